Background: an optimization exercise with open tools, aiming at small area, a short achievable clock period and few clock cycles per item. Do not read the settings as production practice. Where RTL was checked, it was by simulation tests only, not by an equivalence proof against the original. Runs are listed by start time; runs that overlapped did not see each other's results, and the first one shown may already differ from the original design. Not every run is shown, and edits may drop behaviour that the tests do not exercise. Only the layout flow was run in runs 2 to 5; the RTL was not checked for function there. Power figures rest on the tool's default switching activity, not on a simulated workload.

File: design/flow/config.mk
export PLATFORM = sky130hd
export DESIGN_NAME = stripe_engine
export DESIGN_NICKNAME = stripe_engine
export VERILOG_FILES = /design/flow/design.v
export SDC_FILE = /design/flow/constraint.sdc
export NUM_CORES = 4
export LEC_CHECK = 0
export CAP_MARGIN = 20
export CORE_MARGIN = 2
export CORE_UTILIZATION = 40
export SLEW_MARGIN = 20
File: design/flow/constraint.sdc
create_clock -name core_clock -period 20.0 [get_ports {clk}]
set_input_delay 4.0000 -clock core_clock [delete_from_list [all_inputs] [get_ports {clk}]]
set_output_delay 4.0000 -clock core_clock [all_outputs]
set_load 0.01 [all_outputs]
File: design/flow/run.sh
#!/bin/bash
# synth_recipe.tcl (not shown) runs the flow's synth.tcl, then flattens the netlist and writes it again
# the make line also repeats each setting of config.mk as NAME=value (left out here)
make -C /OpenROAD-flow-scripts/flow DESIGN_CONFIG=/design/flow/config.mk WORK_HOME=/design/flow/orfs CLKGATE_MAP_FILE= SYNTH_SCRIPT=/design/flow/synth_recipe.tcl finish
File: design/flow/design.v
module stripe_engine (
    input  wire         clk,
    input  wire         rst,
    input  wire         in_valid,
    output wire         in_ready,
    input  wire [127:0] in_data,
    input  wire [4:0]   in_col,
    input  wire         in_last,
    input  wire [4:0]   in_a,
    input  wire [4:0]   in_b,
    output wire         out_valid,
    input  wire         out_ready,
    output wire [127:0] out_a,
    output wire [127:0] out_b
);
    localparam COL_P = 5'd30;
    localparam COL_Q = 5'd31;
    localparam S_ACC  = 2'd0;    
    localparam S_CALC = 2'd1;    
    localparam S_OUT  = 2'd2;    
    function [7:0] gf_mul;
        input [7:0] a;
        input [7:0] b;
        integer i;
        reg [7:0] p;
        reg [7:0] t;
        begin
            p = 8'h00;
            t = a;
            for (i = 0; i < 8; i = i + 1) begin
                if (b[i])
                    p = p ^ t;
                t = {t[6:0], 1'b0} ^ (t[7] ? 8'h1D : 8'h00);
            end
            gf_mul = p;
        end
    endfunction
    function [7:0] gf_inv;
        input [7:0] a;
        integer i;
        reg [7:0] sq;
        reg [7:0] r;
        begin
            r  = 8'h01;
            sq = a;
            for (i = 1; i < 8; i = i + 1) begin
                sq = gf_mul(sq, sq);    
                r  = gf_mul(r, sq);
            end
            gf_inv = r;
        end
    endfunction
    function [7:0] gf_pow;
        input [4:0] i;
        begin
            case (i)
                5'd0:  gf_pow = 8'h01;  5'd1:  gf_pow = 8'h02;
                5'd2:  gf_pow = 8'h04;  5'd3:  gf_pow = 8'h08;
                5'd4:  gf_pow = 8'h10;  5'd5:  gf_pow = 8'h20;
                5'd6:  gf_pow = 8'h40;  5'd7:  gf_pow = 8'h80;
                5'd8:  gf_pow = 8'h1D;  5'd9:  gf_pow = 8'h3A;
                5'd10: gf_pow = 8'h74;  5'd11: gf_pow = 8'hE8;
                5'd12: gf_pow = 8'hCD;  5'd13: gf_pow = 8'h87;
                5'd14: gf_pow = 8'h13;  5'd15: gf_pow = 8'h26;
                5'd16: gf_pow = 8'h4C;  5'd17: gf_pow = 8'h98;
                5'd18: gf_pow = 8'h2D;  5'd19: gf_pow = 8'h5A;
                5'd20: gf_pow = 8'hB4;  5'd21: gf_pow = 8'h75;
                5'd22: gf_pow = 8'hEA;  5'd23: gf_pow = 8'hC9;
                5'd24: gf_pow = 8'h8F;  5'd25: gf_pow = 8'h03;
                5'd26: gf_pow = 8'h06;  5'd27: gf_pow = 8'h0C;
                5'd28: gf_pow = 8'h18;  5'd29: gf_pow = 8'h30;
                default: gf_pow = 8'h00;
            endcase
        end
    endfunction
    function [7:0] gf_pow_neg;
        input [4:0] i;
        begin
            case (i)
                5'd0:  gf_pow_neg = 8'h01;  5'd1:  gf_pow_neg = 8'h8E;
                5'd2:  gf_pow_neg = 8'h47;  5'd3:  gf_pow_neg = 8'hAD;
                5'd4:  gf_pow_neg = 8'hD8;  5'd5:  gf_pow_neg = 8'h6C;
                5'd6:  gf_pow_neg = 8'h36;  5'd7:  gf_pow_neg = 8'h1B;
                5'd8:  gf_pow_neg = 8'h83;  5'd9:  gf_pow_neg = 8'hCF;
                5'd10: gf_pow_neg = 8'hE9;  5'd11: gf_pow_neg = 8'hFA;
                5'd12: gf_pow_neg = 8'h7D;  5'd13: gf_pow_neg = 8'hB0;
                5'd14: gf_pow_neg = 8'h58;  5'd15: gf_pow_neg = 8'h2C;
                5'd16: gf_pow_neg = 8'h16;  5'd17: gf_pow_neg = 8'h0B;
                5'd18: gf_pow_neg = 8'h8B;  5'd19: gf_pow_neg = 8'hCB;
                5'd20: gf_pow_neg = 8'hEB;  5'd21: gf_pow_neg = 8'hFB;
                5'd22: gf_pow_neg = 8'hF3;  5'd23: gf_pow_neg = 8'hF7;
                5'd24: gf_pow_neg = 8'hF5;  5'd25: gf_pow_neg = 8'hF4;
                5'd26: gf_pow_neg = 8'h7A;  5'd27: gf_pow_neg = 8'h3D;
                5'd28: gf_pow_neg = 8'h90;  5'd29: gf_pow_neg = 8'h48;
                default: gf_pow_neg = 8'h00;
            endcase
        end
    endfunction
    function [127:0] gf_mul_vec;
        input [127:0] v;
        input [7:0]   c;
        integer j;
        begin
            for (j = 0; j < 16; j = j + 1)
                gf_mul_vec[8*j +: 8] = gf_mul(v[8*j +: 8], c);
        end
    endfunction
    reg [1:0]   state;
    reg [127:0] sp;         
    reg [127:0] sq;         
    reg [4:0]   a_q;
    reg [4:0]   b_q;
    reg [127:0] res_a;
    reg [127:0] res_b;
    assign in_ready  = (state == S_ACC);
    assign out_valid = (state == S_OUT);
    assign out_a     = res_a;
    assign out_b     = res_b;
    wire take = in_valid && in_ready;
    reg [7:0] alpha, beta, gamma, delta;
    reg [7:0] gx, gy, inv_xy;
    always @(*) begin
        gx     = gf_pow(a_q);
        gy     = gf_pow(b_q);
        inv_xy = gf_inv(gx ^ gy);
        if (a_q == COL_P) begin
            alpha = 8'h01; beta = 8'h00; gamma = 8'h00; delta = 8'h01;
        end else if (b_q == COL_Q) begin
            alpha = 8'h01; beta = 8'h00; gamma = gx; delta = 8'h01;
        end else if (b_q == COL_P) begin
            alpha = 8'h00; beta = gf_pow_neg(a_q); gamma = 8'h01; delta = gf_pow_neg(a_q);
        end else begin
            alpha = gf_mul(inv_xy, gy); beta = inv_xy;
            gamma = alpha ^ 8'h01;      delta = inv_xy;
        end
    end
    always @(posedge clk) begin
        if (rst) begin
            state <= S_ACC;
            sp    <= 128'd0;
            sq    <= 128'd0;
            a_q   <= 5'd0;
            b_q   <= 5'd0;
        end else begin
            case (state)
                S_ACC: begin
                    if (take) begin
                        if (in_col == COL_P) begin
                            sp <= sp ^ in_data;
                        end else if (in_col == COL_Q) begin
                            sq <= sq ^ in_data;
                        end else begin
                            sp <= sp ^ in_data;
                            sq <= sq ^ gf_mul_vec(in_data, gf_pow(in_col));
                        end
                        if (in_last) begin
                            a_q   <= in_a;
                            b_q   <= in_b;
                            state <= S_CALC;
                        end
                    end
                end
                S_CALC: begin
                    res_a <= gf_mul_vec(sp, alpha) ^ gf_mul_vec(sq, beta);
                    res_b <= gf_mul_vec(sp, gamma) ^ gf_mul_vec(sq, delta);
                    sp    <= 128'd0;
                    sq    <= 128'd0;
                    state <= S_OUT;
                end
                S_OUT: begin
                    if (out_ready)
                        state <= S_ACC;
                end
                default: state <= S_ACC;
            endcase
        end
    end
endmodule
==> qor.yml, run 1 <==
run_status:
  status: "timing/DRC/antenna clean"
global_route:
  grt_max_degree: 146
  grt_pass1_wl_mm: 805
  grt_usage_pct: 37.5
  grt-ovfl-total: 0
  grt_pass1_vias: 105626
  grt_antenna_before_repair: 78
cts:
  ctsHoldBuffers: 0
  clock-root-buffer: "clkbuf_16"
  cts_sinks: 548
  cts.htree.levels: 3
  clkTransAtPathRegs_ps: 60
  insertion_delay_ps: 750
  tritoncts: "done"
  cts_buffer_depth: 3
  numCtsBuffers: 78
cells_and_area:
  fin_area_um2: 127000
  nNetsFinal: 15847
  drive_gt1_share_pct: 6.59
  areaGrowthSynthToFinish_pct: 9.87
  finish.utilization_pct: 44.1
sta:
  rsz0062_at_grt: "no"
  slew_headroom_pct: 14.4
  fin_crit_sh_pct: 96.6
  fmax_mhz: 51.8
  hold_violations: 0
  finalSetupViolCount: 0
  fin_setup_tns_ps: 0
  tightest_slew_ps: 1280
  slew_viol_final: 0
  finalClockSkew_ps: 44.4
  layout_min_cycle_time_ps: 19320
  hold_ws_ps: 521
floorplan:
  die_w_um: 541
  pin_count: 406
  num_rows: 197
  die-area_um2: 293000
  start_util_pct: 40.1
  coreArea_um2: 287000
  die_h_um: 541
drt:
  wl_per_cell_um: 29.3
  wirelength_mm: 572
  antenna_left: 0
  drtIter0Drc: 17797
  drc_errors: 0
  via_count: 117746
  via_per_inst: 6.03
  first_pass_iters: 9
job:
  maxCapViolCount: 0
yosys:
  synth-edff-count: 256
  ys_top_cells_by_area: "xnor2_1 28%, xor2_1 9.4%, nand2_1 8.2%, nor2_1 7.0%, edfxtp_1 6.7%"
  seq_area_frac_synth_pct: 11.7
  ys_ff_latch: 548
  synth_top_area_share_pct: 28.4
  synthCells: 16034
  syn_avg_cell_area_um2: 7.20
  yosys.area.top_type: "xnor2_1"
  synthArstFlopShare_pct: 0
  synth.distinct_cells: 107
  syn_area_um2: 115000
  ys_warn_count: 1
  yosys_most_used_dff: "dfxtp_1"
  synth_nets: 16217
setup_path:
  cp_num_buf_inv: 5
  crit_arrival_ps: 19810
  critPathSlowestCell: "or4_4"
  criticalPathCategory: "flop to flop"
  endpoint_kind: "flop"
  cpLargestDelayFamily: "XOR/XNOR gates"
  startpoint_type: "flop"
  crit_fanout: 17
  worst_path_largest_cell_delay_ps: 730
  crit_path_frequent_cell: "xnor3_1"
  cp_data_required_time_ps: 20490
placement:
  dpl_cell_area_um2: 124000
  place_congestion: 1.05
  dp_hpwl_mm: 417
  io_buffers: 405
min_path:
  min_path_type: "flop to flop"
==> Yosys cell counts (all sizes together), types with 56 or more instances <==
cell type,count
a221o,56
o221ai,76
nand2,2513
inv,109
xor2,1248
and2,63
a211oi,153
xnor3,342
a31oi,92
nor3,264
o22ai,178
a21oi,771
a22oi,224
a32oi,67
mux2i,139
buf,720
dfxtp,292
clkbuf,769
nand3,211
edfxtp,256
xnor2,3780
a221oi,73
o21ai,798
nor2,2161
==> per-layer routing <==
| metal | track usage [%] | wire, um | share of wire, % |
|---|---|---|---|
| met2 | 54.0 | 232000 | 41 |
| met1 | 48.6 | 217000 | 38 |
| met3 | 10.7 | 76600 | 13 |
| met4 | 24.1 | 45700 | 8.0 |
| met5 | 0 | 565 | 0.099 |
==> layout make-up <==
| class | instances | area, um2 |
|---|---|---|
| Fill cell | 29298 | 161000 |
| Multi-Input combinational cell | 13879 | 95700 |
| Sequential cell | 548 | 13500 |
| Timing Repair Buffer | 1038 | 9510 |
| Tap cell | 3781 | 4730 |
| Clock buffer | 89 | 2080 |
| Clock inverter | 53 | 693 |
| Inverter | 119 | 447 |
| Antenna cell | 17 | 42.5 |
==> per-stage QoR <==
stage | std cells | setup slack, ps
floorplan | 16034 | 2000
global placement | 19350 | 783
detailed placement | 19351 | 571
CTS | 19493 | 473
global route | 19514 | 35.0
finish | 19524 | 681
==> what timing repair did <==
item | 4_1_cts | 5_1_grt
endpoints found under the setup margin | 0 | 232
gates resized for setup | 0 | 19
setup buffers | 0 | 12
endpoints found under the hold margin | 0 | 0
==> flip-flops by register name, summed over array words and instances (netlist names), named ones only <==
signal / count
res_a: 128
b_q: 5
gy: 8
res_b: 128
a_q: 5
sp: 128
state: 2
gx: 8
sq: 128
==> cell usage in the layout (no fill, tap or decap), types with 56 or more instances in the layout <==
master / instances
a21oi_1: 763
o22ai_1: 178
inv_1: 102
xnor2_1: 3718
dfxtp_1: 291
nor3_1: 262
a221oi_1: 70
a32oi_1: 66
buf_4: 575
a22oi_1: 223
nand2_1: 2505
o21ai_1: 87
nor2_1: 2141
xnor3_1: 329
buf_12: 56
o221ai_1: 76
mux2i_1: 136
nand3_1: 211
xor2_1: 1227
a211oi_1: 150
a31oi_1: 91
edfxtp_1: 256
o21ai_0: 701
clkdlybuf4s50_1: 405
clkbuf_16: 81
a221o_1: 56
==> worst min-delay path, delay by kind of cell (launching register included) <==
kind / cells / cell delay (ps)
flops: 1 / 350
simple gates: 1 / 70
xor+xnor: 1 / 70
==> worst paths after layout <==
check / startpoint / to / slack (ps) / cells past startpoint
hold / removal: sp[100]$_SDFFE_PP0P_ / sp[100]$_SDFFE_PP0P_ / 520 / 2
setup / recovery: gy[6]$_DFF_P_ / res_a[121]$_DFFE_PP_ / 680 / 55
hold reg to reg: sp[100]$_SDFFE_PP0P_ / sp[100]$_SDFFE_PP0P_ / 520 / 2
setup reg to reg: gy[6]$_DFF_P_ / res_a[121]$_DFFE_PP_ / 680 / 55
==> cell families (layout without fill, tap and decap cells) <==
kind of cell,after synthesis,in the layout,share of synthesized area [%]
xor gates and xnor gates,5403,5403,46.1
AOI/OAI and AO/OA,2825,2825,15.4
buffers and inverters,1608,1299,5.97
DFF,548,548,11.7
and+or+nand+nor,5444,5445,19.0
adders and majority gates,35,35,0.380
other,0,17,0
muxes,171,171,1.52
Testbench counts, summed over its fixed seeds: cycles 28,728, groups 2,400.
Power of run 1 is not shown: default switching activity piles up to over one toggle a cycle in this logic, so the estimate is an artifact.
==> run 2, diff against run 1 <==
==> design/flow/design.v (replaced) <==
module stripe_engine (
    input  wire         clk,
    input  wire         rst,
    input  wire         in_valid,
    output wire         in_ready,
    input  wire [127:0] in_data,
    input  wire [4:0]   in_col,
    input  wire         in_last,
    input  wire [4:0]   in_a,
    input  wire [4:0]   in_b,
    output wire         out_valid,
    input  wire         out_ready,
    output wire [127:0] out_a,
    output wire [127:0] out_b
);
    function [7:0] mulx;
        input [7:0] v;
        begin
            mulx = {v[6:0], 1'b0} ^ (v[7] ? 8'h1D : 8'h00);
        end
    endfunction
    function [7:0] divx;
        input [7:0] v;
        begin
            divx = {v[0], v[7:1]} ^ (v[0] ? 8'h0E : 8'h00);
        end
    endfunction
    function [7:0] div_pow;
        input [7:0] v;
        input [4:0] e;
        reg [7:0] t;
        begin
            t = v;
            if (e[0]) t = divx(t);
            if (e[1]) t = divx(divx(t));
            if (e[2]) t = divx(divx(divx(divx(t))));
            if (e[3]) t = divx(divx(divx(divx(divx(divx(divx(divx(t))))))));
            if (e[4]) t = divx(divx(divx(divx(divx(divx(divx(divx(
                          divx(divx(divx(divx(divx(divx(divx(divx(t))))))))))))))));
            div_pow = t;
        end
    endfunction
    function [7:0] gf_pow;
        input [4:0] i;
        begin
            gf_pow = 8'h00
                   | ({8{i == 5'd0}} & 8'h01)
                   | ({8{i == 5'd1}} & 8'h02)
                   | ({8{i == 5'd2}} & 8'h04)
                   | ({8{i == 5'd3}} & 8'h08)
                   | ({8{i == 5'd4}} & 8'h10)
                   | ({8{i == 5'd5}} & 8'h20)
                   | ({8{i == 5'd6}} & 8'h40)
                   | ({8{i == 5'd7}} & 8'h80)
                   | ({8{i == 5'd8}} & 8'h1D)
                   | ({8{i == 5'd9}} & 8'h3A)
                   | ({8{i == 5'd10}} & 8'h74)
                   | ({8{i == 5'd11}} & 8'hE8)
                   | ({8{i == 5'd12}} & 8'hCD)
                   | ({8{i == 5'd13}} & 8'h87)
                   | ({8{i == 5'd14}} & 8'h13)
                   | ({8{i == 5'd15}} & 8'h26)
                   | ({8{i == 5'd16}} & 8'h4C)
                   | ({8{i == 5'd17}} & 8'h98)
                   | ({8{i == 5'd18}} & 8'h2D)
                   | ({8{i == 5'd19}} & 8'h5A)
                   | ({8{i == 5'd20}} & 8'hB4)
                   | ({8{i == 5'd21}} & 8'h75)
                   | ({8{i == 5'd22}} & 8'hEA)
                   | ({8{i == 5'd23}} & 8'hC9)
                   | ({8{i == 5'd24}} & 8'h8F)
                   | ({8{i == 5'd25}} & 8'h03)
                   | ({8{i == 5'd26}} & 8'h06)
                   | ({8{i == 5'd27}} & 8'h0C)
                   | ({8{i == 5'd28}} & 8'h18)
                   | ({8{i == 5'd29}} & 8'h30);
        end
    endfunction
    function [7:0] gf_t;
        input [4:0] d;
        begin
            gf_t = 8'h00
                   | ({8{d == 5'd1}} & 8'hF4)
                   | ({8{d == 5'd2}} & 8'hA7)
                   | ({8{d == 5'd3}} & 8'h9D)
                   | ({8{d == 5'd4}} & 8'h72)
                   | ({8{d == 5'd5}} & 8'hED)
                   | ({8{d == 5'd6}} & 8'h5F)
                   | ({8{d == 5'd7}} & 8'h54)
                   | ({8{d == 5'd8}} & 8'hA0)
                   | ({8{d == 5'd9}} & 8'hA9)
                   | ({8{d == 5'd10}} & 8'hFB)
                   | ({8{d == 5'd11}} & 8'h74)
                   | ({8{d == 5'd12}} & 8'h85)
                   | ({8{d == 5'd13}} & 8'hE4)
                   | ({8{d == 5'd14}} & 8'hC0)
                   | ({8{d == 5'd15}} & 8'h8A)
                   | ({8{d == 5'd16}} & 8'h67)
                   | ({8{d == 5'd17}} & 8'hDC)
                   | ({8{d == 5'd18}} & 8'h26)
                   | ({8{d == 5'd19}} & 8'h63)
                   | ({8{d == 5'd20}} & 8'hF2)
                   | ({8{d == 5'd21}} & 8'hE9)
                   | ({8{d == 5'd22}} & 8'hB4)
                   | ({8{d == 5'd23}} & 8'hD2)
                   | ({8{d == 5'd24}} & 8'h02)
                   | ({8{d == 5'd25}} & 8'h8E)
                   | ({8{d == 5'd26}} & 8'hBA)
                   | ({8{d == 5'd27}} & 8'hAA)
                   | ({8{d == 5'd28}} & 8'hDE)
                   | ({8{d == 5'd29}} & 8'h89);
        end
    endfunction
    reg [127:0] d0;
    reg [4:0]   col0;
    reg         p0;         
    reg         q0;         
    reg         last0;
    reg [4:0]   a0;
    reg [4:0]   b0;
    reg         v0;
    reg         setup;      
    reg         fst;        
    reg         ov;         
    reg         modeA;
    reg [7:0]   k0, k1, r;
    reg [127:0] acc_a, acc_b;
    reg         rdy;        
    wire go  = v0 && !setup && !ov;   
    wire acc_rdy = !v0 || go;         
    assign in_ready  = rdy;
    assign out_valid = ov;
    assign out_a     = acc_a;
    assign out_b     = acc_b;
    wire take = in_valid && rdy;
    always @(posedge clk) begin
        if (acc_rdy) begin
            d0    <= in_data;
            col0  <= in_col;
            p0    <= (in_col == 5'd30);
            q0    <= (in_col == 5'd31);
            last0 <= in_last;
            a0    <= in_a;
            b0    <= in_b;
        end
    end
    wire is_p = p0;
    wire is_q = q0;
    wire [7:0] c = !go ? 8'h00 : is_p ? k0 : is_q ? k1 : (k0 ^ r);
    wire [7:0] mc0 = c;
    wire [7:0] mc1 = mulx(mc0);
    wire [7:0] mc2 = mulx(mc1);
    wire [7:0] mc3 = mulx(mc2);
    wire [7:0] mc4 = mulx(mc3);
    wire [7:0] mc5 = mulx(mc4);
    wire [7:0] mc6 = mulx(mc5);
    wire [7:0] mc7 = mulx(mc6);
    wire         sel_da = go && !modeA;           
    wire         sel_db = go && modeA && !is_q;   
    wire         clr    = go && fst;
    reg [127:0] m;
    integer j;
    always @(*) begin
        for (j = 0; j < 16; j = j + 1)
            m[8*j +: 8] = ({8{d0[8*j+0]}} & mc0) ^ ({8{d0[8*j+1]}} & mc1)
                        ^ ({8{d0[8*j+2]}} & mc2) ^ ({8{d0[8*j+3]}} & mc3)
                        ^ ({8{d0[8*j+4]}} & mc4) ^ ({8{d0[8*j+5]}} & mc5)
                        ^ ({8{d0[8*j+6]}} & mc6) ^ ({8{d0[8*j+7]}} & mc7);
    end
    wire [127:0] term_a = modeA ? m : (d0 & {128{sel_da}});
    wire [127:0] term_b = m ^ (d0 & {128{sel_db}});
    always @(posedge clk) begin
        acc_a <= (acc_a & {128{!clr}}) ^ term_a;
        acc_b <= (acc_b & {128{!clr}}) ^ term_b;
    end
    wire [4:0] n1 = col0 + 5'd1;
    wire [4:0] n2 = col0 + 5'd2;
    wire       skip2 = (n1 == a0) && (n2 == b0);
    wire       skip1 = (n1 == a0) || (n1 == b0);
    wire [7:0] r1 = mulx(r);
    wire [7:0] r2 = mulx(r1);
    wire [7:0] r3 = mulx(r2);
    wire       u_pq = (a0 == 5'd30);                  
    wire       u_dq = (b0 == 5'd31) && !u_pq;         
    wire       u_dp = (b0 == 5'd30);                  
    wire       u_dd = (b0 < 5'd30);                   
    wire [7:0] t_d  = gf_t(b0 - a0);
    wire [7:0] gk0  = u_dq ? gf_pow(a0) : u_dd ? (t_d ^ 8'h01) : 8'h00;
    wire [7:0] gk1  = div_pow(u_dd ? t_d : 8'h01, (u_dd || u_dp) ? a0 : 5'd0);
    wire [7:0] gr0  = (a0 != 5'd0) ? gk1 : (b0 == 5'd1) ? mulx(mulx(gk1)) : mulx(gk1);
    wire [24:0] gc  = {u_dd || u_dp, gk0, gk1, gr0};
    wire v0_n    = take || (v0 && !go);
    wire setup_n = (go && last0) || (setup && !v0);
    wire ov_n    = (go && last0) || (ov && !out_ready);
    always @(posedge clk) begin
        if (rst)
            rdy <= 1'b1;
        else
            rdy <= !v0_n || (!setup_n && !ov_n);
    end
    always @(posedge clk) begin
        if (rst) begin
            v0    <= 1'b0;
            setup <= 1'b1;
            fst   <= 1'b1;
            ov    <= 1'b0;
        end else begin
            if (take)
                v0 <= 1'b1;
            else if (go)
                v0 <= 1'b0;
            if (ov && out_ready)
                ov <= 1'b0;
            if (v0 && setup) begin
                setup <= 1'b0;
                modeA <= gc[24];
                k0    <= gc[23:16];
                k1    <= gc[15:8];
                r     <= gc[7:0];
            end
            if (go) begin
                fst <= last0;
                if (last0) begin
                    ov    <= 1'b1;
                    setup <= 1'b1;
                end
                if (!is_p && !is_q)
                    r <= skip2 ? r3 : skip1 ? r2 : r1;
            end
        end
    end
endmodule
==> design/flow/flow/run.sh (new file) <==
#!/bin/bash
# Standard layout (standard.sh: standard synthesis, floorplan, place,
# CTS, route, finish) with one change: repair_timing is asked to keep a
# setup margin, so it works on paths well inside the 20 ns period.
set -euo pipefail
MARGIN=$(cat flow/margin.txt)
bash standard.sh SETUP_SLACK_MARGIN="$MARGIN" finish > flow_make.log 2>&1
==> design/flow/flow/margin.txt (new file) <==
14.5
==> design/flow/standard.sh (new file) <==
#!/bin/bash
# synth_recipe.tcl (not shown) runs the flow's synth.tcl, then flattens the netlist and writes it again
# the make line also repeats each setting of config.mk as NAME=value (left out here)
make -C /OpenROAD-flow-scripts/flow DESIGN_CONFIG=/design/flow/config.mk WORK_HOME=/design/flow/orfs CLKGATE_MAP_FILE= SYNTH_SCRIPT=/design/flow/synth_recipe.tcl "${@:-finish}"
removed: design/flow/run.sh
==> run 2 against run 1 <==
  * Final cell count down 67%
  * Critical path depth down 28
  * Clock skew down 8.3 ps
  * Via count down 70%
  * Synthesized area down 68%
  * Clock-buffer cell count down 14
  * Largest cell class unchanged
  * First-iteration DRC count down 81%
  * Final area down 65%
  * Still clean on timing, DRC and antenna
  * Setup slack better by 13000 ps
  * Maximum frequency rose to 3.1 times the previous value
  * Sequential share of layout area up 12 points
==> qor.yml, run 2 <==
yosys:
  yosysMostFrequentCell: "nand2_1"  # was xnor2_1
  yosys_most_used_dff: "dfxtp_1"  # unchanged
  synth.distinct_cells: 101  # was 107
  syn_area_um2: 37100  # was 115000 um2
  synthCells: 5085  # was 16034
  synth_nets: 5240  # was 16217
  synth_top_area_share_pct: 23.5  # was 28.4%
  syn_avg_cell_area_um2: 7.29  # was 7.20 um2
  yosys.area.top_type: "xnor2_1"  # unchanged
  synthArstFlopShare_pct: 0  # unchanged
  ys_ff_latch: 432  # was 548
  ys_warn_count: 1  # unchanged
  seq_area_frac_synth_pct: 28.0  # was 11.7%
  synth_commonest_cells: "1420 x nand2_1, 995 x xnor2_1, 480 x a21oi_1, 348 x clkbuf_1, 261 x dfxtp_1"  # was 3736 x xnor2_1, 2513 x nand2_1, 2159 x nor2_1, 1234 x xor2_1
  ys_top_cells_by_area: "xnor2_1 24%, nand2_1 14%, dfxtp_1 14%, edfxtp_1 14%, a21oi_1 6.5%"  # was xnor2_1 28%, xor2_1 9.4%, nand2_1 8.2%, nor2_1 7.0%, edfxtp_1 6.7%
  synth-edff-count: 171  # was 256
sta:
  finalSetupViolCount: 0  # unchanged
  tightest_slew_ps: 1140  # was 1280 ps
  setup_ws_ps: 13830  # was 681 ps
  slew_headroom_pct: 24.2  # was 14.4%
  fmax_mhz: 162  # was 51.8 MHz
  finalClockSkew_ps: 36.2  # was 44.4 ps
  layout_min_cycle_time_ps: 6170  # was 19320 ps
  rsz0062_at_grt: "yes"  # was no
  fin_setup_tns_ps: 0  # unchanged
  hold_violations: 0  # unchanged
  slew_viol_final: 0  # unchanged
  fin_crit_sh_pct: 30.8  # was 96.6%
placement:
  place_congestion: 0.866  # was 1.05
  io_buffers: 405  # unchanged
  pre_cts_ws_ps: 12300  # was 571 ps
  dpl_cell_area_um2: 41900  # was 124000 um2
  dp_hpwl_mm: 84.4  # was 417 mm
drt:
  antenna_left: 0  # unchanged
  wirelength_mm: 136  # was 572 mm
  wl_per_cell_um: 20.9  # was 29.3 um
  via_per_inst: 5.46  # was 6.03
  drc_errors: 0  # unchanged
  first_pass_iters: 6  # was 9
  drtIter0Drc: 3361  # was 17797
  via_count: 35622  # was 117746
setup_path:
  crit_arrival_ps: 6540  # was 19810 ps
  criticalPathCategory: "flop to flop"  # unchanged
  reg2regPathDepth: 27  # was 55
  crit_fanout: 7  # was 17
  cp_data_required_time_ps: 20380  # was 20490 ps
  startpoint_type: "flop"  # unchanged
  endpoint_kind: "flop"  # unchanged
floorplan:
  start_util_pct: 40.4  # was 40.1%
  die-area_um2: 95100  # was 293000 um2
  die_w_um: 308  # was 541 um
  pin_count: 406  # unchanged
  die_h_um: 308  # was 541 um
  coreArea_um2: 91700  # was 287000 um2
  num_rows: 111  # was 197
cts:
  insertion_delay_ps: 650  # was 750 ps
  cts.htree.levels: 2  # was 3
  clock-root-buffer: "clkbuf_16"  # unchanged
  cts_buffer_depth: 3  # unchanged
  ctsHoldBuffers: 0  # unchanged
  clkTransAtPathRegs_ps: 60  # about the same
  cts_sinks: 432  # was 548
  numCtsBuffers: 54  # was 78
  tritoncts: "done"  # unchanged
pwr:
  internal_power_mw: 3.80
  seqPwrFrac_pct: 24.4
  power_leakage_nw: 15.3
  p_comb_share_pct: 59.7
  p_sw_share_pct: 42.8
  p_clk_share_pct: 15.9
  ir_worst_vdd_mv: 0.189
  power.density_nw_per_um2: 148
  power.net_switching_mw: 2.84
cells_and_area:
  fin_area_um2: 44800  # was 127000 um2
  layout_common_cells: "1410 x nand2_1, 976 x xnor2_1, 475 x a21oi_1"  # was 3718 x xnor2_1, 2505 x nand2_1, 2141 x nor2_1
  nNetsFinal: 5446  # was 15847
  final_common_cell: "nand2_1"  # was xnor2_1
  top_regs: "acc_a x128, acc_b x128, d0 x128"
  areaGrowthSynthToFinish_pct: 20.9  # was 9.87%
  drive_gt1_share_pct: 7.68  # was 6.59%
  finish.utilization_pct: 48.9  # was 44.1%
global_route:
  grt-ovfl-total: 0  # unchanged
  grt_max_degree: 88  # was 146
  grt_pass1_vias: 33728  # was 105626
  grt_usage_pct: 27.7  # was 37.5%
  grt_pass1_wl_mm: 205  # was 805 mm
  grt_antenna_before_repair: 1  # was 78
job:
  maxCapViolCount: 0  # unchanged
run_status:
  status: "timing/DRC/antenna clean"  # unchanged
min_path:
  hold_depth: 1  # was 2
  min_path_type: "flop to flop"  # unchanged
[run 2: logic make-up (layout without fill, tap and decap cells)]
logic type / after synthesis / after routing / synth area share, %
AOI/OAI and AO/OA: 926 / 926 / 14.9
xor gates and xnor gates: 1173 / 1173 / 28.3
adders and majority gates: 7 / 7 / 0.257
buffers and inverters: 513 / 762 / 5.27
DFF: 432 / 432 / 28.0
muxes: 18 / 18 / 0.571
other: 0 / 1 / 0
and+or+nand+nor: 2016 / 2019 / 22.8
[run 2: routing by layer]
layer / track usage (%) / part of all wire [%]
met5: 0 / 0
met1: 36.7 / 43
met2: 46.0 / 46
met4: 9.57 / 3.3
met3: 4.00 / 7.5
[run 2: timing repair]
item / in CTS / in global routing
hold endpoints to repair: 0 / 0
setup buffers: 76 / 20
endpoints found under the setup margin: 465 / 107
gates resized for setup: 351 / 24
cloned: 2 / 2
pin swaps: 40 / 23
[run 2: cell type report]
class                           count  area, um2
Multi-Input combinational cell   4143      25800
Clock buffer                       75       1510
Clock inverter                     27        358
Tap cell                         1186       1480
Sequential cell                   432      10400
Timing Repair Buffer              547       4880
Antenna cell                        1       2.50
Inverter                          113        433
Fill cell                        8898      46900
[run 2: power by group through the flow]
stage / logic (mW) / registers [mW] / clock network, mW
6_report: 3.97 / 1.62 / 1.06
5_1_grt: 4.31 / 1.66 / 1.11
4_1_cts: 3.88 / 1.62 / 1.07
3_5_place_dp: 3.66 / 1.64 / 0
3_3_place_gp: 3.61 / 1.64 / 0
2_1_floorplan: 2.52 / 1.59 / 0
[run 2: metrics by stage]
stage / std cells / power [mW] / hold WS, ps
detailed placement: 6321 / 5.30 / 485
floorplan: 5085 / 4.11 / 463
global route: 6523 / 7.08 / 515
CTS: 6501 / 6.57 / 501
finish: 6524 / 6.65 / 499
global placement: 6321 / 5.25 / 487
[run 2: critical path: stages, from the launching register on]
cell and delay (ps):
edfxtp_1 430, buf_12 160, ha_4 150, inv_2 50
fa_2 350, and3_4 270, nor3_4 60, or2_4 310
buf_4 150, o32a_1 380, a21oi_1 410, a2111oi_4 130
buf_4 170, o211ai_1 190, a2bb2o_4 240, a211o_1 240
and3_1 190, nor2b_1 120, a221o_1 290, xnor3_2 270
xor2_2 160, mux2i_1 240, xor2_1 240, inv_2 80
buf_4 160, xnor2_2 140, nand3_1 90, a31o_1 230
[run 2: final timing paths]
path	start	to	slack [ps]
min	acc_a[120]$_DFF_P_	acc_a[120]$_DFF_P_	500
min reg2reg	acc_a[120]$_DFF_P_	acc_a[120]$_DFF_P_	500
max reg2reg	a0[0]$_DFFE_PP_	r[3]$_DFFE_PN_	13830
max	a0[0]$_DFFE_PP_	r[3]$_DFFE_PN_	13830
==> run 3, diff against run 2 <==
==> design/flow/run.sh (new file) <==
#!/bin/bash
# synth_recipe.tcl (not shown) runs the flow's synth.tcl, then flattens the netlist and writes it again
# the make line also repeats each setting of config.mk as NAME=value (left out here)
make -C /OpenROAD-flow-scripts/flow DESIGN_CONFIG=/design/flow/config.mk WORK_HOME=/design/flow/orfs CLKGATE_MAP_FILE= SYNTH_SCRIPT=/design/flow/synth_recipe.tcl finish
removed: design/flow/flow/run.sh
removed: design/flow/flow/margin.txt
removed: design/flow/standard.sh
==> run 3 against run 2 <==
  * Still clean on timing, DRC and antenna
  * Combinational power decreased by 8.6%
  * Sequential cell count stayed put
  * Non-clock buffer count down 98
  * Wire length down 3.6%
  * Synthesized area unchanged
  * Final cell count fell by 1.6%
  * Hold slack gained 16 ps
  * Critical path type unchanged
==> qor.yml, run 3 <==
yosys:
  yosys.area.top_type: "xnor2_1"  # unchanged
  synth_nets: 5240  # unchanged
  synth_commonest_cells: "1420 x nand2_1, 995 x xnor2_1, 480 x a21oi_1, 348 x clkbuf_1, 261 x dfxtp_1"  # unchanged
  synthArstFlopShare_pct: 0  # unchanged
  syn_area_um2: 37100  # unchanged
  ys_top_cells_by_area: "xnor2_1 24%, nand2_1 14%, dfxtp_1 14%, edfxtp_1 14%, a21oi_1 6.5%"  # unchanged
  synth_xor_xnor_area_share_pct: 28.3  # unchanged
  synth-edff-count: 171  # unchanged
  synth.distinct_cells: 101  # unchanged
  synth-adder-area-share_pct: 0.257  # unchanged
  seq_area_frac_synth_pct: 28.0  # unchanged
  yosysMostFrequentCell: "nand2_1"  # unchanged
  ys_ff_latch: 432  # unchanged
  synth_comb_area_leader: "XOR/XNOR gates"  # unchanged
  synthCells: 5085  # unchanged
  synth_top_area_share_pct: 23.5  # unchanged
  synthSimpleGateAreaFrac_pct: 22.8  # unchanged
  synthMuxAreaShare_pct: 0.571  # unchanged
  syn_avg_cell_area_um2: 7.29  # unchanged
  synth_compound_area_share_pct: 14.9  # unchanged
  yosys_most_used_dff: "dfxtp_1"  # unchanged
  ys_warn_count: 1  # unchanged
setup_path:
  reg2reg_from: "a0[1]$_DFFE_PP_"  # was a0[0]$_DFFE_PP_
  crit_fanout: 20  # was 7
  criticalPathCategory: "flop to flop"  # unchanged
  startpoint_type: "flop"  # unchanged
  cp_data_required_time_ps: 20390  # was 20380 ps
  cp-startpoint: "a0[1]$_DFFE_PP_"  # was a0[0]$_DFFE_PP_
  crit_arrival_ps: 8720  # was 6540 ps
  r2r_slack_ps: 11670  # was 13830 ps
  endpoint_kind: "flop"  # unchanged
floorplan:
  pin_count: 406  # unchanged
  die-area_um2: 95100  # unchanged
  die_h_um: 308  # unchanged
  num_rows: 111  # unchanged
  die_w_um: 308  # unchanged
  coreArea_um2: 91700  # unchanged
  start_util_pct: 40.4  # unchanged
min_path:
  holdCritStartpoint: "acc_a[83]$_DFF_P_"  # was acc_a[120]$_DFF_P_
  min_path_type: "flop to flop"  # unchanged
cts:
  clkTransAtPathRegs_ps: 60  # about the same
  post_cts_buffers: 0  # was 76
  cts_sinks: 432  # unchanged
  cts_buffer_depth: 3  # unchanged
  tritoncts: "done"  # unchanged
  clock-root-buffer: "clkbuf_16"  # unchanged
  numCtsBuffers: 54  # unchanged
  cts_resized: 0  # was 351
  ctsHoldBuffers: 0  # unchanged
  cts.htree.levels: 2  # unchanged
  insertion_delay_ps: 650  # about the same
sta:
  tightest_slew_ps: 1180  # was 1140 ps
  hold_violations: 0  # unchanged
  slew_headroom_pct: 21.1  # was 24.2%
  finalSetupViolCount: 0  # unchanged
  hold_ws_ps: 516  # was 499 ps
  fin_setup_tns_ps: 0  # unchanged
  slew_viol_final: 0  # unchanged
  rsz0062_at_grt: "no"  # was yes
  finalClockSkew_ps: 25.6  # was 36.2 ps
  layout_min_cycle_time_ps: 8330  # was 6170 ps
  fin_crit_sh_pct: 41.6  # was 30.8%
  fmax_mhz: 120  # was 162 MHz
drt:
  drc_errors: 0  # unchanged
  antenna_left: 0  # unchanged
  via_count: 34769  # was 35622
  first_pass_iters: 5  # was 6
  wl_per_cell_um: 20.4  # was 20.9 um
  via_per_inst: 5.41  # was 5.46
  wirelength_mm: 131  # was 136 mm
  drtIter0Drc: 3194  # was 3361
placement:
  place_congestion: 0.859  # was 0.866
  dp_hpwl_mm: 83.1  # was 84.4 mm
  dpl_cell_area_um2: 41800  # was 41900 um2
  io_buffers: 405  # unchanged
global_route:
  grt_pass1_wl_mm: 199  # was 205 mm
  grt_max_degree: 180  # was 88
  grt-ovfl-total: 0  # unchanged
  grt_antenna_before_repair: 1  # unchanged
  grt_usage_pct: 26.9  # was 27.7%
  grt_pass1_vias: 32841  # was 33728
cells_and_area:
  n_fill_cell: 8937  # was 8898
  layout_common_cells: "1415 x nand2_1, 988 x xnor2_1, 480 x a21oi_1"  # was 1410 x nand2_1, 976 x xnor2_1, 475 x a21oi_1
  top_regs: "acc_a x128, acc_b x128, d0 x128"  # unchanged
  fin_area_um2: 43600  # was 44800 um2
  diodes: 0  # was 1
  areaGrowthSynthToFinish_pct: 17.6  # was 20.9%
  drive_gt1_share_pct: 4.15  # was 7.68%
  nNetsFinal: 5345  # was 5446
  final_common_cell: "nand2_1"  # unchanged
pwr:
  power_leakage_nw: 14.1  # was 15.3 nW
  ir_worst_vdd_mv: 0.165  # was 0.189 mV
  power.density_nw_per_um2: 143  # was 148 nW/um2
job:
  maxCapViolCount: 0  # unchanged
run_status:
  status: "timing/DRC/antenna clean"  # unchanged
## run 3: metal layers
layer | track usage, % | up-vias | wire [um]
li1 | - | 16729 | -
met2 | 44.0 | 1307 | 60100
met1 | 36.4 | 16491 | 57800
met5 | 0 | - | 0
met4 | 8.64 | 0 | 4170
met3 | 3.99 | 242 | 9240
## run 3: layout make-up
type                    instances  area [um2]  share of cell area [%]
clock buffers                  82        1570                    3.60
repair buffers                449        4410                    10.1
inverters                     113         424                   0.974
multi-input cells            4140       25100                    57.7
well taps                    1186        1480                    3.41
flip-flops and latches        432       10400                    23.8
clock inverters                19         170                   0.391
## run 3: kinds of logic (layout without fill, tap and decap cells)
group	count (synthesis)	in the layout
AO/OA/AOI/OAI	926	926
XOR/XNOR	1173	1173
adder cells (fa/ha/maj)	7	7
buffers and inverters	513	663
flip-flops	432	432
multiplexers	18	18
AND/OR/NAND/NOR	2016	2016
## run 3: final timing paths
| check | endpoint | cells after the start |
|---|---|---|
| min reg2reg | acc_a[83]$_DFF_P_ | 2 |
| max reg2reg | r[4]$_DFFE_PN_ | 23 |
| max | r[4]$_DFFE_PN_ | 23 |
| min | acc_a[83]$_DFF_P_ | 2 |
## run 3: metrics by stage
step | utilization [%] | setup slack [ps] | power [mW] | instances
global placement | 45.6 | 11790 | 5.21 | 6319
floorplan | - | 13650 | 4.07 | 5085
detailed placement | 45.6 | 11790 | 5.25 | 6319
global route | 47.5 | 11200 | 6.66 | 6421
finish | 47.5 | 11670 | 6.24 | 6421
CTS | 47.5 | 11750 | 6.26 | 6420
## run 3: report_power, final
| group | switching, mW | internal [mW] |
|---|---|---|
| clock | 0.416 | 0.567 |
| combinational | 1.89 | 1.74 |
| sequential | 0.341 | 1.29 |
## run 3: worst max-delay path, cell delays in order (launching register included)
cell and delay [ps]:
edfxtp_1 860, inv_1 510, fa_1 700, xnor2_2 670, o21ai_2 150, a221oi_4 380
a21oi_1 110, or4_1 550, o31a_2 190, a2111oi_4 590, nor2_1 220, xnor3_1 330
nor2_1 40, a211oi_1 430, nor2b_1 100, a221o_1 360, xnor3_2 420, xor2_1 200
mux2i_1 240, xor2_1 250, inv_2 120, xnor2_1 150, or3_1 340, and3_1 160
==> run 4, diff against run 3 <==
--- a/design/flow/design.v
+++ b/design/flow/design.v
@@ -19,25 +19,57 @@
             mulx = {v[6:0], 1'b0} ^ (v[7] ? 8'h1D : 8'h00);
         end
     endfunction
-    function [7:0] divx;
-        input [7:0] v;
-        begin
-            divx = {v[0], v[7:1]} ^ (v[0] ? 8'h0E : 8'h00);
-        end
-    endfunction
-    function [7:0] div_pow;
-        input [7:0] v;
-        input [4:0] e;
+    function [7:0] gf_mul;
+        input [7:0] a;
+        input [7:0] b;
+        integer i;
+        reg [7:0] p;
         reg [7:0] t;
         begin
-            t = v;
-            if (e[0]) t = divx(t);
-            if (e[1]) t = divx(divx(t));
-            if (e[2]) t = divx(divx(divx(divx(t))));
-            if (e[3]) t = divx(divx(divx(divx(divx(divx(divx(divx(t))))))));
-            if (e[4]) t = divx(divx(divx(divx(divx(divx(divx(divx(
-                          divx(divx(divx(divx(divx(divx(divx(divx(t))))))))))))))));
-            div_pow = t;
+            p = 8'h00;
+            t = a;
+            for (i = 0; i < 8; i = i + 1) begin
+                if (b[i])
+                    p = p ^ t;
+                t = mulx(t);
+            end
+            gf_mul = p;
+        end
+    endfunction
+    function [7:0] gf_pow_neg;
+        input [4:0] i;
+        begin
+            gf_pow_neg = 8'h00
+                   | ({8{i == 5'd0}} & 8'h01)
+                   | ({8{i == 5'd1}} & 8'h8E)
+                   | ({8{i == 5'd2}} & 8'h47)
+                   | ({8{i == 5'd3}} & 8'hAD)
+                   | ({8{i == 5'd4}} & 8'hD8)
+                   | ({8{i == 5'd5}} & 8'h6C)
+                   | ({8{i == 5'd6}} & 8'h36)
+                   | ({8{i == 5'd7}} & 8'h1B)
+                   | ({8{i == 5'd8}} & 8'h83)
+                   | ({8{i == 5'd9}} & 8'hCF)
+                   | ({8{i == 5'd10}} & 8'hE9)
+                   | ({8{i == 5'd11}} & 8'hFA)
+                   | ({8{i == 5'd12}} & 8'h7D)
+                   | ({8{i == 5'd13}} & 8'hB0)
+                   | ({8{i == 5'd14}} & 8'h58)
+                   | ({8{i == 5'd15}} & 8'h2C)
+                   | ({8{i == 5'd16}} & 8'h16)
+                   | ({8{i == 5'd17}} & 8'h0B)
+                   | ({8{i == 5'd18}} & 8'h8B)
+                   | ({8{i == 5'd19}} & 8'hCB)
+                   | ({8{i == 5'd20}} & 8'hEB)
+                   | ({8{i == 5'd21}} & 8'hFB)
+                   | ({8{i == 5'd22}} & 8'hF3)
+                   | ({8{i == 5'd23}} & 8'hF7)
+                   | ({8{i == 5'd24}} & 8'hF5)
+                   | ({8{i == 5'd25}} & 8'hF4)
+                   | ({8{i == 5'd26}} & 8'h7A)
+                   | ({8{i == 5'd27}} & 8'h3D)
+                   | ({8{i == 5'd28}} & 8'h90)
+                   | ({8{i == 5'd29}} & 8'h48);
         end
     endfunction
     function [7:0] gf_pow;
@@ -118,6 +150,7 @@
     reg         last0;
     reg [4:0]   a0;
     reg [4:0]   b0;
+    reg [4:0]   dab0;       
     reg         v0;
     reg         setup;      
     reg         fst;        
@@ -142,6 +175,7 @@
             last0 <= in_last;
             a0    <= in_a;
             b0    <= in_b;
+            dab0  <= in_b - in_a;
         end
     end
     wire is_p = p0;
@@ -184,10 +218,12 @@
     wire       u_dq = (b0 == 5'd31) && !u_pq;         
     wire       u_dp = (b0 == 5'd30);                  
     wire       u_dd = (b0 < 5'd30);                   
-    wire [7:0] t_d  = gf_t(b0 - a0);
+    wire [7:0] t_d  = gf_t(dab0);
+    wire [7:0] t_s  = u_dd ? t_d : 8'h01;
+    wire [7:0] g_na = (u_dd || u_dp) ? gf_pow_neg(a0) : 8'h01;
     wire [7:0] gk0  = u_dq ? gf_pow(a0) : u_dd ? (t_d ^ 8'h01) : 8'h00;
-    wire [7:0] gk1  = div_pow(u_dd ? t_d : 8'h01, (u_dd || u_dp) ? a0 : 5'd0);
-    wire [7:0] gr0  = (a0 != 5'd0) ? gk1 : (b0 == 5'd1) ? mulx(mulx(gk1)) : mulx(gk1);
+    wire [7:0] gk1  = gf_mul(t_s, g_na);
+    wire [7:0] gr0  = (a0 != 5'd0) ? gk1 : (b0 == 5'd1) ? mulx(mulx(t_s)) : mulx(t_s);
     wire [24:0] gc  = {u_dd || u_dp, gk0, gk1, gr0};
     wire v0_n    = take || (v0 && !go);
     wire setup_n = (go && last0) || (setup && !v0);
==> design/flow/flow/run.sh (new file) <==
#!/bin/bash
# Standard layout (standard.sh: standard synthesis, floorplan, place,
# CTS, route, finish) with one change: repair_timing is asked to keep a
# setup margin, so it works on paths well inside the 20 ns period.
set -euo pipefail
MARGIN=$(cat flow/margin.txt)
bash standard.sh SETUP_SLACK_MARGIN="$MARGIN" finish > flow_make.log 2>&1
==> design/flow/flow/margin.txt (new file) <==
14.5
==> design/flow/standard.sh (new file) <==
#!/bin/bash
# synth_recipe.tcl (not shown) runs the flow's synth.tcl, then flattens the netlist and writes it again
# the make line also repeats each setting of config.mk as NAME=value (left out here)
make -C /OpenROAD-flow-scripts/flow DESIGN_CONFIG=/design/flow/config.mk WORK_HOME=/design/flow/orfs CLKGATE_MAP_FILE= SYNTH_SCRIPT=/design/flow/synth_recipe.tcl "${@:-finish}"
removed: design/flow/run.sh
==> run 4 against run 3 <==
  * Still clean on timing, DRC and antenna
  * Sequential cell count grew 5
  * First-iteration DRC count rose by 40%
  * Synthesized cell count decreased by 2.1%
  * Wire length grew 13%
  * Final cell count down 0.79%
  * Non-clock buffer count grew 24
  * Final area grew 0.44%
  * Largest power group unchanged
  * Highest routed layer is now met5
==> qor.yml, run 4 <==
run_status:
  status: "timing/DRC/antenna clean"  # unchanged
setup_path:
  criticalPathCategory: "flop to output pin"  # was flop to flop
  worst_path_largest_cell_delay_ps: 440  # was 860 ps
  cp_num_buf_inv: 1  # was 2
  reg2reg_to: "acc_a[42]$_DFF_P_"  # was r[4]$_DFFE_PN_
  cp-startpoint: "acc_a[9]$_DFF_P_"  # was a0[1]$_DFFE_PP_
  reg2regPathDepth: 12  # was 23
  crit_end: "out_a[9]"  # was r[4]$_DFFE_PN_
  crit_fanout: 4  # was 20
  cp_data_required_time_ps: 16000  # was 20390 ps
  critPathSlowestCell: "clkdlybuf4s15_1"  # was edfxtp_1
  r2r_slack_ps: 14740  # was 11670 ps
  cpLargestDelayFamily: "buffers and inverters"  # was compound AO/OA/AOI/OAI gates
  path_cells: "clkdlybuf4s15_1"  # was inv_1 > fa_1 > xnor2_2 > o21ai_2 > a221oi_4 > a21oi_1 > or4_1 > o31a_2 > a2111oi_4 > nor2_1 > xnor3_1 > nor2_1 > a211oi_1 > nor2b_1 > a221o_1 > xnor3_2 > xor2_1 > mux2i_1 > xor2_1 > inv_2 > xnor2_1 > or3_1 > and3_1
  crit_arrival_ps: 1480  # was 8720 ps
  crit_cells: 1  # was 23
  startpoint_type: "flop"  # unchanged
  reg2reg_from: "q0$_DFFE_PP_"  # was a0[1]$_DFFE_PP_
  endpoint_kind: "output pin"  # was flop
yosys:
  ys_warn_count: 1  # unchanged
  yosysMostFrequentCell: "nand2_1"  # unchanged
  synth_commonest_cells: "1376 x nand2_1, 975 x xnor2_1, 348 x clkbuf_1, 261 x dfxtp_1, 242 x nand3_1"  # was 1420 x nand2_1, 995 x xnor2_1, 480 x a21oi_1, 348 x clkbuf_1, 261 x dfxtp_1
  synthArstFlopShare_pct: 0  # unchanged
  seq_area_frac_synth_pct: 27.8  # was 28.0%
  yosys.area.top_type: "xnor2_1"  # unchanged
  synth_nets: 5131  # was 5240
  synth-edff-count: 176  # was 171
  yosys_most_used_dff: "dfxtp_1"  # unchanged
  ys_top_cells_by_area: "xnor2_1 23%, edfxtp_1 14%, dfxtp_1 14%, nand2_1 14%, xor2_1 4.9%"  # was xnor2_1 24%, nand2_1 14%, dfxtp_1 14%, edfxtp_1 14%, a21oi_1 6.5%
  synthCells: 4976  # was 5085
  synth_top_area_share_pct: 22.6  # was 23.5%
  syn_avg_cell_area_um2: 7.58  # was 7.29 um2
  syn_area_um2: 37700  # was 37100 um2
  synth.distinct_cells: 83  # was 101
  ys_ff_latch: 437  # was 432
cts:
  cts_sinks: 437  # was 432
  ctsHoldBuffers: 0  # unchanged
  numCtsBuffers: 55  # was 54
  insertion_delay_ps: 670  # was 650 ps
  clock-root-buffer: "clkbuf_16"  # unchanged
  cts.htree.levels: 2  # unchanged
  cts_buffer_depth: 3  # unchanged
  tritoncts: "done"  # unchanged
  clkTransAtPathRegs_ps: 60  # about the same
cells_and_area:
  nNetsFinal: 5221  # was 5345
  final_cell_count_no_fill: 6370  # was 6421
  layout_common_cells: "1373 x nand2_1, 974 x xnor2_1, 252 x dlygate4sd2_1"  # was 1415 x nand2_1, 988 x xnor2_1, 480 x a21oi_1
  areaGrowthSynthToFinish_pct: 15.9  # was 17.6%
  final_common_cell: "nand2_1"  # unchanged
  top_regs: "acc_a x128, acc_b x128, d0 x128"  # unchanged
  fin_area_um2: 43700  # was 43600 um2
  drive_gt1_share_pct: 4.89  # was 4.15%
global_route:
  grt-ovfl-total: 0  # unchanged
  use_met2_pct: 44.8  # was 44.0%
  busiest_layer: "met2"  # unchanged
  grt_max_degree: 135  # was 180
  grt_pass1_vias: 32442  # was 32841
  grt_usage_pct: 29.6  # was 26.9%
  grt_antenna_before_repair: 6  # was 1
  met1_usage_pct: 42.4  # was 36.4%
  grt_pass1_wl_mm: 220  # was 199 mm
  grtUsageMet3_pct: 5.46  # was 3.99%
drt:
  first_pass_iters: 8  # was 5
  drc_errors: 0  # unchanged
  drtIter0Drc: 4473  # was 3194
  antenna_left: 0  # unchanged
  via_per_inst: 5.61  # was 5.41
  wirelength_mm: 148  # was 131 mm
  via_count: 35704  # was 34769
  wl_per_cell_um: 23.3  # was 20.4 um
job:
  maxCapViolCount: 0  # unchanged
placement:
  io_buffers: 405  # unchanged
  dpl_cell_area_um2: 42300  # was 41800 um2
  place_congestion: 0.910  # was 0.859
  dp_hpwl_mm: 99.6  # was 83.1 mm
  placed_cells: 6260  # was 6319
pwr:
  power.density_nw_per_um2: 126  # was 143 nW/um2
  ir_worst_vdd_mv: 0.0994  # was 0.165 mV
  power_leakage_nw: 15.2  # was 14.1 nW
min_path:
  min_path_type: "flop to flop"  # unchanged
floorplan:
  coreArea_um2: 93500  # was 91700 um2
  die-area_um2: 96800  # was 95100 um2
  die_w_um: 311  # was 308 um
  start_util_pct: 40.4  # about the same
  pin_count: 406  # unchanged
  die_h_um: 311  # was 308 um
  num_rows: 112  # was 111
sta:
  fin_setup_tns_ps: 0  # unchanged
  hold_ws_ps: 474  # was 516 ps
  finalSetupViolCount: 0  # unchanged
  fin_crit_sh_pct: 27.4  # was 41.6%
  slew_viol_final: 0  # unchanged
  rsz0062_at_grt: "no"  # unchanged
  tightest_slew_ps: 1160  # was 1180 ps
  fmax_mhz: 183  # was 120 MHz
  hold_violations: 0  # unchanged
  layout_min_cycle_time_ps: 5480  # was 8330 ps
  finalClockSkew_ps: 46.7  # was 25.6 ps
  slew_headroom_pct: 22.2  # was 21.1%
-- run 4: kinds of logic (layout without fill, tap and decap cells) --
| family | count (synthesis) | after routing | synth area share [%] |
|---|---|---|---|
| fa+ha+maj | 7 | 7 | 0.252 |
| simple gates | 2145 | 2145 | 24.6 |
| other cells | 0 | 3 | 0 |
| compound gates | 656 | 656 | 11.8 |
| mux | 38 | 38 | 1.06 |
| flops | 437 | 437 | 27.8 |
| buf+inv | 472 | 608 | 4.94 |
| xor+xnor | 1221 | 1222 | 29.5 |
-- run 4: worst min path at each step --
stage | slack [ps] | cells after the start | end | from
floorplan | 490 | 2 | setup$_SDFF_PP1_ | last0$_DFFE_PP_
global placement | 470 | 2 | acc_a[126]$_DFF_P_ | acc_a[126]$_DFF_P_
detailed placement | 470 | 2 | acc_a[22]$_DFF_P_ | acc_a[22]$_DFF_P_
CTS | 480 | 2 | acc_a[22]$_DFF_P_ | acc_a[22]$_DFF_P_
global route | 490 | 2 | acc_a[38]$_DFF_P_ | acc_a[38]$_DFF_P_
finish | 470 | 2 | acc_a[94]$_DFF_P_ | acc_a[94]$_DFF_P_
-- run 4: cell type report --
type	count	area, um2
Antenna cell	3	7.51
Clock buffer	74	1470
Timing Repair Buffer	473	4260
Sequential cell	437	10500
Multi-Input combinational cell	4068	25500
Fill cell	9239	49700
Clock inverter	30	241
Inverter	31	120
Tap cell	1254	1570
-- run 4: per-layer routing --
layer	vias up	wire [um]	part of all wire, %
met5	-	12	0.0081
met4	2	4670	3.1
met3	250	14600	9.8
met2	1805	63600	43
met1	17009	65300	44
li1	16638	-	-
-- run 4: power breakdown --
group          total, mW  internal [mW]  switching [mW]
clock              0.973          0.532           0.441
sequential          1.69           1.29           0.404
combinational       2.84           1.20            1.64
total               5.51           3.02            2.49
-- run 4: through the flow --
| step | utilization [%] | setup WS, ps | total power [mW] |
|---|---|---|---|
| after global placement | 45.2 | 14200 | 4.63 |
| after detailed placement | 45.2 | 14220 | 4.67 |
| final | 46.8 | 14520 | 5.51 |
| after CTS | 46.8 | 14460 | 5.48 |
| after floorplan | - | 14800 | 3.42 |
| after global routing | 46.8 | 14500 | 5.80 |
-- run 4: repair_timing --
item,in CTS,in global routing
setup endpoints to repair,258,86
setup buffers,0,2
resized for setup,287,5
cloned,0,1
pin swaps,0,2
==> run 5, diff against run 4 <==
--- a/design/flow/config.mk
+++ b/design/flow/config.mk
@@ -5,6 +5,7 @@
 export SDC_FILE = /design/flow/constraint.sdc
 export NUM_CORES = 4
 export LEC_CHECK = 0
+export ABC_AREA = 1
 export CAP_MARGIN = 20
 export CORE_MARGIN = 2
 export CORE_UTILIZATION = 40
==> run 5 against run 4 <==
  * Core utilization up 0.45 points
  * Critical path type unchanged
  * Combinational power up 3%
  * Non-clock buffer count down 44
  * Sequential power down 7%
  * Clock skew down 23 ps
  * Largest cell class unchanged
  * Setup slack worse by 7.4 ps
  * Power up 0.41%
  * Critical endpoint is now out_b[53]
==> qor.yml, run 5 <==
setup_path:
  cp_data_required_time_ps: 16000  # about the same
  cpLargestDelayFamily: "buffers and inverters"  # unchanged
  cp_num_buf_inv: 1  # unchanged
  worst_path_largest_cell_delay_ps: 450  # was 440 ps
  crit_arrival_ps: 1480  # about the same
  critPathSlowestCell: "dlygate4sd2_1"  # was clkdlybuf4s15_1
  criticalPathCategory: "flop to output pin"  # unchanged
  startpoint_type: "flop"  # unchanged
  endpoint_kind: "output pin"  # unchanged
  crit_fanout: 2  # was 4
  path_cells: "dlygate4sd2_1"  # was clkdlybuf4s15_1
yosys:
  synth-edff-count: 176  # unchanged
  synth_compound_area_share_pct: 4.16  # was 11.8%
  synth_xor_xnor_area_share_pct: 21.2  # was 29.5%
  synth_commonest_cells: "1921 x nand2_1, 937 x nor2_1, 595 x nand3_1, 585 x inv_1, 521 x xor2_1"  # was 1376 x nand2_1, 975 x xnor2_1, 348 x clkbuf_1, 261 x dfxtp_1, 242 x nand3_1
  yosys_most_used_dff: "dfxtp_1"  # unchanged
  synthSimpleGateAreaFrac_pct: 38.6  # was 24.6%
  synth_comb_area_leader: "simple AND/OR/NAND/NOR gates"  # was XOR/XNOR gates
  yosysMostFrequentCell: "nand2_1"  # unchanged
  ys_ff_latch: 437  # unchanged
  synth-adder-area-share_pct: 0.243  # was 0.252%
  synth.distinct_cells: 54  # was 83
  seq_area_frac_synth_pct: 26.9  # was 27.8%
  synth_top_area_share_pct: 18.4  # was 22.6%
  synth_nets: 6354  # was 5131
  ys_warn_count: 1  # unchanged
  ys_top_cells_by_area: "nand2_1 18%, edfxtp_1 14%, dfxtp_1 13%, xor2_1 12%, xnor2_1 9.3%"  # was xnor2_1 23%, edfxtp_1 14%, dfxtp_1 14%, nand2_1 14%, xor2_1 4.9%
  syn_avg_cell_area_um2: 6.31  # was 7.58 um2
  synthCells: 6199  # was 4976
  synthArstFlopShare_pct: 0  # unchanged
  yosys.area.top_type: "nand2_1"  # was xnor2_1
  synthMuxAreaShare_pct: 0  # was 1.06%
  syn_area_um2: 39100  # was 37700 um2
cts:
  cts_buffer_depth: 3  # unchanged
  cts_sinks: 437  # unchanged
  insertion_delay_ps: 670  # about the same
  clock-root-buffer: "clkbuf_16"  # unchanged
  tritoncts: "done"  # unchanged
  numCtsBuffers: 54  # was 55
  clkTransAtPathRegs_ps: 60  # about the same
  cts.htree.levels: 2  # unchanged
sta:
  slew_headroom_pct: 23.4  # was 22.2%
  fin_crit_sh_pct: 27.4  # about the same
  finalClockSkew_ps: 23.2  # was 46.7 ps
  layout_min_cycle_time_ps: 5480  # about the same
  fin_setup_tns_ps: 0  # unchanged
  tightest_slew_ps: 1150  # was 1160 ps
  slew_viol_final: 0  # unchanged
  finalSetupViolCount: 0  # unchanged
  fmax_mhz: 182  # was 183 MHz
  setup_ws_ps: 14520  # about the same
  hold_violations: 0  # unchanged
  rsz0062_at_grt: "yes"  # was no
  hold_ws_ps: 478  # was 474 ps
global_route:
  grt_pass1_wl_mm: 227  # was 220 mm
  grt-ovfl-total: 0  # unchanged
  grt_usage_pct: 29.7  # was 29.6%
  grt_antenna_before_repair: 3  # was 6
  grt_pass1_vias: 36705  # was 32442
  use_met2_pct: 46.2  # was 44.8%
  busiest_layer: "met2"  # unchanged
  met1_usage_pct: 40.5  # was 42.4%
  grt_max_degree: 163  # was 135
  grtUsageMet3_pct: 6.19  # was 5.46%
drt:
  wirelength_mm: 154  # was 148 mm
  antenna_left: 0  # unchanged
  drc_errors: 0  # unchanged
  via_count: 40641  # was 35704
  drtIter0Drc: 4178  # was 4473
  via_per_inst: 5.21  # was 5.61
  wl_per_cell_um: 19.7  # was 23.3 um
  first_pass_iters: 7  # was 8
floorplan:
  pin_count: 406  # unchanged
  die_w_um: 317  # was 311 um
  start_util_pct: 40.4  # about the same
  coreArea_um2: 96900  # was 93500 um2
  die-area_um2: 100000  # was 96800 um2
  die_h_um: 317  # was 311 um
  num_rows: 114  # was 112
cells_and_area:
  top_regs: "acc_a x128, acc_b x128, d0 x128"  # unchanged
  layout_common_cells: "1914 x nand2_1, 934 x nor2_1, 594 x nand3_1"  # was 1373 x nand2_1, 974 x xnor2_1, 252 x dlygate4sd2_1
  nNetsFinal: 6639  # was 5221
  drive_gt1_share_pct: 4.47  # was 4.89%
  final_common_cell: "nand2_1"  # unchanged
  areaGrowthSynthToFinish_pct: 17.0  # was 15.9%
placement:
  dp_hpwl_mm: 106  # was 99.6 mm
  pre_cts_ws_ps: 12410  # was 14220 ps
  place_congestion: 0.942  # was 0.910
  io_buffers: 405  # unchanged
pwr:
  power.density_nw_per_um2: 121  # was 126 nW/um2
  power_leakage_nw: 22.5  # was 15.2 nW
  ir_worst_vdd_mv: 0.0919  # was 0.0994 mV
run_status:
  status: "timing/DRC/antenna clean"  # unchanged
job:
  maxCapViolCount: 0  # unchanged
min_path:
  min_path_type: "flop to flop"  # unchanged
-- run 5: cell types whose count changed after synthesis, moves of 47 or more --
cell / delta
clkbuf_1: -254
a21oi_1: -74
a311oi_1: -61
nor2b_1: -110
a211oi_1: -57
xnor2_1: -559
nand3_1: +353
xor2_1: +311
nor2_1: +748
inv_1: +558
nand2_1: +545
a221oi_1: -47
-- run 5: where the power goes --
part	switching [mW]	internal [mW]	total, mW
clock network	0.440	0.586	1.03
registers	0.278	1.29	1.57
logic	1.84	1.09	2.93
total	2.56	2.97	5.53
-- run 5: worst reg2reg max path: stages, from the launching register on --
cell,delay (ps)
dfxtp_1,420
inv_2,80
nor2_4,280
nand2_8,290
nor2_4,330
nand2_4,260
nand2_1,200
nand2_4,270
inv_6,510
nand2_1,200
nand2_4,360
nand2_1,160
nand2_4,550
inv_1,370
nand2_1,230
o21bai_1,130
nand2_1,120
inv_2,70
nand2_1,60
nand2_1,100
xor2_1,150
inv_1,50
-- run 5: area by class of cell --
| cell class | count | area, um2 |
|---|---|---|
| Antenna cell | 1 | 2.50 |
| Fill cell | 9991 | 51100 |
| Inverter | 659 | 2520 |
| Sequential cell | 437 | 10500 |
| Clock inverter | 29 | 249 |
| Clock buffer | 73 | 1560 |
| Timing Repair Buffer | 429 | 3930 |
| Multi-Input combinational cell | 4903 | 25400 |
| Tap cell | 1276 | 1600 |
-- run 5: cells by family (layout without fill, tap and decap cells) --
family	count (synthesis)	count (layout)
AOI/OAI and AO/OA	291	291
xor gates and xnor gates	942	942
adders and majority gates	7	7
buffers and inverters	864	1190
DFF	437	437
other	0	1
and+or+nand+nor	3658	3663
-- run 5: worst paths after layout --
| kind | endpoint | slack [ps] | depth (start not counted) | from |
|---|---|---|---|---|
| max | out_b[53] | 14520 | 1 | acc_b[53]$_DFF_P_ |
| min | acc_a[111]$_DFF_P_ | 480 | 2 | acc_a[111]$_DFF_P_ |
| max reg2reg | acc_b[68]$_DFF_P_ | 14710 | 21 | v0$_SDFFE_PP0P_ |
| min reg2reg | acc_a[111]$_DFF_P_ | 480 | 2 | acc_a[111]$_DFF_P_ |
-- run 5: through the flow --
stage / utilization (%) / instance area (um2) / cells / power [mW]
CTS: 47.2 / 45700 / 7805 / 5.51
finish: 47.3 / 45800 / 7807 / 5.53
detailed placement: 45.5 / 44000 / 7698 / 4.64
global placement: 45.5 / 44000 / 7698 / 4.60
floorplan: - / 39100 / 6199 / 3.42
global route: 47.2 / 45800 / 7806 / 5.94
-- run 5: what timing repair did --
item,4_1_cts,5_1_grt
cloned,4,1
pin swaps,4,1
hold buffers,0,0
setup buffers,1,0
setup endpoints to repair,492,68
resized for setup,305,21
-- run 5: per-layer routing --
metal | wire [um] | part of all wire [%]
met5 | 0 | 0
met4 | 5810 | 3.8
met2 | 66800 | 43
met3 | 14900 | 9.7
met1 | 66200 | 43
==> run 6, diff against run 5 <==
--- a/design/flow/design.v
+++ b/design/flow/design.v
@@ -180,7 +180,8 @@
     end
     wire is_p = p0;
     wire is_q = q0;
-    wire [7:0] c = !go ? 8'h00 : is_p ? k0 : is_q ? k1 : (k0 ^ r);
+    reg  [7:0] c_r;
+    wire [7:0] c = c_r;
     wire [7:0] mc0 = c;
     wire [7:0] mc1 = mulx(mc0);
     wire [7:0] mc2 = mulx(mc1);
@@ -214,6 +215,7 @@
     wire [7:0] r1 = mulx(r);
     wire [7:0] r2 = mulx(r1);
     wire [7:0] r3 = mulx(r2);
+    wire [7:0] r_step = skip2 ? r3 : skip1 ? r2 : r1;
     wire       u_pq = (a0 == 5'd30);                  
     wire       u_dq = (b0 == 5'd31) && !u_pq;         
     wire       u_dp = (b0 == 5'd30);                  
@@ -228,6 +230,19 @@
     wire v0_n    = take || (v0 && !go);
     wire setup_n = (go && last0) || (setup && !v0);
     wire ov_n    = (go && last0) || (ov && !out_ready);
+    wire       setup_now = v0 && setup;
+    wire       go_n  = v0_n && !setup_n && !ov_n;
+    wire       p_n   = acc_rdy ? (in_col == 5'd30) : p0;
+    wire       q_n   = acc_rdy ? (in_col == 5'd31) : q0;
+    wire [7:0] k0_n  = setup_now ? gc[23:16] : k0;
+    wire [7:0] k1_n  = setup_now ? gc[15:8] : k1;
+    wire [7:0] r_n   = setup_now ? gc[7:0] : (go && !is_p && !is_q) ? r_step : r;
+    always @(posedge clk) begin
+        if (rst || !go_n)
+            c_r <= 8'h00;
+        else
+            c_r <= p_n ? k0_n : q_n ? k1_n : (k0_n ^ r_n);
+    end
     always @(posedge clk) begin
         if (rst)
             rdy <= 1'b1;
@@ -261,7 +276,7 @@
                     setup <= 1'b1;
                 end
                 if (!is_p && !is_q)
-                    r <= skip2 ? r3 : skip1 ? r2 : r1;
+                    r <= r_step;
             end
         end
     end
==> design/flow/flow/run.sh (replaced) <==
#!/bin/bash
# Standard layout (standard.sh: standard synthesis, floorplan, place,
# CTS, route, finish) with two changes:
#  - repair_timing keeps a setup margin (flow/margin.txt), so it works on
#    paths well inside the 20 ns period;
#  - the port buffers that buffer_ports inserts are a plain buffer cell
#    (flow/portbuf.txt) rather than the resizer's default pick.
set -euo pipefail
MARGIN=$(cat flow/margin.txt)
PORTBUF=$(cat flow/portbuf.txt)
bash standard.sh SETUP_SLACK_MARGIN="$MARGIN" BUFFER_PORTS_ARGS="-buffer_cell $PORTBUF" finish > flow_make.log 2>&1
==> design/flow/flow/margin.txt (replaced) <==
15.0
==> design/flow/flow/portbuf.txt (new file) <==
sky130_fd_sc_hd__buf_2
--- a/design/flow/config.mk
+++ b/design/flow/config.mk
@@ -5,7 +5,6 @@
 export SDC_FILE = /design/flow/constraint.sdc
 export NUM_CORES = 4
 export LEC_CHECK = 0
-export ABC_AREA = 1
 export CAP_MARGIN = 20
 export CORE_MARGIN = 2
 export CORE_UTILIZATION = 40
==> run 6 against run 5 <==
  * Sequential cell count up 8
  * Non-clock buffer count up 194
  * First-iteration DRC count down 14%
  * Clock-buffer cell count unchanged
  * Register-to-register slack better by 510 ps
  * Critical path depth unchanged
  * Final cell count down 18%
  * Highest routed layer is now met5
==> qor.yml, run 6 <==
pwr:
  seqPwrFrac_pct: 22.5  # was 28.5%
  power_leakage_nw: 16.1  # was 22.5 nW
  internal_power_mw: 4.64  # was 2.97 mW
  ir_worst_vdd_mv: 0.0976  # was 0.0919 mV
  power.density_nw_per_um2: 177  # was 121 nW/um2
  power.net_switching_mw: 3.42  # was 2.56 mW
  p_sw_share_pct: 42.5  # was 46.3%
  p_comb_share_pct: 63.8  # was 53.0%
  p_clk_share_pct: 13.7  # was 18.6%
cts:
  cts_buffer_depth: 3  # unchanged
  insertion_delay_ps: 650  # was 670 ps
  cts.htree.levels: 2  # unchanged
  cts_sinks: 445  # was 437
  tritoncts: "done"  # unchanged
  numCtsBuffers: 55  # was 54
  clkTransAtPathRegs_ps: 60  # about the same
  clock-root-buffer: "clkbuf_16"  # unchanged
placement:
  io_buffers: 405  # unchanged
  dp_hpwl_mm: 86.2  # was 106 mm
  place_congestion: 0.907  # was 0.942
min_path:
  min_path_type: "flop to flop"  # unchanged
setup_path:
  path_cells: "buf_6"  # was dlygate4sd2_1
  crit_fanout: 2  # unchanged
  startpoint_type: "flop"  # unchanged
  reg2reg_to: "c_r[6]$_SDFF_PP0_"  # was acc_b[68]$_DFF_P_
  reg2reg_from: "b0[2]$_DFFE_PN_"  # was v0$_SDFFE_PP0P_
  crit_end: "out_b[27]"  # was out_b[53]
  cp_num_buf_inv: 1  # unchanged
  critPathSlowestCell: "dfxtp_4"  # was dlygate4sd2_1
  r2r_slack_ps: 15220  # was 14710 ps
  cp-startpoint: "acc_b[27]$_DFF_P_"  # was acc_b[53]$_DFF_P_
  worst_path_largest_cell_delay_ps: 380  # was 450 ps
  crit_arrival_ps: 1150  # was 1480 ps
  endpoint_kind: "output pin"  # unchanged
  crit_cells: 1  # unchanged
  reg2regPathDepth: 12  # was 21
  cp_data_required_time_ps: 16000  # about the same
  cpLargestDelayFamily: "flip-flops"  # was buffers and inverters
  criticalPathCategory: "flop to output pin"  # unchanged
cells_and_area:
  finish.utilization_pct: 48.8  # was 47.3%
  final_common_cell: "nand2_1"  # unchanged
  top_regs: "acc_a x128, acc_b x128, d0 x128"  # unchanged
  areaGrowthSynthToFinish_pct: 21.5  # was 17.0%
  drive_gt1_share_pct: 20.6  # was 4.47%
  nNetsFinal: 5281  # was 6639
  layout_common_cells: "1509 x nand2_1, 1036 x xnor2_1, 261 x buf_6"  # was 1914 x nand2_1, 934 x nor2_1, 594 x nand3_1
floorplan:
  start_util_pct: 40.2  # was 40.4%
  pin_count: 406  # unchanged
  die_w_um: 310  # was 317 um
  die-area_um2: 96000  # was 100000 um2
  coreArea_um2: 93000  # was 96900 um2
  num_rows: 112  # was 114
  die_h_um: 310  # was 317 um
drt:
  antenna_left: 0  # unchanged
  via_per_inst: 5.54  # was 5.21
  wirelength_mm: 139  # was 154 mm
  drc_errors: 0  # unchanged
  drtIter0Drc: 3592  # was 4178
  via_count: 35616  # was 40641
  first_pass_iters: 5  # was 7
  wl_per_cell_um: 21.6  # was 19.7 um
yosys:
  ys_top_cells_by_area: "xnor2_1 24%, nand2_1 15%, dfxtp_1 15%, edfxtp_1 14%, xor2_1 3.6%"  # was nand2_1 18%, edfxtp_1 14%, dfxtp_1 13%, xor2_1 12%, xnor2_1 9.3%
  seq_area_frac_synth_pct: 28.5  # was 26.9%
  yosys_most_used_dff: "dfxtp_1"  # unchanged
  ys_ff_latch: 445  # was 437
  syn_avg_cell_area_um2: 7.69  # was 6.31 um2
  synthArstFlopShare_pct: 0  # unchanged
  synthCells: 4864  # was 6199
  synth.distinct_cells: 75  # was 54
  synth_nets: 5019  # was 6354
  yosys.area.top_type: "xnor2_1"  # was nand2_1
  synth_commonest_cells: "1514 x nand2_1, 1037 x xnor2_1, 336 x clkbuf_1, 271 x dfxtp_1, 216 x a21oi_1"  # was 1921 x nand2_1, 937 x nor2_1, 595 x nand3_1, 585 x inv_1, 521 x xor2_1
  synth_top_area_share_pct: 24.3  # was 18.4%
  syn_area_um2: 37400  # was 39100 um2
  yosysMostFrequentCell: "nand2_1"  # unchanged
  synth-edff-count: 174  # was 176
  ys_warn_count: 1  # unchanged
sta:
  fin_setup_tns_ps: 0  # unchanged
  finalClockSkew_ps: 20.7  # was 23.2 ps
  slew_headroom_pct: 25.2  # was 23.4%
  slew_viol_final: 0  # unchanged
  hold_violations: 0  # unchanged
  fin_crit_sh_pct: 25.7  # was 27.4%
  rsz0062_at_grt: "yes"  # unchanged
  layout_min_cycle_time_ps: 5150  # was 5480 ps
  fmax_mhz: 194  # was 182 MHz
  finalSetupViolCount: 0  # unchanged
  tightest_slew_ps: 1120  # was 1150 ps
run_status:
  status: "timing/DRC/antenna clean"  # unchanged
global_route:
  grt_usage_pct: 27.9  # was 29.7%
  use_met2_pct: 45.4  # was 46.2%
  grt-ovfl-total: 0  # unchanged
  busiest_layer: "met2"  # unchanged
  grtUsageMet3_pct: 4.65  # was 6.19%
  grt_pass1_wl_mm: 207  # was 227 mm
  met1_usage_pct: 37.4  # was 40.5%
  grt_pass1_vias: 33593  # was 36705
  grt_max_degree: 93  # was 163
  grt_antenna_before_repair: 13  # was 3
job:
  maxCapViolCount: 0  # unchanged
## run 6: cell type report
class / instances / area [um2]
clock inverters: 28 / 395
inverters: 33 / 144
clock buffers: 73 / 1580
repair buffers: 623 / 5330
diodes: 6 / 15.0
flip-flops and latches: 445 / 11100
well taps: 1254 / 1570
fillers: 9004 / 47600
multi-input cells: 3968 / 25400
## run 6: worst min path at each step
stage,depth (start not counted),endpoint,start,slack [ps]
after CTS,1,acc_a[18]$_DFF_P_,acc_a[18]$_DFF_P_,520
after detailed placement,2,fst$_SDFFE_PP1P_,last0$_DFFE_PN_,510
after floorplan,2,fst$_SDFFE_PP1P_,last0$_DFFE_PN_,460
after global placement,1,acc_a[37]$_DFF_P_,acc_a[37]$_DFF_P_,520
after global routing,1,acc_a[58]$_DFF_P_,acc_a[58]$_DFF_P_,530
final,1,acc_a[48]$_DFF_P_,acc_a[48]$_DFF_P_,520
## run 6: kinds of logic after synthesis
logic type               Yosys count  share of synthesized area (%)
AO/OA/AOI/OAI                    778                           15.2
XOR/XNOR                        1210                           28.9
adder cells (fa/ha/maj)            7                          0.254
buffers and inverters            452                           4.72
flip-flops                       445                           28.5
multiplexers                      53                           1.54
AND/OR/NAND/NOR                 1919                           21.0
## run 6: per-layer routing
layer | vias up | share of wire [%] | wire (um)
li1 | 16787 | - | -
met1 | 17170 | 44 | 60600
met2 | 1428 | 46 | 63400
met3 | 229 | 7.5 | 10500
met4 | 2 | 3.2 | 4480
met5 | - | 0.0086 | 12
## run 6: repair_timing
item | 4_1_cts | 5_1_grt
cloned | 1 | 0
pin swaps | 7 | 1
setup buffers | 143 | 26
hold buffers | 0 | 0
resized for setup | 602 | 16
endpoints found under the setup margin | 402 | 297
## run 6: power by group through the flow
stage / Sequential, mW / Combinational (mW) / Clock, mW
6_report: 1.81 / 5.14 / 1.11
5_1_grt: 1.85 / 5.57 / 1.16
4_1_cts: 1.80 / 5.07 / 1.12
3_5_place_dp: 1.75 / 4.45 / 0
3_3_place_gp: 1.74 / 4.37 / 0
2_1_floorplan: 1.70 / 3.29 / 0
## run 6: metrics by stage
| step | area (um2) | cells | hold slack [ps] | total power [mW] | setup WS, ps |
|---|---|---|---|---|---|
| after global routing | 45500 | 6429 | 533 | 8.58 | 14820 |
| final | 45500 | 6430 | 524 | 8.06 | 14850 |
| after CTS | 45200 | 6398 | 520 | 7.99 | 14820 |
| after floorplan | 37500 | 4864 | 463 | 4.99 | 14830 |
| after detailed placement | 40100 | 6153 | 514 | 6.19 | 14180 |
| after global placement | 40100 | 6153 | 519 | 6.12 | 14220 |
Testbench counts for the RTL of run 6, summed over its fixed seeds: cycles 26,344, groups 2,400.
==> run 7, diff against run 6 <==
--- a/design/flow/config.mk
+++ b/design/flow/config.mk
@@ -7,5 +7,5 @@
 export LEC_CHECK = 0
 export CAP_MARGIN = 20
 export CORE_MARGIN = 2
-export CORE_UTILIZATION = 40
+export CORE_UTILIZATION = 60
 export SLEW_MARGIN = 20
==> run 7 against run 6 <==
  * Hold slack got worse by 0.84 ps
  * Synthesized cell count did not move
  * Maximum frequency rose by 0.64%
  * Final area down 1.6%
  * Core utilization increased by 24 points
  * Register-to-register slack got worse by 160 ps
  * Clock skew increased by 3.5 ps
  * Wire length shrank 9.8%
  * Clock-buffer cell count is 6 lower
  * Global-route usage is 9.9 points higher
  * Power down 1.8%
  * Sequential power about the same
  * Critical endpoint is now out_a[44]
  * Largest power group unchanged
==> qor.yml, run 7 <==
run_status:
  status: "timing/DRC/antenna clean"  # unchanged
pwr:
  power.net_switching_mw: 3.38  # was 3.42 mW
  ir_worst_vdd_mv: 0.102  # was 0.0976 mV
  seqPwrFrac_pct: 22.6  # was 22.5%
  power.density_nw_per_um2: 177  # about the same
  p_comb_share_pct: 65.2  # was 63.8%
  p_sw_share_pct: 42.7  # was 42.5%
  p_clk_share_pct: 12.2  # was 13.7%
  internal_power_mw: 4.53  # was 4.64 mW
  power_leakage_nw: 16.0  # was 16.1 nW
sta:
  layout_min_cycle_time_ps: 5110  # was 5150 ps
  fmax_mhz: 196  # was 194 MHz
  finalClockSkew_ps: 24.2  # was 20.7 ps
  fin_crit_sh_pct: 25.6  # was 25.7%
  rsz0062_at_grt: "yes"  # unchanged
  finalSetupViolCount: 0  # unchanged
  hold_violations: 0  # unchanged
  slew_viol_final: 0  # unchanged
  fin_setup_tns_ps: 0  # unchanged
  tightest_slew_ps: 1200  # was 1120 ps
  hold_ws_ps: 523  # was 524 ps
  slew_headroom_pct: 20.3  # was 25.2%
placement:
  dpl_cell_area_um2: 39600  # was 40100 um2
  io_buffers: 405  # unchanged
  place_congestion: 0.905  # was 0.907
  dp_hpwl_mm: 76.9  # was 86.2 mm
drt:
  first_pass_iters: 6  # was 5
  antenna_left: 0  # unchanged
  via_per_inst: 6.03  # was 5.54
  drtIter0Drc: 3683  # was 3592
  wl_per_cell_um: 20.8  # was 21.6 um
  wirelength_mm: 125  # was 139 mm
  drc_errors: 0  # unchanged
  via_count: 36247  # was 35616
yosys:
  yosys.area.top_type: "xnor2_1"  # unchanged
  ys_top_cells_by_area: "xnor2_1 24%, nand2_1 15%, dfxtp_1 15%, edfxtp_1 14%, xor2_1 3.6%"  # unchanged
  synth.distinct_cells: 75  # unchanged
  seq_area_frac_synth_pct: 28.5  # unchanged
  synth_commonest_cells: "1514 x nand2_1, 1037 x xnor2_1, 336 x clkbuf_1, 271 x dfxtp_1, 216 x a21oi_1"  # unchanged
  synthArstFlopShare_pct: 0  # unchanged
  syn_area_um2: 37400  # unchanged
  syn_avg_cell_area_um2: 7.69  # unchanged
  synthCells: 4864  # unchanged
  synth_top_area_share_pct: 24.3  # unchanged
  yosys_most_used_dff: "dfxtp_1"  # unchanged
  ys_ff_latch: 445  # unchanged
  ys_warn_count: 1  # unchanged
  synth-edff-count: 174  # unchanged
  yosysMostFrequentCell: "nand2_1"  # unchanged
  synth_nets: 5019  # unchanged
global_route:
  grt_antenna_before_repair: 1  # was 13
  grt-ovfl-total: 0  # unchanged
  grt_pass1_wl_mm: 193  # was 207 mm
  grt_max_degree: 188  # was 93
  grt_usage_pct: 37.8  # was 27.9%
  grt_pass1_vias: 33993  # was 33593
setup_path:
  cp_data_required_time_ps: 16000  # about the same
  reg2reg_from: "c_r[7]$_SDFF_PP0_"  # was b0[2]$_DFFE_PN_
  crit_end: "out_a[44]"  # was out_b[27]
  r2r_slack_ps: 15060  # was 15220 ps
  cp-startpoint: "acc_a[44]$_DFF_P_"  # was acc_b[27]$_DFF_P_
  reg2reg_to: "acc_a[74]$_DFF_P_"  # was c_r[6]$_SDFF_PP0_
  startpoint_type: "flop"  # unchanged
  crit_arrival_ps: 1110  # was 1150 ps
  reg2regPathDepth: 12  # unchanged
  cp_num_buf_inv: 1  # unchanged
  crit_fanout: 2  # unchanged
  path_cells: "buf_6"  # unchanged
  endpoint_kind: "output pin"  # unchanged
  worst_path_largest_cell_delay_ps: 350  # was 380 ps
  cpLargestDelayFamily: "flip-flops"  # unchanged
  crit_cells: 1  # unchanged
  criticalPathCategory: "flop to output pin"  # unchanged
  critPathSlowestCell: "dfxtp_2"  # was dfxtp_4
job:
  maxCapViolCount: 0  # unchanged
cts:
  cts.htree.levels: 2  # unchanged
  cts_buffer_depth: 3  # unchanged
  cts_sinks: 445  # unchanged
  insertion_delay_ps: 630  # was 650 ps
  clkTransAtPathRegs_ps: 70  # was 60 ps
  clock-root-buffer: "clkbuf_16"  # unchanged
  ctsHoldBuffers: 0  # unchanged
  tritoncts: "done"  # unchanged
  numCtsBuffers: 50  # was 55
floorplan:
  die-area_um2: 64400  # was 96000 um2
  die_w_um: 254  # was 310 um
  start_util_pct: 60.6  # was 40.2%
  pin_count: 406  # unchanged
  coreArea_um2: 61700  # was 93000 um2
  num_rows: 91  # was 112
  die_h_um: 254  # was 310 um
cells_and_area:
  top_regs: "acc_a x128, acc_b x128, d0 x128"  # unchanged
  fin_area_um2: 44700  # was 45500 um2
  areaGrowthSynthToFinish_pct: 19.5  # was 21.5%
  drive_gt1_share_pct: 20.6  # about the same
  layout_common_cells: "1511 x nand2_1, 1036 x xnor2_1, 264 x buf_6"  # was 1509 x nand2_1, 1036 x xnor2_1, 261 x buf_6
  final_common_cell: "nand2_1"  # unchanged
  nNetsFinal: 5291  # was 5281
min_path:
  min_path_type: "flop to flop"  # unchanged
==> run 7: changes by cell type in the layout (fill, tap and decap cells not counted), sizes merged <==
| cell | previous run | this run |
|---|---|---|
| buf | 623 | 637 |
| clkbuf | 73 | 67 |
| bufinv | 9 | 4 |
| clkinv | 12 | 17 |
| diode | 6 | 1 |
| inv | 34 | 33 |
| xor2 | 165 | 166 |
==> run 7: layer usage <==
layer	GRT usage [%]	routed length, um	up-vias
met5	0	0	-
met4	17.5	5680	0
met3	6.69	12400	338
met2	60.8	57100	1877
met1	49.4	50200	17244
li1	-	-	16788
==> run 7: per-stage QoR <==
step / instances / power [mW] / utilization [%] / setup WS (ps)
after detailed placement: 5736 / 6.11 / 64.1 / 14000
after global routing: 6015 / 8.39 / 72.5 / 14870
final: 6016 / 7.91 / 72.5 / 14890
after CTS: 5969 / 7.75 / 71.8 / 14880
after floorplan: 4864 / 4.99 / - / 14830
after global placement: 5736 / 6.02 / 64.1 / 14120
==> run 7: logic make-up after synthesis <==
family	after synthesis	synth area share, %
simple gates	1919	21.0
xor+xnor	1210	28.9
compound gates	778	15.2
buf+inv	452	4.72
flops	445	28.5
mux	53	1.54
fa+ha+maj	7	0.254
==> run 7: worst min-delay path by stage <==
stage / start / endpoint / slack (ps) / cells past startpoint
2_1_floorplan: last0$_DFFE_PN_ / fst$_SDFFE_PP1P_ / 460 / 2
3_3_place_gp: acc_a[120]$_DFF_P_ / acc_a[120]$_DFF_P_ / 520 / 1
3_5_place_dp: acc_a[70]$_DFF_P_ / acc_a[70]$_DFF_P_ / 520 / 1
4_1_cts: acc_a[47]$_DFF_P_ / acc_a[47]$_DFF_P_ / 520 / 1
5_1_grt: acc_a[46]$_DFF_P_ / acc_a[46]$_DFF_P_ / 540 / 1
6_report: acc_a[46]$_DFF_P_ / acc_a[46]$_DFF_P_ / 520 / 1
==> run 7: what timing repair did <==
| item | in CTS | in global routing |
|---|---|---|
| setup buffers | 138 | 45 |
| pin swaps | 8 | 2 |
| setup endpoints to repair | 389 | 348 |
| endpoints found under the hold margin | 0 | 0 |
| gates cloned | 1 | 1 |
| resized for setup | 579 | 17 |
==> run 7: area by class of cell <==
type / count / area, um2
inverter: 33 / 141
fill: 4949 / 17000
clock buffer: 67 / 1420
clock inverter: 27 / 258
antenna: 1 / 2.50
multi-input combinational: 3969 / 25400
sequential: 445 / 11000
timing repair buffer: 637 / 5440
tap: 837 / 1050
==> run 7: power by group through the flow <==
stage	Sequential, mW	Clock (mW)	Combinational (mW)
global placement	1.72	0	4.30
detailed placement	1.72	0	4.39
global route	1.82	1.00	5.56
finish	1.79	0.963	5.16
CTS	1.77	0.969	5.01
floorplan	1.70	0	3.29
==> run 8, diff against run 7 <==
--- a/design/flow/config.mk
+++ b/design/flow/config.mk
@@ -7,5 +7,5 @@
 export LEC_CHECK = 0
 export CAP_MARGIN = 20
 export CORE_MARGIN = 2
-export CORE_UTILIZATION = 60
+export CORE_UTILIZATION = 70
 export SLEW_MARGIN = 20
==> run 8 against run 7 <==
  * Sequential cell count did not move
  * First-iteration DRC count rose by 53%
  * Sequential power barely moved
  * Clock power fell by 2.6%
  * Combinational power rose by 5.4%
  * Sequential share of layout area barely moved
  * Clock-buffer cell count fell by 9
  * Final area fell by 0.22%
  * Synthesized cell count did not move
  * Synthesized area did not move
  * Critical path depth did not move
  * Still clean on timing, DRC and antenna
==> qor.yml, run 8 <==
run_status:
  status: "timing/DRC/antenna clean"  # unchanged
global_route:
  grt_usage_pct: 44.9  # was 37.8%
  grt_pass1_wl_mm: 202  # was 193 mm
  grt-ovfl-total: 0  # unchanged
  grt_pass1_vias: 36330  # was 33993
  grt_antenna_before_repair: 3  # was 1
  grt_max_degree: 103  # was 188
drt:
  wirelength_mm: 136  # was 125 mm
  drtIter0Drc: 5630  # was 3683
  via_per_inst: 6.61  # was 6.03
  via_count: 38907  # was 36247
  drc_errors: 0  # unchanged
  first_pass_iters: 6  # unchanged
  wl_per_cell_um: 23.1  # was 20.8 um
  antenna_left: 0  # unchanged
placement:
  placed_cells: 5588  # was 5736
  dp_hpwl_mm: 74.4  # was 76.9 mm
  place_congestion: 0.927  # was 0.905
  io_buffers: 405  # unchanged
  dpl_cell_area_um2: 39400  # was 39600 um2
yosys:
  syn_area_um2: 37400  # unchanged
  yosysMostFrequentCell: "nand2_1"  # unchanged
  yosys.area.top_type: "xnor2_1"  # unchanged
  synth_top_area_share_pct: 24.3  # unchanged
  synthArstFlopShare_pct: 0  # unchanged
  synth_nets: 5019  # unchanged
  synth_commonest_cells: "1514 x nand2_1, 1037 x xnor2_1, 336 x clkbuf_1, 271 x dfxtp_1, 216 x a21oi_1"  # unchanged
  yosys_most_used_dff: "dfxtp_1"  # unchanged
  seq_area_frac_synth_pct: 28.5  # unchanged
  ys_warn_count: 1  # unchanged
  synth.distinct_cells: 75  # unchanged
  syn_avg_cell_area_um2: 7.69  # unchanged
  ys_ff_latch: 445  # unchanged
  ys_top_cells_by_area: "xnor2_1 24%, nand2_1 15%, dfxtp_1 15%, edfxtp_1 14%, xor2_1 3.6%"  # unchanged
  synth-edff-count: 174  # unchanged
  synthCells: 4864  # unchanged
cells_and_area:
  top_regs: "acc_a x128, acc_b x128, d0 x128"  # unchanged
  final_cell_count_no_fill: 5889  # was 6016
  fin_area_um2: 44600  # was 44700 um2
  areaGrowthSynthToFinish_pct: 19.3  # was 19.5%
  final_common_cell: "nand2_1"  # unchanged
  drive_gt1_share_pct: 21.0  # was 20.6%
  nNetsFinal: 5314  # was 5291
  layout_common_cells: "1510 x nand2_1, 1036 x xnor2_1, 263 x buf_6"  # was 1511 x nand2_1, 1036 x xnor2_1, 264 x buf_6
setup_path:
  cpLargestDelayFamily: "flip-flops"  # unchanged
  path_cells: "buf_6"  # unchanged
  crit_fanout: 2  # unchanged
  endpoint_kind: "output pin"  # unchanged
  critPathSlowestCell: "dfxtp_2"  # unchanged
  criticalPathCategory: "flop to output pin"  # unchanged
  cp_data_required_time_ps: 16000  # about the same
  startpoint_type: "flop"  # unchanged
  crit_arrival_ps: 1120  # was 1110 ps
  cp_num_buf_inv: 1  # unchanged
  worst_path_largest_cell_delay_ps: 370  # was 350 ps
sta:
  fin_setup_tns_ps: 0  # unchanged
  rsz0062_at_grt: "yes"  # unchanged
  layout_min_cycle_time_ps: 5120  # was 5110 ps
  fin_crit_sh_pct: 25.6  # about the same
  finalClockSkew_ps: 21.4  # was 24.2 ps
  tightest_slew_ps: 1170  # was 1200 ps
  slew_viol_final: 0  # unchanged
  slew_headroom_pct: 21.5  # was 20.3%
  hold_violations: 0  # unchanged
  fmax_mhz: 195  # was 196 MHz
  finalSetupViolCount: 0  # unchanged
cts:
  numCtsBuffers: 48  # was 50
  clkTransAtPathRegs_ps: 70  # about the same
  clock-root-buffer: "clkbuf_16"  # unchanged
  insertion_delay_ps: 610  # was 630 ps
  tritoncts: "done"  # unchanged
  cts_sinks: 445  # unchanged
  cts_buffer_depth: 3  # unchanged
  ctsHoldBuffers: 0  # unchanged
  cts.htree.levels: 2  # unchanged
floorplan:
  pin_count: 406  # unchanged
  coreArea_um2: 52700  # was 61700 um2
  die-area_um2: 55300  # was 64400 um2
  start_util_pct: 71.0  # was 60.6%
  num_rows: 84  # was 91
  die_h_um: 235  # was 254 um
  die_w_um: 235  # was 254 um
job:
  maxCapViolCount: 0  # unchanged
pwr:
  power_leakage_nw: 16.1  # was 16.0 nW
  power.density_nw_per_um2: 183  # was 177 nW/um2
  ir_worst_vdd_mv: 0.145  # was 0.102 mV
min_path:
  min_path_type: "flop to flop"  # unchanged
## run 8: cell counts after synthesis
No cell type changed its count.
## run 8: repair_timing
action / in CTS / in global routing
gates resized for setup: 589 / 14
gates cloned: 0 / 2
setup buffers: 145 / 62
setup endpoints to repair: 331 / 300
pin swaps: 2 / 4
## run 8: path summary, 6_finish.rpt
check	from	to	slack [ps]	cells after the start
setup reg to reg	c_r[6]$_SDFF_PP0_	acc_a[61]$_DFF_P_	15070	12
setup / recovery	acc_b[40]$_DFF_P_	out_b[40]	14880	1
hold reg to reg	acc_a[59]$_DFF_P_	acc_a[59]$_DFF_P_	520	1
hold / removal	acc_a[59]$_DFF_P_	acc_a[59]$_DFF_P_	520	1
## run 8: area by class of cell
| type | instances | area, um2 |
|---|---|---|
| multi-input combinational | 3969 | 25300 |
| sequential | 445 | 11000 |
| fill | 3008 | 8040 |
| timing repair buffer | 662 | 5630 |
| clock buffer | 58 | 1320 |
| tap | 688 | 861 |
| clock inverter | 31 | 275 |
| inverter | 33 | 141 |
| antenna | 3 | 7.51 |
## run 8: per-stage QoR
step	util, %	setup WS (ps)	total power, mW	hold WS, ps
detailed placement	74.8	14370	6.08	510
global placement	74.8	14350	5.96	493
floorplan	-	14830	4.99	463
finish	84.7	14880	8.17	521
global route	84.7	14880	8.51	530
CTS	83.6	14880	7.69	520
## run 8: cell families (layout without fill, tap and decap cells)
group,Yosys count,after routing,share of synthesized area (%)
AO/OA/AOI/OAI,778,778,15.2
XOR/XNOR,1210,1212,28.9
adder cells (fa/ha/maj),7,7,0.254
buffers and inverters,452,784,4.72
flip-flops,445,445,28.5
multiplexers,53,53,1.54
other,0,3,0
AND/OR/NAND/NOR,1919,1919,21.0
## run 8: per-layer routing
| metal | vias up | share of wire (%) | track usage, % |
|---|---|---|---|
| met5 | - | 0.020 | 0 |
| met4 | 2 | 7.1 | 27.1 |
| met3 | 769 | 13 | 9.71 |
| met2 | 3270 | 45 | 70.9 |
| met1 | 18037 | 35 | 56.3 |
| li1 | 16829 | - | - |
## run 8: where the power goes
group	leakage, nW	internal, mW	switching [mW]
logic	11.3	2.60	2.84
registers	4.06	1.42	0.374
clock network	0.788	0.515	0.423
==> run 9, diff against run 8 <==
--- a/design/flow/config.mk
+++ b/design/flow/config.mk
@@ -5,7 +5,8 @@
 export SDC_FILE = /design/flow/constraint.sdc
 export NUM_CORES = 4
 export LEC_CHECK = 0
+export ABC_AREA = 1
 export CAP_MARGIN = 20
 export CORE_MARGIN = 2
-export CORE_UTILIZATION = 70
+export CORE_UTILIZATION = 60
 export SLEW_MARGIN = 20
==> run 9 against run 8 <==
  * Still clean on timing, DRC and antenna
  * Register-to-register slack improved by 80 ps
  * Final area fell by 6.4%
  * Sequential power fell by 2%
  * Global-route usage fell by 6.3 points
  * Wire length fell by 12%
  * Combinational power fell by 18%
  * Sequential cell count did not move
==> qor.yml, run 9 <==
run_status:
  status: "timing/DRC/antenna clean"  # unchanged
setup_path:
  path_cells: "buf_6"  # unchanged
  crit_fanout: 2  # unchanged
  cp_num_buf_inv: 1  # unchanged
  worst_path_largest_cell_delay_ps: 390  # was 370 ps
  crit_arrival_ps: 1130  # was 1120 ps
  critPathSlowestCell: "dfxtp_4"  # was dfxtp_2
  endpoint_kind: "output pin"  # unchanged
  startpoint_type: "flop"  # unchanged
  cpLargestDelayFamily: "flip-flops"  # unchanged
  cp_data_required_time_ps: 16000  # about the same
  criticalPathCategory: "flop to output pin"  # unchanged
yosys:
  yosys.area.top_type: "xor2_1"  # was xnor2_1
  seq_area_frac_synth_pct: 30.6  # was 28.5%
  ys_top_cells_by_area: "xor2_1 18%, xnor2_1 16%, dfxtp_1 16%, edfxtp_1 15%, nand2_1 14%"  # was xnor2_1 24%, nand2_1 15%, dfxtp_1 15%, edfxtp_1 14%, xor2_1 3.6%
  synth_commonest_cells: "1273 x nand2_1, 711 x xor2_1, 624 x xnor2_1, 617 x nor2_1, 318 x inv_1"  # was 1514 x nand2_1, 1037 x xnor2_1, 336 x clkbuf_1, 271 x dfxtp_1, 216 x a21oi_1
  ys_warn_count: 1  # unchanged
  synth_nets: 4891  # was 5019
  syn_area_um2: 34800  # was 37400 um2
  synth.distinct_cells: 56  # was 75
  yosys_most_used_dff: "dfxtp_1"  # unchanged
  synth_top_area_share_pct: 17.9  # was 24.3%
  syn_avg_cell_area_um2: 7.35  # was 7.69 um2
  synth-edff-count: 174  # unchanged
  synthArstFlopShare_pct: 0  # unchanged
  yosysMostFrequentCell: "nand2_1"  # unchanged
  ys_ff_latch: 445  # unchanged
  synthCells: 4736  # was 4864
cells_and_area:
  top_regs: "acc_a x128, acc_b x128, d0 x128"  # unchanged
  layout_common_cells: "1267 x nand2_1, 708 x xor2_1, 623 x xnor2_1"  # was 1510 x nand2_1, 1036 x xnor2_1, 263 x buf_6
  drive_gt1_share_pct: 18.9  # was 21.0%
  multi_input_area_um2: 22200  # was 25300 um2
  nNetsFinal: 5256  # was 5314
  final_cell_count_no_fill: 5907  # was 5889
  seqCellArea_um2: 11000  # about the same
  final_common_cell: "nand2_1"  # unchanged
  n_fill_cell: 4456  # was 3008
  areaGrowthSynthToFinish_pct: 20.0  # was 19.3%
pwr:
  ir_worst_vdd_mv: 0.181  # was 0.145 mV
  power.density_nw_per_um2: 172  # was 183 nW/um2
  power_leakage_nw: 18.4  # was 16.1 nW
sta:
  fin_crit_sh_pct: 25.6  # about the same
  hold_violations: 0  # unchanged
  slew_headroom_pct: 23.9  # was 21.5%
  finalSetupViolCount: 0  # unchanged
  rsz0062_at_grt: "yes"  # unchanged
  fin_setup_tns_ps: 0  # unchanged
  layout_min_cycle_time_ps: 5130  # was 5120 ps
  hold_ws_ps: 495  # was 521 ps
  tightest_slew_ps: 1140  # was 1170 ps
  finalClockSkew_ps: 28.0  # was 21.4 ps
  slew_viol_final: 0  # unchanged
  fmax_mhz: 195  # about the same
global_route:
  grt_max_degree: 186  # was 103
  grt_antenna_before_repair: 3  # unchanged
  grt_pass1_vias: 30850  # was 36330
  grt_pass1_wl_mm: 181  # was 202 mm
  grt_usage_pct: 38.6  # was 44.9%
  grt-ovfl-total: 0  # unchanged
floorplan:
  die_h_um: 245  # was 235 um
  start_util_pct: 60.6  # was 71.0%
  num_rows: 88  # was 84
  die_w_um: 245  # was 235 um
  pin_count: 406  # unchanged
  coreArea_um2: 57500  # was 52700 um2
  die-area_um2: 60000  # was 55300 um2
job:
  maxCapViolCount: 0  # unchanged
drt:
  first_pass_iters: 5  # was 6
  wl_per_cell_um: 20.4  # was 23.1 um
  antenna_left: 0  # unchanged
  via_count: 32915  # was 38907
  via_per_inst: 5.57  # was 6.61
  drc_errors: 0  # unchanged
  wirelength_mm: 120  # was 136 mm
  drtIter0Drc: 3300  # was 5630
cts:
  clock-root-buffer: "clkbuf_16"  # unchanged
  cts_sinks: 445  # unchanged
  clkTransAtPathRegs_ps: 70  # about the same
  tritoncts: "done"  # unchanged
  ctsHoldBuffers: 0  # unchanged
  cts_buffer_depth: 3  # unchanged
  cts.htree.levels: 2  # unchanged
  numCtsBuffers: 49  # was 48
  insertion_delay_ps: 620  # was 610 ps
placement:
  dp_hpwl_mm: 79.3  # was 74.4 mm
  placed_cells: 5718  # was 5588
  io_buffers: 405  # unchanged
  place_congestion: 0.950  # was 0.927
min_path:
  min_path_type: "flop to flop"  # unchanged
[run 9: cell types whose count changed in the layout (fill, tap and decap cells not counted), sizes merged, moves of 112 or more]
cell	previous run	this run
inv	36	334
nor2	148	636
xor2	165	716
nand2	1514	1288
a221o	130	0
a21oi	216	17
a32o	112	0
xnor2	1041	627
and3	115	3
buf	662	535
nand3	19	193
[run 9: layout make-up]
class                      instances  area share, %
clock inverter                    29          0.788
tap                              765           2.29
timing repair buffer             535           11.1
antenna                            1        0.00599
inverter                         335           3.08
multi-input combinational       3735           53.1
sequential                       445           26.4
clock buffer                      62           3.25
[run 9: where the power goes]
part | internal, mW | total (mW) | switching (mW)
Clock | 0.561 | 0.970 | 0.409
Combinational | 1.98 | 4.45 | 2.47
Sequential | 1.42 | 1.75 | 0.336
[run 9: path summary, 6_finish.rpt]
| kind | start | end | slack, ps | depth (start not counted) |
|---|---|---|---|---|
| worst min register to register | acc_a[119]$_DFF_P_ | acc_a[119]$_DFF_P_ | 500 | 2 |
| worst max-delay path | acc_b[66]$_DFF_P_ | out_b[66] | 14870 | 1 |
| worst max register to register | c_r[7]$_SDFF_PP0_ | acc_a[93]$_DFF_P_ | 15150 | 12 |
| worst min-delay path | acc_a[119]$_DFF_P_ | acc_a[119]$_DFF_P_ | 500 | 2 |
[run 9: cell families (layout without fill, tap and decap cells)]
group,Yosys count,count (layout),share of synthesized area [%]
compound gates,209,209,3.66
other cells,0,1,0
fa+ha+maj,7,7,0.273
flops,445,445,30.6
buf+inv,556,961,6.27
simple gates,2176,2176,25.1
xor+xnor,1343,1343,34.1
[run 9: metrics by stage]
step	instance area (um2)	worst slack [ps]	util [%]	total power [mW]
after floorplan	34900	14750	-	4.41
after global placement	37300	14270	65.0	5.41
after detailed placement	37300	14200	65.0	5.48
after CTS	41400	14860	72.0	6.97
after global routing	41800	14870	72.7	7.59
final	41800	14870	72.7	7.18
[run 9: timing repair]
action                     4_1_cts  5_1_grt
pin swaps                        1        0
gates resized for setup        561        8
setup endpoints to repair      282      260
setup buffers                   47       50
[run 9: metal layers]
metal,GRT usage (%),share of wire (%)
met1,50.6,40
met2,62.6,46
met3,5.71,9.2
met4,18.3,5.0
met5,0,0.011
==> run 10, diff against run 9 <==
--- a/design/flow/config.mk
+++ b/design/flow/config.mk
@@ -5,8 +5,9 @@
 export SDC_FILE = /design/flow/constraint.sdc
 export NUM_CORES = 4
 export LEC_CHECK = 0
-export ABC_AREA = 1
 export CAP_MARGIN = 20
 export CORE_MARGIN = 2
 export CORE_UTILIZATION = 60
+export CTS_CLUSTER_DIAMETER = 60
+export CTS_CLUSTER_SIZE = 25
 export SLEW_MARGIN = 20
==> run 10 against run 9 <==
  * Still clean on timing, DRC and antenna
  * Final cell count increased by 1.5%
  * Clock power decreased by 13%
  * Register-to-register slack about the same
  * Via count increased by 9.8%
  * Largest cell class unchanged
  * Largest power group unchanged
  * Highest routed layer unchanged
==> qor.yml, run 10 <==
run_status:
  status: "timing/DRC/antenna clean"  # unchanged
min_path:
  holdCritStartpoint: "acc_a[31]$_DFF_P_"  # was acc_a[119]$_DFF_P_
  min_path_type: "flop to flop"  # unchanged
  hold_path_end: "acc_a[31]$_DFF_P_"  # was acc_a[119]$_DFF_P_
  hold_depth: 1  # was 2
job:
  maxCapViolCount: 0  # unchanged
setup_path:
  path_cells: "buf_6"  # unchanged
  reg2reg_to: "acc_a[6]$_DFF_P_"  # was acc_a[93]$_DFF_P_
  crit_arrival_ps: 1100  # was 1130 ps
  cp_num_buf_inv: 1  # unchanged
  reg2regPathDepth: 13  # was 12
  crit_fanout: 2  # unchanged
  cpLargestDelayFamily: "flip-flops"  # unchanged
  critPathSlowestCell: "dfxtp_4"  # unchanged
  criticalPathCategory: "flop to output pin"  # unchanged
  startpoint_type: "flop"  # unchanged
  worst_path_largest_cell_delay_ps: 370  # was 390 ps
  endpoint_kind: "output pin"  # unchanged
  cp_data_required_time_ps: 16000  # about the same
  reg2reg_from: "c_r[7]$_SDFF_PP0_"  # unchanged
  r2r_slack_ps: 15150  # about the same
global_route:
  grt_antenna_before_repair: 2  # was 3
  grt_usage_pct: 37.4  # was 38.6%
  grt-ovfl-total: 0  # unchanged
  grt_pass1_wl_mm: 192  # was 181 mm
  grt_pass1_vias: 33691  # was 30850
  grt_max_degree: 188  # was 186
cells_and_area:
  multi_input_area_um2: 25400  # was 22200 um2
  drive_gt1_share_pct: 20.5  # was 18.9%
  areaGrowthSynthToFinish_pct: 18.7  # was 20.0%
  layout_common_cells: "1510 x nand2_1, 1036 x xnor2_1, 262 x buf_6"  # was 1267 x nand2_1, 708 x xor2_1, 623 x xnor2_1
  seqCellArea_um2: 11000  # about the same
  top_regs: "acc_a x128, acc_b x128, d0 x128"  # unchanged
  final_cell_count_no_fill: 5995  # was 5907
  n_fill_cell: 5001  # was 4456
  nNetsFinal: 5279  # was 5256
  final_common_cell: "nand2_1"  # unchanged
yosys:
  synthArstFlopShare_pct: 0  # unchanged
  synth_top_area_share_pct: 24.3  # was 17.9%
  synth-edff-count: 174  # unchanged
  yosys_most_used_dff: "dfxtp_1"  # unchanged
  ys_top_cells_by_area: "xnor2_1 24%, nand2_1 15%, dfxtp_1 15%, edfxtp_1 14%, xor2_1 3.6%"  # was xor2_1 18%, xnor2_1 16%, dfxtp_1 16%, edfxtp_1 15%, nand2_1 14%
  synth_commonest_cells: "1514 x nand2_1, 1037 x xnor2_1, 336 x clkbuf_1, 271 x dfxtp_1, 216 x a21oi_1"  # was 1273 x nand2_1, 711 x xor2_1, 624 x xnor2_1, 617 x nor2_1, 318 x inv_1
  synth.distinct_cells: 75  # was 56
  yosysMostFrequentCell: "nand2_1"  # unchanged
  syn_avg_cell_area_um2: 7.69  # was 7.35 um2
  ys_ff_latch: 445  # unchanged
  synth_nets: 5019  # was 4891
  syn_area_um2: 37400  # was 34800 um2
  yosys.area.top_type: "xnor2_1"  # was xor2_1
  ys_warn_count: 1  # unchanged
  seq_area_frac_synth_pct: 28.5  # was 30.6%
  synthCells: 4864  # was 4736
drt:
  via_count: 36137  # was 32915
  drc_errors: 0  # unchanged
  antenna_left: 0  # unchanged
  drtIter0Drc: 3653  # was 3300
  first_pass_iters: 5  # unchanged
  via_per_inst: 6.03  # was 5.57
  wirelength_mm: 124  # was 120 mm
  wl_per_cell_um: 20.7  # was 20.4 um
pwr:
  power_leakage_nw: 15.9  # was 18.4 nW
  power_mw: 7.78  # was 7.18 mW
  power.density_nw_per_um2: 175  # was 172 nW/um2
  ir_worst_vdd_mv: 0.115  # was 0.181 mV
sta:
  slew_headroom_pct: 19.3  # was 23.9%
  finalSetupViolCount: 0  # unchanged
  rsz0062_at_grt: "yes"  # unchanged
  fin_setup_tns_ps: 0  # unchanged
  hold_violations: 0  # unchanged
  slew_viol_final: 0  # unchanged
  fin_crit_sh_pct: 25.5  # was 25.6%
  tightest_slew_ps: 1210  # was 1140 ps
  layout_min_cycle_time_ps: 5100  # was 5130 ps
  finalClockSkew_ps: 34.9  # was 28.0 ps
  fmax_mhz: 196  # was 195 MHz
cts:
  clkTransAtPathRegs_ps: 70  # about the same
  insertion_delay_ps: 610  # was 620 ps
  cts.htree.levels: 2  # unchanged
  cts_sinks: 445  # unchanged
  ctsHoldBuffers: 0  # unchanged
  tritoncts: "done"  # unchanged
  numCtsBuffers: 41  # was 49
  cts_buffer_depth: 3  # unchanged
  clock-root-buffer: "clkbuf_16"  # unchanged
placement:
  placed_cells: 5736  # was 5718
  io_buffers: 405  # unchanged
  dp_hpwl_mm: 76.9  # was 79.3 mm
  place_congestion: 0.905  # was 0.950
floorplan:
  coreArea_um2: 61700  # was 57500 um2
  die-area_um2: 64400  # was 60000 um2
  num_rows: 91  # was 88
  pin_count: 406  # unchanged
  die_h_um: 254  # was 245 um
  start_util_pct: 60.6  # about the same
  die_w_um: 254  # was 245 um
==> run 10: changes by cell type after synthesis, moves of 80 or more <==
cell,before,now
nor2_1,617,148
a21oi_1,17,216
a221o_1,0,130
xor2_1,711,153
xnor2_1,624,1037
and3_1,3,115
nand3_1,185,19
inv_1,318,30
nand2_1,1273,1514
o22ai_1,102,22
clkbuf_1,127,336
a32o_1,0,112
==> run 10: area by class of cell <==
class	instances	area share [%]
flip-flops and latches	445	24.8
inverters	33	0.316
repair buffers	634	12.2
clock buffers	47	2.50
diodes	1	0.00563
well taps	837	2.36
clock inverters	29	0.651
multi-input cells	3969	57.1
==> run 10: cells by family after synthesis <==
| group | count (synthesis) | synth area share, % |
|---|---|---|
| buffers and inverters | 452 | 4.72 |
| and+or+nand+nor | 1919 | 21.0 |
| adders and majority gates | 7 | 0.254 |
| xor gates and xnor gates | 1210 | 28.9 |
| AOI/OAI and AO/OA | 778 | 15.2 |
| DFF | 445 | 28.5 |
| muxes | 53 | 1.54 |
==> run 10: power breakdown <==
part	internal (mW)	switching [mW]
Clock	0.423	0.419
Combinational	2.56	2.59
Sequential	1.41	0.370
==> run 10: stage by stage <==
step                hold WS, ps  worst slack (ps)  utilization, %  instance area [um2]
floorplan                   463             14830               -                37500
global placement            519             14120            64.1                39600
detailed placement          519             14000            64.1                39600
CTS                         527             14890            71.4                44100
global route                543             14890            72.0                44400
finish                      528             14900            72.0                44400
==> run 10: how the worst max path moves through the flow <==
stage | endpoint | depth (start not counted) | startpoint
after global routing | out_a[85] | 1 | acc_a[85]$_DFF_P_
after floorplan | c_r[6]$_SDFF_PP0_ | 8 | in_col[1]
after detailed placement | acc_a[76]$_DFF_P_ | 12 | c_r[7]$_SDFF_PP0_
after CTS | out_b[35] | 1 | acc_b[35]$_DFF_P_
after global placement | acc_a[69]$_DFF_P_ | 14 | c_r[7]$_SDFF_PP0_
final | out_b[35] | 1 | acc_b[35]$_DFF_P_
==> run 10: metal layers <==
metal	wire, um	vias to the layer above	global-route usage, %
met2	56700	1846	59.9
met4	5900	4	17.5
met5	27	-	0
li1	-	16754	-
met1	50200	17181	49.4
met3	11500	352	6.21
==> run 10: timing repair <==
action                                  in CTS  in global routing
resized for setup                          579                 16
pin swaps                                    8                  2
gates cloned                                 1                  1
endpoints found under the setup margin     390                314
setup buffers                              143                 37
==> run 11, diff against run 10 <==
==> design/flow/flow/margin.txt (replaced) <==
15.2
--- a/design/flow/config.mk
+++ b/design/flow/config.mk
@@ -5,9 +5,8 @@
 export SDC_FILE = /design/flow/constraint.sdc
 export NUM_CORES = 4
 export LEC_CHECK = 0
+export ABC_AREA = 1
 export CAP_MARGIN = 20
 export CORE_MARGIN = 2
 export CORE_UTILIZATION = 60
-export CTS_CLUSTER_DIAMETER = 60
-export CTS_CLUSTER_SIZE = 25
 export SLEW_MARGIN = 20
==> run 11 against run 10 <==
  * Critical endpoint is now out_b[68]
  * Clock power increased by 12%
  * Clock-buffer cell count increased by 12
  * Largest cell class unchanged
  * Power decreased by 8.6%
  * Still clean on timing, DRC and antenna
  * Core utilization increased by 0.78 points
  * Via count decreased by 10%
  * Sequential cell count unchanged
  * Largest power group unchanged
  * Non-clock buffer count decreased by 94
==> qor.yml, run 11 <==
setup_path:
  criticalPathCategory: "flop to output pin"  # unchanged
  endpoint_kind: "output pin"  # unchanged
  worst_path_largest_cell_delay_ps: 390  # was 370 ps
  path_cells: "buf_6"  # unchanged
  reg2reg_to: "acc_a[45]$_DFF_P_"  # was acc_a[6]$_DFF_P_
  startpoint_type: "flop"  # unchanged
  crit_arrival_ps: 1120  # was 1100 ps
  cp_num_buf_inv: 1  # unchanged
  crit_fanout: 2  # unchanged
  r2r_slack_ps: 15360  # was 15150 ps
  cp_data_required_time_ps: 16000  # about the same
  reg2reg_from: "c_r[7]$_SDFF_PP0_"  # unchanged
  reg2regPathDepth: 16  # was 13
  cpLargestDelayFamily: "flip-flops"  # unchanged
  critPathSlowestCell: "dfxtp_4"  # unchanged
sta:
  rsz0062_at_grt: "yes"  # unchanged
  layout_min_cycle_time_ps: 5120  # was 5100 ps
  fin_crit_sh_pct: 25.6  # was 25.5%
  slew_viol_final: 0  # unchanged
  finalSetupViolCount: 0  # unchanged
  hold_violations: 0  # unchanged
  slew_headroom_pct: 28.8  # was 19.3%
  fin_setup_tns_ps: 0  # unchanged
  fmax_mhz: 195  # was 196 MHz
  finalClockSkew_ps: 24.8  # was 34.9 ps
  tightest_slew_ps: 1070  # was 1210 ps
floorplan:
  coreArea_um2: 57500  # was 61700 um2
  pin_count: 406  # unchanged
  num_rows: 88  # was 91
  die_w_um: 245  # was 254 um
  start_util_pct: 60.6  # about the same
  die-area_um2: 60000  # was 64400 um2
  die_h_um: 245  # was 254 um
run_status:
  status: "timing/DRC/antenna clean"  # unchanged
placement:
  dp_hpwl_mm: 77.9  # was 76.9 mm
  place_congestion: 0.962  # was 0.905
  io_buffers: 405  # unchanged
  placed_cells: 5721  # was 5736
yosys:
  synth_nets: 4891  # was 5019
  synth.distinct_cells: 56  # was 75
  ys_ff_latch: 445  # unchanged
  syn_avg_cell_area_um2: 7.35  # was 7.69 um2
  yosysMostFrequentCell: "nand2_1"  # unchanged
  synth-edff-count: 174  # unchanged
  ys_top_cells_by_area: "xor2_1 18%, xnor2_1 16%, dfxtp_1 16%, edfxtp_1 15%, nand2_1 14%"  # was xnor2_1 24%, nand2_1 15%, dfxtp_1 15%, edfxtp_1 14%, xor2_1 3.6%
  yosys_most_used_dff: "dfxtp_1"  # unchanged
  seq_area_frac_synth_pct: 30.6  # was 28.5%
  synth_commonest_cells: "1273 x nand2_1, 711 x xor2_1, 624 x xnor2_1, 617 x nor2_1, 318 x inv_1"  # was 1514 x nand2_1, 1037 x xnor2_1, 336 x clkbuf_1, 271 x dfxtp_1, 216 x a21oi_1
  yosys.area.top_type: "xor2_1"  # was xnor2_1
  synthArstFlopShare_pct: 0  # unchanged
  syn_area_um2: 34800  # was 37400 um2
  synthCells: 4736  # was 4864
  synth_top_area_share_pct: 17.9  # was 24.3%
  ys_warn_count: 1  # unchanged
cts:
  tritoncts: "done"  # unchanged
  cts_sinks: 445  # unchanged
  cts.htree.levels: 2  # unchanged
  clock-root-buffer: "clkbuf_16"  # unchanged
  insertion_delay_ps: 630  # was 610 ps
  clkTransAtPathRegs_ps: 70  # about the same
  numCtsBuffers: 48  # was 41
  cts_buffer_depth: 3  # unchanged
min_path:
  holdCritStartpoint: "acc_a[114]$_DFF_P_"  # was acc_a[31]$_DFF_P_
  hold_depth: 2  # was 1
  min_path_type: "flop to flop"  # unchanged
  hold_path_end: "acc_a[114]$_DFF_P_"  # was acc_a[31]$_DFF_P_
global_route:
  grt_pass1_wl_mm: 177  # was 192 mm
  grt_usage_pct: 37.7  # was 37.4%
  grt-ovfl-total: 0  # unchanged
  grt_antenna_before_repair: 4  # was 2
  grtUsageMet3_pct: 6.67  # was 6.21%
  grt_pass1_vias: 30374  # was 33691
  use_met2_pct: 60.1  # was 59.9%
  grt_max_degree: 76  # was 188
  met1_usage_pct: 50.2  # was 49.4%
  busiest_layer: "met2"  # unchanged
pwr:
  power.density_nw_per_um2: 170  # was 175 nW/um2
  ir_worst_vdd_mv: 0.134  # was 0.115 mV
  power_leakage_nw: 18.4  # was 15.9 nW
drt:
  drc_errors: 0  # unchanged
  antenna_left: 0  # unchanged
  via_per_inst: 5.49  # was 6.03
  drtIter0Drc: 2990  # was 3653
  wirelength_mm: 117  # was 124 mm
  first_pass_iters: 6  # was 5
  via_count: 32447  # was 36137
  wl_per_cell_um: 19.8  # was 20.7 um
cells_and_area:
  top_regs: "acc_a x128, acc_b x128, d0 x128"  # unchanged
  final_common_cell: "nand2_1"  # unchanged
  drive_gt1_share_pct: 19.0  # was 20.5%
  layout_common_cells: "1267 x nand2_1, 708 x xor2_1, 623 x xnor2_1"  # was 1510 x nand2_1, 1036 x xnor2_1, 262 x buf_6
  areaGrowthSynthToFinish_pct: 20.1  # was 18.7%
  nNetsFinal: 5261  # was 5279
  finish.utilization_pct: 72.7  # was 72.0%
  final_cell_count_no_fill: 5911  # was 5995
job:
  maxCapViolCount: 0  # unchanged
==> run 11: per-layer routing <==
layer	share of wire, %	vias up
li1	-	15313
met1	41	15160
met2	45	1632
met3	9.4	336
met4	4.7	6
met5	0.029	-
==> run 11: timing repair <==
action / 4_1_cts / 5_1_grt
gates cloned: 1 / 0
setup buffers: 45 / 54
hold endpoints to repair: 0 / 0
hold buffers: 0 / 0
gates resized for setup: 581 / 14
endpoints found under the setup margin: 295 / 345
pin swaps: 1 / 1
==> run 11: power breakdown <==
group | internal [mW] | switching (mW) | leakage, nW | total (mW)
logic | 1.99 | 2.44 | 13.6 | 4.43
registers | 1.42 | 0.321 | 4.06 | 1.74
clock network | 0.538 | 0.405 | 0.792 | 0.943
==> run 11: worst max path at each step <==
stage	startpoint	endpoint	slack, ps	cells after the start
3_5_place_dp	in_col[2]	c_r[6]$_SDFF_PP0_	14340	7
4_1_cts	acc_b[68]$_DFF_P_	out_b[68]	14860	1
2_1_floorplan	in_col[4]	c_r[5]$_SDFF_PP0_	14750	10
3_3_place_gp	in_col[2]	c_r[2]$_SDFF_PP0_	14390	10
5_1_grt	acc_b[68]$_DFF_P_	out_b[68]	14870	1
6_report	acc_b[68]$_DFF_P_	out_b[68]	14880	1
==> run 11: worst reg2reg max path: stages (launching register included) <==
cell,delay (ps)
dfxtp_2,320
buf_6,420
nand2_1,230
nand2_2,490
nand2_1,220
nand2_1,130
nand2_1,90
nand2_4,420
buf_4,550
inv_1,290
buf_4,320
nand2_1,150
xnor2_1,170
xnor2_1,190
xor2_1,250
o22ai_1,120
xnor2_1,180
==> run 11: final cells by class <==
cell class	count	area, um2
multi-input combinational	3735	22200
fill	4578	15700
sequential	445	11000
timing repair buffer	540	4690
clock buffer	59	1280
inverter	335	1280
tap	765	957
clock inverter	30	337
timing repair inverter	1	5.00
antenna	1	2.50
==> run 11: logic make-up after synthesis <==
group / count (synthesis) / synth area share, %
and+or+nand+nor: 2176 / 25.1
xor gates and xnor gates: 1343 / 34.1
buffers and inverters: 556 / 6.27
DFF: 445 / 30.6
AOI/OAI and AO/OA: 209 / 3.66
adders and majority gates: 7 / 0.273
==> run 11: stage by stage <==
| step | setup slack, ps | total power [mW] | hold slack [ps] | cell area, um2 |
|---|---|---|---|---|
| after global routing | 14870 | 7.54 | 512 | 41800 |
| after global placement | 14390 | 5.40 | 476 | 37400 |
| after CTS | 14860 | 6.94 | 495 | 41300 |
| final | 14880 | 7.11 | 497 | 41800 |
| after floorplan | 14750 | 4.41 | 429 | 34900 |
| after detailed placement | 14340 | 5.47 | 477 | 37400 |
==> run 12, diff against run 11 <==
==> design/flow/flow/margin.txt (replaced) <==
14.6
==> run 12 against run 11 <==
  * Critical endpoint is now c_r[0]$_SDFF_PP0_
  * Final cell count fell by 1.6%
  * Non-clock buffer count fell by 102
  * Power fell by 7.9%
==> qor.yml, run 12 <==
run_status:
  status: "timing/DRC/antenna clean"  # unchanged
cts:
  cts_buffer_depth: 3  # unchanged
  clock-root-buffer: "clkbuf_16"  # unchanged
  clkTransAtPathRegs_ps: 60  # was 70 ps
  numCtsBuffers: 50  # was 48
  cts.htree.levels: 2  # unchanged
  insertion_delay_ps: 630  # about the same
  ctsHoldBuffers: 0  # unchanged
  tritoncts: "done"  # unchanged
  cts_sinks: 445  # unchanged
cells_and_area:
  drive_gt1_share_pct: 12.1  # was 19.0%
  top_regs: "acc_a x128, acc_b x128, d0 x128"  # unchanged
  nNetsFinal: 5160  # was 5261
  finish.utilization_pct: 68.1  # was 72.7%
  layout_common_cells: "1269 x nand2_1, 708 x xor2_1, 623 x xnor2_1"  # was 1267 x nand2_1, 708 x xor2_1, 623 x xnor2_1
  final_common_cell: "nand2_1"  # unchanged
  areaGrowthSynthToFinish_pct: 12.5  # was 20.1%
yosys:
  yosys_most_used_dff: "dfxtp_1"  # unchanged
  synthCells: 4736  # unchanged
  synth_top_area_share_pct: 17.9  # unchanged
  synth_compound_area_share_pct: 3.66  # unchanged
  syn_avg_cell_area_um2: 7.35  # unchanged
  synth.distinct_cells: 56  # unchanged
  synthArstFlopShare_pct: 0  # unchanged
  ys_ff_latch: 445  # unchanged
  synth-edff-count: 174  # unchanged
  synth_commonest_cells: "1273 x nand2_1, 711 x xor2_1, 624 x xnor2_1, 617 x nor2_1, 318 x inv_1"  # unchanged
  synthMuxAreaShare_pct: 0  # unchanged
  synth_nets: 4891  # unchanged
  synth_xor_xnor_area_share_pct: 34.1  # unchanged
  synth_comb_area_leader: "XOR/XNOR gates"  # unchanged
  seq_area_frac_synth_pct: 30.6  # unchanged
  yosys.area.top_type: "xor2_1"  # unchanged
  synth-adder-area-share_pct: 0.273  # unchanged
  yosysMostFrequentCell: "nand2_1"  # unchanged
  ys_warn_count: 1  # unchanged
  synthSimpleGateAreaFrac_pct: 25.1  # unchanged
  syn_area_um2: 34800  # unchanged
  ys_top_cells_by_area: "xor2_1 18%, xnor2_1 16%, dfxtp_1 16%, edfxtp_1 15%, nand2_1 14%"  # unchanged
global_route:
  grt_pass1_vias: 29928  # was 30374
  grt_usage_pct: 36.9  # was 37.7%
  grt-ovfl-total: 0  # unchanged
  grt_antenna_before_repair: 8  # was 4
  grt_pass1_wl_mm: 173  # was 177 mm
  grt_max_degree: 79  # was 76
setup_path:
  cp_num_buf_inv: 3  # was 1
  worst_path_largest_cell_delay_ps: 700  # was 390 ps
  crit_fanout: 10  # was 2
  cpLargestDelayFamily: "compound AO/OA/AOI/OAI gates"  # was flip-flops
  startpoint_type: "input pin"  # was flop
  crit_arrival_ps: 5840  # was 1120 ps
  endpoint_kind: "flop"  # was output pin
  cp_data_required_time_ps: 20500  # was 16000 ps
  crit_path_frequent_cell: "nand2_1"
  critPathSlowestCell: "o31ai_1"  # was dfxtp_4
  criticalPathCategory: "input pin to flop"  # was flop to output pin
  path_cells: "buf_2 > nand2_1 > o31ai_1 > o21ai_1 > clkinv_1 > a21oi_1 > nand2_1 > inv_1"  # was buf_6
pwr:
  p_sw_share_pct: 46.1  # was 44.5%
  p_clk_share_pct: 15.6  # was 13.3%
  p_comb_share_pct: 59.6  # was 62.3%
  power.density_nw_per_um2: 167  # was 170 nW/um2
  ir_worst_vdd_mv: 0.113  # was 0.134 mV
  internal_power_mw: 3.53  # was 3.95 mW
  power_leakage_nw: 17.5  # was 18.4 nW
  seqPwrFrac_pct: 24.9  # was 24.5%
  power.net_switching_mw: 3.02  # was 3.16 mW
sta:
  fin_setup_tns_ps: 0  # unchanged
  tightest_slew_ps: 1110  # was 1070 ps
  hold_ws_ps: 488  # was 497 ps
  fin_crit_sh_pct: 26.7  # was 25.6%
  hold_violations: 0  # unchanged
  finalClockSkew_ps: 26.1  # was 24.8 ps
  slew_headroom_pct: 25.8  # was 28.8%
  fmax_mhz: 187  # was 195 MHz
  slew_viol_final: 0  # unchanged
  rsz0062_at_grt: "no"  # was yes
  setup_ws_ps: 14660  # was 14880 ps
  layout_min_cycle_time_ps: 5340  # was 5120 ps
  finalSetupViolCount: 0  # unchanged
floorplan:
  start_util_pct: 60.6  # unchanged
  die_w_um: 245  # unchanged
  coreArea_um2: 57500  # unchanged
  die_h_um: 245  # unchanged
  die-area_um2: 60000  # unchanged
  num_rows: 88  # unchanged
  pin_count: 406  # unchanged
min_path:
  min_path_type: "flop to flop"  # unchanged
drt:
  first_pass_iters: 6  # unchanged
  drc_errors: 0  # unchanged
  wirelength_mm: 114  # was 117 mm
  via_per_inst: 5.46  # was 5.49
  antenna_left: 0  # unchanged
  via_count: 31781  # was 32447
  wl_per_cell_um: 19.6  # was 19.8 um
  drtIter0Drc: 3012  # was 2990
placement:
  place_congestion: 0.947  # was 0.962
  dp_hpwl_mm: 78.4  # was 77.9 mm
  io_buffers: 405  # unchanged
  pre_cts_ws_ps: 14170  # was 14340 ps
job:
  maxCapViolCount: 0  # unchanged
run 12: cell counts after synthesis:
Identical to the previous run, type by type.
run 12: metrics by stage:
| step | std cells | instance area, um2 | power (mW) |
|---|---|---|---|
| after floorplan | 4736 | 34800 | 4.41 |
| after global placement | 5715 | 37300 | 5.38 |
| after detailed placement | 5715 | 37300 | 5.45 |
| after CTS | 5809 | 39100 | 6.50 |
| after global routing | 5815 | 39100 | 6.98 |
| final | 5816 | 39100 | 6.55 |
run 12: final cells by class:
class	instances	area, um2
multi-input cells	3735	22100
fillers	5059	18300
flip-flops and latches	445	10700
repair buffers	438	2290
clock buffers	65	1440
inverters	335	1270
well taps	765	957
clock inverters	29	383
diodes	4	10.0
run 12: tightest hold or removal path: stages (launching register included):
cell	delay, ps
dfxtp_1	310
nand2_1	70
xnor2_1	60
run 12: final timing paths:
| path | startpoint | endpoint | slack (ps) | cells past startpoint |
|---|---|---|---|---|
| hold reg to reg | acc_a[33]$_DFF_P_ | acc_a[33]$_DFF_P_ | 490 | 2 |
| hold / removal | acc_a[33]$_DFF_P_ | acc_a[33]$_DFF_P_ | 490 | 2 |
| setup reg to reg | c_r[5]$_SDFF_PP0_ | acc_a[101]$_DFF_P_ | 15020 | 11 |
| setup / recovery | in_col[2] | c_r[0]$_SDFF_PP0_ | 14660 | 8 |
run 12: metal layers:
metal / vias up / GRT usage, % / part of all wire, %
met1: 14886 / 48.7 / 41
li1: 15128 / - / -
met3: 272 / 7.52 / 9.9
met4: 8 / 15.1 / 4.0
met2: 1487 / 59.1 / 46
met5: - / 0 / 0.073
run 12: repair_timing:
action | CTS | global route
gates resized for setup | 0 | 1
setup buffers | 0 | 3
endpoints found under the setup margin | 0 | 14
run 12: logic make-up after synthesis:
logic type | count (synthesis)
buffers and inverters | 556
AOI/OAI and AO/OA | 209
xor gates and xnor gates | 1343
adders and majority gates | 7
and+or+nand+nor | 2176
DFF | 445
run 12: power groups by stage:
stage               Sequential (mW)  Clock [mW]  Combinational [mW]
finish                         1.63        1.02                3.91
detailed placement             1.63           0                3.82
floorplan                      1.66           0                2.75
global route                   1.66        1.06                4.27
global placement               1.63           0                3.75
CTS                            1.62        1.03                3.86
==> run 13, diff against run 12 <==
==> design/flow/flow/margin.txt (replaced) <==
14.7
==> run 13 against run 12 <==
  * Non-clock buffer count did not move
  * Via count did not move
  * Largest cell class unchanged
  * First-iteration DRC count did not move
  * Hold slack did not move
==> qor.yml, run 13 <==
run_status:
  status: "timing/DRC/antenna clean"  # unchanged
global_route:
  grt-ovfl-total: 0  # unchanged
  grt_pass1_vias: 29928  # unchanged
  grt_pass1_wl_mm: 173  # unchanged
  grt_usage_pct: 36.9  # unchanged
  grt_antenna_before_repair: 8  # unchanged
  grt_max_degree: 79  # unchanged
drt:
  via_count: 31781  # unchanged
  drtIter0Drc: 3012  # unchanged
  antenna_left: 0  # unchanged
  first_pass_iters: 6  # unchanged
  drc_errors: 0  # unchanged
  wl_per_cell_um: 19.6  # unchanged
  wirelength_mm: 114  # unchanged
  via_per_inst: 5.46  # unchanged
cells_and_area:
  areaGrowthSynthToFinish_pct: 12.5  # unchanged
  nNetsFinal: 5160  # unchanged
  drive_gt1_share_pct: 12.1  # unchanged
  multi_input_area_um2: 22100  # unchanged
  layout_common_cells: "1269 x nand2_1, 708 x xor2_1, 623 x xnor2_1"  # unchanged
  finish.utilization_pct: 68.1  # unchanged
  top_regs: "acc_a x128, acc_b x128, d0 x128"  # unchanged
  n_fill_cell: 5059  # unchanged
  seqCellArea_um2: 10700  # unchanged
  final_common_cell: "nand2_1"  # unchanged
setup_path:
  cp_data_required_time_ps: 20500  # about the same
  r2r_slack_ps: 15020  # about the same
  cp_num_buf_inv: 3  # unchanged
  crit_fanout: 10  # unchanged
  startpoint_type: "input pin"  # unchanged
  crit_arrival_ps: 5840  # about the same
  endpoint_kind: "flop"  # unchanged
  worst_path_largest_cell_delay_ps: 700  # about the same
  critPathSlowestCell: "o31ai_1"  # unchanged
  path_cells: "buf_2 > nand2_1 > o31ai_1 > o21ai_1 > clkinv_1 > a21oi_1 > nand2_1 > inv_1"  # unchanged
  crit_path_frequent_cell: "nand2_1"  # unchanged
  reg2regPathDepth: 11  # unchanged
  cpLargestDelayFamily: "compound AO/OA/AOI/OAI gates"  # unchanged
  reg2reg_from: "c_r[5]$_SDFF_PP0_"  # unchanged
  criticalPathCategory: "input pin to flop"  # unchanged
  reg2reg_to: "acc_a[101]$_DFF_P_"  # unchanged
min_path:
  holdCritStartpoint: "acc_a[33]$_DFF_P_"  # unchanged
  min_path_type: "flop to flop"  # unchanged
  hold_path_end: "acc_a[33]$_DFF_P_"  # unchanged
  hold_depth: 2  # unchanged
yosys:
  synth_top_area_share_pct: 17.9  # unchanged
  yosys.area.top_type: "xor2_1"  # unchanged
  synthArstFlopShare_pct: 0  # unchanged
  ys_warn_count: 1  # unchanged
  ys_top_cells_by_area: "xor2_1 18%, xnor2_1 16%, dfxtp_1 16%, edfxtp_1 15%, nand2_1 14%"  # unchanged
  yosysMostFrequentCell: "nand2_1"  # unchanged
  synth.distinct_cells: 56  # unchanged
  synth-edff-count: 174  # unchanged
  ys_ff_latch: 445  # unchanged
  seq_area_frac_synth_pct: 30.6  # unchanged
  synth_nets: 4891  # unchanged
  synth_commonest_cells: "1273 x nand2_1, 711 x xor2_1, 624 x xnor2_1, 617 x nor2_1, 318 x inv_1"  # unchanged
  syn_area_um2: 34800  # unchanged
  synthCells: 4736  # unchanged
  yosys_most_used_dff: "dfxtp_1"  # unchanged
  syn_avg_cell_area_um2: 7.35  # unchanged
cts:
  clock-root-buffer: "clkbuf_16"  # unchanged
  cts.htree.levels: 2  # unchanged
  numCtsBuffers: 50  # unchanged
  tritoncts: "done"  # unchanged
  cts_buffer_depth: 3  # unchanged
  clkTransAtPathRegs_ps: 60  # about the same
  ctsHoldBuffers: 0  # unchanged
  cts_sinks: 445  # unchanged
  insertion_delay_ps: 630  # about the same
pwr:
  power.density_nw_per_um2: 167  # unchanged
  power_mw: 6.55  # unchanged
  ir_worst_vdd_mv: 0.113  # unchanged
  power_leakage_nw: 17.5  # unchanged
floorplan:
  start_util_pct: 60.6  # unchanged
  pin_count: 406  # unchanged
  die_w_um: 245  # unchanged
  num_rows: 88  # unchanged
  coreArea_um2: 57500  # unchanged
  die_h_um: 245  # unchanged
  die-area_um2: 60000  # unchanged
job:
  maxCapViolCount: 0  # unchanged
sta:
  rsz0062_at_grt: "no"  # unchanged
  tightest_slew_ps: 1110  # unchanged
  layout_min_cycle_time_ps: 5340  # unchanged
  fin_setup_tns_ps: 0  # unchanged
  finalClockSkew_ps: 26.1  # unchanged
  hold_violations: 0  # unchanged
  fmax_mhz: 187  # unchanged
  finalSetupViolCount: 0  # unchanged
  slew_headroom_pct: 25.8  # unchanged
  slew_viol_final: 0  # unchanged
  fin_crit_sh_pct: 26.7  # unchanged
placement:
  place_congestion: 0.947  # unchanged
  dp_hpwl_mm: 78.4  # unchanged
  io_buffers: 405  # unchanged
[run 13: cell counts after synthesis]
Identical to the previous run, type by type.
[run 13: routing by layer]
metal / wire [um] / vias to the layer above / share of wire [%] / global-route usage (%)
met1: 46100 / 14886 / 41 / 48.7
met2: 51800 / 1487 / 46 / 59.1
met3: 11200 / 272 / 9.9 / 7.52
met4: 4550 / 8 / 4.0 / 15.1
met5: 83 / - / 0.073 / 0
li1: - / 15128 / - / -
[run 13: stage by stage]
stage | hold WS [ps] | setup WS, ps | cell area (um2) | cells
finish | 488 | 14660 | 39100 | 5816
global route | 507 | 14700 | 39100 | 5815
CTS | 491 | 14710 | 39100 | 5809
detailed placement | 482 | 14170 | 37300 | 5715
global placement | 477 | 14180 | 37300 | 5715
floorplan | 429 | 14690 | 34800 | 4736
[run 13: worst max path at each step]
stage | from | cells past startpoint | slack (ps) | to
2_1_floorplan | in_col[2] | 10 | 14690 | c_r[5]$_SDFF_PP0_
3_3_place_gp | rst | 8 | 14180 | c_r[0]$_SDFF_PP0_
3_5_place_dp | rst | 8 | 14170 | c_r[0]$_SDFF_PP0_
4_1_cts | c_r[2]$_SDFF_PP0_ | 13 | 14710 | acc_a[68]$_DFF_P_
5_1_grt | in_col[2] | 8 | 14700 | c_r[0]$_SDFF_PP0_
6_report | in_col[2] | 8 | 14660 | c_r[0]$_SDFF_PP0_
[run 13: what timing repair did]
action / 4_1_cts / 5_1_grt
setup buffers: 0 / 3
setup endpoints to repair: 0 / 30
resized for setup: 0 / 1
[run 13: layout make-up]
| type | count | area share, % |
|---|---|---|
| antenna | 4 | 0.0256 |
| clock buffer | 65 | 3.68 |
| clock inverter | 29 | 0.978 |
| inverter | 335 | 3.24 |
| multi-input combinational | 3735 | 56.5 |
| sequential | 445 | 27.2 |
| tap | 765 | 2.45 |
| timing repair buffer | 438 | 5.84 |
[run 13: kinds of logic after synthesis]
logic type | count (synthesis) | synth area share, %
xor gates and xnor gates | 1343 | 34.1
and+or+nand+nor | 2176 | 25.1
AOI/OAI and AO/OA | 209 | 3.66
buffers and inverters | 556 | 6.27
adders and majority gates | 7 | 0.273
DFF | 445 | 30.6
[run 13: worst register-to-register path: stages, from the launching register on]
cell     delay (ps)
dfxtp_4         680
buf_4           580
xnor2_4         410
xor2_4          870
xor2_4          710
buf_4           540
nor2_1          110
xor2_1          160
xnor2_1         210
xor2_1          280
o22ai_1         140
xnor2_1         180
[run 13: power by group]
part	total (mW)	internal, mW	switching [mW]
registers	1.63	1.35	0.282
logic	3.91	1.57	2.34
clock network	1.02	0.615	0.405
==> run 14, diff against run 13 <==
==> design/flow/flow/margin.txt (replaced) <==
14.8
--- a/design/flow/config.mk
+++ b/design/flow/config.mk
@@ -8,5 +8,5 @@
 export ABC_AREA = 1
 export CAP_MARGIN = 20
 export CORE_MARGIN = 2
-export CORE_UTILIZATION = 60
+export CORE_UTILIZATION = 70
 export SLEW_MARGIN = 20
==> run 14 against run 13 <==
  * Synthesized cell count unchanged
  * Still clean
  * Final cell count decreased by 1.8%
  * Final area is 0.62% lower
  * Largest power group unchanged
  * Hold slack about the same
  * Critical path depth decreased by 7
==> qor.yml, run 14 <==
setup_path:
  crit_fanout: 2  # was 10
  path_cells: "buf_2"  # was buf_2 > nand2_1 > o31ai_1 > o21ai_1 > clkinv_1 > a21oi_1 > nand2_1 > inv_1
  cpLargestDelayFamily: "flip-flops"  # was compound AO/OA/AOI/OAI gates
  startpoint_type: "flop"  # was input pin
  criticalPathCategory: "flop to output pin"  # was input pin to flop
  worst_path_largest_cell_delay_ps: 410  # was 700 ps
  critPathSlowestCell: "dfxtp_1"  # was o31ai_1
  cp_num_buf_inv: 1  # was 3
  cp_data_required_time_ps: 16000  # was 20500 ps
  endpoint_kind: "output pin"  # was flop
  crit_arrival_ps: 1190  # was 5840 ps
min_path:
  min_path_type: "flop to flop"  # unchanged
global_route:
  grt_pass1_vias: 31011  # was 29928
  grt-ovfl-total: 0  # unchanged
  grt_usage_pct: 42.6  # was 36.9%
  met1_usage_pct: 54.3  # was 48.7%
  grtUsageMet3_pct: 9.23  # was 7.52%
  grt_max_degree: 169  # was 79
  busiest_layer: "met2"  # unchanged
  grt_pass1_wl_mm: 171  # was 173 mm
  use_met2_pct: 67.1  # was 59.1%
  grt_antenna_before_repair: 4  # was 8
drt:
  wirelength_mm: 113  # was 114 mm
  drc_errors: 0  # unchanged
  drtIter0Drc: 3941  # was 3012
  via_per_inst: 5.77  # was 5.46
  wl_per_cell_um: 19.7  # was 19.6 um
  antenna_left: 0  # unchanged
  first_pass_iters: 7  # was 6
  via_count: 32942  # was 31781
floorplan:
  die_w_um: 227  # was 245 um
  die-area_um2: 51500  # was 60000 um2
  die_h_um: 227  # was 245 um
  start_util_pct: 71.0  # was 60.6%
  num_rows: 81  # was 88
  coreArea_um2: 49100  # was 57500 um2
  pin_count: 406  # unchanged
yosys:
  synth.distinct_cells: 56  # unchanged
  ys_top_cells_by_area: "xor2_1 18%, xnor2_1 16%, dfxtp_1 16%, edfxtp_1 15%, nand2_1 14%"  # unchanged
  yosysMostFrequentCell: "nand2_1"  # unchanged
  yosys_most_used_dff: "dfxtp_1"  # unchanged
  syn_avg_cell_area_um2: 7.35  # unchanged
  synthArstFlopShare_pct: 0  # unchanged
  yosys.area.top_type: "xor2_1"  # unchanged
  ys_warn_count: 1  # unchanged
  seq_area_frac_synth_pct: 30.6  # unchanged
  synth_top_area_share_pct: 17.9  # unchanged
  synth_nets: 4891  # unchanged
  synth_commonest_cells: "1273 x nand2_1, 711 x xor2_1, 624 x xnor2_1, 617 x nor2_1, 318 x inv_1"  # unchanged
  syn_area_um2: 34800  # unchanged
  ys_ff_latch: 445  # unchanged
  synthCells: 4736  # unchanged
  synth-edff-count: 174  # unchanged
sta:
  fin_crit_sh_pct: 26.0  # was 26.7%
  finalSetupViolCount: 0  # unchanged
  fin_setup_tns_ps: 0  # unchanged
  layout_min_cycle_time_ps: 5190  # was 5340 ps
  hold_violations: 0  # unchanged
  setup_ws_ps: 14810  # was 14660 ps
  rsz0062_at_grt: "no"  # unchanged
  fmax_mhz: 193  # was 187 MHz
  slew_viol_final: 0  # unchanged
  tightest_slew_ps: 1260  # was 1110 ps
  finalClockSkew_ps: 22.3  # was 26.1 ps
  slew_headroom_pct: 16.2  # was 25.8%
cells_and_area:
  areaGrowthSynthToFinish_pct: 11.8  # was 12.5%
  top_regs: "acc_a x128, acc_b x128, d0 x128"  # unchanged
  layout_common_cells: "1267 x nand2_1, 708 x xor2_1, 623 x xnor2_1"  # was 1269 x nand2_1, 708 x xor2_1, 623 x xnor2_1
  multi_input_area_um2: 22100  # about the same
  nNetsFinal: 5162  # was 5160
  n_fill_cell: 3571  # was 5059
  seqCellArea_um2: 10700  # about the same
  final_common_cell: "nand2_1"  # unchanged
  drive_gt1_share_pct: 12.1  # about the same
pwr:
  ir_worst_vdd_mv: 0.124  # was 0.113 mV
  power.density_nw_per_um2: 169  # was 167 nW/um2
  power_leakage_nw: 17.4  # was 17.5 nW
cts:
  cts_buffer_depth: 3  # unchanged
  cts_sinks: 445  # unchanged
  numCtsBuffers: 48  # was 50
  insertion_delay_ps: 620  # was 630 ps
  ctsHoldBuffers: 0  # unchanged
  cts.htree.levels: 2  # unchanged
  clkTransAtPathRegs_ps: 60  # about the same
  tritoncts: "done"  # unchanged
  clock-root-buffer: "clkbuf_16"  # unchanged
job:
  maxCapViolCount: 0  # unchanged
placement:
  dp_hpwl_mm: 76.1  # was 78.4 mm
  io_buffers: 405  # unchanged
  place_congestion: 0.999  # was 0.947
  pre_cts_ws_ps: 14140  # was 14170 ps
run_status:
  status: "timing/DRC/antenna clean"  # unchanged
-- run 14: repair_timing --
| item | CTS | global route |
|---|---|---|
| setup buffers | 0 | 4 |
| pin swaps | 0 | 1 |
| gates cloned | 0 | 0 |
| hold endpoints to repair | 0 | 0 |
| endpoints found under the setup margin | 3 | 10 |
| resized for setup | 3 | 8 |
-- run 14: routing by layer --
layer  share of wire [%]  up-vias
met5               0.038        -
met4                 6.3        6
met3                  11      481
met2                  44     2092
met1                  38    15234
li1                    -    15129
-- run 14: kinds of logic after synthesis --
kind of cell | Yosys count | share of synthesized area (%)
and+or+nand+nor | 2176 | 25.1
buffers and inverters | 556 | 6.27
xor gates and xnor gates | 1343 | 34.1
AOI/OAI and AO/OA | 209 | 3.66
DFF | 445 | 30.6
adders and majority gates | 7 | 0.273
-- run 14: stage by stage --
step / cells / util, % / hold slack [ps] / power (mW) / area [um2]
global route: 5712 / 79.3 / 504 / 6.96 / 38900
detailed placement: 5616 / 75.7 / 479 / 5.45 / 37100
floorplan: 4736 / - / 429 / 4.41 / 34800
global placement: 5616 / 75.7 / 475 / 5.35 / 37100
CTS: 5706 / 79.1 / 489 / 6.46 / 38800
finish: 5712 / 79.3 / 489 / 6.57 / 38900
-- run 14: final timing paths --
path              slack, ps  depth (start not counted)               start            endpoint
setup reg to reg      15080                         16   c_r[7]$_SDFF_PP0_   acc_a[13]$_DFF_P_
hold reg to reg         490                          2  acc_a[123]$_DFF_P_  acc_a[123]$_DFF_P_
hold / removal          490                          2  acc_a[123]$_DFF_P_  acc_a[123]$_DFF_P_
setup / recovery      14810                          1   acc_a[42]$_DFF_P_           out_a[42]
-- run 14: final cells by class --
class	count	share of cell area, %
diodes	1	0.00643
clock buffers	71	3.66
clock inverters	19	0.637
inverters	335	3.26
multi-input cells	3735	56.9
flip-flops and latches	445	27.4
well taps	664	2.14
repair buffers	442	6.01
-- run 14: power by group --
| group | total [mW] | leakage [nW] | internal, mW | switching [mW] |
|---|---|---|---|---|
| clock | 0.953 | 0.817 | 0.561 | 0.393 |
| combinational | 3.99 | 12.6 | 1.57 | 2.42 |
| sequential | 1.62 | 4.04 | 1.35 | 0.272 |
| total | 6.57 | 17.4 | 3.48 | 3.08 |
==> run 15, diff against run 14 <==
==> design/flow/flow/margin.txt (replaced) <==
14.9
--- a/design/flow/config.mk
+++ b/design/flow/config.mk
@@ -8,5 +8,5 @@
 export ABC_AREA = 1
 export CAP_MARGIN = 20
 export CORE_MARGIN = 2
-export CORE_UTILIZATION = 70
+export CORE_UTILIZATION = 60
 export SLEW_MARGIN = 20
==> run 15 against run 14 <==
  * Still clean
  * Clock skew is 3.3 ps higher
  * Die area is 16% higher
  * Maximum frequency increased by 1.3%
  * Final area is 3.3% higher
  * Clock-buffer cell count fell by 3
  * Sequential power grew 5%
  * Wire length up 3.5%
  * Synthesized area did not move
  * Critical path type unchanged
  * Largest cell class unchanged
==> qor.yml, run 15 <==
yosys:
  seq_area_frac_synth_pct: 30.6  # unchanged
  ys_warn_count: 1  # unchanged
  synthArstFlopShare_pct: 0  # unchanged
  syn_avg_cell_area_um2: 7.35  # unchanged
  synth_nets: 4891  # unchanged
  synth-edff-count: 174  # unchanged
  yosys.area.top_type: "xor2_1"  # unchanged
  synth_top_area_share_pct: 17.9  # unchanged
  synth_commonest_cells: "1273 x nand2_1, 711 x xor2_1, 624 x xnor2_1, 617 x nor2_1, 318 x inv_1"  # unchanged
  yosys_most_used_dff: "dfxtp_1"  # unchanged
  syn_area_um2: 34800  # unchanged
  synth.distinct_cells: 56  # unchanged
  synthCells: 4736  # unchanged
  ys_ff_latch: 445  # unchanged
  ys_top_cells_by_area: "xor2_1 18%, xnor2_1 16%, dfxtp_1 16%, edfxtp_1 15%, nand2_1 14%"  # unchanged
  yosysMostFrequentCell: "nand2_1"  # unchanged
pwr:
  p_sw_share_pct: 45.5  # was 46.9%
  ir_worst_vdd_mv: 0.111  # was 0.124 mV
  p_comb_share_pct: 61.2  # was 60.8%
  internal_power_mw: 3.67  # was 3.48 mW
  power_leakage_nw: 17.7  # was 17.4 nW
  p_clk_share_pct: 13.6  # was 14.5%
  power.net_switching_mw: 3.07  # was 3.08 mW
  power.density_nw_per_um2: 168  # was 169 nW/um2
  power_mw: 6.74  # was 6.57 mW
  seqPwrFrac_pct: 25.2  # was 24.7%
global_route:
  grt_pass1_vias: 30289  # was 31011
  grt_usage_pct: 37.4  # was 42.6%
  grt_antenna_before_repair: 2  # was 4
  grt-ovfl-total: 0  # unchanged
  grt_pass1_wl_mm: 175  # was 171 mm
  grt_max_degree: 85  # was 169
sta:
  slew_viol_final: 0  # unchanged
  hold_ws_ps: 487  # was 489 ps
  fmax_mhz: 195  # was 193 MHz
  tightest_slew_ps: 1130  # was 1260 ps
  finalSetupViolCount: 0  # unchanged
  setup_ws_ps: 14880  # was 14810 ps
  fin_setup_tns_ps: 0  # unchanged
  fin_crit_sh_pct: 25.6  # was 26.0%
  rsz0062_at_grt: "yes"  # was no
  finalClockSkew_ps: 25.6  # was 22.3 ps
  hold_violations: 0  # unchanged
  layout_min_cycle_time_ps: 5120  # was 5190 ps
  slew_headroom_pct: 24.6  # was 16.2%
cts:
  cts.htree.levels: 2  # unchanged
  clock-root-buffer: "clkbuf_16"  # unchanged
  ctsHoldBuffers: 0  # unchanged
  insertion_delay_ps: 630  # was 620 ps
  cts_buffer_depth: 3  # unchanged
  clkTransAtPathRegs_ps: 60  # about the same
  numCtsBuffers: 49  # was 48
  tritoncts: "done"  # unchanged
  cts_sinks: 445  # unchanged
setup_path:
  crit_end: "out_b[66]"  # was out_a[42]
  critPathSlowestCell: "dfxtp_4"  # was dfxtp_1
  criticalPathCategory: "flop to output pin"  # unchanged
  crit_cells: 1  # unchanged
  worst_path_largest_cell_delay_ps: 390  # was 410 ps
  reg2reg_from: "c_r[7]$_SDFF_PP0_"  # unchanged
  cpLargestDelayFamily: "flip-flops"  # unchanged
  cp_num_buf_inv: 1  # unchanged
  reg2reg_to: "acc_a[84]$_DFF_P_"  # was acc_a[13]$_DFF_P_
  cp-startpoint: "acc_b[66]$_DFF_P_"  # was acc_a[42]$_DFF_P_
  crit_fanout: 2  # unchanged
  reg2regPathDepth: 16  # unchanged
  endpoint_kind: "output pin"  # unchanged
  r2r_slack_ps: 15160  # was 15080 ps
  path_cells: "buf_6"  # was buf_2
  crit_arrival_ps: 1120  # was 1190 ps
  startpoint_type: "flop"  # unchanged
  cp_data_required_time_ps: 16000  # about the same
floorplan:
  pin_count: 406  # unchanged
  num_rows: 88  # was 81
  die_w_um: 245  # was 227 um
  die-area_um2: 60000  # was 51500 um2
  coreArea_um2: 57500  # was 49100 um2
  start_util_pct: 60.6  # was 71.0%
  die_h_um: 245  # was 227 um
placement:
  dp_hpwl_mm: 79.0  # was 76.1 mm
  io_buffers: 405  # unchanged
  placed_cells: 5721  # was 5616
  place_congestion: 0.951  # was 0.999
  pre_cts_ws_ps: 14170  # was 14140 ps
  dpl_cell_area_um2: 37300  # was 37100 um2
run_status:
  status: "timing/DRC/antenna clean"  # unchanged
drt:
  drtIter0Drc: 3105  # was 3941
  wirelength_mm: 116  # was 113 mm
  drc_errors: 0  # unchanged
  antenna_left: 0  # unchanged
  first_pass_iters: 5  # was 7
  wl_per_cell_um: 20.0  # was 19.7 um
  via_per_inst: 5.53  # was 5.77
  via_count: 32192  # was 32942
cells_and_area:
  layout_common_cells: "1267 x nand2_1, 708 x xor2_1, 623 x xnor2_1"  # unchanged
  fin_area_um2: 40200  # was 38900 um2
  finish.utilization_pct: 69.9  # was 79.3%
  top_regs: "acc_a x128, acc_b x128, d0 x128"  # unchanged
  final_cell_count_no_fill: 5826  # was 5712
  final_common_cell: "nand2_1"  # unchanged
  n_fill_cell: 4863  # was 3571
  nNetsFinal: 5175  # was 5162
  areaGrowthSynthToFinish_pct: 15.4  # was 11.8%
  drive_gt1_share_pct: 16.7  # was 12.1%
min_path:
  min_path_type: "flop to flop"  # unchanged
job:
  maxCapViolCount: 0  # unchanged
==> run 15: cell counts after synthesis <==
Identical to the previous run, type by type.
==> run 15: cell families after synthesis <==
logic type / after synthesis / synth area share (%)
simple gates: 2176 / 25.1
flops: 445 / 30.6
xor+xnor: 1343 / 34.1
buf+inv: 556 / 6.27
compound gates: 209 / 3.66
fa+ha+maj: 7 / 0.273
==> run 15: timing repair <==
item | CTS | global route
setup buffers | 11 | 2
endpoints found under the setup margin | 187 | 146
gates resized for setup | 300 | 106
==> run 15: metal layers <==
metal  global-route usage (%)  routed length (um)  vias up
met5                        0                  13        -
met3                     6.63               11400      298
met1                     49.0               46600    15150
li1                         -                   -    15150
met2                     59.6               52500     1592
met4                     18.1                5920        2
==> run 15: worst register-to-register path, delay by kind of cell, from the launching register on <==
kind / cells / cell delay [ps]
AND/OR/NAND/NOR: 8 / 2150
buffers and inverters: 3 / 1090
XOR/XNOR: 4 / 1070
flip-flops: 1 / 320
AO/OA/AOI/OAI: 1 / 110
==> run 15: power groups by stage <==
stage	Sequential, mW	Combinational (mW)	Clock [mW]
finish	1.70	4.13	0.917
global route	1.73	4.48	0.965
CTS	1.67	4.01	0.926
detailed placement	1.61	3.86	0
global placement	1.61	3.78	0
floorplan	1.66	2.75	0
==> run 15: layout make-up <==
type / count / area (um2) / share of cell area, %
inverters: 335 / 1270 / 3.16
clock inverters: 23 / 248 / 0.617
clock buffers: 68 / 1340 / 3.33
well taps: 765 / 957 / 2.38
flip-flops and latches: 445 / 11000 / 27.4
multi-input cells: 3735 / 22100 / 55.1
diodes: 1 / 2.50 / 0.00623
repair buffers: 454 / 3220 / 8.03
==> run 15: how the worst min path moves through the flow <==
stage          slack [ps]  cells after the start            endpoint          startpoint
2_1_floorplan         430                      2    fst$_SDFFE_PP1P_    fst$_SDFFE_PP1P_
4_1_cts               490                      2  acc_a[125]$_DFF_P_  acc_a[125]$_DFF_P_
5_1_grt               500                      2    acc_a[6]$_DFF_P_    acc_a[6]$_DFF_P_
6_report              490                      2   acc_a[28]$_DFF_P_   acc_a[28]$_DFF_P_
3_3_place_gp          480                      2  acc_a[126]$_DFF_P_  acc_a[126]$_DFF_P_
3_5_place_dp          480                      2  acc_a[104]$_DFF_P_  acc_a[104]$_DFF_P_
==> run 16, diff against run 15 <==
==> design/flow/flow/margin.txt (replaced) <==
14.8
==> run 16 against run 15 <==
  * Critical path depth stayed put
  * Global-route usage is 0.86 points lower
  * Die area stayed put
  * Still clean on timing, DRC and antenna
  * Synthesized cell count stayed put
  * Critical endpoint is now out_b[60]
  * Critical path type unchanged
==> qor.yml, run 16 <==
yosys:
  yosys.area.top_type: "xor2_1"  # unchanged
  synth_comb_area_leader: "XOR/XNOR gates"  # unchanged
  ys_ff_latch: 445  # unchanged
  synthSimpleGateAreaFrac_pct: 25.1  # unchanged
  synth_xor_xnor_area_share_pct: 34.1  # unchanged
  synth_commonest_cells: "1273 x nand2_1, 711 x xor2_1, 624 x xnor2_1, 617 x nor2_1, 318 x inv_1"  # unchanged
  synth.distinct_cells: 56  # unchanged
  yosys_most_used_dff: "dfxtp_1"  # unchanged
  synth-edff-count: 174  # unchanged
  ys_warn_count: 1  # unchanged
  ys_top_cells_by_area: "xor2_1 18%, xnor2_1 16%, dfxtp_1 16%, edfxtp_1 15%, nand2_1 14%"  # unchanged
  synth_top_area_share_pct: 17.9  # unchanged
  syn_avg_cell_area_um2: 7.35  # unchanged
  synthMuxAreaShare_pct: 0  # unchanged
  yosysMostFrequentCell: "nand2_1"  # unchanged
  synthArstFlopShare_pct: 0  # unchanged
  synth-adder-area-share_pct: 0.273  # unchanged
  syn_area_um2: 34800  # unchanged
  synth_nets: 4891  # unchanged
  synth_compound_area_share_pct: 3.66  # unchanged
  seq_area_frac_synth_pct: 30.6  # unchanged
  synthCells: 4736  # unchanged
setup_path:
  critPathSlowestCell: "dfxtp_1"  # was dfxtp_4
  cp_num_buf_inv: 1  # unchanged
  cpLargestDelayFamily: "flip-flops"  # unchanged
  endpoint_kind: "output pin"  # unchanged
  criticalPathCategory: "flop to output pin"  # unchanged
  path_cells: "buf_2"  # was buf_6
  crit_fanout: 2  # unchanged
  cp_data_required_time_ps: 16000  # about the same
  startpoint_type: "flop"  # unchanged
  worst_path_largest_cell_delay_ps: 440  # was 390 ps
  crit_arrival_ps: 1210  # was 1120 ps
sta:
  fmax_mhz: 192  # was 195 MHz
  hold_violations: 0  # unchanged
  hold_ws_ps: 484  # was 487 ps
  slew_viol_final: 0  # unchanged
  fin_setup_tns_ps: 0  # unchanged
  fin_crit_sh_pct: 26.1  # was 25.6%
  finalSetupViolCount: 0  # unchanged
  finalClockSkew_ps: 17.9  # was 25.6 ps
  tightest_slew_ps: 1090  # was 1130 ps
  layout_min_cycle_time_ps: 5210  # was 5120 ps
  rsz0062_at_grt: "no"  # was yes
  slew_headroom_pct: 27.1  # was 24.6%
  setup_ws_ps: 14790  # was 14880 ps
placement:
  dp_hpwl_mm: 78.0  # was 79.0 mm
  pre_cts_ws_ps: 14280  # was 14170 ps
  place_congestion: 0.964  # was 0.951
  dpl_cell_area_um2: 37300  # about the same
  io_buffers: 405  # unchanged
drt:
  via_count: 31802  # was 32192
  first_pass_iters: 6  # was 5
  antenna_left: 0  # unchanged
  wl_per_cell_um: 19.5  # was 20.0 um
  via_per_inst: 5.47  # was 5.53
  wirelength_mm: 114  # was 116 mm
  drtIter0Drc: 2970  # was 3105
  drc_errors: 0  # unchanged
min_path:
  min_path_type: "flop to flop"  # unchanged
global_route:
  grt-ovfl-total: 0  # unchanged
  grt_pass1_vias: 29608  # was 30289
  grt_antenna_before_repair: 4  # was 2
  grt_pass1_wl_mm: 171  # was 175 mm
  grt_usage_pct: 36.5  # was 37.4%
  grt_max_degree: 100  # was 85
cts:
  cts.htree.levels: 2  # unchanged
  clock-root-buffer: "clkbuf_16"  # unchanged
  insertion_delay_ps: 600  # was 630 ps
  clkTransAtPathRegs_ps: 60  # about the same
  cts_buffer_depth: 3  # unchanged
  numCtsBuffers: 49  # unchanged
  tritoncts: "done"  # unchanged
  cts_sinks: 445  # unchanged
job:
  maxCapViolCount: 0  # unchanged
floorplan:
  die_h_um: 245  # unchanged
  pin_count: 406  # unchanged
  die_w_um: 245  # unchanged
  start_util_pct: 60.6  # unchanged
  die-area_um2: 60000  # unchanged
  num_rows: 88  # unchanged
  coreArea_um2: 57500  # unchanged
cells_and_area:
  areaGrowthSynthToFinish_pct: 12.1  # was 15.4%
  nNetsFinal: 5163  # was 5175
  fin_area_um2: 39000  # was 40200 um2
  finish.utilization_pct: 67.9  # was 69.9%
  drive_gt1_share_pct: 12.2  # was 16.7%
  n_fill_cell: 5090  # was 4863
  layout_common_cells: "1267 x nand2_1, 708 x xor2_1, 623 x xnor2_1"  # unchanged
  final_common_cell: "nand2_1"  # unchanged
  top_regs: "acc_a x128, acc_b x128, d0 x128"  # unchanged
pwr:
  ir_worst_vdd_mv: 0.0935  # was 0.111 mV
  power.density_nw_per_um2: 166  # was 168 nW/um2
  power_leakage_nw: 17.4  # was 17.7 nW
run_status:
  status: "timing/DRC/antenna clean"  # unchanged
run 16: cell counts after synthesis:
Identical to the previous run, type by type.
run 16: repair_timing:
action / in CTS / in global routing
cloned: 0 / 0
setup buffers: 0 / 2
gates resized for setup: 8 / 5
pin swaps: 0 / 1
hold buffers: 0 / 0
endpoints found under the setup margin: 8 / 18
run 16: final cells by class:
cell class	count	area, um2	share of cell area [%]
well taps	765	957	2.45
diodes	2	5.00	0.0128
flip-flops and latches	445	10700	27.4
repair buffers	442	2360	6.05
clock inverters	19	235	0.603
inverters	335	1270	3.24
clock buffers	70	1380	3.53
multi-input cells	3735	22100	56.7
run 16: worst paths after layout:
check | start | endpoint | slack (ps) | cells after the start
hold / removal | acc_a[123]$_DFF_P_ | acc_a[123]$_DFF_P_ | 480 | 2
setup / recovery | acc_b[60]$_DFF_P_ | out_b[60] | 14790 | 1
hold reg to reg | acc_a[123]$_DFF_P_ | acc_a[123]$_DFF_P_ | 480 | 2
setup reg to reg | c_r[0]$_SDFF_PP0_ | acc_a[94]$_DFF_P_ | 15090 | 12
run 16: per-layer routing:
layer,up-vias,GRT usage (%),routed length (um)
met2,1459,58.8,51400
met4,4,14.3,4810
met5,-,0,23
met3,280,7.02,10800
met1,14921,48.4,46500
li1,15138,-,-
run 16: logic make-up (layout without fill, tap and decap cells):
kind of cell,after synthesis,in the layout
other,0,2
flip-flops,445,445
XOR/XNOR,1343,1343
adder cells (fa/ha/maj),7,7
AO/OA/AOI/OAI,209,209
buffers and inverters,556,866
AND/OR/NAND/NOR,2176,2176
run 16: stage by stage:
step                      power [mW]  instances
after CTS                       6.43       5808
after global routing            6.90       5813
after global placement          5.40       5719
final                           6.48       5813
after detailed placement        5.46       5719
after floorplan                 4.41       4736
run 16: report_power, final:
group	total (mW)	switching, mW	leakage (nW)	internal [mW]
registers	1.62	0.267	4.04	1.35
clock network	0.926	0.382	0.795	0.544
logic	3.94	2.36	12.6	1.58
total	6.48	3.01	17.4	3.47
==> run 17, diff against run 16 <==
--- a/design/flow/config.mk
+++ b/design/flow/config.mk
@@ -8,5 +8,7 @@
 export ABC_AREA = 1
 export CAP_MARGIN = 20
 export CORE_MARGIN = 2
-export CORE_UTILIZATION = 60
+export CORE_UTILIZATION = 70
+export CTS_CLUSTER_DIAMETER = 60
+export CTS_CLUSTER_SIZE = 25
 export SLEW_MARGIN = 20
==> run 17 against run 16 <==
  * Still clean on timing, DRC and antenna
  * Via count up 2.9%
  * Power down 1.3%
  * Setup slack better by 19 ps
  * Sequential share of layout area up 0.31 points
  * Critical endpoint is now out_b[50]
==> qor.yml, run 17 <==
run_status:
  status: "timing/DRC/antenna clean"  # unchanged
setup_path:
  cpLargestDelayFamily: "flip-flops"  # unchanged
  criticalPathCategory: "flop to output pin"  # unchanged
  crit_arrival_ps: 1190  # was 1210 ps
  endpoint_kind: "output pin"  # unchanged
  critPathSlowestCell: "dfxtp_1"  # unchanged
  startpoint_type: "flop"  # unchanged
  worst_path_largest_cell_delay_ps: 420  # was 440 ps
  path_cells: "buf_2"  # unchanged
  crit_fanout: 2  # unchanged
  cp_num_buf_inv: 1  # unchanged
  cp_data_required_time_ps: 16000  # about the same
global_route:
  grt_max_degree: 169  # was 100
  grt_usage_pct: 42.0  # was 36.5%
  grt_pass1_vias: 30675  # was 29608
  grt-ovfl-total: 0  # unchanged
  grt_pass1_wl_mm: 169  # was 171 mm
  grt_antenna_before_repair: 3  # was 4
drt:
  via_count: 32722  # was 31802
  topRoutingLayerUsed: "met5"  # unchanged
  wl_per_cell_um: 19.5  # about the same
  wirelength_mm: 111  # was 114 mm
  antenna_left: 0  # unchanged
  via_per_inst: 5.75  # was 5.47
  route.met2.wl_mm: 49.6  # was 51.4 mm
  drt-met1-wl_mm: 42.1  # was 46.5 mm
  first_pass_iters: 6  # unchanged
  wl_met3_mm: 12.8  # was 10.8 mm
  drtIter0Drc: 3960  # was 2970
  drc_errors: 0  # unchanged
cells_and_area:
  fin_area_um2: 38500  # was 39000 um2
  layout_common_cells: "1267 x nand2_1, 708 x xor2_1, 623 x xnor2_1"  # unchanged
  drive_gt1_share_pct: 11.9  # was 12.2%
  nNetsFinal: 5147  # was 5163
  areaGrowthSynthToFinish_pct: 10.7  # was 12.1%
  final_cell_count_no_fill: 5687  # was 5813
  final_common_cell: "nand2_1"  # unchanged
  top_regs: "acc_a x128, acc_b x128, d0 x128"  # unchanged
  finish.utilization_pct: 78.6  # was 67.9%
placement:
  dpl_cell_area_um2: 37100  # was 37300 um2
  io_buffers: 405  # unchanged
  place_congestion: 0.999  # was 0.964
  placed_cells: 5616  # was 5719
  pre_cts_ws_ps: 14140  # was 14280 ps
  dp_hpwl_mm: 76.1  # was 78.0 mm
pwr:
  power_leakage_nw: 17.2  # was 17.4 nW
  power.density_nw_per_um2: 166  # about the same
  power_mw: 6.39  # was 6.48 mW
  ir_worst_vdd_mv: 0.126  # was 0.0935 mV
yosys:
  yosysMostFrequentCell: "nand2_1"  # unchanged
  syn_avg_cell_area_um2: 7.35  # unchanged
  synthArstFlopShare_pct: 0  # unchanged
  yosys_most_used_dff: "dfxtp_1"  # unchanged
  ys_top_cells_by_area: "xor2_1 18%, xnor2_1 16%, dfxtp_1 16%, edfxtp_1 15%, nand2_1 14%"  # unchanged
  synth_nets: 4891  # unchanged
  yosys.area.top_type: "xor2_1"  # unchanged
  synthCells: 4736  # unchanged
  ys_ff_latch: 445  # unchanged
  seq_area_frac_synth_pct: 30.6  # unchanged
  synth_xor_xnor_area_share_pct: 34.1  # unchanged
  synthSimpleGateAreaFrac_pct: 25.1  # unchanged
  synth_commonest_cells: "1273 x nand2_1, 711 x xor2_1, 624 x xnor2_1, 617 x nor2_1, 318 x inv_1"  # unchanged
  synthMuxAreaShare_pct: 0  # unchanged
  syn_area_um2: 34800  # unchanged
  synth_comb_area_leader: "XOR/XNOR gates"  # unchanged
  synth-edff-count: 174  # unchanged
  synth_compound_area_share_pct: 3.66  # unchanged
  synth_top_area_share_pct: 17.9  # unchanged
  synth-adder-area-share_pct: 0.273  # unchanged
  synth.distinct_cells: 56  # unchanged
  ys_warn_count: 1  # unchanged
floorplan:
  die_h_um: 227  # was 245 um
  start_util_pct: 71.0  # was 60.6%
  die-area_um2: 51500  # was 60000 um2
  coreArea_um2: 49100  # was 57500 um2
  num_rows: 81  # was 88
  pin_count: 406  # unchanged
  die_w_um: 227  # was 245 um
min_path:
  min_path_type: "flop to flop"  # unchanged
sta:
  finalSetupViolCount: 0  # unchanged
  fin_setup_tns_ps: 0  # unchanged
  fin_crit_sh_pct: 26.0  # was 26.1%
  hold_ws_ps: 493  # was 484 ps
  slew_viol_final: 0  # unchanged
  finalClockSkew_ps: 27.4  # was 17.9 ps
  rsz0062_at_grt: "yes"  # was no
  hold_violations: 0  # unchanged
  slew_headroom_pct: 13.1  # was 27.1%
  layout_min_cycle_time_ps: 5190  # was 5210 ps
  setup_ws_ps: 14810  # was 14790 ps
  tightest_slew_ps: 1300  # was 1090 ps
  fmax_mhz: 193  # was 192 MHz
cts:
  tritoncts: "done"  # unchanged
  numCtsBuffers: 38  # was 49
  cts_sinks: 445  # unchanged
  insertion_delay_ps: 610  # was 600 ps
  cts.htree.levels: 2  # unchanged
  post_cts_buffers: 0  # unchanged
  ctsHoldBuffers: 0  # unchanged
  cts_buffer_depth: 3  # unchanged
  clkTransAtPathRegs_ps: 80  # was 60 ps
  clock-root-buffer: "clkbuf_16"  # unchanged
job:
  maxCapViolCount: 0  # unchanged
[run 17: cell counts after synthesis]
No cell type changed its count.
[run 17: worst paths after layout]
kind / slack, ps / cells past startpoint / start / to
min reg2reg: 490 / 2 / acc_a[117]$_DFF_P_ / acc_a[117]$_DFF_P_
max reg2reg: 14840 / 14 / c_r[7]$_SDFF_PP0_ / acc_a[108]$_DFF_P_
max: 14810 / 1 / acc_b[50]$_DFF_P_ / out_b[50]
min: 490 / 2 / acc_a[117]$_DFF_P_ / acc_a[117]$_DFF_P_
[run 17: final cells by class]
type | instances | area, um2
Antenna cell | 1 | 2.50
Clock buffer | 42 | 997
Clock inverter | 28 | 387
Fill cell | 3673 | 10500
Inverter | 335 | 1270
Multi-Input combinational cell | 3735 | 22100
Sequential cell | 445 | 10700
Tap cell | 664 | 831
Timing Repair Buffer | 437 | 2280
[run 17: what timing repair did]
action | 4_1_cts | 5_1_grt
hold endpoints to repair | 0 | 0
cloned | 0 | 0
resized for setup | 2 | 5
endpoints found under the setup margin | 2 | 32
[run 17: report_power, final]
group / internal (mW) / switching, mW / total (mW)
Combinational: 1.56 / 2.40 / 3.96
Clock: 0.407 / 0.416 / 0.823
Sequential: 1.35 / 0.268 / 1.61
[run 17: routing by layer]
layer  global-route usage (%)  up-vias
met4                     22.7        4
met2                     66.6     2119
met3                     8.52      469
li1                         -    15097
met5                        0        -
met1                     53.9    15033
[run 17: kinds of logic (layout without fill, tap and decap cells)]
| logic type | Yosys count | in the layout |
|---|---|---|
| and+or+nand+nor | 2176 | 2176 |
| xor gates and xnor gates | 1343 | 1343 |
| buffers and inverters | 556 | 842 |
| DFF | 445 | 445 |
| AOI/OAI and AO/OA | 209 | 209 |
| adders and majority gates | 7 | 7 |
| other | 0 | 1 |
==> run 18, diff against run 17 <==
==> design/flow/flow/portbuf.txt (replaced) <==
sky130_fd_sc_hd__buf_4
--- a/design/flow/config.mk
+++ b/design/flow/config.mk
@@ -8,7 +8,5 @@
 export ABC_AREA = 1
 export CAP_MARGIN = 20
 export CORE_MARGIN = 2
-export CORE_UTILIZATION = 70
-export CTS_CLUSTER_DIAMETER = 60
-export CTS_CLUSTER_SIZE = 25
+export CORE_UTILIZATION = 60
 export SLEW_MARGIN = 20
==> run 18 against run 17 <==
  * Still clean on timing, DRC and antenna
  * Die area increased by 16%
  * Critical path depth is the same
  * Hold slack got worse by 0.58 ps
  * Wire length rose by 3.1%
==> qor.yml, run 18 <==
cells_and_area:
  top_regs: "acc_a x128, acc_b x128, d0 x128"  # unchanged
  nNetsFinal: 5163  # was 5147
  diodes: 0  # was 1
  drive_gt1_share_pct: 12.4  # was 11.9%
  final_cell_count_no_fill: 5812  # was 5687
  layout_common_cells: "1267 x nand2_1, 708 x xor2_1, 623 x xnor2_1"  # unchanged
  fin_area_um2: 40000  # was 38500 um2
  areaGrowthSynthToFinish_pct: 14.9  # was 10.7%
  final_common_cell: "nand2_1"  # unchanged
run_status:
  status: "timing/DRC/antenna clean"  # unchanged
placement:
  place_congestion: 0.971  # was 0.999
  dpl_cell_area_um2: 38300  # was 37100 um2
  placed_cells: 5720  # was 5616
  dp_hpwl_mm: 78.3  # was 76.1 mm
  io_buffers: 405  # unchanged
setup_path:
  startpoint_type: "flop"  # unchanged
  endpoint_kind: "output pin"  # unchanged
  r2r_slack_ps: 15200  # was 14840 ps
  cp_num_buf_inv: 1  # unchanged
  reg2regPathDepth: 11  # was 14
  reg2reg_from: "c_r[6]$_SDFF_PP0_"  # was c_r[7]$_SDFF_PP0_
  crit_arrival_ps: 1190  # about the same
  cpLargestDelayFamily: "flip-flops"  # unchanged
  crit_end: "out_b[50]"  # unchanged
  path_cells: "buf_4"  # was buf_2
  critPathSlowestCell: "dfxtp_1"  # unchanged
  criticalPathCategory: "flop to output pin"  # unchanged
  reg2reg_to: "acc_a[91]$_DFF_P_"  # was acc_a[108]$_DFF_P_
  crit_fanout: 2  # unchanged
  crit_cells: 1  # unchanged
  cp_data_required_time_ps: 16000  # about the same
  cp-startpoint: "acc_b[50]$_DFF_P_"  # unchanged
  worst_path_largest_cell_delay_ps: 410  # was 420 ps
yosys:
  synth-edff-count: 174  # unchanged
  synth.distinct_cells: 56  # unchanged
  ys_top_cells_by_area: "xor2_1 18%, xnor2_1 16%, dfxtp_1 16%, edfxtp_1 15%, nand2_1 14%"  # unchanged
  synth_top_area_share_pct: 17.9  # unchanged
  synth_nets: 4891  # unchanged
  synthCells: 4736  # unchanged
  ys_warn_count: 1  # unchanged
  yosys_most_used_dff: "dfxtp_1"  # unchanged
  synthArstFlopShare_pct: 0  # unchanged
  synth_commonest_cells: "1273 x nand2_1, 711 x xor2_1, 624 x xnor2_1, 617 x nor2_1, 318 x inv_1"  # unchanged
  yosysMostFrequentCell: "nand2_1"  # unchanged
  syn_area_um2: 34800  # unchanged
  seq_area_frac_synth_pct: 30.6  # unchanged
  yosys.area.top_type: "xor2_1"  # unchanged
  ys_ff_latch: 445  # unchanged
  syn_avg_cell_area_um2: 7.35  # unchanged
sta:
  slew_viol_final: 0  # unchanged
  finalClockSkew_ps: 18.6  # was 27.4 ps
  finalSetupViolCount: 0  # unchanged
  rsz0062_at_grt: "no"  # was yes
  hold_ws_ps: 492  # was 493 ps
  fin_crit_sh_pct: 26.0  # about the same
  slew_headroom_pct: 31.6  # was 13.1%
  fin_setup_tns_ps: 0  # unchanged
  fmax_mhz: 193  # about the same
  tightest_slew_ps: 1030  # was 1300 ps
  layout_min_cycle_time_ps: 5190  # about the same
  hold_violations: 0  # unchanged
drt:
  via_count: 32155  # was 32722
  via_per_inst: 5.53  # was 5.75
  wirelength_mm: 114  # was 111 mm
  antenna_left: 0  # unchanged
  drtIter0Drc: 2965  # was 3960
  wl_per_cell_um: 19.7  # was 19.5 um
  drc_errors: 0  # unchanged
  first_pass_iters: 8  # was 6
global_route:
  grt_antenna_before_repair: 1  # was 3
  grt_pass1_wl_mm: 173  # was 169 mm
  grt_usage_pct: 37.0  # was 42.0%
  grt_max_degree: 73  # was 169
  grt-ovfl-total: 0  # unchanged
  grt_pass1_vias: 29845  # was 30675
floorplan:
  pin_count: 406  # unchanged
  coreArea_um2: 57500  # was 49100 um2
  die-area_um2: 60000  # was 51500 um2
  die_h_um: 245  # was 227 um
  start_util_pct: 60.6  # was 71.0%
  num_rows: 88  # was 81
  die_w_um: 245  # was 227 um
cts:
  tritoncts: "done"  # unchanged
  insertion_delay_ps: 620  # was 610 ps
  cts.htree.levels: 2  # unchanged
  cts_buffer_depth: 3  # unchanged
  clock-root-buffer: "clkbuf_16"  # unchanged
  clkTransAtPathRegs_ps: 70  # was 80 ps
  numCtsBuffers: 48  # was 38
  cts_sinks: 445  # unchanged
min_path:
  min_path_type: "flop to flop"  # unchanged
  hold_depth: 2  # unchanged
job:
  maxCapViolCount: 0  # unchanged
pwr:
  power.density_nw_per_um2: 166  # about the same
  power_mw: 6.64  # was 6.39 mW
  ir_worst_vdd_mv: 0.117  # was 0.126 mV
  power_leakage_nw: 17.7  # was 17.2 nW
==> run 18: metrics by stage <==
| stage | setup WS [ps] | util [%] |
|---|---|---|
| floorplan | 14750 | - |
| global placement | 14260 | 66.6 |
| detailed placement | 14210 | 66.6 |
| CTS | 14810 | 69.5 |
| global route | 14800 | 69.6 |
| finish | 14810 | 69.6 |
==> run 18: kinds of logic (layout without fill, tap and decap cells) <==
logic type      count (synthesis)  count (layout)  share of synthesized area [%]
simple gates                 2176            2176                           25.1
buf+inv                       556             867                           6.27
fa+ha+maj                       7               7                          0.273
flops                         445             445                           30.6
compound gates                209             209                           3.66
xor+xnor                     1343            1343                           34.1
==> run 18: worst min path at each step <==
| stage | startpoint | endpoint | slack, ps |
|---|---|---|---|
| global route | acc_a[35]$_DFF_P_ | acc_a[35]$_DFF_P_ | 510 |
| finish | acc_a[32]$_DFF_P_ | acc_a[32]$_DFF_P_ | 490 |
| CTS | acc_a[103]$_DFF_P_ | acc_a[103]$_DFF_P_ | 490 |
| detailed placement | acc_a[80]$_DFF_P_ | acc_a[80]$_DFF_P_ | 480 |
| floorplan | fst$_SDFFE_PP1P_ | fst$_SDFFE_PP1P_ | 430 |
| global placement | acc_a[126]$_DFF_P_ | acc_a[126]$_DFF_P_ | 480 |
==> run 18: final cells by class <==
type | instances | area (um2)
Clock inverter | 21 | 233
Timing Repair Buffer | 443 | 3340
Multi-Input combinational cell | 3735 | 22100
Fill cell | 4943 | 17500
Inverter | 335 | 1270
Tap cell | 765 | 957
Clock buffer | 68 | 1390
Sequential cell | 445 | 10700
==> run 18: timing repair <==
action                                  4_1_cts  5_1_grt
pin swaps                                     0        1
hold buffers                                  0        0
setup buffers                                 0        3
gates resized for setup                      12        5
endpoints found under the setup margin       12       39
==> run 18: metal layers <==
| layer | global-route usage (%) | part of all wire (%) | vias to the layer above |
|---|---|---|---|
| met5 | 0 | 0 | - |
| met4 | 15.9 | 4.5 | 0 |
| met3 | 6.49 | 9.5 | 297 |
| met2 | 59.0 | 45 | 1530 |
| met1 | 49.3 | 41 | 15197 |
| li1 | - | - | 15131 |
==> run 18: power by group <==
| group | switching (mW) | total, mW | internal (mW) |
|---|---|---|---|
| Combinational | 2.35 | 4.07 | 1.72 |
| Clock | 0.398 | 0.926 | 0.528 |
| Sequential | 0.285 | 1.64 | 1.35 |

==> re-timing with driven ports <==
The flow's constraints put no driver on any port. The routed layouts listed below were extracted and timed again, unchanged, in two steps. Step 1: set_driving_cell puts a clkbuf_16 on clk and a buf_2 on each other input, an assumption about the parent block. Step 2 moves the port delays by t, midway between the first and last clock arrival at a register: inputs arrive t later, outputs are due t later. That takes back most of the time a late clock gives input paths. Three values: ideal ports, drivers, drivers and shift; two values: the first two.
| run | t (ns) | setup slack, ns | clock arrival spread, ns | worst register clock-pin slew, ns |
|---|---|---|---|---|
| run 1 | 0.843 | 0.681 / 0.681 / 0.681 | 0.068 / 0.068 | 0.08 / 0.08 |
| run 2 | 0.707 | 13.832 / 13.832 / 13.832 | 0.037 / 0.036 | 0.07 / 0.07 |
| run 3 | 0.709 | 11.673 / 11.673 / 11.673 | 0.025 / 0.026 | 0.07 / 0.07 |
| run 4 | 0.716 | 14.523 / 14.453 / 14.237 | 0.047 / 0.047 | 0.07 / 0.07 |
| run 5 | 0.742 | 14.516 / 14.435 / 14.202 | 0.023 / 0.023 | 0.07 / 0.07 |
| run 6 | 0.719 | 14.854 / 14.777 / 14.423 | 0.022 / 0.022 | 0.06 / 0.06 |
| run 7 | 0.681 | 14.887 / 14.821 / 14.471 | 0.024 / 0.024 | 0.07 / 0.07 |
| run 8 | 0.671 | 14.877 / 14.810 / 14.425 | 0.021 / 0.021 | 0.07 / 0.07 |
| run 9 | 0.671 | 14.874 / 14.807 / 14.450 | 0.028 / 0.028 | 0.07 / 0.07 |
| run 10 | 0.661 | 14.902 / 14.837 / 14.381 | 0.036 / 0.036 | 0.09 / 0.09 |
| run 11 | 0.681 | 14.883 / 14.815 / 14.663 | 0.026 / 0.026 | 0.07 / 0.07 |
| run 12 | 0.679 | 14.659 / 14.693 / 14.015 | 0.027 / 0.027 | 0.07 / 0.07 |
| run 13 | 0.679 | 14.659 / 14.693 / 14.015 | 0.027 / 0.027 | 0.07 / 0.07 |
| run 14 | 0.669 | 14.810 / 14.746 / 14.307 | 0.030 / 0.029 | 0.07 / 0.07 |
| run 15 | 0.678 | 14.876 / 14.810 / 14.423 | 0.027 / 0.027 | 0.07 / 0.07 |
| run 16 | 0.659 | 14.790 / 14.725 / 14.364 | 0.018 / 0.019 | 0.07 / 0.07 |
| run 17 | 0.655 | 14.809 / 14.746 / 14.353 | 0.030 / 0.030 | 0.09 / 0.09 |
| run 18 | 0.677 | 14.810 / 14.742 / 14.399 | 0.024 / 0.024 | 0.07 / 0.07 |
After both steps every run listed still meets setup and hold.
